Background: an optimization exercise with open tools, aiming at small area and a short achievable clock period. Do not read the settings as production practice. In this exercise RTL edits were held to simulation tests only and were not proved equivalent to the original. Runs are listed by start time; runs that overlapped did not see each other's results, and the first one shown may already differ from the original design. The series may have gaps, and a smaller design here may also do less where the tests do not look. Power figures rest on the tool's default switching activity, not on a simulated workload.

File: flow/design.v
module glade_shf (
    input  wire        clk,
    input  wire        rst,
    input  wire        trig,
    input  wire [3:0]  op,
    input  wire [63:0] a,
    input  wire [63:0] bsrc,
    input  wire [63:0] t,
    output reg  [63:0] q,
    output reg         err
);
    localparam [3:0] OP_SLL    = 4'd0,
                     OP_SRL    = 4'd1,
                     OP_SRA    = 4'd2,
                     OP_ROL    = 4'd3,
                     OP_ROR    = 4'd4,
                     OP_BFEXTU = 4'd5,
                     OP_BFEXTS = 4'd6,
                     OP_BFINS  = 4'd7,
                     OP_BREV   = 4'd8,
                     OP_BSWAP  = 4'd9,
                     OP_CLZ    = 4'd10,
                     OP_CTZ    = 4'd11,
                     OP_POPC   = 4'd12;
    wire        big_amt = |t[63:6];
    wire [5:0]  amt     = t[5:0];
    wire [63:0] sll_res = big_amt ? 64'd0 : (a << amt);
    wire [63:0] srl_res = big_amt ? 64'd0 : (a >> amt);
    wire signed [63:0] a_signed = a;
    wire [63:0] sra_shift = a_signed >>> amt;
    wire [63:0] sra_res = big_amt ? {64{a[63]}} : sra_shift;
    wire [63:0] rol_res = (a << amt) | (a >> (7'd64 - {1'b0, amt}));
    wire [63:0] ror_res = (a >> amt) | (a << (7'd64 - {1'b0, amt}));
    wire [5:0]  pos       = t[5:0];
    wire [6:0]  width_raw = t[14:8];
    wire        field_bad = (|t[7:6]) | (|t[63:15]) | (width_raw > 7'd64);
    wire [6:0]  room      = 7'd64 - {1'b0, pos};
    wire [6:0]  width     = (width_raw > room) ? room : width_raw;
    wire [63:0] low_mask  = (width == 7'd64) ? 64'hFFFF_FFFF_FFFF_FFFF
                                             : ((64'd1 << width) - 64'd1);
    wire [63:0] field     = (a >> pos) & low_mask;
    wire        field_top = (width == 7'd0) ? 1'b0 : field[width - 7'd1];
    wire [63:0] bfextu_res = field;
    wire [63:0] bfexts_res = field_top ? (field | ~low_mask) : field;
    wire [63:0] bfins_res  = (a & ~(low_mask << pos)) | ((bsrc & low_mask) << pos);
    reg  [63:0] brev_res;
    reg  [63:0] bswap_res;
    integer i;
    always @(*) begin
        for (i = 0; i < 64; i = i + 1)
            brev_res[i] = t[63 - i];
        for (i = 0; i < 8; i = i + 1)
            bswap_res[8*i +: 8] = t[8*(7 - i) +: 8];
    end
    reg  [6:0]  clz_res;
    reg  [6:0]  ctz_res;
    reg  [6:0]  popc_res;
    always @(*) begin
        clz_res = 7'd64;
        for (i = 0; i < 64; i = i + 1)
            if (t[i]) clz_res = 7'd63 - i[6:0];
        ctz_res = 7'd64;
        for (i = 63; i >= 0; i = i - 1)
            if (t[i]) ctz_res = i[6:0];
        popc_res = 7'd0;
        for (i = 0; i < 64; i = i + 1)
            popc_res = popc_res + {6'd0, t[i]};
    end
    reg  [63:0] res;
    reg         bad;
    always @(*) begin
        bad = 1'b0;
        res = 64'd0;
        case (op)
            OP_SLL:    res = sll_res;
            OP_SRL:    res = srl_res;
            OP_SRA:    res = sra_res;
            OP_ROL:    res = rol_res;
            OP_ROR:    res = ror_res;
            OP_BFEXTU: begin res = bfextu_res; bad = field_bad; end
            OP_BFEXTS: begin res = bfexts_res; bad = field_bad; end
            OP_BFINS:  begin res = bfins_res;  bad = field_bad; end
            OP_BREV:   res = brev_res;
            OP_BSWAP:  res = bswap_res;
            OP_CLZ:    res = {57'd0, clz_res};
            OP_CTZ:    res = {57'd0, ctz_res};
            OP_POPC:   res = {57'd0, popc_res};
            default:   bad = 1'b1;
        endcase
    end
    always @(posedge clk) begin
        if (rst) begin
            q   <= 64'd0;
            err <= 1'b0;
        end else begin
            err <= trig & bad;
            if (trig & ~bad)
                q <= res;
        end
    end
endmodule
File: flow/run.sh
#!/bin/bash
# synth_recipe.tcl (not shown) runs the flow's synth.tcl, then flattens the netlist and writes it again
# the make line also repeats each setting of config.mk as NAME=value (left out here)
make -C /OpenROAD-flow-scripts/flow DESIGN_CONFIG=/design/flow/config.mk WORK_HOME=/design/flow/orfs CLKGATE_MAP_FILE= SYNTH_SCRIPT=/design/flow/synth_recipe.tcl finish
File: flow/config.mk
export PLATFORM = sky130hd
export DESIGN_NAME = glade_shf
export DESIGN_NICKNAME = glade_shf
export VERILOG_FILES = /design/flow/design.v
export SDC_FILE = /design/flow/constraint.sdc
export NUM_CORES = 4
export LEC_CHECK = 0
export CAP_MARGIN = 30
export CORE_MARGIN = 2
export CORE_UTILIZATION = 18
export PLACE_DENSITY = 0.35
export SLEW_MARGIN = 35
File: flow/constraint.sdc
create_clock -name core_clock -period 11.0 [get_ports {clk}]
set_input_delay 2.2000 -clock core_clock [delete_from_list [all_inputs] [get_ports {clk}]]
set_output_delay 2.2000 -clock core_clock [all_outputs]
set_load 0.01 [all_outputs]
==> results of run 1 <==
## metal layers
| metal | wire length, µm | vias up |
|---|---|---|
| met5 | 200 | - |
| met4 | 65700 | 24 |
| met3 | 44300 | 1638 |
| met2 | 233000 | 4986 |
| met1 | 210000 | 33000 |
| li1 | - | 24900 |
## worst max path at each step
stage | to | slack, ns
finish | q[53] | 0.68
global placement | q[20] | 0.38
detailed placement | q[20] | 0.52
CTS | q[20] | 0.92
floorplan | q[19] | 0.006
global route | q[14] | 0.71
## cell type report
type                       count  area, µm²
antenna                       68        170
clock buffer                  11        253
clock inverter                 4       76.3
fill                       25000     167000
inverter                     159        634
multi-input combinational   5331      36300
sequential                    65       1300
tap                         2871       3590
timing repair buffer        1167       9650
## metrics by stage
stage	hold WS, ns	cell area [µm²]	worst slack, ns	cells
5_1_grt	0.519	51800	0.711	9621
4_1_cts	0.493	51700	0.921	9607
6_report	0.489	51900	0.682	9676
3_5_place_dp	0.481	51400	0.524	9592
2_1_floorplan	0.511	40000	0.00646	6168
3_3_place_gp	0.487	51000	0.379	9589
## power by group
part	internal [mW]	total (mW)	switching (mW)
registers	0.256	0.295	0.0391
logic	2.39	7.72	5.33
clock network	0.210	0.372	0.161
total	2.86	8.39	5.53
## cell usage after synthesis, types with 21 or more instances
library cell / number / area share [%]
a2111oi_0: 21 / 0.46
a211o_1: 31 / 0.69
a211oi_1: 141 / 2.7
a21o_1: 46 / 0.87
a21oi_1: 500 / 6.3
a221o_1: 36 / 0.91
a221oi_1: 113 / 2.5
a22o_1: 23 / 0.51
a22oi_1: 40 / 0.76
a311oi_1: 49 / 1.1
a31oi_1: 90 / 1.4
a32oi_1: 30 / 0.66
and2_1: 32 / 0.51
and3_1: 37 / 0.58
buf_1: 109 / 1.0
buf_2: 55 / 0.70
clkbuf_1: 443 / 4.2
dfxtp_1: 65 / 3.3
fa_1: 54 / 2.7
ha_1: 32 / 1.0
inv_1: 145 / 1.4
mux2_2: 111 / 3.2
mux2i_1: 312 / 7.9
mux4_2: 128 / 7.3
nand2_1: 749 / 7.1
nand2b_1: 45 / 0.71
nand3_1: 167 / 2.1
nand4_1: 42 / 0.66
nor2_1: 807 / 7.6
nor2b_1: 35 / 0.55
nor3_1: 172 / 2.2
nor4_1: 53 / 0.84
o2111ai_1: 38 / 0.84
o211a_1: 24 / 0.61
o211ai_1: 136 / 2.6
o21a_1: 33 / 0.63
o21ai_0: 530 / 6.7
o21bai_1: 22 / 0.42
o221ai_1: 63 / 1.4
o22ai_1: 126 / 2.0
o31ai_1: 62 / 1.2
o32ai_1: 32 / 0.71
or2_2: 23 / 0.36
or3_1: 24 / 0.38
## worst min-delay path, cell delays in order (launching register included)
cell and delay, ns:
dfxtp_1 0.31, nor2_1 0.09, nor3_1 0.04
## flip-flops by register name (all words and copies together) (netlist names)
register and flops:
q 64, err 1
## kinds of logic after synthesis
family                   count (synthesis)  synth area share, %
XOR/XNOR                                29                0.676
multiplexers                           552                 18.4
buffers and inverters                  772                 7.59
flip-flops                              65                 3.29
AO/OA/AOI/OAI                         2431                 41.7
AND/OR/NAND/NOR                       2233                 24.6
adder cells (fa/ha/maj)                 86                 3.74
==> impl_metrics.toml, run 1 <==
[detailed_routing]
drc = 0
dr.first_iter.drc_count = 10300
drtPass1Iterations = 8
num_vias = 64500
totalWireLength_um = 554000
antenna_left = 0
wl_per_cell_um = 57.2
vias_per_cell = 6.67

[logic_synthesis]
yosys_register_bits = 65
synth_ff_type = "dfxtp_1"
yosys_warnings = 1
ys_types = 107
syn-num-nets = 6453
synthCells = 6168
syn_area_per_cell_um2 = 6.42
synth_area_mm2 = 0.0396
async_flop_share_pct = 0
synth-edff-count = 0
seq_area_frac_synth_pct = 3.29

[run]
maxCapViolCount = 0

[clock_network]
cts.sinks = 65
clk_pin_slew_ns = 0.07
cts_htree_levels = 3
clk_latency_ns = 0.41
numCtsBuffers = 9
post_cts_buffers = 0
ctsHoldBuffers = 0
cts_root_buf = "clkbuf_16"
cts_resized = 0
ctsLongestPathBuffers = 2
cts_tree = "built"

[layout]
num-nets-final = 7018
drive_above_1_share_pct = 21.4
area_delta_synth_final_pct = 31.2
final_cell_mix = "buf_4, nor2_1, nand2_1, o21ai_0, a21oi_1"
layout_commonest_cell = "buf_4"
fin_util_pct = 23.7

[timing]
worst_clock_skew_ns = 0
hold_viol_final = 0
finalSetupViolCount = 0
period_share_pct = 93.8
fmax_ghz = 0.0969
slew_violations = 0
tightest_slew_ns = 1.20
setup_tns_ns = 0
slew_headroom_pct = 19.2
rsz0062_at_grt = "no"
period_minus_slack_ns = 10.32

[floorplan]
num_rows = 172
dieArea_mm2 = 0.224
core-area_mm2 = 0.219
die_h_um = 473
start_util_pct = 18.1
die_w_um = 473
ios = 264

[worst_hold_path]
hold_path_class = "flop to flop"
whs_endpoint = "q[14]"
min_path_cells = 2
min-delay-start = "q[14]"

[worst_setup_path]
worst_ep_arrival_time_ns = 10.58
startpoint_type = "input port"
cp-end-kind = "flop"
path_buf_inv = 8
reg2reg_from = "q[53]"
cp_max_fo = 18
worst-setup-path-type = "input port to flop"
crit_start = "t[0]"
crit_family = "simple AND/OR/NAND/NOR gates"
slowest_stage = "mux2i_1"
path_common_cell = "buf_4"
worst_ep_required_time_ns = 11.26
worstSetupPathDepth = 30
max_stage_delay_ns = 0.58
timing.rr.end = "q[53]"
r2r_setup_slack_ns = 9.67
ff2ff_path_depth = 3

[global_route]
grt.overflow.total = 0
grt_pass1_vias = 60100
use_met1_pct = 55.3
grt_use_total_pct = 47.7
antenna_found_initial = 108
grt_pass1_wl_um = 695000
met3_usage_pct = 11.2
grt_use_met2_pct = 71.6
grt_max_degree = 138
grt_busiest_layer = "met2"

[placement]
io_buffers = 263
globalplace.congestion = 1.10
hpwl_um = 453000

[run_status]
status = "timing/DRC/antenna clean"

[power]
ir_drop_mv = 0.285
p_leak_nw = 19.4
power_mw = 8.39
power.density_mw_per_mm2 = 161
==> inputs of run 2 (changes only) <==
==> flow/design.v (replaced) <==
module glade_shf (
    input  wire        clk,
    input  wire        rst,
    input  wire        trig,
    input  wire [3:0]  op,
    input  wire [63:0] a,
    input  wire [63:0] bsrc,
    input  wire [63:0] t,
    output reg  [63:0] q,
    output reg         err
);
    integer i;
    wire op_sll    = (op == 4'd0);
    wire op_srl    = (op == 4'd1);
    wire op_sra    = (op == 4'd2);
    wire op_rol    = (op == 4'd3);
    wire op_ror    = (op == 4'd4);
    wire op_bfextu = (op == 4'd5);
    wire op_bfexts = (op == 4'd6);
    wire op_bfins  = (op == 4'd7);
    wire op_brev   = (op == 4'd8);
    wire op_bswap  = (op == 4'd9);
    wire op_clz    = (op == 4'd10);
    wire op_ctz    = (op == 4'd11);
    wire op_popc   = (op == 4'd12);
    wire op_resv   = (op[3:2] == 2'b11) & (op[1:0] != 2'b00);
    wire [5:0] n     = t[5:0];
    wire       big   = |t[63:6];
    wire [6:0] w     = t[14:8];
    wire       fbad  = (|t[7:6]) | (|t[63:15]) | (w[6] & (|w[5:0]));
    wire       op_bf = op_bfextu | op_bfexts | op_bfins;
    wire       bad   = op_resv | (op_bf & fbad);
    wire       en    = trig & ~rst & ~bad;
    wire       hold  = ~rst & ~(trig & ~bad);
    wire       left = op_sll | op_rol | op_bfins;
    reg  [5:0] r;
    always @(*) begin
        r[0] = n[0];
        for (i = 1; i < 6; i = i + 1)
            r[i] = n[i] ^ (left & (|(n & ((6'd1 << i) - 6'd1))));
    end
    wire [63:0] src = op_bfins ? bsrc : a;
    wire [63:0] s0 = r[0] ? {src[0],    src[63:1]}  : src;
    wire [63:0] s1 = r[1] ? {s0[1:0],   s0[63:2]}   : s0;
    wire [63:0] s2 = r[2] ? {s1[3:0],   s1[63:4]}   : s1;
    wire [63:0] s3 = r[3] ? {s2[7:0],   s2[63:8]}   : s2;
    wire [63:0] s4 = r[4] ? {s3[15:0],  s3[63:16]}  : s3;
    wire [63:0] rot = r[5] ? {s4[31:0], s4[63:32]}  : s4;
    wire [6:0] S = {1'b0, n} + w;
    wire [6:0] X = op_bfins ? S : w;
    function automatic [63:0] ge6(input [5:0] x);
        reg [63:0] g;
        integer k, j, h;
        begin
            g = 64'd0;
            g[0] = 1'b1;               
            for (k = 0; k < 6; k = k + 1) begin
                h = 1 << k;
                for (j = 0; j < 32; j = j + 1) begin
                    if (j < h) begin
                        g[h + j] = ~x[k] | g[j];
                        g[j]     = ~x[k] & g[j];
                    end
                end
            end
            ge6 = g;
        end
    endfunction
    wire [63:0] G = ge6(n);
    wire [63:0] M = {64{X[6]}} | ~ge6(X[5:0]);
    reg  [63:0] R;
    always @(*)
        for (i = 0; i < 64; i = i + 1)
            R[i] = G[63 - i];
    wire [63:0] a_up = {a[62:0], 1'b0};
    wire        sign = (|w) & (S[6] ? a[63] : a_up[S[5:0]]);
    wire sel_all = en & (op_rol | op_ror);
    wire sel_g   = en & ((op_sll & ~big) | op_bfins);
    wire sel_r   = en & (((op_srl | op_sra) & ~big) | op_bfextu | op_bfexts);
    wire use_m   = op_bf;
    reg  [63:0] u;
    always @(*)
        for (i = 0; i < 64; i = i + 1)
            u[i] = op_clz ? t[63 - i] : t[i];
    reg [63:0] v0;
    reg [31:0] v1; reg [31:0]   p1;
    reg [15:0] v2; reg [31:0]   p2;
    reg [7:0]  v3; reg [23:0]   p3;
    reg [3:0]  v4; reg [15:0]   p4;
    reg [1:0]  v5; reg [9:0]    p5;
    reg        v6; reg [5:0]    p6;
    always @(*) begin
        v0 = u;
        for (i = 0; i < 32; i = i + 1) begin
            v1[i] = v0[2*i] | v0[2*i+1];
            p1[i] = ~v0[2*i];
        end
        for (i = 0; i < 16; i = i + 1) begin
            v2[i] = v1[2*i] | v1[2*i+1];
            p2[2*i +: 2] = v1[2*i] ? {1'b0, p1[2*i]} : {1'b1, p1[2*i+1]};
        end
        for (i = 0; i < 8; i = i + 1) begin
            v3[i] = v2[2*i] | v2[2*i+1];
            p3[3*i +: 3] = v2[2*i] ? {1'b0, p2[4*i +: 2]} : {1'b1, p2[4*i+2 +: 2]};
        end
        for (i = 0; i < 4; i = i + 1) begin
            v4[i] = v3[2*i] | v3[2*i+1];
            p4[4*i +: 4] = v3[2*i] ? {1'b0, p3[6*i +: 3]} : {1'b1, p3[6*i+3 +: 3]};
        end
        for (i = 0; i < 2; i = i + 1) begin
            v5[i] = v4[2*i] | v4[2*i+1];
            p5[5*i +: 5] = v4[2*i] ? {1'b0, p4[8*i +: 4]} : {1'b1, p4[8*i+4 +: 4]};
        end
        v6 = v5[0] | v5[1];
        p6 = v5[0] ? {1'b0, p5[4:0]} : {1'b1, p5[9:5]};
    end
    wire [6:0] tz_v = {~v6, p6 & {6{v6}}};
    wire pc_1 = t[0] ^ t[1] ^ t[2];
    wire pc_2 = (t[0] & t[1]) | (t[0] & t[2]) | (t[1] & t[2]);
    wire pc_3 = t[3] ^ t[4] ^ t[5];
    wire pc_4 = (t[3] & t[4]) | (t[3] & t[5]) | (t[4] & t[5]);
    wire pc_5 = t[6] ^ t[7] ^ t[8];
    wire pc_6 = (t[6] & t[7]) | (t[6] & t[8]) | (t[7] & t[8]);
    wire pc_7 = t[9] ^ t[10] ^ t[11];
    wire pc_8 = (t[9] & t[10]) | (t[9] & t[11]) | (t[10] & t[11]);
    wire pc_9 = t[12] ^ t[13] ^ t[14];
    wire pc_10 = (t[12] & t[13]) | (t[12] & t[14]) | (t[13] & t[14]);
    wire pc_11 = t[15] ^ t[16] ^ t[17];
    wire pc_12 = (t[15] & t[16]) | (t[15] & t[17]) | (t[16] & t[17]);
    wire pc_13 = t[18] ^ t[19] ^ t[20];
    wire pc_14 = (t[18] & t[19]) | (t[18] & t[20]) | (t[19] & t[20]);
    wire pc_15 = t[21] ^ t[22] ^ t[23];
    wire pc_16 = (t[21] & t[22]) | (t[21] & t[23]) | (t[22] & t[23]);
    wire pc_17 = t[24] ^ t[25] ^ t[26];
    wire pc_18 = (t[24] & t[25]) | (t[24] & t[26]) | (t[25] & t[26]);
    wire pc_19 = t[27] ^ t[28] ^ t[29];
    wire pc_20 = (t[27] & t[28]) | (t[27] & t[29]) | (t[28] & t[29]);
    wire pc_21 = t[30] ^ t[31] ^ t[32];
    wire pc_22 = (t[30] & t[31]) | (t[30] & t[32]) | (t[31] & t[32]);
    wire pc_23 = t[33] ^ t[34] ^ t[35];
    wire pc_24 = (t[33] & t[34]) | (t[33] & t[35]) | (t[34] & t[35]);
    wire pc_25 = t[36] ^ t[37] ^ t[38];
    wire pc_26 = (t[36] & t[37]) | (t[36] & t[38]) | (t[37] & t[38]);
    wire pc_27 = t[39] ^ t[40] ^ t[41];
    wire pc_28 = (t[39] & t[40]) | (t[39] & t[41]) | (t[40] & t[41]);
    wire pc_29 = t[42] ^ t[43] ^ t[44];
    wire pc_30 = (t[42] & t[43]) | (t[42] & t[44]) | (t[43] & t[44]);
    wire pc_31 = t[45] ^ t[46] ^ t[47];
    wire pc_32 = (t[45] & t[46]) | (t[45] & t[47]) | (t[46] & t[47]);
    wire pc_33 = t[48] ^ t[49] ^ t[50];
    wire pc_34 = (t[48] & t[49]) | (t[48] & t[50]) | (t[49] & t[50]);
    wire pc_35 = t[51] ^ t[52] ^ t[53];
    wire pc_36 = (t[51] & t[52]) | (t[51] & t[53]) | (t[52] & t[53]);
    wire pc_37 = t[54] ^ t[55] ^ t[56];
    wire pc_38 = (t[54] & t[55]) | (t[54] & t[56]) | (t[55] & t[56]);
    wire pc_39 = t[57] ^ t[58] ^ t[59];
    wire pc_40 = (t[57] & t[58]) | (t[57] & t[59]) | (t[58] & t[59]);
    wire pc_41 = t[60] ^ t[61] ^ t[62];
    wire pc_42 = (t[60] & t[61]) | (t[60] & t[62]) | (t[61] & t[62]);
    wire pc_43 = pc_1 ^ pc_3 ^ pc_5;
    wire pc_44 = (pc_1 & pc_3) | (pc_1 & pc_5) | (pc_3 & pc_5);
    wire pc_45 = pc_7 ^ pc_9 ^ pc_11;
    wire pc_46 = (pc_7 & pc_9) | (pc_7 & pc_11) | (pc_9 & pc_11);
    wire pc_47 = pc_13 ^ pc_15 ^ pc_17;
    wire pc_48 = (pc_13 & pc_15) | (pc_13 & pc_17) | (pc_15 & pc_17);
    wire pc_49 = pc_19 ^ pc_21 ^ pc_23;
    wire pc_50 = (pc_19 & pc_21) | (pc_19 & pc_23) | (pc_21 & pc_23);
    wire pc_51 = pc_25 ^ pc_27 ^ pc_29;
    wire pc_52 = (pc_25 & pc_27) | (pc_25 & pc_29) | (pc_27 & pc_29);
    wire pc_53 = pc_31 ^ pc_33 ^ pc_35;
    wire pc_54 = (pc_31 & pc_33) | (pc_31 & pc_35) | (pc_33 & pc_35);
    wire pc_55 = pc_37 ^ pc_39 ^ pc_41;
    wire pc_56 = (pc_37 & pc_39) | (pc_37 & pc_41) | (pc_39 & pc_41);
    wire pc_57 = pc_2 ^ pc_4 ^ pc_6;
    wire pc_58 = (pc_2 & pc_4) | (pc_2 & pc_6) | (pc_4 & pc_6);
    wire pc_59 = pc_8 ^ pc_10 ^ pc_12;
    wire pc_60 = (pc_8 & pc_10) | (pc_8 & pc_12) | (pc_10 & pc_12);
    wire pc_61 = pc_14 ^ pc_16 ^ pc_18;
    wire pc_62 = (pc_14 & pc_16) | (pc_14 & pc_18) | (pc_16 & pc_18);
    wire pc_63 = pc_20 ^ pc_22 ^ pc_24;
    wire pc_64 = (pc_20 & pc_22) | (pc_20 & pc_24) | (pc_22 & pc_24);
    wire pc_65 = pc_26 ^ pc_28 ^ pc_30;
    wire pc_66 = (pc_26 & pc_28) | (pc_26 & pc_30) | (pc_28 & pc_30);
    wire pc_67 = pc_32 ^ pc_34 ^ pc_36;
    wire pc_68 = (pc_32 & pc_34) | (pc_32 & pc_36) | (pc_34 & pc_36);
    wire pc_69 = pc_38 ^ pc_40 ^ pc_42;
    wire pc_70 = (pc_38 & pc_40) | (pc_38 & pc_42) | (pc_40 & pc_42);
    wire pc_71 = pc_43 ^ pc_45 ^ pc_47;
    wire pc_72 = (pc_43 & pc_45) | (pc_43 & pc_47) | (pc_45 & pc_47);
    wire pc_73 = pc_49 ^ pc_51 ^ pc_53;
    wire pc_74 = (pc_49 & pc_51) | (pc_49 & pc_53) | (pc_51 & pc_53);
    wire pc_75 = pc_44 ^ pc_46 ^ pc_48;
    wire pc_76 = (pc_44 & pc_46) | (pc_44 & pc_48) | (pc_46 & pc_48);
    wire pc_77 = pc_50 ^ pc_52 ^ pc_54;
    wire pc_78 = (pc_50 & pc_52) | (pc_50 & pc_54) | (pc_52 & pc_54);
    wire pc_79 = pc_56 ^ pc_57 ^ pc_59;
    wire pc_80 = (pc_56 & pc_57) | (pc_56 & pc_59) | (pc_57 & pc_59);
    wire pc_81 = pc_61 ^ pc_63 ^ pc_65;
    wire pc_82 = (pc_61 & pc_63) | (pc_61 & pc_65) | (pc_63 & pc_65);
    wire pc_83 = pc_58 ^ pc_60 ^ pc_62;
    wire pc_84 = (pc_58 & pc_60) | (pc_58 & pc_62) | (pc_60 & pc_62);
    wire pc_85 = pc_64 ^ pc_66 ^ pc_68;
    wire pc_86 = (pc_64 & pc_66) | (pc_64 & pc_68) | (pc_66 & pc_68);
    wire pc_87 = pc_71 ^ pc_73 ^ pc_55;
    wire pc_88 = (pc_71 & pc_73) | (pc_71 & pc_55) | (pc_73 & pc_55);
    wire pc_89 = pc_72 ^ pc_74 ^ pc_75;
    wire pc_90 = (pc_72 & pc_74) | (pc_72 & pc_75) | (pc_74 & pc_75);
    wire pc_91 = pc_77 ^ pc_79 ^ pc_81;
    wire pc_92 = (pc_77 & pc_79) | (pc_77 & pc_81) | (pc_79 & pc_81);
    wire pc_93 = pc_76 ^ pc_78 ^ pc_80;
    wire pc_94 = (pc_76 & pc_78) | (pc_76 & pc_80) | (pc_78 & pc_80);
    wire pc_95 = pc_82 ^ pc_83 ^ pc_85;
    wire pc_96 = (pc_82 & pc_83) | (pc_82 & pc_85) | (pc_83 & pc_85);
    wire pc_97 = pc_88 ^ pc_89 ^ pc_91;
    wire pc_98 = (pc_88 & pc_89) | (pc_88 & pc_91) | (pc_89 & pc_91);
    wire pc_99 = pc_90 ^ pc_92 ^ pc_93;
    wire pc_100 = (pc_90 & pc_92) | (pc_90 & pc_93) | (pc_92 & pc_93);
    wire pc_101 = pc_94 ^ pc_96 ^ pc_84;
    wire pc_102 = (pc_94 & pc_96) | (pc_94 & pc_84) | (pc_96 & pc_84);
    wire pc_103 = pc_97 ^ pc_67 ^ pc_69;
    wire pc_104 = (pc_97 & pc_67) | (pc_97 & pc_69) | (pc_67 & pc_69);
    wire pc_105 = pc_98 ^ pc_99 ^ pc_95;
    wire pc_106 = (pc_98 & pc_99) | (pc_98 & pc_95) | (pc_99 & pc_95);
    wire pc_107 = pc_100 ^ pc_101 ^ pc_86;
    wire pc_108 = (pc_100 & pc_101) | (pc_100 & pc_86) | (pc_101 & pc_86);
    wire pc_109 = pc_104 ^ pc_105 ^ pc_70;
    wire pc_110 = (pc_104 & pc_105) | (pc_104 & pc_70) | (pc_105 & pc_70);
    wire pc_111 = pc_110 ^ pc_106 ^ pc_107;
    wire pc_112 = (pc_110 & pc_106) | (pc_110 & pc_107) | (pc_106 & pc_107);
    wire pc_113 = pc_112 ^ pc_108 ^ pc_102;
    wire pc_114 = (pc_112 & pc_108) | (pc_112 & pc_102) | (pc_108 & pc_102);
    wire [5:0] pc_ra = {pc_114, pc_113, pc_111, pc_109, pc_103, pc_87};
    wire [5:0] pc_rb = {1'b0, 1'b0, 1'b0, 1'b0, 1'b0, t[63]};
    wire [6:0] popc_v_full = pc_ra + pc_rb;
    wire [6:0] popc_v = popc_v_full[6:0];
    wire [6:0] cnt = ({7{op_clz | op_ctz}} & tz_v) | ({7{op_popc}} & popc_v);
    wire f_sc  = en & ((op_sra & a[63]) | (op_bfexts & sign));
    wire f_a   = en & op_bfins;
    wire f_rev = en & op_brev;
    wire f_bsw = en & op_bswap;
    wire f_cnt = en;
    reg [63:0] res;
    reg        mk, fl;
    always @(*) begin
        for (i = 0; i < 64; i = i + 1) begin
            mk = sel_all | (((sel_g & G[i]) | (sel_r & R[i])) & (M[i] | ~use_m));
            fl = f_sc | (f_a & a[i]) | (f_rev & t[63 - i])
               | (f_bsw & t[8*(7 - i/8) + i%8]) | (hold & q[i]);
            if (i < 7) fl = fl | (f_cnt & cnt[i]);
            res[i] = mk ? rot[i] : fl;
        end
    end
    always @(posedge clk) begin
        q   <= res;
        err <= ~rst & trig & bad;
    end
endmodule
==> impl_metrics.toml, run 2 <==
[power]
ir_drop_mv = 0.149
power_mw = 2.52
p_leak_nw = 7.44
power.density_mw_per_mm2 = 124

[layout]
largest_register_ffs = 64
final_cell_mix = "clkdlybuf4s50_1, mux2i_1, nand2_1, nor2_1, a21oi_1"
layout_commonest_cell = "clkdlybuf4s50_1"
fillers = 9767
num-nets-final = 2614
regArea_mm2 = 0.00130
area_delta_synth_final_pct = 26.2
multi_input_area_mm2 = 0.0137
largest-register = "q"
drive_above_1_share_pct = 10.1
reg_top3 = "q: 64 flops, err: 1 flops"

[detailed_routing]
vias_per_cell = 5.81
num_vias = 20300
dr.first_iter.drc_count = 3008
totalWireLength_um = 117000
drc = 0
antenna_left = 0
wl_per_cell_um = 33.3
drtPass1Iterations = 25

[clock_network]
clk_pin_slew_ns = 0.06
numCtsBuffers = 9
cts.sinks = 65
ctsLongestPathBuffers = 2
clk_latency_ns = 0.35
cts_resized = 0
ctsHoldBuffers = 0
cts_htree_levels = 3
post_cts_buffers = 0
cts_root_buf = "clkbuf_16"
cts_tree = "built"

[logic_synthesis]
seq_area_frac_synth_pct = 8.09
yosys_register_bits = 65
ys_types = 90
yosys_warnings = 1
synth_top_area_cell = "mux2i_1"
synth_area_leaders = "mux2i_1, dfxtp_1, fa_1"
syn-num-nets = 2486
yosys-top-cells-count = "mux2i_1, nand2_1, clkbuf_1, nor2_1, a21oi_1"
yosys.area.top_type_share_pct = 14.7
synthCells = 2199
synth_most_common_cell = "mux2i_1"
async_flop_share_pct = 0
synth_area_mm2 = 0.0161
synth-edff-count = 0
synth_ff_type = "dfxtp_1"
syn_area_per_cell_um2 = 7.31

[worst_hold_path]
whs_endpoint = "q[13]"
min-delay-start = "q[13]"
hold_path_class = "flop to flop"
min_path_cells = 2

[worst_setup_path]
slowest_stage = "clkdlybuf4s50_1"
ff2ff_path_depth = 4
cp-end-kind = "flop"
cp_max_fo = 11
reg2reg_from = "q[1]"
max_stage_delay_ns = 0.79
path_common_cell = "fa_1"
worst_ep_arrival_time_ns = 8.97
crit_chain = "clkdlybuf4s50_1 -> fa_1 -> inv_1 -> fa_1 -> inv_1 -> fa_1 -> fa_1 -> fa_1 -> fa_1 -> inv_1 -> fa_1 -> fa_1 -> fa_1 -> xnor2_1 -> a222oi_1 -> nand3_1 -> a211o_1 -> mux2_2"
worst-setup-path-type = "input port to flop"
timing.rr.end = "q[1]"
worst_ep_required_time_ns = 11.25
path_buf_inv = 4
crit_family = "adder cells"
r2r_setup_slack_ns = 9.34
startpoint_type = "input port"

[placement]
hpwl_um = 92800
globalplace.congestion = 0.933
io_buffers = 263

[floorplan]
num_rows = 109
dieArea_mm2 = 0.0918
start_util_pct = 18.2
die_w_um = 303
core-area_mm2 = 0.0885
die_h_um = 303
ios = 264

[global_route]
grt_max_degree = 68
grt_use_total_pct = 24.6
grt.overflow.total = 0
grt_pass1_vias = 19000
antenna_found_initial = 3
grt_pass1_wl_um = 159000

[timing]
period_share_pct = 79.3
hold_viol_final = 0
rsz0062_at_grt = "no"
slew_headroom_pct = 30.9
setup_tns_ns = 0
finalSetupViolCount = 0
period_minus_slack_ns = 8.73
slew_violations = 0
fmax_ghz = 0.115
worst_clock_skew_ns = 0
tightest_slew_ns = 1.03

[run_status]
status = "timing/DRC/antenna clean"

[run]
maxCapViolCount = 0
[run 2: cell types whose count changed after synthesis, moves of 118 or more]
cell	change
nand2_1	-524
nor3_1	-133
a211oi_1	-118
clkbuf_1	-269
o21ai_0	-460
nor2_1	-654
a21oi_1	-365
[run 2: worst max path at each step]
stage	depth (start not counted)	slack, ns	end	start
final	18	2.27	q[4]	t[11]
after global routing	20	2.06	q[4]	t[30]
after CTS	18	2.30	q[4]	t[11]
after detailed placement	18	1.92	q[4]	t[11]
after global placement	20	1.95	q[4]	t[30]
after floorplan	19	2.47	q[4]	t[4]
[run 2: worst reg2reg max path: stages (launching register included)]
cell	delay [ns]
dfxtp_1	0.35
a22oi_1	0.21
nand2_1	0.10
or4_1	0.59
mux2_2	0.31
[run 2: cell type report]
cell class / count / area share (%)
flip-flops and latches: 65 / 6.41
inverters: 111 / 2.05
repair buffers: 337 / 15.5
clock buffers: 10 / 1.18
clock inverters: 6 / 0.357
well taps: 1165 / 7.18
multi-input cells: 1803 / 67.3
diodes: 3 / 0.0370
[run 2: kinds of logic (layout without fill, tap and decap cells)]
| logic type | count (synthesis) | after routing | share of synthesized area (%) |
|---|---|---|---|
| compound gates | 645 | 645 | 29.0 |
| other cells | 0 | 3 | 0 |
| flops | 65 | 65 | 8.09 |
| buf+inv | 331 | 464 | 8.21 |
| xor+xnor | 11 | 11 | 0.599 |
| fa+ha+maj | 88 | 88 | 9.55 |
| mux | 317 | 317 | 21.7 |
| simple gates | 742 | 742 | 22.8 |
[run 2: through the flow]
step	cells	utilization, %	setup slack [ns]	hold WS, ns	instance area (µm²)
floorplan	2199	-	2.47	0.571	16100
global placement	3462	22.4	1.95	0.582	19800
detailed placement	3480	22.5	1.92	0.585	19900
CTS	3496	22.9	2.30	0.604	20300
global route	3497	22.9	2.06	0.618	20300
finish	3500	22.9	2.27	0.582	20300
[run 2: metal layers]
layer	up-vias	wire [µm]	global-route usage, %
met5	-	0	0
met4	0	3700	7.00
met3	108	8060	2.55
met2	1102	53900	40.5
met1	10400	50800	33.8
li1	8716	-	-
[run 2: power breakdown]
part,switching [mW],internal (mW)
sequential,0.0314,0.259
clock,0.137,0.185
combinational,1.14,0.765
total,1.31,1.21
==> inputs of run 3 (changes only) <==
==> flow/design.v (replaced) <==
module glade_shf (
    input  wire        clk,
    input  wire        rst,
    input  wire        trig,
    input  wire [3:0]  op,
    input  wire [63:0] a,
    input  wire [63:0] bsrc,
    input  wire [63:0] t,
    output reg  [63:0] q,
    output reg         err
);
    integer i;
    wire op_sll    = (op == 4'd0);
    wire op_srl    = (op == 4'd1);
    wire op_sra    = (op == 4'd2);
    wire op_rol    = (op == 4'd3);
    wire op_ror    = (op == 4'd4);
    wire op_bfextu = (op == 4'd5);
    wire op_bfexts = (op == 4'd6);
    wire op_bfins  = (op == 4'd7);
    wire op_brev   = (op == 4'd8);
    wire op_bswap  = (op == 4'd9);
    wire op_clz    = (op == 4'd10);
    wire op_ctz    = (op == 4'd11);
    wire op_popc   = (op == 4'd12);
    wire op_resv   = (op[3:2] == 2'b11) & (op[1:0] != 2'b00);
    wire [5:0] n     = t[5:0];
    wire       big   = |t[63:6];
    wire [6:0] w     = t[14:8];
    wire       fbad  = (|t[7:6]) | (|t[63:15]) | (w[6] & (|w[5:0]));
    wire       op_bf = op_bfextu | op_bfexts | op_bfins;
    wire       bad   = op_resv | (op_bf & fbad);
    wire       en    = trig & ~rst & ~bad;
    wire       hold  = ~rst & ~(trig & ~bad);
    wire       left = op_sll | op_rol | op_bfins;
    reg  [5:0] r;
    always @(*) begin
        r[0] = n[0];
        for (i = 1; i < 6; i = i + 1)
            r[i] = n[i] ^ (left & (|(n & ((6'd1 << i) - 6'd1))));
    end
    wire [63:0] src = op_bfins ? bsrc : a;
    wire [63:0] s0 = r[0] ? {src[0],    src[63:1]}  : src;
    wire [63:0] s1 = r[1] ? {s0[1:0],   s0[63:2]}   : s0;
    wire [63:0] s2 = r[2] ? {s1[3:0],   s1[63:4]}   : s1;
    wire [63:0] s3 = r[3] ? {s2[7:0],   s2[63:8]}   : s2;
    wire [63:0] s4 = r[4] ? {s3[15:0],  s3[63:16]}  : s3;
    wire [63:0] rot = r[5] ? {s4[31:0], s4[63:32]}  : s4;
    wire [6:0] S = {1'b0, n} + w;
    wire [6:0] X = op_bfins ? S : w;
    function automatic [63:0] ge6(input [5:0] x);
        reg [63:0] g;
        integer k, j, h;
        begin
            g = 64'd0;
            g[0] = 1'b1;               
            for (k = 0; k < 6; k = k + 1) begin
                h = 1 << k;
                for (j = 0; j < 32; j = j + 1) begin
                    if (j < h) begin
                        g[h + j] = ~x[k] | g[j];
                        g[j]     = ~x[k] & g[j];
                    end
                end
            end
            ge6 = g;
        end
    endfunction
    wire [63:0] G = ge6(n);
    wire [63:0] M = {64{X[6]}} | ~ge6(X[5:0]);
    reg  [63:0] R;
    always @(*)
        for (i = 0; i < 64; i = i + 1)
            R[i] = G[63 - i];
    wire [63:0] a_up = {a[62:0], 1'b0};
    wire        sign = (|w) & (S[6] ? a[63] : a_up[S[5:0]]);
    wire sel_all = en & (op_rol | op_ror);
    wire sel_g   = en & ((op_sll & ~big) | op_bfins);
    wire sel_r   = en & (((op_srl | op_sra) & ~big) | op_bfextu | op_bfexts);
    wire use_m   = op_bf;
    reg  [63:0] u;
    always @(*)
        for (i = 0; i < 64; i = i + 1)
            u[i] = op_clz ? t[63 - i] : t[i];
    reg [63:0] v0;
    reg [31:0] v1; reg [31:0]   p1;
    reg [15:0] v2; reg [31:0]   p2;
    reg [7:0]  v3; reg [23:0]   p3;
    reg [3:0]  v4; reg [15:0]   p4;
    reg [1:0]  v5; reg [9:0]    p5;
    reg        v6; reg [5:0]    p6;
    always @(*) begin
        v0 = u;
        for (i = 0; i < 32; i = i + 1) begin
            v1[i] = v0[2*i] | v0[2*i+1];
            p1[i] = ~v0[2*i];
        end
        for (i = 0; i < 16; i = i + 1) begin
            v2[i] = v1[2*i] | v1[2*i+1];
            p2[2*i +: 2] = v1[2*i] ? {1'b0, p1[2*i]} : {1'b1, p1[2*i+1]};
        end
        for (i = 0; i < 8; i = i + 1) begin
            v3[i] = v2[2*i] | v2[2*i+1];
            p3[3*i +: 3] = v2[2*i] ? {1'b0, p2[4*i +: 2]} : {1'b1, p2[4*i+2 +: 2]};
        end
        for (i = 0; i < 4; i = i + 1) begin
            v4[i] = v3[2*i] | v3[2*i+1];
            p4[4*i +: 4] = v3[2*i] ? {1'b0, p3[6*i +: 3]} : {1'b1, p3[6*i+3 +: 3]};
        end
        for (i = 0; i < 2; i = i + 1) begin
            v5[i] = v4[2*i] | v4[2*i+1];
            p5[5*i +: 5] = v4[2*i] ? {1'b0, p4[8*i +: 4]} : {1'b1, p4[8*i+4 +: 4]};
        end
        v6 = v5[0] | v5[1];
        p6 = v5[0] ? {1'b0, p5[4:0]} : {1'b1, p5[9:5]};
    end
    wire [6:0] tz_v = {~v6, p6 & {6{v6}}};
    wire pc_1, pc_2; assign {pc_2, pc_1} = t[0] + t[10] + t[11];
    wire pc_3, pc_4; assign {pc_4, pc_3} = t[12] + t[13] + t[14];
    wire pc_5, pc_6; assign {pc_6, pc_5} = t[15] + t[16] + t[17];
    wire pc_7, pc_8; assign {pc_8, pc_7} = t[18] + t[19] + t[1];
    wire pc_9, pc_10; assign {pc_10, pc_9} = t[20] + t[21] + t[22];
    wire pc_11, pc_12; assign {pc_12, pc_11} = t[23] + t[24] + t[25];
    wire pc_13, pc_14; assign {pc_14, pc_13} = t[26] + t[27] + t[28];
    wire pc_15, pc_16; assign {pc_16, pc_15} = t[29] + t[2] + t[30];
    wire pc_17, pc_18; assign {pc_18, pc_17} = t[31] + t[32] + t[33];
    wire pc_19, pc_20; assign {pc_20, pc_19} = t[34] + t[35] + t[36];
    wire pc_21, pc_22; assign {pc_22, pc_21} = t[37] + t[38] + t[39];
    wire pc_23, pc_24; assign {pc_24, pc_23} = t[3] + t[40] + t[41];
    wire pc_25, pc_26; assign {pc_26, pc_25} = t[42] + t[43] + t[44];
    wire pc_27, pc_28; assign {pc_28, pc_27} = t[45] + t[46] + t[47];
    wire pc_29, pc_30; assign {pc_30, pc_29} = t[48] + t[49] + t[4];
    wire pc_31, pc_32; assign {pc_32, pc_31} = t[50] + t[51] + t[52];
    wire pc_33, pc_34; assign {pc_34, pc_33} = t[53] + t[54] + t[55];
    wire pc_35, pc_36; assign {pc_36, pc_35} = t[56] + t[57] + t[58];
    wire pc_37, pc_38; assign {pc_38, pc_37} = t[59] + t[5] + t[60];
    wire pc_39, pc_40; assign {pc_40, pc_39} = t[61] + t[62] + t[63];
    wire pc_41, pc_42; assign {pc_42, pc_41} = t[6] + t[7] + t[8];
    wire pc_43, pc_44; assign {pc_44, pc_43} = t[9] + pc_1 + pc_11;
    wire pc_45, pc_46; assign {pc_46, pc_45} = pc_13 + pc_15 + pc_17;
    wire pc_47, pc_48; assign {pc_48, pc_47} = pc_19 + pc_21 + pc_23;
    wire pc_49, pc_50; assign {pc_50, pc_49} = pc_25 + pc_27 + pc_29;
    wire pc_51, pc_52; assign {pc_52, pc_51} = pc_3 + pc_31 + pc_33;
    wire pc_53, pc_54; assign {pc_54, pc_53} = pc_35 + pc_37 + pc_39;
    wire pc_55, pc_56; assign {pc_56, pc_55} = pc_41 + pc_5 + pc_7;
    wire pc_57, pc_58; assign {pc_58, pc_57} = pc_9 + pc_43 + pc_45;
    wire pc_59, pc_60; assign {pc_60, pc_59} = pc_47 + pc_49 + pc_51;
    wire pc_61, pc_62; assign {pc_62, pc_61} = pc_53 + pc_55 + pc_57;
    wire pc_63, pc_64; assign {pc_64, pc_63} = pc_10 + pc_12 + pc_14;
    wire pc_65, pc_66; assign {pc_66, pc_65} = pc_16 + pc_18 + pc_2;
    wire pc_67, pc_68; assign {pc_68, pc_67} = pc_20 + pc_22 + pc_24;
    wire pc_69, pc_70; assign {pc_70, pc_69} = pc_26 + pc_28 + pc_30;
    wire pc_71, pc_72; assign {pc_72, pc_71} = pc_32 + pc_34 + pc_36;
    wire pc_73, pc_74; assign {pc_74, pc_73} = pc_38 + pc_4 + pc_40;
    wire pc_75, pc_76; assign {pc_76, pc_75} = pc_42 + pc_6 + pc_8;
    wire pc_77, pc_78; assign {pc_78, pc_77} = pc_44 + pc_46 + pc_48;
    wire pc_79, pc_80; assign {pc_80, pc_79} = pc_50 + pc_52 + pc_54;
    wire pc_81, pc_82; assign {pc_82, pc_81} = pc_56 + pc_63 + pc_65;
    wire pc_83, pc_84; assign {pc_84, pc_83} = pc_67 + pc_69 + pc_71;
    wire pc_85, pc_86; assign {pc_86, pc_85} = pc_73 + pc_75 + pc_58;
    wire pc_87, pc_88; assign {pc_88, pc_87} = pc_60 + pc_77 + pc_79;
    wire pc_89, pc_90; assign {pc_90, pc_89} = pc_81 + pc_83 + pc_62;
    wire pc_91, pc_92; assign {pc_92, pc_91} = pc_85 + pc_87 + pc_89;
    wire pc_93, pc_94; assign {pc_94, pc_93} = pc_64 + pc_66 + pc_68;
    wire pc_95, pc_96; assign {pc_96, pc_95} = pc_70 + pc_72 + pc_74;
    wire pc_97, pc_98; assign {pc_98, pc_97} = pc_76 + pc_78 + pc_80;
    wire pc_99, pc_100; assign {pc_100, pc_99} = pc_82 + pc_84 + pc_93;
    wire pc_101, pc_102; assign {pc_102, pc_101} = pc_95 + pc_86 + pc_88;
    wire pc_103, pc_104; assign {pc_104, pc_103} = pc_97 + pc_99 + pc_101;
    wire pc_105, pc_106; assign {pc_106, pc_105} = pc_90 + pc_103 + pc_92;
    wire pc_107, pc_108; assign {pc_108, pc_107} = pc_94 + pc_96 + pc_100;
    wire pc_109, pc_110; assign {pc_110, pc_109} = pc_98 + pc_107 + pc_102;
    wire pc_111, pc_112; assign {pc_112, pc_111} = pc_104 + pc_109 + pc_106;
    wire pc_113, pc_114; assign {pc_114, pc_113} = pc_108 + pc_110 + pc_112;
    wire [5:0] pc_ra = {pc_114, pc_113, pc_111, pc_105, pc_91, pc_59};
    wire [5:0] pc_rb = {1'b0, 1'b0, 1'b0, 1'b0, 1'b0, pc_61};
    wire [6:0] popc_v_full = pc_ra + pc_rb;
    wire [6:0] popc_v = popc_v_full[6:0];
    wire [6:0] cnt = ({7{op_clz | op_ctz}} & tz_v) | ({7{op_popc}} & popc_v);
    wire f_sc  = en & ((op_sra & a[63]) | (op_bfexts & sign));
    wire f_a   = en & op_bfins;
    wire f_rev = en & op_brev;
    wire f_bsw = en & op_bswap;
    wire f_cnt = en;
    reg [63:0] res;
    reg        mk, fl;
    always @(*) begin
        for (i = 0; i < 64; i = i + 1) begin
            mk = sel_all | (((sel_g & G[i]) | (sel_r & R[i])) & (M[i] | ~use_m));
            fl = f_sc | (f_a & a[i]) | (f_rev & t[63 - i])
               | (f_bsw & t[8*(7 - i/8) + i%8]) | (hold & q[i]);
            if (i < 7) fl = fl | (f_cnt & cnt[i]);
            res[i] = mk ? rot[i] : fl;
        end
    end
    always @(posedge clk) begin
        q   <= res;
        err <= ~rst & trig & bad;
    end
endmodule
==> impl_metrics.toml, run 3 <==
[layout]
area_delta_synth_final_pct = 27.5
layout_commonest_cell = "mux2i_1"
reg_top3 = "q: 64 flops, err: 1 flops"
design_area_mm2 = 0.0191
largest_register_ffs = 64
instances_no_fill = 3144
largest-register = "q"
num-nets-final = 2330
fin_util_pct = 23.2
final_cell_mix = "mux2i_1, clkdlybuf4s50_1, nand2_1, nor2_1, a21oi_1"
fillers = 8954
drive_above_1_share_pct = 7.79

[clock_network]
clk_pin_slew_ns = 0.07
cts_tree = "built"
ctsLongestPathBuffers = 2
cts.sinks = 65
ctsHoldBuffers = 0
post_cts_buffers = 0
cts_htree_levels = 3
cts_root_buf = "clkbuf_16"
cts_resized = 0
numCtsBuffers = 9
clk_latency_ns = 0.35

[logic_synthesis]
ys_types = 92
yosys-top-cells-count = "mux2i_1, nand2_1, nor2_1, a21oi_1, clkbuf_1"
seq_area_frac_synth_pct = 8.71
synth_area_mm2 = 0.0149
synth-edff-count = 0
async_flop_share_pct = 0
synth_top_area_cell = "mux2i_1"
synth_area_leaders = "mux2i_1, dfxtp_1, fa_1"
synthCells = 1890
yosys_register_bits = 65
yosys_warnings = 1
synth_most_common_cell = "mux2i_1"
syn-num-nets = 2157
syn_area_per_cell_um2 = 7.91
yosys.area.top_type_share_pct = 28.5
synth_ff_type = "dfxtp_1"

[worst_hold_path]
hold_path_class = "flop to flop"

[run_status]
status = "timing/DRC/antenna clean"

[timing]
slew_headroom_pct = 34.5
rsz0062_at_grt = "no"
holdWs_ns = 0.606
period_minus_slack_ns = 8.53
slew_violations = 0
setup_slack_ns = 2.47
setup_tns_ns = 0
hold_viol_final = 0
finalSetupViolCount = 0
worst_clock_skew_ns = 0
fmax_ghz = 0.117
period_share_pct = 77.6
tightest_slew_ns = 0.973

[detailed_routing]
antenna_left = 0
num_vias = 17200
wl_per_cell_um = 31.7
drtPass1Iterations = 10
vias_per_cell = 5.47
drc = 0
totalWireLength_um = 99800
dr.first_iter.drc_count = 2558

[placement]
io_buffers = 263
globalplace.congestion = 0.938
hpwl_um = 81300
dpl.cell_count = 3120
placed_area_mm2 = 0.0187
pre_cts_slack_ns = 2.13

[worst_setup_path]
cp_max_fo = 15
worst-setup-path-type = "input port to flop"
worst_ep_required_time_ns = 11.20
startpoint_type = "input port"
cp-end-kind = "flop"
worst_ep_arrival_time_ns = 8.74

[power]
power_mw = 2.28
power.density_mw_per_mm2 = 119
p_leak_nw = 7.40
ir_drop_mv = 0.113

[floorplan]
dieArea_mm2 = 0.0853
num_rows = 105
die_w_um = 292
die_h_um = 292
core-area_mm2 = 0.0821
start_util_pct = 18.2
ios = 264

[global_route]
grt_pass1_vias = 16700
antenna_found_initial = 9
grt_max_degree = 73
grt.overflow.total = 0
grt_use_total_pct = 22.6
grt_pass1_wl_um = 137000

[run]
maxCapViolCount = 0
[run 3: cell type report]
type / instances / area [µm²] / area share (%)
multi-input cells: 1590 / 12800 / 67.0
well taps: 1070 / 1340 / 7.03
inverters: 70 / 263 / 1.38
repair buffers: 327 / 3080 / 16.2
clock buffers: 10 / 239 / 1.25
diodes: 6 / 15.0 / 0.0788
flip-flops and latches: 65 / 1300 / 6.83
clock inverters: 6 / 46.3 / 0.243
[run 3: routing by layer]
layer / routed length, µm / GRT usage, % / up-vias
met3: 7360 / 2.91 / 100
li1: - / - / 7544
met1: 43500 / 31.2 / 8652
met5: 0 / 0 / -
met2: 45900 / 36.7 / 912
met4: 3010 / 6.50 / 0
[run 3: power breakdown]
group | leakage [nW] | internal [mW] | total, mW | switching (mW)
clock network | 0.136 | 0.161 | 0.299 | 0.137
logic | 6.73 | 0.675 | 1.69 | 1.01
registers | 0.530 | 0.259 | 0.292 | 0.0329
total | 7.40 | 1.09 | 2.28 | 1.18
[run 3: worst paths after layout]
check | start | end | slack, ns | cells past startpoint
hold reg to reg | q[13] | q[13] | 0.61 | 4
setup reg to reg | q[1] | q[1] | 9.50 | 3
hold / removal | q[13] | q[13] | 0.61 | 4
setup / recovery | t[14] | q[5] | 2.47 | 17
[run 3: cells by family (layout without fill, tap and decap cells)]
logic type | count (synthesis) | in the layout | synth area share, %
and+or+nand+nor | 541 | 541 | 17.2
AOI/OAI and AO/OA | 500 | 500 | 22.9
muxes | 467 | 467 | 34.8
buffers and inverters | 235 | 413 | 6.80
adders and majority gates | 68 | 68 | 8.61
DFF | 65 | 65 | 8.71
xor gates and xnor gates | 14 | 14 | 0.997
other | 0 | 6 | 0
[run 3: critical path, stage by stage]
cell and delay [ns]:
clkdlybuf4s50_1 0.79, fa_1 0.68, inv_1 0.06, fa_1 0.50
fa_1 0.45, fa_1 0.48, fa_1 0.57, fa_1 0.43
fa_1 0.40, fa_1 0.43, fa_1 0.52, nor3_1 0.26
xnor2_1 0.13, a221oi_1 0.28, o21ai_0 0.13, a211oi_1 0.28
mux2i_1 0.11
==> inputs of run 4 (changes only) <==
--- a/flow/config.mk
+++ b/flow/config.mk
@@ -9,4 +9,5 @@
 export CORE_MARGIN = 2
-export CORE_UTILIZATION = 18
-export PLACE_DENSITY = 0.35
+export CORE_UTILIZATION = 40
+export PLACE_DENSITY = 0.6
+export SETUP_SLACK_MARGIN = 3.5
 export SLEW_MARGIN = 35
==> impl_metrics.toml, run 4 <==
[run_status]
status = "timing/DRC/antenna clean"

[global_route]
antenna_found_initial = 10
grt_pass1_vias = 16700
grt_max_degree = 73
grt_pass1_wl_um = 120000
grt_use_total_pct = 42.7
grt.overflow.total = 0

[placement]
io_buffers = 263
globalplace.congestion = 1.05
hpwl_um = 66600

[power]
power.density_mw_per_mm2 = 122
p_leak_nw = 7.53
power_mw = 2.25
ir_drop_mv = 0.219

[detailed_routing]
totalWireLength_um = 84500
dr.first_iter.drc_count = 2814
num_vias = 17600
vias_per_cell = 6.95
antenna_left = 0
drtPass1Iterations = 10
drc = 0
wl_per_cell_um = 33.3

[logic_synthesis]
yosys_warnings = 1
yosys-top-cells-count = "mux2i_1, nand2_1, nor2_1, a21oi_1, clkbuf_1"
synth_ff_type = "dfxtp_1"
synth_area_leaders = "mux2i_1, dfxtp_1, fa_1"
yosys.area.top_type_share_pct = 28.5
synth-edff-count = 0
synth_area_mm2 = 0.0149
yosys_register_bits = 65
seq_area_frac_synth_pct = 8.71
synthCells = 1890
async_flop_share_pct = 0
syn_area_per_cell_um2 = 7.91
ys_types = 92
synth_most_common_cell = "mux2i_1"
synth_top_area_cell = "mux2i_1"
syn-num-nets = 2157

[worst_setup_path]
path_buf_inv = 4
ff2ff_path_depth = 3
startpoint_type = "input port"
worst-setup-path-type = "input port to flop"
slowest_stage = "fa_2"
r2r_setup_slack_ns = 9.56
timing.rr.end = "q[1]"
path_common_cell = "fa_2"
worst_ep_arrival_time_ns = 7.62
cp_max_fo = 2
crit_family = "adder cells"
reg2reg_from = "q[1]"
max_stage_delay_ns = 0.55
worst_ep_required_time_ns = 11.19
cp-end-kind = "flop"
crit_chain = "clkdlybuf4s50_1 -> buf_6 -> fa_1 -> inv_2 -> fa_2 -> fa_1 -> fa_2 -> fa_1 -> fa_1 -> fa_2 -> fa_2 -> fa_2 -> buf_4 -> xnor2_1 -> a222oi_1 -> o21ai_1 -> nor2_1 -> mux2i_1"

[clock_network]
ctsLongestPathBuffers = 2
cts.sinks = 65
cts_htree_levels = 3
numCtsBuffers = 9
cts_tree = "built"
clk_latency_ns = 0.35
cts_root_buf = "clkbuf_16"
clk_pin_slew_ns = 0.06

[timing]
slew_violations = 0
holdWs_ns = 0.596
slew_headroom_pct = 29.7
rsz0062_at_grt = "yes"
finalSetupViolCount = 0
setup_tns_ns = 0
period_minus_slack_ns = 7.43
worst_clock_skew_ns = 0
hold_viol_final = 0
tightest_slew_ns = 1.05
fmax_ghz = 0.135
period_share_pct = 67.5

[layout]
drive_above_1_share_pct = 8.87
largest-register = "q"
reg_top3 = "q: 64 flops, err: 1 flops"
area_delta_synth_final_pct = 23.1
regArea_mm2 = 0.00130
largest_register_ffs = 64
final_cell_mix = "mux2i_1, clkdlybuf4s50_1, nand2_1, nor2_1, a21oi_1"
multi_input_area_mm2 = 0.0128
layout_commonest_cell = "mux2i_1"
num-nets-final = 2324
fillers = 3639

[worst_hold_path]
min-delay-start = "q[19]"
hold_path_class = "flop to flop"
min_path_cells = 4
whs_endpoint = "q[19]"

[floorplan]
die_h_um = 197
die_w_um = 197
core-area_mm2 = 0.0367
dieArea_mm2 = 0.0389
num_rows = 70
start_util_pct = 40.7
ios = 264

[run]
maxCapViolCount = 0
==> run 4: cell counts after synthesis <==
Identical to the previous run, type by type.
==> run 4: timing repair <==
item                                    4_1_cts  5_1_grt
cloned                                        1        0
endpoints found under the setup margin        4        3
pin swaps                                    10       11
setup buffers                                 5        0
hold buffers                                  0        0
resized for setup                            72       22
==> run 4: how the worst max path moves through the flow <==
stage,from,to,slack (ns),cells after the start
6_report,t[28],q[4],3.57,18
5_1_grt,t[28],q[5],3.40,18
4_1_cts,t[28],q[4],3.54,18
3_5_place_dp,t[13],q[5],2.43,17
3_3_place_gp,t[13],q[5],2.48,17
2_1_floorplan,t[34],q[5],3.50,16
==> run 4: cell families (layout without fill, tap and decap cells) <==
kind of cell / after synthesis / count (layout) / share of synthesized area, %
compound gates: 500 / 500 / 22.9
xor+xnor: 14 / 14 / 0.997
simple gates: 541 / 541 / 17.2
fa+ha+maj: 68 / 68 / 8.61
buf+inv: 235 / 407 / 6.80
mux: 467 / 467 / 34.8
flops: 65 / 65 / 8.71
other cells: 0 / 6 / 0
==> run 4: tightest hold or removal path, cell delays in order (launching register included) <==
cell and delay, ns:
dfxtp_1 0.31, nand2_1 0.05, nand2_1 0.04, nor2_1 0.08, mux2i_1 0.07
==> run 4: cell type report <==
| type | instances | area share (%) |
|---|---|---|
| Antenna cell | 6 | 0.0816 |
| Clock buffer | 10 | 1.30 |
| Clock inverter | 6 | 0.408 |
| Inverter | 70 | 1.43 |
| Multi-Input combinational cell | 1590 | 69.8 |
| Sequential cell | 65 | 7.07 |
| Tap cell | 468 | 3.18 |
| Timing Repair Buffer | 321 | 16.7 |
==> run 4: power by group <==
| group | switching [mW] | internal (mW) | leakage [nW] |
|---|---|---|---|
| Clock | 0.136 | 0.185 | 0.151 |
| Combinational | 0.936 | 0.712 | 6.85 |
| Sequential | 0.0220 | 0.259 | 0.530 |
| Total | 1.09 | 1.16 | 7.53 |
==> run 4: stage by stage <==
| step | setup WS (ns) | area (µm²) | instances | utilization, % |
|---|---|---|---|---|
| 6_report | 3.57 | 18400 | 2536 | 50.1 |
| 3_3_place_gp | 2.48 | 17900 | 2501 | 48.7 |
| 3_5_place_dp | 2.43 | 17900 | 2504 | 48.9 |
| 2_1_floorplan | 3.50 | 14900 | 1890 | - |
| 5_1_grt | 3.40 | 18400 | 2536 | 50.1 |
| 4_1_cts | 3.54 | 18300 | 2526 | 49.9 |
==> run 4: layer usage <==
layer / wire, µm / track usage (%) / up-vias
met5: 23 / 0 / -
met2: 36300 / 64.6 / 1248
met3: 8880 / 8.78 / 270
met1: 32700 / 55.1 / 8576
li1: - / - / 7524
met4: 6550 / 28.2 / 4
==> inputs of run 5 (changes only) <==
==> flow/flow/run.sh (new file) <==
#!/bin/bash
# The standard layout (standard.sh, all ORFS steps to finish) with one change:
# the buffers that buffer_ports puts on every input and output port are
# sky130_fd_sc_hd__buf_1 cells rather than the resizer's default choice
# (clkdlybuf4s50_1, a slow delay cell). The timing repair can still resize them.
# make's output goes to flow_make.log; each ORFS step logs under orfs/logs/.
set -euo pipefail
export BUFFER_PORTS_ARGS="-buffer_cell sky130_fd_sc_hd__buf_1"
bash standard.sh > flow_make.log 2>&1
==> flow/standard.sh (new file) <==
#!/bin/bash
# synth_recipe.tcl (not shown) runs the flow's synth.tcl, then flattens the netlist and writes it again
# the make line also repeats each setting of config.mk as NAME=value (left out here)
make -C /OpenROAD-flow-scripts/flow DESIGN_CONFIG=/design/flow/config.mk WORK_HOME=/design/flow/orfs CLKGATE_MAP_FILE= SYNTH_SCRIPT=/design/flow/synth_recipe.tcl "${@:-finish}"
removed: flow/run.sh
==> impl_metrics.toml, run 5 <==
[worst_setup_path]
cp-end-kind = "flop"
path_common_cell = "fa_2"
cp_max_fo = 8
slowest_stage = "fa_1"
path_buf_inv = 2
startpoint_type = "input port"
crit_chain = "buf_2 -> fa_1 -> inv_1 -> fa_2 -> fa_2 -> fa_2 -> fa_1 -> fa_2 -> fa_2 -> fa_2 -> fa_1 -> nor3_2 -> xnor2_1 -> a221oi_2 -> o21ai_1 -> a211oi_2 -> mux2i_1"
max_stage_delay_ns = 0.60
crit_family = "adder cells"
worst_ep_arrival_time_ns = 7.53
worst-setup-path-type = "input port to flop"
worstSetupPathDepth = 17
worst_ep_required_time_ns = 11.18
ff2ff_path_depth = 3

[power]
comb_power_share_pct = 73.1
p_sw_mw = 1.13
internal_power_mw = 1.10
power_mw = 2.23
p_leak_nw = 6.87
pwr-share-clk_pct = 14.3
power.density_mw_per_mm2 = 132
power_frac_seq_pct = 12.7
swShare_pct = 50.7
ir_drop_mv = 0.189

[timing]
fmax_ghz = 0.136
hold_viol_final = 0
holdWs_ns = 0.601
worst_clock_skew_ns = 0
finalSetupViolCount = 0
setup_slack_ns = 3.65
period_minus_slack_ns = 7.35
rsz0062_at_grt = "no"
setup_tns_ns = 0
slew_headroom_pct = 30.4
tightest_slew_ns = 1.04
slew_violations = 0
period_share_pct = 66.8

[detailed_routing]
num_vias = 17600
vias_per_cell = 6.93
drtPass1Iterations = 15
drc = 0
dr.first_iter.drc_count = 3093
wl_per_cell_um = 32.0
totalWireLength_um = 81100
antenna_left = 0

[placement]
hpwl_um = 63700
placed_area_mm2 = 0.0163
io_buffers = 263
globalplace.congestion = 1.05
dpl.cell_count = 2510
pre_cts_slack_ns = 2.74

[run]
maxCapViolCount = 0

[run_status]
status = "timing/DRC/antenna clean"

[logic_synthesis]
synth_area_mm2 = 0.0149
yosys_register_bits = 65
yosys-top-cells-count = "mux2i_1, nand2_1, nor2_1, a21oi_1, clkbuf_1"
synth-edff-count = 0
synthCells = 1890
syn_area_per_cell_um2 = 7.91
yosys.area.top_type_share_pct = 28.5
async_flop_share_pct = 0
synth_top_area_cell = "mux2i_1"
seq_area_frac_synth_pct = 8.71
ys_types = 92
yosys_warnings = 1
synth_area_leaders = "mux2i_1, dfxtp_1, fa_1"
syn-num-nets = 2157
synth_ff_type = "dfxtp_1"
synth_most_common_cell = "mux2i_1"

[layout]
drive_above_1_share_pct = 10.2
largest-register = "q"
final_cell_mix = "mux2i_1, buf_1, nand2_1, nor2_1, a21oi_1"
fin_util_pct = 45.9
fillers = 3675
multi_input_area_mm2 = 0.0128
largest_register_ffs = 64
num-nets-final = 2327
reg_top3 = "q: 64 flops, err: 1 flops"
instances_no_fill = 2537
layout_commonest_cell = "mux2i_1"
area_delta_synth_final_pct = 12.8
design_area_mm2 = 0.0169
regArea_mm2 = 0.00130

[floorplan]
die_h_um = 197
die_w_um = 197
start_util_pct = 40.7
ios = 264
core-area_mm2 = 0.0367
dieArea_mm2 = 0.0389
num_rows = 70

[clock_network]
cts_root_buf = "clkbuf_16"
cts.sinks = 65
cts_htree_levels = 3
numCtsBuffers = 9
ctsLongestPathBuffers = 2
cts_tree = "built"
clk_latency_ns = 0.34
clk_pin_slew_ns = 0.08
ctsHoldBuffers = 0

[global_route]
grt_pass1_wl_um = 114000
grt_max_degree = 73
grt_use_total_pct = 40.2
grt.overflow.total = 0
grt_pass1_vias = 16300
antenna_found_initial = 5

[worst_hold_path]
min_path_cells = 4
hold_path_class = "flop to flop"
run 5: layer usage:
| metal | vias to the layer above | global-route usage (%) | part of all wire (%) |
|---|---|---|---|
| met5 | - | 0 | 0.016 |
| met4 | 2 | 24.7 | 7.7 |
| met3 | 252 | 8.88 | 12 |
| met2 | 1354 | 60.9 | 42 |
| met1 | 8449 | 52.0 | 38 |
| li1 | 7530 | - | - |
run 5: worst paths after layout:
path	slack, ns	to	startpoint
min	0.60	q[53]	q[53]
max	3.65	q[5]	t[26]
max reg2reg	9.61	q[3]	q[3]
min reg2reg	0.60	q[53]	q[53]
run 5: kinds of logic (layout without fill, tap and decap cells):
group	count (synthesis)	in the layout	share of synthesized area (%)
xor+xnor	14	14	0.997
other cells	0	4	0
mux	467	467	34.8
fa+ha+maj	68	68	8.61
simple gates	541	541	17.2
compound gates	500	500	22.9
flops	65	65	8.71
buf+inv	235	410	6.80
run 5: worst min-delay path, delay by kind of cell (launching register included):
| family | cells | cell delay (ns) |
|---|---|---|
| multiplexers | 1 | 0.07 |
| AND/OR/NAND/NOR | 3 | 0.18 |
| flip-flops | 1 | 0.31 |
run 5: repair_timing:
item                                    in CTS  in global routing
setup buffers                                1                  2
endpoints found under the setup margin       3                  3
cloned                                       0                  3
pin swaps                                    4                 12
gates resized for setup                     29                 34
run 5: layout make-up:
| class | count | area share, % |
|---|---|---|
| antenna | 4 | 0.0594 |
| clock buffer | 9 | 1.34 |
| sequential | 65 | 7.72 |
| timing repair buffer | 324 | 9.35 |
| inverter | 70 | 1.56 |
| multi-input combinational | 1590 | 76.0 |
| tap | 468 | 3.47 |
| clock inverter | 7 | 0.505 |
run 5: power groups by stage:
stage	sequential (mW)	clock, mW	combinational, mW
6_report	0.282	0.318	1.63
5_1_grt	0.282	0.323	1.75
4_1_cts	0.281	0.316	1.54
3_5_place_dp	0.287	0	1.50
3_3_place_gp	0.287	0	1.48
2_1_floorplan	0.285	0	1.01
==> inputs of run 6 (changes only) <==
==> flow/run.sh (new file) <==
#!/bin/bash
# synth_recipe.tcl (not shown) runs the flow's synth.tcl, then flattens the netlist and writes it again
# the make line also repeats each setting of config.mk as NAME=value (left out here)
make -C /OpenROAD-flow-scripts/flow DESIGN_CONFIG=/design/flow/config.mk WORK_HOME=/design/flow/orfs CLKGATE_MAP_FILE= SYNTH_SCRIPT=/design/flow/synth_recipe.tcl finish
--- a/flow/config.mk
+++ b/flow/config.mk
@@ -11,3 +11,3 @@
 export PLACE_DENSITY = 0.6
-export SETUP_SLACK_MARGIN = 3.5
+export SETUP_SLACK_MARGIN = 5
 export SLEW_MARGIN = 35
removed: flow/flow/run.sh
removed: flow/standard.sh
==> impl_metrics.toml, run 6 <==
[run_status]
status = "timing/DRC/antenna clean"

[timing]
slew_violations = 0
period_share_pct = 64.7
fmax_ghz = 0.141
setup_slack_ns = 3.88
hold_viol_final = 0
finalSetupViolCount = 0
worst_clock_skew_ns = 0
tightest_slew_ns = 1.14
setup_tns_ns = 0
rsz0062_at_grt = "yes"
period_minus_slack_ns = 7.12
slew_headroom_pct = 24.1

[global_route]
grt.overflow.total = 0
grt_pass1_vias = 16400
grt_max_degree = 73
grt_pass1_wl_um = 115000
grt_use_total_pct = 41.1
antenna_found_initial = 5

[worst_setup_path]
worst_ep_required_time_ns = 11.20
cp-end-kind = "flop"
startpoint_type = "input port"
cp_max_fo = 9
worst_ep_arrival_time_ns = 7.31
worst-setup-path-type = "input port to flop"

[run]
maxCapViolCount = 0

[detailed_routing]
drc = 0
wl_per_cell_um = 32.5
drtPass1Iterations = 14
vias_per_cell = 6.95
antenna_left = 0
num_vias = 17600
totalWireLength_um = 82300
dr.first_iter.drc_count = 2904

[logic_synthesis]
yosys_register_bits = 65
synth_ff_type = "dfxtp_1"
yosys-top-cells-count = "mux2i_1, nand2_1, nor2_1, a21oi_1, clkbuf_1"
synth_top_area_cell = "mux2i_1"
syn_area_per_cell_um2 = 7.91
syn-num-nets = 2157
synthCells = 1890
synth_area_mm2 = 0.0149
yosys_warnings = 1
seq_area_frac_synth_pct = 8.71
async_flop_share_pct = 0
yosys.area.top_type_share_pct = 28.5
synth_most_common_cell = "mux2i_1"
synth-edff-count = 0
synth_area_leaders = "mux2i_1, dfxtp_1, fa_1"
ys_types = 92

[layout]
largest_register_ffs = 64
reg_top3 = "q: 64 flops, err: 1 flops"
regArea_mm2 = 0.00130
drive_above_1_share_pct = 12.3
fillers = 3556
instances_no_fill = 2532
multi_input_area_mm2 = 0.0129
final_cell_mix = "mux2i_1, clkdlybuf4s50_1, nand2_1, a21oi_1, nor2_1"
layout_commonest_cell = "mux2i_1"
fin_util_pct = 50.4
area_delta_synth_final_pct = 23.8
num-nets-final = 2322
largest-register = "q"

[clock_network]
cts_htree_levels = 3
numCtsBuffers = 9
clk_latency_ns = 0.34
cts_tree = "built"
ctsHoldBuffers = 0
clk_pin_slew_ns = 0.07
cts.sinks = 65
ctsLongestPathBuffers = 2
cts_root_buf = "clkbuf_16"

[placement]
pre_cts_slack_ns = 2.75
hpwl_um = 64600
globalplace.congestion = 1.05
io_buffers = 263
dpl.cell_count = 2495

[floorplan]
dieArea_mm2 = 0.0389
die_w_um = 197
ios = 264
start_util_pct = 40.7
core-area_mm2 = 0.0367
num_rows = 70
die_h_um = 197

[power]
power.density_mw_per_mm2 = 134
p_leak_nw = 7.55
ir_drop_mv = 0.241

[worst_hold_path]
hold_path_class = "flop to flop"
==> run 6: cell types whose count changed in the layout (fill, tap and decap cells not counted), moves of 10 or more <==
cell / before / now
mux2i_2: 0 / 10
clkdlybuf4s50_1: 0 / 196
buf_1: 222 / 0
clkbuf_2: 20 / 1
mux2i_1: 426 / 416
buf_6: 4 / 15
dlygate4sd2_1: 0 / 11
==> run 6: cell type report <==
type,instances,area share (%)
timing repair buffer,319,16.8
sequential,65,7.03
multi-input combinational,1590,69.7
clock inverter,6,0.527
clock buffer,10,1.29
tap,468,3.16
antenna,4,0.0541
inverter,70,1.42
==> run 6: worst max-delay path, cell delays in order <==
cell	delay [ns]
dlygate4sd2_1	0.41
fa_1	0.59
inv_1	0.07
fa_2	0.40
fa_2	0.40
fa_1	0.45
fa_1	0.53
fa_1	0.44
fa_2	0.37
fa_2	0.56
nor3_2	0.05
xnor2_1	0.12
a221oi_1	0.26
o21ai_1	0.10
a211oi_1	0.25
mux2i_1	0.10
==> run 6: cells by family (layout without fill, tap and decap cells) <==
group | Yosys count | after routing | synth area share (%)
buf+inv | 235 | 405 | 6.80
other cells | 0 | 4 | 0
simple gates | 541 | 541 | 17.2
xor+xnor | 14 | 14 | 0.997
mux | 467 | 467 | 34.8
compound gates | 500 | 500 | 22.9
flops | 65 | 65 | 8.71
fa+ha+maj | 68 | 68 | 8.61
==> run 6: worst paths after layout <==
kind / endpoint / cells past startpoint / slack, ns / from
max: q[5] / 16 / 3.88 / t[19]
min: q[43] / 4 / 0.60 / q[43]
max reg2reg: q[1] / 3 / 9.62 / q[1]
min reg2reg: q[43] / 4 / 0.60 / q[43]
==> run 6: layer usage <==
layer  wire length (µm)  global-route usage [%]  up-vias
met1              31800                    53.5     8463
li1                   -                       -     7539
met3               9110                    8.04      258
met4               6460                    25.9        0
met2              35000                    62.4     1340
met5                  0                       0        -
==> run 6: repair_timing <==
action                                  CTS  global route
setup buffers                            11             3
endpoints found under the setup margin   64            64
gates resized for setup                 342            46
cloned                                    3             0
pin swaps                                24            20
==> run 6: per-stage QoR <==
stage / hold slack (ns) / instance area, µm² / total power, mW
2_1_floorplan: 0.578 / 15000 / 1.32
3_3_place_gp: 0.578 / 17800 / 1.87
3_5_place_dp: 0.587 / 17900 / 1.89
4_1_cts: 0.598 / 18400 / 2.40
5_1_grt: 0.625 / 18500 / 2.60
6_report: 0.602 / 18500 / 2.48
==> run 6: power breakdown <==
part | internal, mW | switching (mW)
registers | 0.259 | 0.0222
logic | 0.830 | 1.02
clock network | 0.209 | 0.139
==> inputs of run 7 (changes only) <==
==> flow/design.v (replaced) <==
module glade_shf (
    input  wire        clk,
    input  wire        rst,
    input  wire        trig,
    input  wire [3:0]  op,
    input  wire [63:0] a,
    input  wire [63:0] bsrc,
    input  wire [63:0] t,
    output reg  [63:0] q,
    output reg         err
);
    integer i;
    wire op_sll    = (op == 4'd0);
    wire op_srl    = (op == 4'd1);
    wire op_sra    = (op == 4'd2);
    wire op_rol    = (op == 4'd3);
    wire op_ror    = (op == 4'd4);
    wire op_bfextu = (op == 4'd5);
    wire op_bfexts = (op == 4'd6);
    wire op_bfins  = (op == 4'd7);
    wire op_brev   = (op == 4'd8);
    wire op_bswap  = (op == 4'd9);
    wire op_clz    = (op == 4'd10);
    wire op_ctz    = (op == 4'd11);
    wire op_popc   = (op == 4'd12);
    wire op_resv   = (op[3:2] == 2'b11) & (op[1:0] != 2'b00);
    wire [5:0] n     = t[5:0];
    wire       big   = |t[63:6];
    wire [6:0] w     = t[14:8];
    wire       fbad  = (|t[7:6]) | (|t[63:15]) | (w[6] & (|w[5:0]));
    wire       op_bf = op_bfextu | op_bfexts | op_bfins;
    wire       bad   = op_resv | (op_bf & fbad);
    wire       en    = trig & ~rst & ~bad;
    wire       hold  = ~rst & ~(trig & ~bad);
    wire       left = op_sll | op_rol | op_bfins;
    reg  [5:0] r;
    always @(*) begin
        r[0] = n[0];
        for (i = 1; i < 6; i = i + 1)
            r[i] = n[i] ^ (left & (|(n & ((6'd1 << i) - 6'd1))));
    end
    wire [63:0] src = op_bfins ? bsrc : a;
    wire [63:0] s0 = r[0] ? {src[0],    src[63:1]}  : src;
    wire [63:0] s1 = r[1] ? {s0[1:0],   s0[63:2]}   : s0;
    wire [63:0] s2 = r[2] ? {s1[3:0],   s1[63:4]}   : s1;
    wire [63:0] s3 = r[3] ? {s2[7:0],   s2[63:8]}   : s2;
    wire [63:0] s4 = r[4] ? {s3[15:0],  s3[63:16]}  : s3;
    wire [63:0] rot = r[5] ? {s4[31:0], s4[63:32]}  : s4;
    wire [6:0] S   = {1'b0, n} + w;
    wire [6:0] neg = 7'd64 - {1'b0, n};
    wire op_bfext = op_bfextu | op_bfexts;
    wire e_64  = en & (op_rol | op_ror | (op_sll & ~big) | (op_bfins & S[6]));
    wire e_neg = en & (((op_srl | op_sra) & ~big) | (op_bfext & S[6]));
    wire e_w   = en & op_bfext & ~S[6];
    wire e_s   = en & op_bfins & ~S[6];
    wire [6:0] E = ({7{e_64}} & 7'd64) | ({7{e_neg}} & neg) | ({7{e_w}} & w) | ({7{e_s}} & S);
    wire [5:0] L = {6{en & (op_sll | op_bfins)}} & n;
    function automatic [63:0] ge6(input [5:0] x);
        reg [63:0] g;
        integer k, j;
        begin
            g = 64'd0;
            g[0] = 1'b1;
            for (k = 0; k < 6; k = k + 1)
                for (j = 0; j < 32; j = j + 1)
                    if (j < (1 << k)) begin
                        g[(1 << k) + j] = ~x[k] | g[j];
                        g[j]            = ~x[k] & g[j];
                    end
            ge6 = g;
        end
    endfunction
    wire [63:0] GL = ge6(L);
    wire [63:0] GE = ge6(E[5:0]);
    wire [63:0] mk = GL & ({64{E[6]}} | ~GE);
    wire [63:0] a_up = {a[62:0], 1'b0};
    wire        sign = (|w) & (S[6] ? a[63] : a_up[S[5:0]]);
    reg  [63:0] u;
    always @(*)
        for (i = 0; i < 64; i = i + 1)
            u[i] = op_clz ? t[63 - i] : t[i];
    reg [63:0] v0;
    reg [31:0] v1; reg [31:0]   p1;
    reg [15:0] v2; reg [31:0]   p2;
    reg [7:0]  v3; reg [23:0]   p3;
    reg [3:0]  v4; reg [15:0]   p4;
    reg [1:0]  v5; reg [9:0]    p5;
    reg        v6; reg [5:0]    p6;
    always @(*) begin
        v0 = u;
        for (i = 0; i < 32; i = i + 1) begin
            v1[i] = v0[2*i] | v0[2*i+1];
            p1[i] = ~v0[2*i];
        end
        for (i = 0; i < 16; i = i + 1) begin
            v2[i] = v1[2*i] | v1[2*i+1];
            p2[2*i +: 2] = v1[2*i] ? {1'b0, p1[2*i]} : {1'b1, p1[2*i+1]};
        end
        for (i = 0; i < 8; i = i + 1) begin
            v3[i] = v2[2*i] | v2[2*i+1];
            p3[3*i +: 3] = v2[2*i] ? {1'b0, p2[4*i +: 2]} : {1'b1, p2[4*i+2 +: 2]};
        end
        for (i = 0; i < 4; i = i + 1) begin
            v4[i] = v3[2*i] | v3[2*i+1];
            p4[4*i +: 4] = v3[2*i] ? {1'b0, p3[6*i +: 3]} : {1'b1, p3[6*i+3 +: 3]};
        end
        for (i = 0; i < 2; i = i + 1) begin
            v5[i] = v4[2*i] | v4[2*i+1];
            p5[5*i +: 5] = v4[2*i] ? {1'b0, p4[8*i +: 4]} : {1'b1, p4[8*i+4 +: 4]};
        end
        v6 = v5[0] | v5[1];
        p6 = v5[0] ? {1'b0, p5[4:0]} : {1'b1, p5[9:5]};
    end
    wire [6:0] tz_v = {~v6, p6 & {6{v6}}};
    wire [6:0] cnt = {7{op_clz | op_ctz}} & tz_v;
    wire f_sc  = en & ((op_sra & a[63]) | (op_bfexts & sign));
    wire f_a   = en & op_bfins;
    wire f_rev = en & op_brev;
    wire f_bsw = en & op_bswap;
    wire f_cnt = en;
    wire f_pc  = en & op_popc;
    reg [63:0] base;
    reg        fl;
    always @(*) begin
        for (i = 0; i < 64; i = i + 1) begin
            fl = f_sc | (f_a & a[i]) | (f_rev & t[63 - i]) | (f_bsw & t[8*(7 - i/8) + i%8]) | (hold & q[i]);
            if (i < 7) fl = fl | (f_cnt & cnt[i]);
            base[i] = mk[i] ? rot[i] : fl;
        end
    end
    wire [6:0] res_lo;
    glade_shf_popc u_popc (.t(t), .f_pc(f_pc), .base(base[6:0]), .res(res_lo));
    wire [63:0] res = {base[63:7], res_lo};
    always @(posedge clk) begin
        q   <= res;
        err <= ~rst & trig & bad;
    end
endmodule
module glade_shf_popc (
    input  wire [63:0] t,
    input  wire        f_pc,
    input  wire [6:0]  base,
    output wire [6:0]  res
);
    wire [2:0] pc_g0;
    glade_shf_cnt4 u_pc_g0 (.x(t[3:0]), .c(pc_g0));
    wire [2:0] pc_g1;
    glade_shf_cnt4 u_pc_g1 (.x(t[7:4]), .c(pc_g1));
    wire [2:0] pc_g2;
    glade_shf_cnt4 u_pc_g2 (.x(t[11:8]), .c(pc_g2));
    wire pc_1, pc_2; assign {pc_2, pc_1} = t[12] + t[13] + t[14];
    wire pc_3, pc_4; assign {pc_4, pc_3} = t[15] + t[16] + t[17];
    wire pc_5, pc_6; assign {pc_6, pc_5} = t[18] + t[19] + t[20];
    wire pc_7, pc_8; assign {pc_8, pc_7} = t[21] + t[22] + t[23];
    wire pc_9, pc_10; assign {pc_10, pc_9} = t[24] + t[25] + t[26];
    wire pc_11, pc_12; assign {pc_12, pc_11} = t[27] + t[28] + t[29];
    wire pc_13, pc_14; assign {pc_14, pc_13} = t[30] + t[31] + t[32];
    wire pc_15, pc_16; assign {pc_16, pc_15} = t[33] + t[34] + t[35];
    wire pc_17, pc_18; assign {pc_18, pc_17} = t[36] + t[37] + t[38];
    wire pc_19, pc_20; assign {pc_20, pc_19} = t[39] + t[40] + t[41];
    wire pc_21, pc_22; assign {pc_22, pc_21} = t[42] + t[43] + t[44];
    wire pc_23, pc_24; assign {pc_24, pc_23} = t[45] + t[46] + t[47];
    wire pc_25, pc_26; assign {pc_26, pc_25} = t[48] + t[49] + t[50];
    wire pc_27, pc_28; assign {pc_28, pc_27} = t[51] + t[52] + t[53];
    wire pc_29, pc_30; assign {pc_30, pc_29} = t[54] + t[55] + t[56];
    wire pc_31, pc_32; assign {pc_32, pc_31} = t[57] + t[58] + t[59];
    wire pc_33, pc_34; assign {pc_34, pc_33} = t[60] + t[61] + t[62];
    wire pc_35, pc_36; assign {pc_36, pc_35} = t[63] + pc_1 + pc_11;
    wire pc_37, pc_38; assign {pc_38, pc_37} = pc_13 + pc_15 + pc_17;
    wire pc_39, pc_40; assign {pc_40, pc_39} = pc_19 + pc_21 + pc_23;
    wire pc_41, pc_42; assign {pc_42, pc_41} = pc_25 + pc_27 + pc_29;
    wire pc_43, pc_44; assign {pc_44, pc_43} = pc_3 + pc_31 + pc_33;
    wire pc_45, pc_46; assign {pc_46, pc_45} = pc_5 + pc_7 + pc_9;
    wire pc_47, pc_48; assign {pc_48, pc_47} = pc_g0[0] + pc_g1[0] + pc_g2[0];
    wire pc_49, pc_50; assign {pc_50, pc_49} = pc_35 + pc_37 + pc_39;
    wire pc_51, pc_52; assign {pc_52, pc_51} = pc_41 + pc_43 + pc_45;
    wire pc_53, pc_54; assign {pc_54, pc_53} = pc_47 + pc_49;
    wire pc_55, pc_56; assign {pc_56, pc_55} = pc_10 + pc_12 + pc_14;
    wire pc_57, pc_58; assign {pc_58, pc_57} = pc_16 + pc_18 + pc_2;
    wire pc_59, pc_60; assign {pc_60, pc_59} = pc_20 + pc_22 + pc_24;
    wire pc_61, pc_62; assign {pc_62, pc_61} = pc_26 + pc_28 + pc_30;
    wire pc_63, pc_64; assign {pc_64, pc_63} = pc_32 + pc_34 + pc_4;
    wire pc_65, pc_66; assign {pc_66, pc_65} = pc_6 + pc_8 + pc_g0[1];
    wire pc_67, pc_68; assign {pc_68, pc_67} = pc_g1[1] + pc_g2[1] + pc_36;
    wire pc_69, pc_70; assign {pc_70, pc_69} = pc_38 + pc_40 + pc_42;
    wire pc_71, pc_72; assign {pc_72, pc_71} = pc_44 + pc_46 + pc_55;
    wire pc_73, pc_74; assign {pc_74, pc_73} = pc_57 + pc_59 + pc_61;
    wire pc_75, pc_76; assign {pc_76, pc_75} = pc_63 + pc_48 + pc_65;
    wire pc_77, pc_78; assign {pc_78, pc_77} = pc_50 + pc_52 + pc_67;
    wire pc_79, pc_80; assign {pc_80, pc_79} = pc_69 + pc_71 + pc_73;
    wire pc_81, pc_82; assign {pc_82, pc_81} = pc_75 + pc_54 + pc_77;
    wire pc_83, pc_84; assign {pc_84, pc_83} = pc_g0[2] + pc_g1[2] + pc_g2[2];
    wire pc_85, pc_86; assign {pc_86, pc_85} = pc_56 + pc_58 + pc_60;
    wire pc_87, pc_88; assign {pc_88, pc_87} = pc_62 + pc_64 + pc_83;
    wire pc_89, pc_90; assign {pc_90, pc_89} = pc_66 + pc_68 + pc_70;
    wire pc_91, pc_92; assign {pc_92, pc_91} = pc_72 + pc_74 + pc_85;
    wire pc_93, pc_94; assign {pc_94, pc_93} = pc_87 + pc_76 + pc_78;
    wire pc_95, pc_96; assign {pc_96, pc_95} = pc_80 + pc_89 + pc_91;
    wire pc_97, pc_98; assign {pc_98, pc_97} = pc_82 + pc_93;
    wire pc_99, pc_100; assign {pc_100, pc_99} = pc_84 + pc_86 + pc_88;
    wire pc_101, pc_102; assign {pc_102, pc_101} = pc_90 + pc_92 + pc_99;
    wire pc_103, pc_104; assign {pc_104, pc_103} = pc_94 + pc_96 + pc_101;
    wire pc_105, pc_106; assign {pc_106, pc_105} = pc_100 + pc_102;
    wire [5:0] pc_ra = {pc_106, pc_104, pc_98, pc_95, pc_79, pc_51};
    wire [5:0] pc_rb = {1'b0, pc_105, pc_103, pc_97, pc_81, pc_53};
    wire [6:0] popc_v_full = pc_ra + pc_rb;
    wire [6:0] popc_v = popc_v_full[6:0];
    assign res = base | ({7{f_pc}} & popc_v);
endmodule
module glade_shf_cnt4 (input wire [3:0] x, output reg [2:0] c);
    always @(*)
        case (x)
            4'd0: c = 3'd0;
            4'd1: c = 3'd1;
            4'd2: c = 3'd1;
            4'd3: c = 3'd2;
            4'd4: c = 3'd1;
            4'd5: c = 3'd2;
            4'd6: c = 3'd2;
            4'd7: c = 3'd3;
            4'd8: c = 3'd1;
            4'd9: c = 3'd2;
            4'd10: c = 3'd2;
            4'd11: c = 3'd3;
            4'd12: c = 3'd2;
            4'd13: c = 3'd3;
            4'd14: c = 3'd3;
            4'd15: c = 3'd4;
        endcase
endmodule
==> flow/flow/run.sh (new file) <==
#!/bin/bash
# The standard layout (standard.sh, all ORFS steps to finish) with one change:
# the buffers that buffer_ports puts on every input and output port are
# sky130_fd_sc_hd__buf_1 cells rather than the resizer's default choice
# (clkdlybuf4s50_1, a slow delay cell). The timing repair can still resize them.
# make's output goes to flow_make.log; each ORFS step logs under orfs/logs/.
set -euo pipefail
export BUFFER_PORTS_ARGS="-buffer_cell sky130_fd_sc_hd__buf_1"
bash standard.sh > flow_make.log 2>&1
==> flow/standard.sh (new file) <==
#!/bin/bash
# synth_recipe.tcl (not shown) runs the flow's synth.tcl, then flattens the netlist and writes it again
# the make line also repeats each setting of config.mk as NAME=value (left out here)
make -C /OpenROAD-flow-scripts/flow DESIGN_CONFIG=/design/flow/config.mk WORK_HOME=/design/flow/orfs CLKGATE_MAP_FILE= SYNTH_SCRIPT=/design/flow/synth_recipe.tcl "${@:-finish}"
--- a/flow/config.mk
+++ b/flow/config.mk
@@ -11,3 +11,5 @@
 export PLACE_DENSITY = 0.6
-export SETUP_SLACK_MARGIN = 5
+export SETUP_SLACK_MARGIN = 3.5
 export SLEW_MARGIN = 35
+export SYNTH_HIERARCHICAL = 1
+export SYNTH_MINIMUM_KEEP_SIZE = 0
removed: flow/run.sh
==> impl_metrics.toml, run 7 <==
[power]
internal_power_mw = 1.03
ir_drop_mv = 0.273
p_sw_mw = 1.18
comb_power_share_pct = 73.0
swShare_pct = 53.4
power_frac_seq_pct = 12.6
pwr-share-clk_pct = 14.4
p_leak_nw = 6.61
power.density_mw_per_mm2 = 134

[worst_setup_path]
setup.worst_path.end = "q[5]"
worst-setup-path-type = "input port to flop"
path_buf_inv = 2
startpoint_type = "input port"
worst_ep_required_time_ns = 11.25
crit_family = "simple AND/OR/NAND/NOR gates"
crit_chain = "buf_1 -> nor4_1 -> nand3_1 -> or4_1 -> nor4_4 -> buf_6 -> nand3_2 -> o21ai_2 -> nand2_1 -> a311oi_1 -> mux2_1 -> o21bai_1 -> or3_1"
timing.rr.end = "q[3]"
crit_start = "t[6]"
ff2ff_path_depth = 5
max_stage_delay_ns = 0.83
r2r_setup_slack_ns = 9.49
reg2reg_from = "q[3]"
cp_max_fo = 66
cp-end-kind = "flop"
worst_ep_arrival_time_ns = 7.70
slowest_stage = "nor4_1"
worstSetupPathDepth = 13

[layout]
layout_commonest_cell = "mux2i_1"
largest_register_ffs = 64
area_delta_synth_final_pct = 11.9
design_area_mm2 = 0.0166
num-nets-final = 2139
largest-register = "q"
reg_top3 = "q: 64 flops, err: 1 flops"
drive_above_1_share_pct = 11.9
multi_input_area_mm2 = 0.0127
fillers = 3662
instances_no_fill = 2337
regArea_mm2 = 0.00130
final_cell_mix = "mux2i_1, buf_1, nor2_1, inv_1, mux4_2"

[worst_hold_path]
hold_path_class = "flop to flop"

[detailed_routing]
drc = 0
antenna_left = 0
num_vias = 16500
dr.first_iter.drc_count = 2184
wl_per_cell_um = 32.5
totalWireLength_um = 75800
drtPass1Iterations = 5
vias_per_cell = 7.05

[logic_synthesis]
synth_xor_area_share_pct = 1.10
syn_area_per_cell_um2 = 8.80
synth_area_leaders = "mux2i_1, mux4_2, dfxtp_1"
synth_compound_area_share_pct = 22.9
synthMuxAreaShare_pct = 38.5
synthSimpleGateAreaFrac_pct = 13.5
ys_types = 89
syn-num-nets = 1959
synth_fa_ha_area_share_pct = 9.23
synth_top_area_cell = "mux2i_1"
async_flop_share_pct = 0
synth_most_common_cell = "mux2i_1"
seq_area_frac_synth_pct = 8.79
yosys_warnings = 8
synth_comb_area_leader = "multiplexers"
synth_area_mm2 = 0.0148
synthCells = 1682
synth_ff_type = "dfxtp_1"
synth-edff-count = 0
yosys-top-cells-count = "mux2i_1, nor2_1, clkbuf_1, inv_1, mux4_2"
yosys.area.top_type_share_pct = 24.4
yosys_register_bits = 65

[floorplan]
core-area_mm2 = 0.0365
die_w_um = 196
dieArea_mm2 = 0.0386
die_h_um = 196
num_rows = 70
ios = 264
start_util_pct = 40.5

[clock_network]
clk_pin_slew_ns = 0.07
cts_htree_levels = 3
cts.sinks = 65
ctsLongestPathBuffers = 2
numCtsBuffers = 9
ctsHoldBuffers = 0
cts_tree = "built"
cts_root_buf = "clkbuf_16"
clk_latency_ns = 0.37

[placement]
globalplace.congestion = 1.05
io_buffers = 263
dpl.cell_count = 2318
placed_area_mm2 = 0.0162
pre_cts_slack_ns = 3.12
hpwl_um = 60100

[global_route]
antenna_found_initial = 6
grt_use_total_pct = 38.5
grt.overflow.total = 0
grt_pass1_wl_um = 108000
grt_pass1_vias = 15500
grt_max_degree = 71

[run_status]
status = "timing/DRC/antenna clean"

[timing]
rsz0062_at_grt = "no"
tightest_slew_ns = 0.938
slew_headroom_pct = 37.0
setup_tns_ns = 0
hold_viol_final = 0
period_minus_slack_ns = 7.45
setup_slack_ns = 3.55
slew_violations = 0
worst_clock_skew_ns = 0
fmax_ghz = 0.134
finalSetupViolCount = 0
period_share_pct = 67.8

[run]
maxCapViolCount = 0
run 7: cell count changes after synthesis, moves of 28 or more:
| cell | before | now |
|---|---|---|
| a22oi_1 | 44 | 16 |
| nor2_1 | 164 | 128 |
| a221o_1 | 0 | 62 |
| mux2i_1 | 426 | 361 |
| mux4_2 | 28 | 79 |
| a222oi_1 | 67 | 0 |
| a22o_1 | 1 | 59 |
| nand2_1 | 190 | 70 |
| a21oi_1 | 162 | 76 |
run 7: timing repair:
item / 4_1_cts / 5_1_grt
gates resized for setup: 1 / 0
endpoints found under the setup margin: 1 / 0
setup buffers: 0 / 0
run 7: area by class of cell:
type,count,area share [%]
clock inverter,7,0.423
multi-input combinational,1399,76.9
inverter,84,1.90
sequential,65,7.86
tap,468,3.54
timing repair buffer,303,7.98
clock buffer,9,1.36
antenna,2,0.0302
run 7: worst min path at each step:
stage | start | to | slack [ns] | depth (start not counted)
after floorplan | q[18] | q[18] | 0.63 | 3
after global placement | q[18] | q[18] | 0.61 | 3
after detailed placement | q[18] | q[18] | 0.61 | 3
after CTS | q[18] | q[18] | 0.63 | 3
after global routing | q[59] | q[59] | 0.67 | 3
final | q[18] | q[18] | 0.64 | 3
run 7: worst min-delay path: cells and delay by family, from the launching register on:
family           cells  cell delay [ns]
DFF                  1             0.35
muxes                1             0.12
and+or+nand+nor      2             0.15
run 7: per-layer routing:
metal | GRT usage, % | part of all wire (%) | vias to the layer above
met5 | 0 | 0.030 | -
met4 | 21.4 | 6.4 | 4
met3 | 7.14 | 12 | 235
met2 | 59.0 | 43 | 1237
met1 | 51.1 | 39 | 8060
li1 | - | - | 6942
run 7: Yosys stat by module, one instance, submodules excluded:
module          times used  area, µm²  flip-flops and latches  cells
glade_shf                1      13000                      65   1504
glade_shf_popc           1       1510                       0    139
glade_shf_cnt4           3       97.6                       0     13
run 7: cell families (layout without fill, tap and decap cells):
| family | after synthesis | in the layout |
|---|---|---|
| multiplexers | 467 | 467 |
| AO/OA/AOI/OAI | 454 | 454 |
| AND/OR/NAND/NOR | 384 | 384 |
| buffers and inverters | 218 | 403 |
| adder cells (fa/ha/maj) | 78 | 78 |
| flip-flops | 65 | 65 |
| XOR/XNOR | 16 | 16 |
| other | 0 | 2 |
run 7: power by group through the flow:
stage	registers [mW]	clock network (mW)	logic, mW
final	0.279	0.320	1.62
after detailed placement	0.282	0	1.57
after global routing	0.279	0.324	1.73
after CTS	0.277	0.315	1.58
after global placement	0.283	0	1.56
after floorplan	0.280	0	1.02
run 7: metrics by stage:
step	hold WS (ns)	util [%]	total power [mW]
after detailed placement	0.614	44.4	1.85
after global routing	0.672	45.3	2.33
after global placement	0.607	44.4	1.85
after floorplan	0.631	-	1.30
after CTS	0.633	45.2	2.17
final	0.643	45.4	2.22
==> inputs of run 8 (changes only) <==
--- a/flow/config.mk
+++ b/flow/config.mk
@@ -11,3 +11,3 @@
 export PLACE_DENSITY = 0.6
-export SETUP_SLACK_MARGIN = 3.5
+export SETUP_SLACK_MARGIN = 5
 export SLEW_MARGIN = 35
==> impl_metrics.toml, run 8 <==
[run_status]
status = "timing/DRC/antenna clean"

[clock_network]
clk_pin_slew_ns = 0.07
ctsLongestPathBuffers = 2
cts_tree = "built"
ctsHoldBuffers = 0
cts_root_buf = "clkbuf_16"
cts.sinks = 65
clk_latency_ns = 0.36
numCtsBuffers = 9
cts_htree_levels = 3

[logic_synthesis]
synth_area_mm2 = 0.0148
syn-num-nets = 1959
syn_area_per_cell_um2 = 8.80
synthCells = 1682
synth_top_area_cell = "mux2i_1"
synth_ff_type = "dfxtp_1"
yosys-top-cells-count = "mux2i_1, nor2_1, clkbuf_1, inv_1, mux4_2"
synth-edff-count = 0
ys_types = 89
async_flop_share_pct = 0
yosys_register_bits = 65
yosys_warnings = 8
synth_most_common_cell = "mux2i_1"
synth_area_leaders = "mux2i_1, mux4_2, dfxtp_1"
seq_area_frac_synth_pct = 8.79
yosys.area.top_type_share_pct = 24.4

[detailed_routing]
totalWireLength_um = 77200
wl_per_cell_um = 32.8
drtPass1Iterations = 6
drc = 0
antenna_left = 0
dr.first_iter.drc_count = 2278
vias_per_cell = 7.07
num_vias = 16700

[power]
power.density_mw_per_mm2 = 142
p_leak_nw = 7.00
ir_drop_mv = 0.453

[layout]
fillers = 3583
largest_register_ffs = 64
final_cell_mix = "mux2i_1, buf_1, nor2_1, mux4_2, inv_1"
num-nets-final = 2161
area_delta_synth_final_pct = 17.2
regArea_mm2 = 0.00130
instances_no_fill = 2358
largest-register = "q"
reg_top3 = "q: 64 flops, err: 1 flops"
drive_above_1_share_pct = 18.9
layout_commonest_cell = "mux2i_1"
multi_input_area_mm2 = 0.0130

[global_route]
grt_use_total_pct = 38.8
grt_pass1_wl_um = 109000
grt.overflow.total = 0
antenna_found_initial = 1
grt_max_degree = 71
grt_pass1_vias = 15600

[floorplan]
die_h_um = 196
ios = 264
die_w_um = 196
num_rows = 70
core-area_mm2 = 0.0365
start_util_pct = 40.5
dieArea_mm2 = 0.0386

[timing]
worst_clock_skew_ns = 0
hold_viol_final = 0
period_minus_slack_ns = 5.97
fmax_ghz = 0.168
period_share_pct = 54.2
rsz0062_at_grt = "yes"
tightest_slew_ns = 0.894
finalSetupViolCount = 0
setup_tns_ns = 0
slew_violations = 0
slew_headroom_pct = 40.4

[worst_setup_path]
worst-setup-path-type = "input port to flop"
cp-end-kind = "flop"
cp_max_fo = 36
startpoint_type = "input port"
worst_ep_required_time_ns = 11.25
worst_ep_arrival_time_ns = 6.22

[worst_hold_path]
hold_path_class = "flop to flop"

[placement]
hpwl_um = 60400
dpl.cell_count = 2317
globalplace.congestion = 1.04
io_buffers = 263

[run]
maxCapViolCount = 0
## run 8: cell counts after synthesis
Identical to the previous run, type by type.
## run 8: Yosys stat by module, one instance, submodules excluded
module,cells,copies in the design
glade_shf,1504,1
glade_shf_popc,139,1
glade_shf_cnt4,13,3
## run 8: timing repair
| action | in CTS | in global routing |
|---|---|---|
| resized for setup | 100 | 56 |
| gates cloned | 3 | 2 |
| endpoints found under the setup margin | 64 | 53 |
| setup buffers | 12 | 7 |
| pin swaps | 8 | 9 |
## run 8: cell families (layout without fill, tap and decap cells)
kind of cell,after synthesis,count (layout),share of synthesized area [%]
AOI/OAI and AO/OA,454,454,22.9
xor gates and xnor gates,16,16,1.10
adders and majority gates,78,78,9.23
buffers and inverters,218,425,5.93
DFF,65,65,8.79
muxes,467,467,38.5
other,0,1,0
and+or+nand+nor,384,384,13.5
## run 8: layout make-up
type	instances	share of cell area (%)
multi-input combinational	1399	75.2
clock inverter	7	0.447
tap	468	3.38
inverter	84	1.82
clock buffer	9	1.30
antenna	1	0.0144
timing repair buffer	325	10.3
sequential	65	7.50
## run 8: stage by stage
stage	worst slack, ns	power (mW)	utilization (%)	area, µm²	hold slack [ns]
final	5.03	2.47	47.5	17300	0.648
after global routing	4.89	2.59	47.5	17300	0.699
after CTS	5.00	2.33	46.8	17100	0.653
after detailed placement	3.51	1.93	44.6	16300	0.628
after global placement	3.20	1.91	44.5	16300	0.638
after floorplan	5.02	1.41	-	14900	0.631
## run 8: worst paths after layout
kind	start	to	slack, ns	cells past startpoint
max reg2reg	q[3]	q[3]	9.43	5
min reg2reg	q[61]	q[61]	0.65	3
max	op[3]	q[5]	5.03	14
min	q[61]	q[61]	0.65	3
## run 8: routing by layer
metal	track usage, %	up-vias	part of all wire [%]
met2	58.6	1239	43
met5	0	-	0
met4	22.3	0	6.6
met3	7.14	212	11
met1	51.9	8236	40
li1	-	6983	-
## run 8: critical path, cell delays in order
cell	delay, ns
buf_1	0.28
or4_4	0.61
a21oi_2	0.25
xnor2_4	0.15
buf_12	0.24
buf_16	0.28
mux2i_2	0.36
mux2i_1	0.15
mux2i_1	0.22
mux2_2	0.20
mux2i_1	0.27
mux2_1	0.42
o21bai_1	0.15
or3_1	0.36
## run 8: power breakdown
part / total (mW) / switching [mW] / internal (mW)
clock: 0.325 / 0.147 / 0.178
combinational: 1.86 / 1.07 / 0.794
sequential: 0.280 / 0.0239 / 0.256
total: 2.47 / 1.24 / 1.23
==> inputs of run 9 (changes only) <==
--- a/flow/config.mk
+++ b/flow/config.mk
@@ -7,2 +7,3 @@
 export LEC_CHECK = 0
+export ABC_AREA = 1
 export CAP_MARGIN = 30
==> impl_metrics.toml, run 9 <==
[detailed_routing]
antenna_left = 0
wl_per_cell_um = 26.9
dr.first_iter.drc_count = 3263
drc = 0
num_vias = 21700
vias_per_cell = 6.21
drtPass1Iterations = 9
totalWireLength_um = 94200

[clock_network]
cts.sinks = 65
cts_tree = "built"
cts_htree_levels = 3
clk_pin_slew_ns = 0.06
ctsLongestPathBuffers = 2
numCtsBuffers = 9
cts_root_buf = "clkbuf_16"
clk_latency_ns = 0.36

[worst_setup_path]
reg2reg_from = "q[0]"
worst_ep_required_time_ns = 11.25
cp_max_fo = 7
ff2ff_path_depth = 7
r2r_setup_slack_ns = 9.22
worst_ep_arrival_time_ns = 6.21
startpoint_type = "input port"
worst-setup-path-type = "input port to flop"
timing.rr.end = "q[0]"
cp-end-kind = "flop"

[power]
power.density_mw_per_mm2 = 133
p_leak_nw = 8.78
ir_drop_mv = 0.182
power_mw = 2.30

[global_route]
grt_busiest_layer = "met2"
grt_pass1_vias = 19700
use_met1_pct = 57.5
grt_use_total_pct = 45.3
grt_use_met2_pct = 65.1
met3_usage_pct = 13.0
antenna_found_initial = 6
grt_pass1_wl_um = 134000
grt_max_degree = 130
grt.overflow.total = 0

[layout]
layout_commonest_cell = "nand2_1"
largest-register = "q"
fin_util_pct = 46.0
drive_above_1_share_pct = 6.60
reg_top3 = "q: 64 flops, err: 1 flops"
largest_register_ffs = 64
num-nets-final = 3255
area_delta_synth_final_pct = 12.8
fillers = 4212
final_cell_mix = "nand2_1, nand3_1, inv_1, o21ai_0, buf_1"

[logic_synthesis]
synth_ff_type = "dfxtp_1"
synth-edff-count = 0
syn_area_per_cell_um2 = 5.48
yosys.area.top_type_share_pct = 21.3
async_flop_share_pct = 0
ys_types = 50
synth_most_common_cell = "nand2_1"
synthCells = 2808
yosys_register_bits = 65
synth_area_mm2 = 0.0154
yosys-top-cells-count = "nand2_1, nand3_1, inv_1, o21ai_0, nor2_1"
syn-num-nets = 3085
seq_area_frac_synth_pct = 8.45
yosys_warnings = 8
synth_area_leaders = "nand2_1, nand3_1, dfxtp_1"
synth_top_area_cell = "nand2_1"

[floorplan]
num_rows = 71
dieArea_mm2 = 0.0401
start_util_pct = 40.8
core-area_mm2 = 0.0378
ios = 264
die_h_um = 200
die_w_um = 200

[worst_hold_path]
hold_path_class = "flop to flop"
min-delay-start = "q[27]"
whs_endpoint = "q[27]"
min_path_cells = 4

[timing]
tightest_slew_ns = 0.860
period_minus_slack_ns = 5.96
holdWs_ns = 0.632
fmax_ghz = 0.168
worst_clock_skew_ns = 0
slew_headroom_pct = 41.1
finalSetupViolCount = 0
period_share_pct = 54.2
setup_tns_ns = 0
rsz0062_at_grt = "yes"
hold_viol_final = 0
slew_violations = 0

[run_status]
status = "timing/DRC/antenna clean"

[run]
maxCapViolCount = 0

[placement]
globalplace.congestion = 1.15
hpwl_um = 77400
io_buffers = 263
## run 9: Yosys stat by module (local to each module, per instance)
| module | flip-flops and latches | cell area, µm² |
|---|---|---|
| glade_shf | 65 | 13500 |
| glade_shf_popc | 0 | 1500 |
| glade_shf_cnt4 | 0 | 128 |
## run 9: per-layer routing
layer | up-vias | routed length [µm]
met5 | - | 40
met4 | 6 | 8640
met3 | 347 | 12500
met2 | 1622 | 37600
met1 | 10000 | 35500
li1 | 9740 | -
## run 9: metrics by stage
stage | area, µm² | worst slack [ns] | instances
6_report | 17400 | 5.04 | 3499
5_1_grt | 17400 | 4.91 | 3494
4_1_cts | 17100 | 5.00 | 3479
3_5_place_dp | 16700 | 3.88 | 3461
3_3_place_gp | 16600 | 3.86 | 3461
2_1_floorplan | 15400 | 5.06 | 2808
## run 9: cell type report
| class | instances | area (µm²) | share of cell area [%] |
|---|---|---|---|
| multi-input combinational | 2316 | 12500 | 72.2 |
| inverter | 279 | 1060 | 6.10 |
| antenna | 5 | 12.5 | 0.0721 |
| tap | 511 | 639 | 3.68 |
| clock buffer | 10 | 239 | 1.38 |
| timing repair buffer | 307 | 1490 | 8.60 |
| clock inverter | 6 | 72.6 | 0.418 |
| sequential | 65 | 1300 | 7.49 |
## run 9: repair_timing
item                       CTS  global route
pin swaps                    4            11
setup buffers                0            14
hold buffers                 0             0
setup endpoints to repair   64            12
gates cloned                 2             0
resized for setup           37            55
## run 9: cells by family after synthesis
kind of cell	count (synthesis)	synth area share, %
buf+inv	427	11.3
xor+xnor	9	0.561
compound gates	467	17.2
fa+ha+maj	78	8.87
flops	65	8.45
mux	113	7.35
simple gates	1649	46.3
## run 9: power breakdown
part	internal (mW)	total, mW	switching [mW]
logic	0.578	1.71	1.14
clock network	0.185	0.321	0.136
registers	0.253	0.270	0.0177
total	1.02	2.30	1.29
## run 9: critical path, cell delays in order
cell and delay, ns:
buf_2 0.17, fa_1 0.50, inv_1 0.11, fa_1 0.43, fa_1 0.47, fa_2 0.43
fa_1 0.54, inv_1 0.04, fa_1 0.49, ha_4 0.32, nand2_1 0.07, nor2_1 0.11
nand2_1 0.08, nand3_1 0.08, nand2_1 0.05, nand3_1 0.08, nand2_1 0.06
## run 9: worst max path at each step
stage                      from    to  slack (ns)  cells after the start
after floorplan           t[21]  q[5]        5.06                     16
after global placement     t[0]  q[1]        3.86                     21
after detailed placement   t[0]  q[1]        3.88                     21
after CTS                 t[24]  q[5]        5.00                     17
after global routing       t[0]  q[5]        4.91                     22
final                     t[42]  q[5]        5.04                     17
==> inputs of run 10 (changes only) <==
--- a/flow/config.mk
+++ b/flow/config.mk
@@ -8,3 +8,3 @@
 export ABC_AREA = 1
-export CAP_MARGIN = 30
+export CAP_MARGIN = 10
 export CORE_MARGIN = 2
@@ -13,3 +13,3 @@
 export SETUP_SLACK_MARGIN = 5
-export SLEW_MARGIN = 35
+export SLEW_MARGIN = 10
 export SYNTH_HIERARCHICAL = 1
==> impl_metrics.toml, run 10 <==
[logic_synthesis]
synth_compound_area_share_pct = 17.2
synth_area_mm2 = 0.0154
syn-num-nets = 3085
synth_xor_area_share_pct = 0.561
yosys_warnings = 8
synth_most_common_cell = "nand2_1"
syn_area_per_cell_um2 = 5.48
yosys.area.top_type_share_pct = 21.3
yosys_register_bits = 65
synth-edff-count = 0
synth_comb_area_leader = "simple AND/OR/NAND/NOR gates"
yosys-top-cells-count = "nand2_1, nand3_1, inv_1, o21ai_0, nor2_1"
synth_fa_ha_area_share_pct = 8.87
synth_top_area_cell = "nand2_1"
async_flop_share_pct = 0
synthSimpleGateAreaFrac_pct = 46.3
ys_types = 50
seq_area_frac_synth_pct = 8.45
synth_area_leaders = "nand2_1, nand3_1, dfxtp_1"
synthCells = 2808
synth_ff_type = "dfxtp_1"
synthMuxAreaShare_pct = 7.35

[layout]
largest_register_ffs = 64
design_area_mm2 = 0.0173
fillers = 4219
drive_above_1_share_pct = 6.48
layout_commonest_cell = "nand2_1"
largest-register = "q"
area_delta_synth_final_pct = 12.5
reg_top3 = "q: 64 flops, err: 1 flops"
final_cell_mix = "nand2_1, nand3_1, inv_1, o21ai_0, buf_1"
num-nets-final = 3252

[timing]
tightest_slew_ns = 1.19
setup_tns_ns = 0
hold_viol_final = 0
period_share_pct = 54.0
period_minus_slack_ns = 5.95
finalSetupViolCount = 0
worst_clock_skew_ns = 0
fmax_ghz = 0.168
slew_headroom_pct = 20.5
rsz0062_at_grt = "yes"
slew_violations = 0

[run_status]
status = "timing/DRC/antenna clean"

[placement]
placed_area_mm2 = 0.0166
io_buffers = 263
hpwl_um = 77400
globalplace.congestion = 1.15

[global_route]
grt_pass1_vias = 19700
grt.overflow.total = 0
grt_use_total_pct = 45.5
grt_max_degree = 130
grt_pass1_wl_um = 134000
antenna_found_initial = 7

[worst_setup_path]
path_common_cell = "nand2_1"
crit_start = "t[28]"
cp-end-kind = "flop"
ff2ff_path_depth = 6
crit_chain = "buf_1 -> fa_1 -> fa_1 -> inv_1 -> fa_1 -> fa_2 -> inv_1 -> fa_1 -> ha_1 -> ha_2 -> nand2_1 -> nand2_1 -> nand2_1 -> nand3_1 -> nand2_1 -> nand3_1 -> nand2_1"
max_stage_delay_ns = 0.55
startpoint_type = "input port"
worst_ep_required_time_ns = 11.25
r2r_setup_slack_ns = 9.20
cp_max_fo = 6
slowest_stage = "fa_1"
worst_ep_arrival_time_ns = 6.19
worst-setup-path-type = "input port to flop"
setup.worst_path.end = "q[5]"
timing.rr.end = "q[52]"
reg2reg_from = "q[52]"

[clock_network]
clk_latency_ns = 0.35
cts.sinks = 65
ctsLongestPathBuffers = 2
ctsHoldBuffers = 0
clk_pin_slew_ns = 0.06
numCtsBuffers = 9
cts_tree = "built"
cts_htree_levels = 3
cts_root_buf = "clkbuf_16"

[floorplan]
dieArea_mm2 = 0.0401
num_rows = 71
die_w_um = 200
die_h_um = 200
start_util_pct = 40.8
ios = 264
core-area_mm2 = 0.0378

[power]
ir_drop_mv = 0.169
pwr-share-clk_pct = 13.9
p_leak_nw = 8.76
swShare_pct = 55.8
internal_power_mw = 1.03
comb_power_share_pct = 74.5
power.density_mw_per_mm2 = 134
power_mw = 2.32
p_sw_mw = 1.30
power_frac_seq_pct = 11.6

[worst_hold_path]
hold_path_class = "flop to flop"

[detailed_routing]
drtPass1Iterations = 7
totalWireLength_um = 94800
vias_per_cell = 6.22
dr.first_iter.drc_count = 3121
num_vias = 21700
wl_per_cell_um = 27.1
drc = 0
antenna_left = 0

[run]
maxCapViolCount = 0
run 10: what timing repair did:
item / CTS / global route
pin swaps: 5 / 9
resized for setup: 39 / 54
cloned: 2 / 0
setup buffers: 2 / 10
endpoints found under the setup margin: 64 / 21
run 10: layout make-up:
| type | count | area (µm²) | share of cell area, % |
|---|---|---|---|
| antenna | 3 | 7.51 | 0.0433 |
| clock inverter | 6 | 72.6 | 0.419 |
| timing repair buffer | 304 | 1470 | 8.50 |
| clock buffer | 10 | 239 | 1.38 |
| sequential | 65 | 1300 | 7.51 |
| tap | 511 | 639 | 3.69 |
| inverter | 279 | 1050 | 6.08 |
| multi-input combinational | 2316 | 12500 | 72.4 |
run 10: critical path: cells and delay by family:
family / cells / cell delay [ns]
adders and majority gates: 7 / 3.06
buffers and inverters: 3 / 0.46
and+or+nand+nor: 7 / 0.47
run 10: how the worst min path moves through the flow:
stage	from	end	slack, ns	depth (start not counted)
2_1_floorplan	q[57]	q[57]	0.61	4
5_1_grt	q[50]	q[50]	0.68	4
6_report	q[50]	q[50]	0.61	4
3_5_place_dp	q[50]	q[50]	0.60	4
4_1_cts	q[50]	q[50]	0.62	4
3_3_place_gp	q[37]	q[37]	0.60	4
run 10: power groups by stage:
| stage | combinational (mW) | clock, mW | sequential, mW |
|---|---|---|---|
| after CTS | 1.58 | 0.322 | 0.268 |
| final | 1.73 | 0.323 | 0.270 |
| after detailed placement | 1.54 | 0 | 0.274 |
| after floorplan | 1.00 | 0 | 0.274 |
| after global placement | 1.51 | 0 | 0.273 |
| after global routing | 1.87 | 0.329 | 0.270 |
run 10: per-module statistics from Yosys, one instance, submodules excluded:
module	cell area (µm²)	flip-flops and latches	times used
glade_shf_popc	1500	0	1
glade_shf	13500	65	1
glade_shf_cnt4	128	0	3
run 10: kinds of logic (layout without fill, tap and decap cells):
logic type	Yosys count	in the layout
flip-flops	65	65
AO/OA/AOI/OAI	467	467
buffers and inverters	427	599
AND/OR/NAND/NOR	1649	1649
XOR/XNOR	9	9
other	0	3
adder cells (fa/ha/maj)	78	78
multiplexers	113	113
run 10: metrics by stage:
step,worst slack (ns),cells,utilization [%],hold WS [ns]
finish,5.05,3494,45.9,0.610
global route,4.91,3491,45.8,0.679
CTS,5.00,3481,45.3,0.623
detailed placement,3.87,3461,44.1,0.603
global placement,3.86,3461,44.1,0.598
floorplan,5.06,2808,-,0.605
run 10: routing by layer:
| layer | GRT usage [%] | share of wire (%) | up-vias |
|---|---|---|---|
| met2 | 66.6 | 41 | 1627 |
| met1 | 58.3 | 38 | 10100 |
| met5 | 0 | 0.036 | - |
| met3 | 11.8 | 13 | 305 |
| li1 | - | - | 9734 |
| met4 | 31.1 | 8.0 | 2 |
==> inputs of run 11 (changes only) <==
--- a/flow/design.v
+++ b/flow/design.v
@@ -148,59 +148,57 @@
     glade_shf_cnt4 u_pc_g1 (.x(t[7:4]), .c(pc_g1));
-    wire [2:0] pc_g2;
-    glade_shf_cnt4 u_pc_g2 (.x(t[11:8]), .c(pc_g2));
-    wire pc_1, pc_2; assign {pc_2, pc_1} = t[12] + t[13] + t[14];
-    wire pc_3, pc_4; assign {pc_4, pc_3} = t[15] + t[16] + t[17];
-    wire pc_5, pc_6; assign {pc_6, pc_5} = t[18] + t[19] + t[20];
-    wire pc_7, pc_8; assign {pc_8, pc_7} = t[21] + t[22] + t[23];
-    wire pc_9, pc_10; assign {pc_10, pc_9} = t[24] + t[25] + t[26];
-    wire pc_11, pc_12; assign {pc_12, pc_11} = t[27] + t[28] + t[29];
-    wire pc_13, pc_14; assign {pc_14, pc_13} = t[30] + t[31] + t[32];
-    wire pc_15, pc_16; assign {pc_16, pc_15} = t[33] + t[34] + t[35];
-    wire pc_17, pc_18; assign {pc_18, pc_17} = t[36] + t[37] + t[38];
-    wire pc_19, pc_20; assign {pc_20, pc_19} = t[39] + t[40] + t[41];
-    wire pc_21, pc_22; assign {pc_22, pc_21} = t[42] + t[43] + t[44];
-    wire pc_23, pc_24; assign {pc_24, pc_23} = t[45] + t[46] + t[47];
-    wire pc_25, pc_26; assign {pc_26, pc_25} = t[48] + t[49] + t[50];
-    wire pc_27, pc_28; assign {pc_28, pc_27} = t[51] + t[52] + t[53];
-    wire pc_29, pc_30; assign {pc_30, pc_29} = t[54] + t[55] + t[56];
-    wire pc_31, pc_32; assign {pc_32, pc_31} = t[57] + t[58] + t[59];
-    wire pc_33, pc_34; assign {pc_34, pc_33} = t[60] + t[61] + t[62];
-    wire pc_35, pc_36; assign {pc_36, pc_35} = t[63] + pc_1 + pc_11;
-    wire pc_37, pc_38; assign {pc_38, pc_37} = pc_13 + pc_15 + pc_17;
-    wire pc_39, pc_40; assign {pc_40, pc_39} = pc_19 + pc_21 + pc_23;
-    wire pc_41, pc_42; assign {pc_42, pc_41} = pc_25 + pc_27 + pc_29;
-    wire pc_43, pc_44; assign {pc_44, pc_43} = pc_3 + pc_31 + pc_33;
-    wire pc_45, pc_46; assign {pc_46, pc_45} = pc_5 + pc_7 + pc_9;
-    wire pc_47, pc_48; assign {pc_48, pc_47} = pc_g0[0] + pc_g1[0] + pc_g2[0];
-    wire pc_49, pc_50; assign {pc_50, pc_49} = pc_35 + pc_37 + pc_39;
-    wire pc_51, pc_52; assign {pc_52, pc_51} = pc_41 + pc_43 + pc_45;
-    wire pc_53, pc_54; assign {pc_54, pc_53} = pc_47 + pc_49;
-    wire pc_55, pc_56; assign {pc_56, pc_55} = pc_10 + pc_12 + pc_14;
-    wire pc_57, pc_58; assign {pc_58, pc_57} = pc_16 + pc_18 + pc_2;
-    wire pc_59, pc_60; assign {pc_60, pc_59} = pc_20 + pc_22 + pc_24;
-    wire pc_61, pc_62; assign {pc_62, pc_61} = pc_26 + pc_28 + pc_30;
-    wire pc_63, pc_64; assign {pc_64, pc_63} = pc_32 + pc_34 + pc_4;
-    wire pc_65, pc_66; assign {pc_66, pc_65} = pc_6 + pc_8 + pc_g0[1];
-    wire pc_67, pc_68; assign {pc_68, pc_67} = pc_g1[1] + pc_g2[1] + pc_36;
-    wire pc_69, pc_70; assign {pc_70, pc_69} = pc_38 + pc_40 + pc_42;
-    wire pc_71, pc_72; assign {pc_72, pc_71} = pc_44 + pc_46 + pc_55;
-    wire pc_73, pc_74; assign {pc_74, pc_73} = pc_57 + pc_59 + pc_61;
-    wire pc_75, pc_76; assign {pc_76, pc_75} = pc_63 + pc_48 + pc_65;
-    wire pc_77, pc_78; assign {pc_78, pc_77} = pc_50 + pc_52 + pc_67;
-    wire pc_79, pc_80; assign {pc_80, pc_79} = pc_69 + pc_71 + pc_73;
-    wire pc_81, pc_82; assign {pc_82, pc_81} = pc_75 + pc_54 + pc_77;
-    wire pc_83, pc_84; assign {pc_84, pc_83} = pc_g0[2] + pc_g1[2] + pc_g2[2];
-    wire pc_85, pc_86; assign {pc_86, pc_85} = pc_56 + pc_58 + pc_60;
-    wire pc_87, pc_88; assign {pc_88, pc_87} = pc_62 + pc_64 + pc_83;
+    wire pc_1, pc_2; assign {pc_2, pc_1} = t[10] + t[11] + t[12];
+    wire pc_3, pc_4; assign {pc_4, pc_3} = t[13] + t[14] + t[15];
+    wire pc_5, pc_6; assign {pc_6, pc_5} = t[16] + t[17] + t[18];
+    wire pc_7, pc_8; assign {pc_8, pc_7} = t[19] + t[20] + t[21];
+    wire pc_9, pc_10; assign {pc_10, pc_9} = t[22] + t[23] + t[24];
+    wire pc_11, pc_12; assign {pc_12, pc_11} = t[25] + t[26] + t[27];
+    wire pc_13, pc_14; assign {pc_14, pc_13} = t[28] + t[29] + t[30];
+    wire pc_15, pc_16; assign {pc_16, pc_15} = t[31] + t[32] + t[33];
+    wire pc_17, pc_18; assign {pc_18, pc_17} = t[34] + t[35] + t[36];
+    wire pc_19, pc_20; assign {pc_20, pc_19} = t[37] + t[38] + t[39];
+    wire pc_21, pc_22; assign {pc_22, pc_21} = t[40] + t[41] + t[42];
+    wire pc_23, pc_24; assign {pc_24, pc_23} = t[43] + t[44] + t[45];
+    wire pc_25, pc_26; assign {pc_26, pc_25} = t[46] + t[47] + t[48];
+    wire pc_27, pc_28; assign {pc_28, pc_27} = t[49] + t[50] + t[51];
+    wire pc_29, pc_30; assign {pc_30, pc_29} = t[52] + t[53] + t[54];
+    wire pc_31, pc_32; assign {pc_32, pc_31} = t[55] + t[56] + t[57];
+    wire pc_33, pc_34; assign {pc_34, pc_33} = t[58] + t[59] + t[60];
+    wire pc_35, pc_36; assign {pc_36, pc_35} = t[61] + t[62] + t[63];
+    wire pc_37, pc_38; assign {pc_38, pc_37} = t[8] + t[9] + pc_1;
+    wire pc_39, pc_40; assign {pc_40, pc_39} = pc_11 + pc_13 + pc_15;
+    wire pc_41, pc_42; assign {pc_42, pc_41} = pc_17 + pc_19 + pc_21;
+    wire pc_43, pc_44; assign {pc_44, pc_43} = pc_23 + pc_25 + pc_27;
+    wire pc_45, pc_46; assign {pc_46, pc_45} = pc_29 + pc_3 + pc_31;
+    wire pc_47, pc_48; assign {pc_48, pc_47} = pc_33 + pc_35 + pc_5;
+    wire pc_49, pc_50; assign {pc_50, pc_49} = pc_7 + pc_9 + pc_g0[0];
+    wire pc_51, pc_52; assign {pc_52, pc_51} = pc_g1[0] + pc_37 + pc_39;
+    wire pc_53, pc_54; assign {pc_54, pc_53} = pc_41 + pc_43 + pc_45;
+    wire pc_55, pc_56; assign {pc_56, pc_55} = pc_47 + pc_49 + pc_51;
+    wire pc_57, pc_58; assign {pc_58, pc_57} = pc_10 + pc_12 + pc_14;
+    wire pc_59, pc_60; assign {pc_60, pc_59} = pc_16 + pc_18 + pc_2;
+    wire pc_61, pc_62; assign {pc_62, pc_61} = pc_20 + pc_22 + pc_24;
+    wire pc_63, pc_64; assign {pc_64, pc_63} = pc_26 + pc_28 + pc_30;
+    wire pc_65, pc_66; assign {pc_66, pc_65} = pc_32 + pc_34 + pc_36;
+    wire pc_67, pc_68; assign {pc_68, pc_67} = pc_4 + pc_6 + pc_8;
+    wire pc_69, pc_70; assign {pc_70, pc_69} = pc_g0[1] + pc_g1[1] + pc_38;
+    wire pc_71, pc_72; assign {pc_72, pc_71} = pc_40 + pc_42 + pc_44;
+    wire pc_73, pc_74; assign {pc_74, pc_73} = pc_46 + pc_48 + pc_57;
+    wire pc_75, pc_76; assign {pc_76, pc_75} = pc_59 + pc_61 + pc_63;
+    wire pc_77, pc_78; assign {pc_78, pc_77} = pc_65 + pc_67 + pc_50;
+    wire pc_79, pc_80; assign {pc_80, pc_79} = pc_52 + pc_54 + pc_69;
+    wire pc_81, pc_82; assign {pc_82, pc_81} = pc_71 + pc_73 + pc_75;
+    wire pc_83, pc_84; assign {pc_84, pc_83} = pc_77 + pc_56 + pc_79;
+    wire pc_85, pc_86; assign {pc_86, pc_85} = pc_g0[2] + pc_g1[2] + pc_58;
+    wire pc_87, pc_88; assign {pc_88, pc_87} = pc_60 + pc_62 + pc_64;
     wire pc_89, pc_90; assign {pc_90, pc_89} = pc_66 + pc_68 + pc_70;
-    wire pc_91, pc_92; assign {pc_92, pc_91} = pc_72 + pc_74 + pc_85;
-    wire pc_93, pc_94; assign {pc_94, pc_93} = pc_87 + pc_76 + pc_78;
-    wire pc_95, pc_96; assign {pc_96, pc_95} = pc_80 + pc_89 + pc_91;
-    wire pc_97, pc_98; assign {pc_98, pc_97} = pc_82 + pc_93;
-    wire pc_99, pc_100; assign {pc_100, pc_99} = pc_84 + pc_86 + pc_88;
-    wire pc_101, pc_102; assign {pc_102, pc_101} = pc_90 + pc_92 + pc_99;
-    wire pc_103, pc_104; assign {pc_104, pc_103} = pc_94 + pc_96 + pc_101;
+    wire pc_91, pc_92; assign {pc_92, pc_91} = pc_72 + pc_74 + pc_76;
+    wire pc_93, pc_94; assign {pc_94, pc_93} = pc_85 + pc_87 + pc_78;
+    wire pc_95, pc_96; assign {pc_96, pc_95} = pc_80 + pc_82 + pc_89;
+    wire pc_97, pc_98; assign {pc_98, pc_97} = pc_91 + pc_93 + pc_84;
+    wire pc_99, pc_100; assign {pc_100, pc_99} = pc_86 + pc_88 + pc_90;
+    wire pc_101, pc_102; assign {pc_102, pc_101} = pc_92 + pc_94 + pc_99;
+    wire pc_103, pc_104; assign {pc_104, pc_103} = pc_96 + pc_101;
     wire pc_105, pc_106; assign {pc_106, pc_105} = pc_100 + pc_102;
-    wire [5:0] pc_ra = {pc_106, pc_104, pc_98, pc_95, pc_79, pc_51};
-    wire [5:0] pc_rb = {1'b0, pc_105, pc_103, pc_97, pc_81, pc_53};
+    wire [5:0] pc_ra = {pc_106, pc_104, pc_98, pc_95, pc_81, pc_53};
+    wire [5:0] pc_rb = {1'b0, pc_105, pc_103, pc_97, pc_83, pc_55};
     wire [6:0] popc_v_full = pc_ra + pc_rb;
--- a/flow/config.mk
+++ b/flow/config.mk
@@ -8,3 +8,3 @@
 export ABC_AREA = 1
-export CAP_MARGIN = 10
+export CAP_MARGIN = 30
 export CORE_MARGIN = 2
@@ -13,3 +13,3 @@
 export SETUP_SLACK_MARGIN = 5
-export SLEW_MARGIN = 10
+export SLEW_MARGIN = 35
 export SYNTH_HIERARCHICAL = 1
==> impl_metrics.toml, run 11 <==
[power]
power.density_mw_per_mm2 = 137
power_mw = 2.35
p_leak_nw = 8.59
ir_drop_mv = 0.214

[logic_synthesis]
yosys_warnings = 8
synth_area_leaders = "nand2_1, nand3_1, dfxtp_1"
async_flop_share_pct = 0
synthCells = 2792
synth_area_mm2 = 0.0153
synth_top_area_cell = "nand2_1"
yosys_register_bits = 65
syn_area_per_cell_um2 = 5.48
yosys.area.top_type_share_pct = 21.2
syn-num-nets = 3066
yosys-top-cells-count = "nand2_1, nand3_1, inv_1, o21ai_0, nor2_1"
synth-edff-count = 0
synth_most_common_cell = "nand2_1"
synth_ff_type = "dfxtp_1"
ys_types = 50
seq_area_frac_synth_pct = 8.50

[timing]
tightest_slew_ns = 1.05
slew_headroom_pct = 30.2
fmax_ghz = 0.168
finalSetupViolCount = 0
period_minus_slack_ns = 5.96
holdWs_ns = 0.596
rsz0062_at_grt = "yes"
hold_viol_final = 0
setup_slack_ns = 5.04
worst_clock_skew_ns = 0
period_share_pct = 54.2
slew_violations = 0
setup_tns_ns = 0

[clock_network]
clk_latency_ns = 0.34
cts_htree_levels = 3
cts_root_buf = "clkbuf_16"
cts.sinks = 65
numCtsBuffers = 9
ctsLongestPathBuffers = 2
cts_tree = "built"
clk_pin_slew_ns = 0.06

[detailed_routing]
vias_per_cell = 6.22
drtPass1Iterations = 6
wl_per_cell_um = 27.5
dr.first_iter.drc_count = 3490
totalWireLength_um = 95600
antenna_left = 0
drc = 0
num_vias = 21600

[worst_setup_path]
worst_ep_arrival_time_ns = 6.20
startpoint_type = "input port"
reg2reg_from = "q[53]"
cp-end-kind = "flop"
timing.rr.end = "q[53]"
r2r_setup_slack_ns = 9.12
worst_ep_required_time_ns = 11.24
setup.worst_path.end = "q[5]"
cp_max_fo = 5
ff2ff_path_depth = 6
crit_start = "t[32]"
worst-setup-path-type = "input port to flop"

[layout]
num-nets-final = 3223
area_delta_synth_final_pct = 11.8
largest-register = "q"
fillers = 4274
largest_register_ffs = 64
drive_above_1_share_pct = 5.69
instances_no_fill = 3471
layout_commonest_cell = "nand2_1"
design_area_mm2 = 0.0171
final_cell_mix = "nand2_1, nand3_1, inv_1, buf_1, o21ai_0"
reg_top3 = "q: 64 flops, err: 1 flops"
fin_util_pct = 45.5

[floorplan]
core-area_mm2 = 0.0377
die_w_um = 200
ios = 264
die_h_um = 200
num_rows = 71
dieArea_mm2 = 0.0399
start_util_pct = 40.6

[global_route]
grt_max_degree = 131
grt_pass1_wl_um = 131000
grt_use_total_pct = 46.5
grt_pass1_vias = 19000
grt.overflow.total = 0
antenna_found_initial = 8

[placement]
hpwl_um = 78200
pre_cts_slack_ns = 3.97
dpl.cell_count = 3444
io_buffers = 263
globalplace.congestion = 1.12
placed_area_mm2 = 0.0166

[run_status]
status = "timing/DRC/antenna clean"

[worst_hold_path]
min-delay-start = "q[62]"
hold_path_class = "flop to flop"

[run]
maxCapViolCount = 0
run 11: cell count changes after synthesis, sizes merged:
cell / delta
nand2: -10
ha: -4
nand3: -4
inv: +2
fa: +1
nor3: -1
run 11: timing repair:
item,4_1_cts,5_1_grt
pin swaps,4,12
gates resized for setup,36,40
endpoints found under the hold margin,0,0
setup buffers,1,2
cloned,0,2
endpoints found under the setup margin,64,39
hold buffers,0,0
run 11: final cells by class:
class | instances | area [µm²] | share of cell area (%)
Inverter | 281 | 1070 | 6.23
Timing Repair Buffer | 294 | 1350 | 7.88
Sequential cell | 65 | 1300 | 7.60
Multi-Input combinational cell | 2298 | 12500 | 72.7
Antenna cell | 6 | 15.0 | 0.0877
Clock inverter | 7 | 71.3 | 0.417
Clock buffer | 9 | 225 | 1.32
Tap cell | 511 | 639 | 3.73
run 11: how the worst min path moves through the flow:
| stage | to | cells after the start |
|---|---|---|
| 3_3_place_gp | q[62] | 4 |
| 3_5_place_dp | q[62] | 4 |
| 6_report | q[62] | 4 |
| 4_1_cts | q[62] | 4 |
| 5_1_grt | q[62] | 4 |
| 2_1_floorplan | q[57] | 4 |
run 11: per-module statistics from Yosys (local to each module, per instance):
module / cells inside / times used / area (µm²)
glade_shf: 2586 / 1 / 13500
glade_shf_popc: 158 / 1 / 1540
glade_shf_cnt4: 24 / 2 / 128
run 11: report_power, final:
part / leakage (nW) / total, mW / switching [mW] / internal, mW
Combinational: 7.93 / 1.78 / 1.17 / 0.603
Sequential: 0.528 / 0.273 / 0.0203 / 0.253
Clock: 0.137 / 0.301 / 0.126 / 0.175
Total: 8.59 / 2.35 / 1.32 / 1.03
run 11: worst max-delay path, stage by stage:
cell and delay, ns:
buf_4 0.15, fa_1 0.56, inv_1 0.07, fa_1 0.51
inv_1 0.06, fa_1 0.52, inv_2 0.04, fa_2 0.38
fa_2 0.36, fa_1 0.51, inv_2 0.07, ha_4 0.30
nand2_1 0.05, nor2_1 0.08, nand2_1 0.09, nand3_2 0.08
nand2_1 0.05, nand3_1 0.08, nand2_1 0.05
run 11: kinds of logic after synthesis:
group           synth area share (%)
flops                           8.50
compound gates                  17.3
fa+ha+maj                       8.73
xor+xnor                       0.564
mux                             7.39
simple gates                    46.2
buf+inv                         11.4
run 11: per-layer routing:
metal	up-vias	global-route usage, %	share of wire, %	routed length, µm
met1	9966	61.7	39	37300
met2	1655	65.8	40	37800
met5	-	0	0.030	29
met3	288	12.9	14	12900
li1	9658	-	-	-
met4	6	29.7	7.9	7570
==> inputs of run 12 (changes only) <==
==> flow/design.v: back to that of run 7 <==
--- a/flow/config.mk
+++ b/flow/config.mk
@@ -8,8 +8,8 @@
 export ABC_AREA = 1
-export CAP_MARGIN = 30
+export CAP_MARGIN = 5
 export CORE_MARGIN = 2
-export CORE_UTILIZATION = 40
-export PLACE_DENSITY = 0.6
+export CORE_UTILIZATION = 48
+export PLACE_DENSITY = 0.65
 export SETUP_SLACK_MARGIN = 5
-export SLEW_MARGIN = 35
+export SLEW_MARGIN = 5
 export SYNTH_HIERARCHICAL = 1
==> impl_metrics.toml, run 12 <==
[detailed_routing]
num_vias = 22100
dr.first_iter.drc_count = 4431
drtPass1Iterations = 9
wl_per_cell_um = 26.9
totalWireLength_um = 91000
antenna_left = 0
vias_per_cell = 6.53
drc = 0

[power]
p_leak_nw = 8.74
p_sw_mw = 1.28
ir_drop_mv = 0.270
power.density_mw_per_mm2 = 135
power_mw = 2.32
pwr-share-clk_pct = 14.0
comb_power_share_pct = 74.3
power_frac_seq_pct = 11.7
internal_power_mw = 1.04
swShare_pct = 55.2

[worst_setup_path]
path_common_cell = "fa_1"
cp-end-kind = "flop"
crit_chain = "buf_1 -> fa_2 -> inv_1 -> fa_2 -> fa_1 -> fa_1 -> fa_1 -> inv_1 -> fa_1 -> ha_4 -> nand2_2 -> nor2_1 -> nand2_1 -> nand3_1 -> nand2_1 -> nand3_1 -> nand2_1"
startpoint_type = "input port"
cp_max_fo = 7
r2r_setup_slack_ns = 9.22
max_stage_delay_ns = 0.56
ff2ff_path_depth = 6
timing.rr.end = "q[54]"
slowest_stage = "fa_2"
worst_ep_required_time_ns = 11.25
reg2reg_from = "q[54]"
path_buf_inv = 3
worst-setup-path-type = "input port to flop"
crit_family = "adder cells"
worst_ep_arrival_time_ns = 6.18

[worst_hold_path]
hold_path_class = "flop to flop"
min-delay-start = "q[37]"
min_path_cells = 4
whs_endpoint = "q[37]"

[floorplan]
ios = 264
core-area_mm2 = 0.0316
dieArea_mm2 = 0.0335
num_rows = 65
start_util_pct = 48.8
die_w_um = 183
die_h_um = 183

[clock_network]
numCtsBuffers = 9
ctsHoldBuffers = 0
cts_root_buf = "clkbuf_16"
ctsLongestPathBuffers = 2
clk_pin_slew_ns = 0.06
cts_htree_levels = 3
cts.sinks = 65
cts_tree = "built"
clk_latency_ns = 0.36

[run_status]
status = "timing/DRC/antenna clean"

[layout]
largest-register = "q"
drive_above_1_share_pct = 6.35
layout_commonest_cell = "nand2_1"
largest_register_ffs = 64
design_area_mm2 = 0.0172
fin_util_pct = 54.5
area_delta_synth_final_pct = 11.6
reg_top3 = "q: 64 flops, err: 1 flops"
num-nets-final = 3250
final_cell_mix = "nand2_1, nand3_1, inv_1, o21ai_0, buf_1"

[logic_synthesis]
synth_most_common_cell = "nand2_1"
seq_area_frac_synth_pct = 8.45
yosys.area.top_type_share_pct = 21.3
ys_types = 50
syn_area_per_cell_um2 = 5.48
yosys-top-cells-count = "nand2_1, nand3_1, inv_1, o21ai_0, nor2_1"
synth-edff-count = 0
synth_top_area_cell = "nand2_1"
async_flop_share_pct = 0
synth_area_mm2 = 0.0154
synth_area_leaders = "nand2_1, nand3_1, dfxtp_1"
yosys_register_bits = 65
synth_ff_type = "dfxtp_1"
synthCells = 2808
syn-num-nets = 3085
yosys_warnings = 8

[global_route]
antenna_found_initial = 8
grt_pass1_wl_um = 128000
grt_max_degree = 100
grt_pass1_vias = 19400
grt.overflow.total = 0
grt_use_total_pct = 52.4

[timing]
slew_violations = 0
period_share_pct = 53.9
period_minus_slack_ns = 5.93
fmax_ghz = 0.169
worst_clock_skew_ns = 0
slew_headroom_pct = 34.4
hold_viol_final = 0
setup_tns_ns = 0
tightest_slew_ns = 0.985
finalSetupViolCount = 0
rsz0062_at_grt = "yes"

[run]
maxCapViolCount = 0

[placement]
globalplace.congestion = 1.19
placed_area_mm2 = 0.0165
io_buffers = 263
hpwl_um = 72800
run 12: Yosys stat by module, one instance, submodules excluded:
| module | cells | cell area (µm²) | flip-flops and latches | copies in the design |
|---|---|---|---|---|
| glade_shf_cnt4 | 24 | 128 | 0 | 3 |
| glade_shf | 2586 | 13500 | 65 | 1 |
| glade_shf_popc | 150 | 1500 | 0 | 1 |
run 12: worst max path at each step:
stage / slack, ns / start / end / cells after the start
6_report: 5.07 / t[41] / q[5] / 17
5_1_grt: 4.96 / t[0] / q[2] / 20
4_1_cts: 5.00 / t[42] / q[5] / 17
3_5_place_dp: 3.96 / t[0] / q[0] / 23
3_3_place_gp: 3.97 / t[0] / q[0] / 23
2_1_floorplan: 5.06 / t[21] / q[5] / 16
run 12: per-layer routing:
| metal | part of all wire (%) | track usage [%] | vias up |
|---|---|---|---|
| met3 | 15 | 18.3 | 434 |
| li1 | - | - | 9725 |
| met4 | 11 | 42.8 | 18 |
| met2 | 38 | 72.2 | 1847 |
| met5 | 0.23 | 1.48 | - |
| met1 | 36 | 65.3 | 10100 |
run 12: metrics by stage:
stage | cells | hold slack (ns) | setup WS [ns]
after detailed placement | 3352 | 0.607 | 3.96
after global routing | 3382 | 0.675 | 4.96
final | 3382 | 0.632 | 5.07
after CTS | 3370 | 0.626 | 5.00
after global placement | 3352 | 0.612 | 3.97
after floorplan | 2808 | 0.605 | 5.06
run 12: power by group through the flow:
stage          Sequential, mW  Combinational [mW]  Clock [mW]
2_1_floorplan           0.274                1.00           0
3_3_place_gp            0.275                1.46           0
3_5_place_dp            0.275                1.49           0
4_1_cts                 0.270                1.53       0.317
5_1_grt                 0.271                1.87       0.329
6_report                0.272                1.72       0.324
run 12: cells by family (layout without fill, tap and decap cells):
logic type	Yosys count	after routing	share of synthesized area, %
AO/OA/AOI/OAI	467	467	17.2
XOR/XNOR	9	9	0.561
adder cells (fa/ha/maj)	78	78	8.87
buffers and inverters	427	597	11.3
flip-flops	65	65	8.45
multiplexers	113	113	7.35
other	0	2	0
AND/OR/NAND/NOR	1649	1649	46.3
run 12: tightest hold or removal path, stage by stage, from the launching register on:
cell     delay [ns]
dfxtp_1        0.33
nand2_1        0.06
nand3_1        0.07
o21ai_0        0.07
nand2_1        0.07
run 12: area by class of cell:
type / count / area [µm²]
Multi-Input combinational cell: 2316 / 12600
Antenna cell: 2 / 5.00
Clock inverter: 7 / 86.3
Tap cell: 402 / 503
Fill cell: 3361 / 14400
Timing Repair Buffer: 302 / 1450
Sequential cell: 65 / 1300
Clock buffer: 9 / 225
Inverter: 279 / 1060
run 12: timing repair:
action,in CTS,in global routing
pin swaps,2,13
gates resized for setup,30,74
setup endpoints to repair,64,15
setup buffers,0,10
cloned,2,0
==> inputs of run 13 (changes only) <==
--- a/flow/design.v
+++ b/flow/design.v
@@ -144,63 +144,61 @@
 );
-    wire [2:0] pc_g0;
-    glade_shf_cnt4 u_pc_g0 (.x(t[3:0]), .c(pc_g0));
-    wire [2:0] pc_g1;
-    glade_shf_cnt4 u_pc_g1 (.x(t[7:4]), .c(pc_g1));
-    wire [2:0] pc_g2;
-    glade_shf_cnt4 u_pc_g2 (.x(t[11:8]), .c(pc_g2));
-    wire pc_1, pc_2; assign {pc_2, pc_1} = t[12] + t[13] + t[14];
-    wire pc_3, pc_4; assign {pc_4, pc_3} = t[15] + t[16] + t[17];
-    wire pc_5, pc_6; assign {pc_6, pc_5} = t[18] + t[19] + t[20];
-    wire pc_7, pc_8; assign {pc_8, pc_7} = t[21] + t[22] + t[23];
-    wire pc_9, pc_10; assign {pc_10, pc_9} = t[24] + t[25] + t[26];
-    wire pc_11, pc_12; assign {pc_12, pc_11} = t[27] + t[28] + t[29];
-    wire pc_13, pc_14; assign {pc_14, pc_13} = t[30] + t[31] + t[32];
-    wire pc_15, pc_16; assign {pc_16, pc_15} = t[33] + t[34] + t[35];
-    wire pc_17, pc_18; assign {pc_18, pc_17} = t[36] + t[37] + t[38];
-    wire pc_19, pc_20; assign {pc_20, pc_19} = t[39] + t[40] + t[41];
-    wire pc_21, pc_22; assign {pc_22, pc_21} = t[42] + t[43] + t[44];
-    wire pc_23, pc_24; assign {pc_24, pc_23} = t[45] + t[46] + t[47];
-    wire pc_25, pc_26; assign {pc_26, pc_25} = t[48] + t[49] + t[50];
-    wire pc_27, pc_28; assign {pc_28, pc_27} = t[51] + t[52] + t[53];
-    wire pc_29, pc_30; assign {pc_30, pc_29} = t[54] + t[55] + t[56];
-    wire pc_31, pc_32; assign {pc_32, pc_31} = t[57] + t[58] + t[59];
-    wire pc_33, pc_34; assign {pc_34, pc_33} = t[60] + t[61] + t[62];
-    wire pc_35, pc_36; assign {pc_36, pc_35} = t[63] + pc_1 + pc_11;
-    wire pc_37, pc_38; assign {pc_38, pc_37} = pc_13 + pc_15 + pc_17;
-    wire pc_39, pc_40; assign {pc_40, pc_39} = pc_19 + pc_21 + pc_23;
-    wire pc_41, pc_42; assign {pc_42, pc_41} = pc_25 + pc_27 + pc_29;
-    wire pc_43, pc_44; assign {pc_44, pc_43} = pc_3 + pc_31 + pc_33;
-    wire pc_45, pc_46; assign {pc_46, pc_45} = pc_5 + pc_7 + pc_9;
-    wire pc_47, pc_48; assign {pc_48, pc_47} = pc_g0[0] + pc_g1[0] + pc_g2[0];
-    wire pc_49, pc_50; assign {pc_50, pc_49} = pc_35 + pc_37 + pc_39;
-    wire pc_51, pc_52; assign {pc_52, pc_51} = pc_41 + pc_43 + pc_45;
-    wire pc_53, pc_54; assign {pc_54, pc_53} = pc_47 + pc_49;
-    wire pc_55, pc_56; assign {pc_56, pc_55} = pc_10 + pc_12 + pc_14;
-    wire pc_57, pc_58; assign {pc_58, pc_57} = pc_16 + pc_18 + pc_2;
-    wire pc_59, pc_60; assign {pc_60, pc_59} = pc_20 + pc_22 + pc_24;
-    wire pc_61, pc_62; assign {pc_62, pc_61} = pc_26 + pc_28 + pc_30;
-    wire pc_63, pc_64; assign {pc_64, pc_63} = pc_32 + pc_34 + pc_4;
-    wire pc_65, pc_66; assign {pc_66, pc_65} = pc_6 + pc_8 + pc_g0[1];
-    wire pc_67, pc_68; assign {pc_68, pc_67} = pc_g1[1] + pc_g2[1] + pc_36;
-    wire pc_69, pc_70; assign {pc_70, pc_69} = pc_38 + pc_40 + pc_42;
-    wire pc_71, pc_72; assign {pc_72, pc_71} = pc_44 + pc_46 + pc_55;
-    wire pc_73, pc_74; assign {pc_74, pc_73} = pc_57 + pc_59 + pc_61;
-    wire pc_75, pc_76; assign {pc_76, pc_75} = pc_63 + pc_48 + pc_65;
-    wire pc_77, pc_78; assign {pc_78, pc_77} = pc_50 + pc_52 + pc_67;
-    wire pc_79, pc_80; assign {pc_80, pc_79} = pc_69 + pc_71 + pc_73;
-    wire pc_81, pc_82; assign {pc_82, pc_81} = pc_75 + pc_54 + pc_77;
-    wire pc_83, pc_84; assign {pc_84, pc_83} = pc_g0[2] + pc_g1[2] + pc_g2[2];
-    wire pc_85, pc_86; assign {pc_86, pc_85} = pc_56 + pc_58 + pc_60;
-    wire pc_87, pc_88; assign {pc_88, pc_87} = pc_62 + pc_64 + pc_83;
-    wire pc_89, pc_90; assign {pc_90, pc_89} = pc_66 + pc_68 + pc_70;
-    wire pc_91, pc_92; assign {pc_92, pc_91} = pc_72 + pc_74 + pc_85;
-    wire pc_93, pc_94; assign {pc_94, pc_93} = pc_87 + pc_76 + pc_78;
-    wire pc_95, pc_96; assign {pc_96, pc_95} = pc_80 + pc_89 + pc_91;
-    wire pc_97, pc_98; assign {pc_98, pc_97} = pc_82 + pc_93;
-    wire pc_99, pc_100; assign {pc_100, pc_99} = pc_84 + pc_86 + pc_88;
-    wire pc_101, pc_102; assign {pc_102, pc_101} = pc_90 + pc_92 + pc_99;
-    wire pc_103, pc_104; assign {pc_104, pc_103} = pc_94 + pc_96 + pc_101;
-    wire pc_105, pc_106; assign {pc_106, pc_105} = pc_100 + pc_102;
-    wire [5:0] pc_ra = {pc_106, pc_104, pc_98, pc_95, pc_79, pc_51};
-    wire [5:0] pc_rb = {1'b0, pc_105, pc_103, pc_97, pc_81, pc_53};
+    wire pc_1, pc_2; assign {pc_2, pc_1} = t[0] + t[10] + t[11];
+    wire pc_3, pc_4; assign {pc_4, pc_3} = t[12] + t[13] + t[14];
+    wire pc_5, pc_6; assign {pc_6, pc_5} = t[15] + t[16] + t[17];
+    wire pc_7, pc_8; assign {pc_8, pc_7} = t[18] + t[19] + t[1];
+    wire pc_9, pc_10; assign {pc_10, pc_9} = t[20] + t[21] + t[22];
+    wire pc_11, pc_12; assign {pc_12, pc_11} = t[23] + t[24] + t[25];
+    wire pc_13, pc_14; assign {pc_14, pc_13} = t[26] + t[27] + t[28];
+    wire pc_15, pc_16; assign {pc_16, pc_15} = t[29] + t[2] + t[30];
+    wire pc_17, pc_18; assign {pc_18, pc_17} = t[31] + t[32] + t[33];
+    wire pc_19, pc_20; assign {pc_20, pc_19} = t[34] + t[35] + t[36];
+    wire pc_21, pc_22; assign {pc_22, pc_21} = t[37] + t[38] + t[39];
+    wire pc_23, pc_24; assign {pc_24, pc_23} = t[3] + t[40] + t[41];
+    wire pc_25, pc_26; assign {pc_26, pc_25} = t[42] + t[43] + t[44];
+    wire pc_27, pc_28; assign {pc_28, pc_27} = t[45] + t[46] + t[47];
+    wire pc_29, pc_30; assign {pc_30, pc_29} = t[48] + t[49] + t[4];
+    wire pc_31, pc_32; assign {pc_32, pc_31} = t[50] + t[51] + t[52];
+    wire pc_33, pc_34; assign {pc_34, pc_33} = t[53] + t[54] + t[55];
+    wire pc_35, pc_36; assign {pc_36, pc_35} = t[56] + t[57] + t[58];
+    wire pc_37, pc_38; assign {pc_38, pc_37} = t[59] + t[5] + t[60];
+    wire pc_39, pc_40; assign {pc_40, pc_39} = t[61] + t[62] + t[63];
+    wire pc_41, pc_42; assign {pc_42, pc_41} = t[6] + t[7] + t[8];
+    wire pc_43, pc_44; assign {pc_44, pc_43} = t[9] + pc_1 + pc_11;
+    wire pc_45, pc_46; assign {pc_46, pc_45} = pc_13 + pc_15 + pc_17;
+    wire pc_47, pc_48; assign {pc_48, pc_47} = pc_19 + pc_21 + pc_23;
+    wire pc_49, pc_50; assign {pc_50, pc_49} = pc_25 + pc_27 + pc_29;
+    wire pc_51, pc_52; assign {pc_52, pc_51} = pc_3 + pc_31 + pc_33;
+    wire pc_53, pc_54; assign {pc_54, pc_53} = pc_35 + pc_37 + pc_39;
+    wire pc_55, pc_56; assign {pc_56, pc_55} = pc_41 + pc_5 + pc_7;
+    wire pc_57, pc_58; assign {pc_58, pc_57} = pc_9 + pc_43 + pc_45;
+    wire pc_59, pc_60; assign {pc_60, pc_59} = pc_47 + pc_49 + pc_51;
+    wire pc_61, pc_62; assign {pc_62, pc_61} = pc_53 + pc_55 + pc_57;
+    wire pc_63, pc_64; assign {pc_64, pc_63} = pc_10 + pc_12 + pc_14;
+    wire pc_65, pc_66; assign {pc_66, pc_65} = pc_16 + pc_18 + pc_2;
+    wire pc_67, pc_68; assign {pc_68, pc_67} = pc_20 + pc_22 + pc_24;
+    wire pc_69, pc_70; assign {pc_70, pc_69} = pc_26 + pc_28 + pc_30;
+    wire pc_71, pc_72; assign {pc_72, pc_71} = pc_32 + pc_34 + pc_36;
+    wire pc_73, pc_74; assign {pc_74, pc_73} = pc_38 + pc_4 + pc_40;
+    wire pc_75, pc_76; assign {pc_76, pc_75} = pc_42 + pc_6 + pc_8;
+    wire pc_77, pc_78; assign {pc_78, pc_77} = pc_44 + pc_46 + pc_48;
+    wire pc_79, pc_80; assign {pc_80, pc_79} = pc_50 + pc_52 + pc_54;
+    wire pc_81, pc_82; assign {pc_82, pc_81} = pc_56 + pc_63 + pc_65;
+    wire pc_83, pc_84; assign {pc_84, pc_83} = pc_67 + pc_69 + pc_71;
+    wire pc_85, pc_86; assign {pc_86, pc_85} = pc_73 + pc_75 + pc_58;
+    wire pc_87, pc_88; assign {pc_88, pc_87} = pc_60 + pc_77 + pc_79;
+    wire pc_89, pc_90; assign {pc_90, pc_89} = pc_81 + pc_83 + pc_62;
+    wire pc_91, pc_92; assign {pc_92, pc_91} = pc_85 + pc_87 + pc_89;
+    wire pc_93, pc_94; assign {pc_94, pc_93} = pc_64 + pc_66 + pc_68;
+    wire pc_95, pc_96; assign {pc_96, pc_95} = pc_70 + pc_72 + pc_74;
+    wire pc_97, pc_98; assign {pc_98, pc_97} = pc_76 + pc_78 + pc_80;
+    wire pc_99, pc_100; assign {pc_100, pc_99} = pc_82 + pc_84 + pc_93;
+    wire pc_101, pc_102; assign {pc_102, pc_101} = pc_95 + pc_86 + pc_88;
+    wire pc_103, pc_104; assign {pc_104, pc_103} = pc_97 + pc_99 + pc_101;
+    wire pc_105, pc_106; assign {pc_106, pc_105} = pc_90 + pc_103;
+    wire pc_107, pc_108; assign {pc_108, pc_107} = pc_94 + pc_96 + pc_100;
+    wire pc_109, pc_110; assign {pc_110, pc_109} = pc_98 + pc_107 + pc_102;
+    wire pc_111, pc_112; assign {pc_112, pc_111} = pc_104 + pc_109;
+    wire pc_113, pc_114; assign {pc_114, pc_113} = pc_108 + pc_110 + pc_112;
+    wire [5:0] pc_ra = {pc_114, pc_113, pc_106, pc_92, pc_91, pc_59};
+    wire [5:0] pc_rb = {1'b0, 1'b0, pc_111, pc_105, 1'b0, pc_61};
     wire [6:0] popc_v_full = pc_ra + pc_rb;
@@ -209,22 +207 @@
 endmodule
-module glade_shf_cnt4 (input wire [3:0] x, output reg [2:0] c);
-    always @(*)
-        case (x)
-            4'd0: c = 3'd0;
-            4'd1: c = 3'd1;
-            4'd2: c = 3'd1;
-            4'd3: c = 3'd2;
-            4'd4: c = 3'd1;
-            4'd5: c = 3'd2;
-            4'd6: c = 3'd2;
-            4'd7: c = 3'd3;
-            4'd8: c = 3'd1;
-            4'd9: c = 3'd2;
-            4'd10: c = 3'd2;
-            4'd11: c = 3'd3;
-            4'd12: c = 3'd2;
-            4'd13: c = 3'd3;
-            4'd14: c = 3'd3;
-            4'd15: c = 3'd4;
-        endcase
-endmodule
--- a/flow/config.mk
+++ b/flow/config.mk
@@ -8,8 +8,8 @@
 export ABC_AREA = 1
-export CAP_MARGIN = 5
+export CAP_MARGIN = 10
 export CORE_MARGIN = 2
-export CORE_UTILIZATION = 48
-export PLACE_DENSITY = 0.65
+export CORE_UTILIZATION = 40
+export PLACE_DENSITY = 0.6
 export SETUP_SLACK_MARGIN = 5
-export SLEW_MARGIN = 5
+export SLEW_MARGIN = 10
 export SYNTH_HIERARCHICAL = 1
==> impl_metrics.toml, run 13 <==
[worst_setup_path]
cp-end-kind = "flop"
worst-setup-path-type = "input port to flop"
cp_max_fo = 6
worst_ep_required_time_ns = 11.25
startpoint_type = "input port"
worst_ep_arrival_time_ns = 6.39

[logic_synthesis]
synth_compound_area_share_pct = 17.4
yosys.area.top_type_share_pct = 20.9
synth_top_area_cell = "nand2_1"
seq_area_frac_synth_pct = 8.63
synth_fa_ha_area_share_pct = 8.68
yosys_warnings = 7
synthMuxAreaShare_pct = 7.50
syn-num-nets = 3012
synthCells = 2742
synth_xor_area_share_pct = 0.572
ys_types = 50
synth_most_common_cell = "nand2_1"
async_flop_share_pct = 0
synth_ff_type = "dfxtp_1"
synthSimpleGateAreaFrac_pct = 45.9
yosys-top-cells-count = "nand2_1, nand3_1, inv_1, o21ai_0, nor2_1"
syn_area_per_cell_um2 = 5.50
synth_comb_area_leader = "simple AND/OR/NAND/NOR gates"
synth-edff-count = 0
synth_area_leaders = "nand2_1, nand3_1, dfxtp_1"
yosys_register_bits = 65
synth_area_mm2 = 0.0151

[global_route]
grt.overflow.total = 0
grt_use_total_pct = 45.0
grt_pass1_wl_um = 127000
antenna_found_initial = 7
grt_max_degree = 129
grt_pass1_vias = 19100

[timing]
slew_violations = 0
worst_clock_skew_ns = 0
slew_headroom_pct = 22.0
period_minus_slack_ns = 6.14
finalSetupViolCount = 0
period_share_pct = 55.8
fmax_ghz = 0.163
hold_viol_final = 0
rsz0062_at_grt = "yes"
holdWs_ns = 0.637
setup_tns_ns = 0
tightest_slew_ns = 1.17

[layout]
area_delta_synth_final_pct = 13.5
final_cell_mix = "nand2_1, nand3_1, inv_1, o21ai_0, buf_1"
instances_no_fill = 3426
design_area_mm2 = 0.0171
reg_top3 = "q: 64 flops, err: 1 flops"
largest-register = "q"
layout_commonest_cell = "nand2_1"
drive_above_1_share_pct = 7.29
fin_util_pct = 45.8
largest_register_ffs = 64
num-nets-final = 3175

[placement]
hpwl_um = 72800
dpl.cell_count = 3393
io_buffers = 263
placed_area_mm2 = 0.0164
globalplace.congestion = 1.12

[power]
power.density_mw_per_mm2 = 148
ir_drop_mv = 0.188
p_leak_nw = 8.56

[run]
maxCapViolCount = 0

[clock_network]
ctsLongestPathBuffers = 2
numCtsBuffers = 9
cts_root_buf = "clkbuf_16"
clk_pin_slew_ns = 0.06
cts_tree = "built"
cts.sinks = 65
clk_latency_ns = 0.35
cts_htree_levels = 3

[detailed_routing]
wl_per_cell_um = 26.4
vias_per_cell = 6.26
dr.first_iter.drc_count = 3594
antenna_left = 0
drc = 0
num_vias = 21400
totalWireLength_um = 90400
drtPass1Iterations = 8

[floorplan]
die_h_um = 198
die_w_um = 198
ios = 264
num_rows = 71
start_util_pct = 40.3
core-area_mm2 = 0.0374
dieArea_mm2 = 0.0393

[worst_hold_path]
hold_path_class = "flop to flop"

[run_status]
status = "timing/DRC/antenna clean"
[run 13: final timing paths]
path,start,endpoint,slack (ns),depth (start not counted)
min reg2reg,q[27],q[27],0.64,4
max reg2reg,q[14],q[14],9.02,6
min,q[27],q[27],0.64,4
max,t[46],q[5],4.86,18
[run 13: final cells by class]
cell class	count	area [µm²]
Multi-Input combinational cell	2259	12300
Timing Repair Buffer	300	1530
Clock inverter	5	62.6
Antenna cell	5	12.5
Tap cell	511	639
Sequential cell	65	1300
Clock buffer	11	243
Fill cell	4143	20300
Inverter	270	1020
[run 13: modules after synthesis (local to each module, per instance)]
module          times used  flops+latches
glade_shf                1             65
glade_shf_popc           1              0
[run 13: report_power, final]
part           leakage, nW  total [mW]  switching, mW  internal, mW
Sequential           0.528       0.273         0.0204         0.253
Combinational         7.89        1.95           1.26         0.696
Clock                0.142       0.311          0.128         0.183
[run 13: cell families after synthesis]
group,after synthesis
AO/OA/AOI/OAI,464
AND/OR/NAND/NOR,1602
flip-flops,65
buffers and inverters,418
adder cells (fa/ha/maj),71
multiplexers,113
XOR/XNOR,9
[run 13: repair_timing]
action                                  CTS  global route
endpoints found under the setup margin   64            58
pin swaps                                20            14
resized for setup                        96            37
hold buffers                              0             0
setup buffers                            10             0
gates cloned                              2             0
[run 13: per-stage QoR]
stage | total power, mW | setup WS [ns]
after floorplan | 1.42 | 4.91
after global routing | 2.70 | 4.79
after detailed placement | 2.00 | 4.03
final | 2.54 | 4.86
after CTS | 2.37 | 4.91
after global placement | 1.96 | 4.06
[run 13: layer usage]
metal,GRT usage (%),vias up,share of wire (%)
met2,62.1,1629,39
met1,58.4,9982,38
met4,34.8,8,9.2
met5,0,-,0.044
li1,-,9509,-
met3,12.9,316,14
[run 13: critical path, cell delays in order]
cell,delay [ns]
buf_4,0.17
fa_1,0.52
inv_1,0.06
fa_2,0.49
fa_2,0.42
fa_2,0.40
fa_2,0.54
inv_2,0.04
fa_2,0.57
ha_4,0.22
ha_4,0.31
nand2_2,0.06
nor2_2,0.09
nand2_1,0.08
nand2_1,0.06
nand2_1,0.05
nand3_1,0.06
nand2_1,0.04
==> inputs of run 14 (changes only) <==
==> flow/design.v: back to that of run 11 <==
==> flow/flow/run.sh (replaced) <==
#!/bin/bash
# The standard layout (standard.sh, all ORFS steps to finish) with two changes:
# - synthesis is ORFS's synth.tcl run by synth_recipe.tcl as usual, except that
#   abc maps the logic with flow/abc_map.script (area-oriented amap) in place
#   of ORFS's abc script; registers are mapped before abc, so they are the
#   standard synthesis's registers;
# - the buffers that buffer_ports puts on every input and output port are
#   sky130_fd_sc_hd__buf_1 cells rather than the resizer's default choice
#   (clkdlybuf4s50_1, a slow delay cell); the timing repair can still resize them.
# make's output goes to flow_make.log; each ORFS step logs under orfs/logs/.
set -euo pipefail
here=$(pwd)
sed "s#log_cmd abc {\*}\$abc_args#log_cmd abc {*}[lreplace \$abc_args 1 1 $here/flow/abc_map.script]#" \
  "$FLOW_HOME/scripts/synth.tcl" > my_synth_core.tcl
grep -q "abc_map.script" my_synth_core.tcl
sed "s#source \$::env(SCRIPTS_DIR)/synth.tcl#source $here/my_synth_core.tcl#" synth_recipe.tcl > my_synth.tcl
grep -q "my_synth_core.tcl" my_synth.tcl
sed "s#SYNTH_SCRIPT=[^ ]*#SYNTH_SCRIPT=$here/my_synth.tcl#" standard.sh > my_standard.sh
grep -q "SYNTH_SCRIPT=$here/my_synth.tcl" my_standard.sh
export BUFFER_PORTS_ARGS="-buffer_cell sky130_fd_sc_hd__buf_1"
bash my_standard.sh > flow_make.log 2>&1
==> flow/flow/abc_map.script (new file) <==
strash
dch
amap -m
topo
stime -c
buffer -c
upsize -c
dnsize -c
--- a/flow/config.mk
+++ b/flow/config.mk
@@ -7,3 +7,2 @@
 export LEC_CHECK = 0
-export ABC_AREA = 1
 export CAP_MARGIN = 10
==> impl_metrics.toml, run 14 <==
[logic_synthesis]
yosys.area.top_type_share_pct = 19.9
synth_area_mm2 = 0.0129
syn-num-nets = 2139
yosys-top-cells-count = "o22a_1, o22ai_1, inv_1, nor2_1, clkbuf_1"
ys_types = 69
synth_ff_type = "dfxtp_1"
seq_area_frac_synth_pct = 10.1
synth_area_leaders = "o22a_1, o22ai_1, dfxtp_1"
synth-edff-count = 0
synthCells = 1865
syn_area_per_cell_um2 = 6.93
async_flop_share_pct = 0
synth_top_area_cell = "o22a_1"
yosys_register_bits = 65
synth_most_common_cell = "o22a_1"
yosys_warnings = 8

[timing]
setup_slack_ns = 4.76
rsz0062_at_grt = "yes"
fmax_ghz = 0.160
holdWs_ns = 0.473
worst_clock_skew_ns = 0
slew_violations = 0
tightest_slew_ns = 1.19
finalSetupViolCount = 0
slew_headroom_pct = 18.9
setup_tns_ns = 0
period_share_pct = 56.7
period_minus_slack_ns = 6.24
hold_viol_final = 0

[layout]
largest_register_ffs = 64
drive_above_1_share_pct = 17.6
final_cell_mix = "o22a_1, buf_1, o22ai_1, inv_1, nor2_1"
design_area_mm2 = 0.0163
largest-register = "q"
layout_commonest_cell = "o22a_1"
fin_util_pct = 51.5
reg_top3 = "q: 64 flops, err: 1 flops"
instances_no_fill = 2493
fillers = 3267
area_delta_synth_final_pct = 26.5
num-nets-final = 2351

[worst_setup_path]
startpoint_type = "input port"
ff2ff_path_depth = 3
worst_ep_arrival_time_ns = 6.52
worst-setup-path-type = "input port to flop"
cp_max_fo = 7
worst_ep_required_time_ns = 11.28
slowest_stage = "or4_4"
worstSetupPathDepth = 25
path_buf_inv = 7
cp-end-kind = "flop"
max_stage_delay_ns = 0.46
crit_family = "simple AND/OR/NAND/NOR gates"
path_common_cell = "buf_4"

[power]
ir_drop_mv = 0.472
power_mw = 2.73
p_leak_nw = 5.95
power.density_mw_per_mm2 = 167

[placement]
io_buffers = 263
dpl.cell_count = 2393
globalplace.congestion = 1.10
pre_cts_slack_ns = 2.41
placed_area_mm2 = 0.0141
hpwl_um = 66900

[clock_network]
ctsLongestPathBuffers = 2
clk_pin_slew_ns = 0.06
cts_tree = "built"
ctsHoldBuffers = 0
clk_latency_ns = 0.36
cts_root_buf = "clkbuf_16"
cts_htree_levels = 3
cts.sinks = 65
numCtsBuffers = 9

[detailed_routing]
totalWireLength_um = 88400
dr.first_iter.drc_count = 3604
num_vias = 19200
drc = 0
vias_per_cell = 7.69
wl_per_cell_um = 35.5
drtPass1Iterations = 12
antenna_left = 0

[global_route]
grt_pass1_wl_um = 121000
grt_max_degree = 71
grt.overflow.total = 0
grt_pass1_vias = 16900
grt_use_total_pct = 49.8
antenna_found_initial = 17

[worst_hold_path]
hold_path_class = "flop to flop"
min_path_cells = 2

[run_status]
status = "timing/DRC/antenna clean"

[floorplan]
core-area_mm2 = 0.0317
die_h_um = 184
num_rows = 65
ios = 264
die_w_um = 184
start_util_pct = 40.7
dieArea_mm2 = 0.0338

[run]
maxCapViolCount = 0
-- run 14: cell count changes after synthesis, sizes merged, moves of 20 or more --
cell | before | now
o22a | 0 | 294
o221ai | 0 | 42
inv | 265 | 245
nand3 | 526 | 7
mux2i | 113 | 0
a31oi | 0 | 27
o22ai | 14 | 242
nand2 | 849 | 88
a22oi | 2 | 29
buf | 75 | 31
o21ai | 279 | 78
clkbuf | 73 | 130
o221a | 0 | 24
-- run 14: per-layer routing --
metal | up-vias | part of all wire, % | GRT usage, %
li1 | 7706 | - | -
met1 | 8973 | 35 | 59.7
met2 | 1929 | 37 | 67.5
met3 | 554 | 18 | 26.3
met4 | 20 | 9.5 | 35.0
met5 | - | 0.25 | 1.63
-- run 14: timing repair --
item	in CTS	in global routing
pin swaps	27	32
resized for setup	138	134
gates cloned	8	7
setup buffers	27	33
setup endpoints to repair	64	63
-- run 14: logic make-up after synthesis --
group | Yosys count | synth area share, %
simple gates | 358 | 12.4
compound gates | 956 | 55.1
fa+ha+maj | 75 | 10.3
buf+inv | 409 | 12.0
flops | 65 | 10.1
xor+xnor | 2 | 0.136
-- run 14: layout make-up --
class                      instances  area [µm²]  share of cell area (%)
multi-input combinational       1392       11000                    67.5
timing repair buffer             357        2150                    13.1
sequential                        65        1300                    7.96
inverter                         248         986                    6.03
tap                              402         503                    3.08
clock buffer                       9         225                    1.38
clock inverter                     7        93.8                   0.574
timing repair inverter             4        27.5                   0.168
antenna                            9        22.5                   0.138
-- run 14: power by group --
part	total, mW	leakage (nW)	switching [mW]	internal [mW]
Sequential	0.280	0.529	0.0274	0.253
Clock	0.332	0.152	0.134	0.199
Combinational	2.12	5.27	1.14	0.975
Total	2.73	5.95	1.30	1.43
-- run 14: worst min-delay path, stage by stage (launching register included) --
cell	delay [ns]
dfxtp_1	0.31
nand2_1	0.05
a31oi_1	0.07
-- run 14: path summary, 6_finish.rpt --
check,end,start,slack (ns)
worst max register to register,q[30],q[30],9.27
worst max-delay path,q[62],t[17],4.76
worst min-delay path,q[55],q[55],0.47
worst min register to register,q[55],q[55],0.47
-- run 14: per-module statistics from Yosys (local to each module, per instance) --
| module | area (µm²) | copies in the design | flip-flops and latches | cells inside |
|---|---|---|---|---|
| glade_shf | 11200 | 1 | 65 | 1692 |
| glade_shf_popc | 1500 | 1 | 0 | 143 |
| glade_shf_cnt4 | 97.6 | 2 | 0 | 15 |
==> inputs of run 15 (changes only) <==
--- a/flow/flow/run.sh
+++ b/flow/flow/run.sh
@@ -3,3 +3,3 @@
 # - synthesis is ORFS's synth.tcl run by synth_recipe.tcl as usual, except that
-#   abc maps the logic with flow/abc_map.script (area-oriented amap) in place
+#   abc maps the logic with flow/abc_map.script (&nf with more area recovery) in place
 #   of ORFS's abc script; registers are mapped before abc, so they are the
==> flow/flow/abc_map.script (replaced) <==
&get -n
&st
&dch
&nf -R 1000
&put
topo
stime -c
buffer -c
upsize -c
dnsize -c
==> impl_metrics.toml, run 15 <==
[logic_synthesis]
synth_most_common_cell = "nand2_1"
syn_area_per_cell_um2 = 7.66
synth_area_mm2 = 0.0138
synth-edff-count = 0
synth_area_leaders = "mux2i_1, mux4_2, dfxtp_1"
syn-num-nets = 2069
yosys.area.top_type_share_pct = 15.1
synthCells = 1795
yosys_register_bits = 65
ys_types = 72
seq_area_frac_synth_pct = 9.46
synth_ff_type = "dfxtp_1"
async_flop_share_pct = 0
synth_top_area_cell = "mux2i_1"
yosys_warnings = 8
yosys-top-cells-count = "nand2_1, mux2i_1, a21oi_1, nor2_1, o21ai_0"

[placement]
dpl.cell_count = 2417
hpwl_um = 68900
placed_area_mm2 = 0.0152
io_buffers = 263
globalplace.congestion = 1.09
pre_cts_slack_ns = 2.89

[floorplan]
core-area_mm2 = 0.0337
die_w_um = 189
ios = 264
start_util_pct = 40.8
dieArea_mm2 = 0.0359
num_rows = 67
die_h_um = 189

[worst_setup_path]
startpoint_type = "input port"
worst_ep_required_time_ns = 11.23
cp-end-kind = "flop"
worst_ep_arrival_time_ns = 6.30
worst-setup-path-type = "input port to flop"
cp_max_fo = 55

[timing]
setup_tns_ns = 0
period_minus_slack_ns = 6.08
rsz0062_at_grt = "yes"
worst_clock_skew_ns = 0
tightest_slew_ns = 1.01
finalSetupViolCount = 0
slew_headroom_pct = 32.5
hold_viol_final = 0
period_share_pct = 55.2
slew_violations = 0
fmax_ghz = 0.165
setup_slack_ns = 4.92

[global_route]
antenna_found_initial = 9
grt.overflow.total = 0
grt_pass1_vias = 15900
grt_pass1_wl_um = 120000
grt_max_degree = 124
grt_use_total_pct = 47.4

[power]
comb_power_share_pct = 72.7
internal_power_mw = 1.12
pwr-share-clk_pct = 14.5
power_mw = 2.29
swShare_pct = 51.3
power_frac_seq_pct = 12.8
ir_drop_mv = 0.545
p_sw_mw = 1.18
p_leak_nw = 6.51
power.density_mw_per_mm2 = 138

[run]
maxCapViolCount = 0

[layout]
num-nets-final = 2306
multi_input_area_mm2 = 0.0121
largest-register = "q"
drive_above_1_share_pct = 18.4
layout_commonest_cell = "nand2_1"
reg_top3 = "q: 64 flops, err: 1 flops"
instances_no_fill = 2492
fillers = 3462
final_cell_mix = "nand2_1, buf_1, mux2i_1, a21oi_1, nor2_1"
design_area_mm2 = 0.0166
area_delta_synth_final_pct = 20.9
largest_register_ffs = 64
regArea_mm2 = 0.00130

[detailed_routing]
wl_per_cell_um = 35.3
dr.first_iter.drc_count = 3082
vias_per_cell = 7.04
drc = 0
antenna_left = 0
totalWireLength_um = 88000
drtPass1Iterations = 13
num_vias = 17500

[clock_network]
clk_pin_slew_ns = 0.06
cts_htree_levels = 3
cts_tree = "built"
cts_root_buf = "clkbuf_16"
cts.sinks = 65
ctsHoldBuffers = 0
numCtsBuffers = 9
ctsLongestPathBuffers = 2
clk_latency_ns = 0.34

[worst_hold_path]
hold_path_class = "flop to flop"

[run_status]
status = "timing/DRC/antenna clean"
[run 15: cell types whose count changed after synthesis, sizes merged, moves of 34 or more]
cell and change:
o22a -294, o22ai -238, mux2i +208, inv -162, nand2 +160, a21oi +97
mux4 +79, nand3 +79, o21ai +78, a222oi +59, a221oi -47, o221ai -37
mux2 +36, clkbuf -34
[run 15: per-module statistics from Yosys (local to each module, per instance)]
module / cells inside / cell area [µm²] / flip-flops and latches / times used
glade_shf: 1629 / 12100 / 65 / 1
glade_shf_cnt4: 12 / 98.8 / 0 / 2
glade_shf_popc: 142 / 1490 / 0 / 1
[run 15: kinds of logic after synthesis]
logic type,count (synthesis),share of synthesized area (%)
AOI/OAI and AO/OA,490,22.8
xor gates and xnor gates,19,1.26
adders and majority gates,75,9.72
buffers and inverters,215,6.12
DFF,65,9.46
muxes,323,31.0
and+or+nand+nor,608,19.6
[run 15: what timing repair did]
item                                    CTS  global route
cloned                                    2             2
pin swaps                                19            18
setup buffers                            30            18
gates resized for setup                  96            67
endpoints found under the setup margin   64            61
[run 15: worst max-delay path, cell delays in order]
cell	delay, ns
buf_1	0.30
nor2b_2	0.36
and3_2	0.45
buf_6	0.48
mux4_2	0.41
mux2i_1	0.45
mux2_2	0.27
a21oi_1	0.15
o21ai_1	0.45
nand2_1	0.09
o21ai_1	0.22
a21oi_1	0.11
or2_2	0.30
[run 15: routing by layer]
metal	global-route usage, %	share of wire (%)
met3	15.7	15
met2	67.3	40
met4	30.1	8.6
met5	0	0.0091
met1	61.6	37
[run 15: layout make-up]
| type | instances | area share [%] |
|---|---|---|
| clock inverter | 6 | 0.542 |
| clock buffer | 10 | 1.44 |
| multi-input combinational | 1515 | 72.8 |
| inverter | 83 | 1.87 |
| timing repair buffer | 358 | 12.0 |
| sequential | 65 | 7.83 |
| tap | 448 | 3.37 |
| antenna | 7 | 0.105 |
[run 15: worst paths after layout]
kind,start,end,slack [ns],depth (start not counted)
min reg2reg,q[28],q[28],0.66,4
max reg2reg,q[3],q[3],9.00,5
max,op[2],q[2],4.92,13
min,q[28],q[28],0.66,4
[run 15: metrics by stage]
stage	hold WS, ns	utilization, %
floorplan	0.635	-
CTS	0.658	47.9
global placement	0.637	45.2
global route	0.718	49.3
finish	0.657	49.3
detailed placement	0.632	45.2
[run 15: power by group through the flow]
stage / Clock [mW] / Combinational, mW / Sequential, mW
after floorplan: 0 / 0.983 / 0.280
after global placement: 0 / 1.48 / 0.295
after detailed placement: 0 / 1.48 / 0.294
after CTS: 0.333 / 1.57 / 0.289
after global routing: 0.342 / 1.78 / 0.290
final: 0.332 / 1.67 / 0.293
==> inputs of run 16 (changes only) <==
==> flow/flow/run.sh (replaced) <==
#!/bin/bash
# The standard layout (standard.sh, all ORFS steps to finish) with two changes:
# - the buffers that buffer_ports puts on every input and output port are
#   sky130_fd_sc_hd__buf_1 cells rather than the resizer's default choice
#   (clkdlybuf4s50_1, a slow delay cell); the timing repair can still resize them;
# - the timing repair aims for 5.25 ns of setup slack at the fixed clock period.
# make's output goes to flow_make.log; each ORFS step logs under orfs/logs/.
set -euo pipefail
export BUFFER_PORTS_ARGS="-buffer_cell sky130_fd_sc_hd__buf_1"
export SETUP_SLACK_MARGIN=5.25
bash standard.sh > flow_make.log 2>&1
--- a/flow/config.mk
+++ b/flow/config.mk
@@ -7,2 +7,3 @@
 export LEC_CHECK = 0
+export ABC_AREA = 1
 export CAP_MARGIN = 10
@@ -11,3 +12,2 @@
 export PLACE_DENSITY = 0.6
-export SETUP_SLACK_MARGIN = 5
 export SLEW_MARGIN = 10
removed: flow/flow/abc_map.script
==> impl_metrics.toml, run 16 <==
[logic_synthesis]
yosys-top-cells-count = "nand2_1, nand3_1, inv_1, o21ai_0, nor2_1"
yosys_register_bits = 65
ys_types = 50
synth_area_mm2 = 0.0153
syn-num-nets = 3066
async_flop_share_pct = 0
synth-edff-count = 0
seq_area_frac_synth_pct = 8.50
yosys_warnings = 8
synth_area_leaders = "nand2_1, nand3_1, dfxtp_1"
yosys.area.top_type_share_pct = 21.2
syn_area_per_cell_um2 = 5.48
synthCells = 2792
synth_top_area_cell = "nand2_1"
synth_most_common_cell = "nand2_1"
synth_ff_type = "dfxtp_1"

[worst_setup_path]
worst_ep_required_time_ns = 11.25
worst-setup-path-type = "input port to flop"
cp_max_fo = 5
worst_ep_arrival_time_ns = 6.19
startpoint_type = "input port"
cp-end-kind = "flop"

[detailed_routing]
totalWireLength_um = 96500
drc = 0
drtPass1Iterations = 10
wl_per_cell_um = 27.8
num_vias = 21600
vias_per_cell = 6.23
dr.first_iter.drc_count = 3143
antenna_left = 0

[clock_network]
clk_pin_slew_ns = 0.06
cts_tree = "built"
numCtsBuffers = 9
ctsHoldBuffers = 0
ctsLongestPathBuffers = 2
cts.sinks = 65
cts_htree_levels = 3
clk_latency_ns = 0.34
cts_root_buf = "clkbuf_16"

[run_status]
status = "timing/DRC/antenna clean"

[layout]
instances_no_fill = 3473
reg_top3 = "q: 64 flops, err: 1 flops"
area_delta_synth_final_pct = 12.8
largest_register_ffs = 64
layout_commonest_cell = "nand2_1"
num-nets-final = 3224
final_cell_mix = "nand2_1, nand3_1, inv_1, o21ai_0, buf_1"
fin_util_pct = 45.9
fillers = 4285
largest-register = "q"
drive_above_1_share_pct = 6.63

[worst_hold_path]
hold_path_class = "flop to flop"

[floorplan]
ios = 264
start_util_pct = 40.6
num_rows = 71
die_w_um = 200
dieArea_mm2 = 0.0399
core-area_mm2 = 0.0377
die_h_um = 200

[timing]
worst_clock_skew_ns = 0
hold_viol_final = 0
setup_tns_ns = 0
slew_violations = 0
period_share_pct = 54.0
rsz0062_at_grt = "yes"
tightest_slew_ns = 1.07
slew_headroom_pct = 28.5
fmax_ghz = 0.168
finalSetupViolCount = 0
period_minus_slack_ns = 5.94

[global_route]
grt_pass1_vias = 19500
grt_max_degree = 128
grt_pass1_wl_um = 133000
antenna_found_initial = 7
grt_use_total_pct = 47.3
grt.overflow.total = 0

[placement]
dpl.cell_count = 3441
globalplace.congestion = 1.11
hpwl_um = 78000
io_buffers = 263

[power]
power.density_mw_per_mm2 = 143
p_leak_nw = 8.70
ir_drop_mv = 0.233

[run]
maxCapViolCount = 0
## run 16: cell types whose count changed in the layout (fill, tap and decap cells not counted), sizes merged, moves of 36 or more
cell and delta:
a21oi -84, a222oi -60, buf -76, inv +192, mux2 -36, mux2i -95, mux4 -79, nand2 +623
nand3 +446, o21ai +123
## run 16: logic make-up (layout without fill, tap and decap cells)
group	Yosys count	count (layout)	synth area share (%)
compound gates	467	467	17.3
xor+xnor	9	9	0.564
fa+ha+maj	75	75	8.73
buf+inv	429	592	11.4
flops	65	65	8.50
mux	113	113	7.39
other cells	0	7	0
simple gates	1634	1634	46.2
## run 16: final timing paths
check                           startpoint     to  slack, ns  cells past startpoint
worst min-delay path                 q[62]  q[62]       0.58                      4
worst min register to register       q[62]  q[62]       0.58                      4
worst max-delay path                 t[36]   q[5]       5.06                     17
worst max register to register       q[52]  q[52]       8.90                      6
## run 16: report_power, final
part | internal, mW | total (mW) | switching [mW]
sequential | 0.253 | 0.273 | 0.0209
combinational | 0.643 | 1.84 | 1.20
clock | 0.228 | 0.353 | 0.125
## run 16: stage by stage
stage	area, µm²	power (mW)	hold WS (ns)	setup slack [ns]
after CTS	17000	2.34	0.577	5.03
after global routing	17300	2.60	0.626	4.93
final	17300	2.47	0.581	5.06
after floorplan	15400	1.35	0.605	5.13
after detailed placement	16600	1.93	0.561	4.07
after global placement	16600	1.93	0.562	4.21
## run 16: critical path, cell delays in order
cell and delay, ns:
buf_1 0.31, fa_1 0.49, inv_1 0.09, fa_1 0.45, fa_2 0.37, fa_1 0.51, fa_2 0.37, fa_2 0.59
inv_2 0.06, ha_4 0.29, nand2_1 0.06, nor2_1 0.09, nand2_1 0.07, nand3_1 0.08, nand2_1 0.05, nand3_1 0.07
nand2_1 0.05
## run 16: cell type report
class	instances	area (µm²)	share of cell area [%]
Tap cell	511	639	3.70
Inverter	281	1080	6.23
Antenna cell	7	17.5	0.101
Sequential cell	65	1300	7.53
Timing Repair Buffer	294	1380	7.98
Multi-Input combinational cell	2298	12500	72.4
Clock inverter	5	103	0.594
Timing Repair inverter	1	7.51	0.0435
Clock buffer	11	243	1.41
## run 16: per-module statistics from Yosys (local to each module, per instance)
module          cell area, µm²  cells  times used  flip-flops and latches
glade_shf                13500   2586           1                      65
glade_shf_popc            1540    158           1                       0
glade_shf_cnt4             128     24           2                       0
## run 16: timing repair
item	4_1_cts	5_1_grt
resized for setup	43	66
setup endpoints to repair	64	64
endpoints found under the hold margin	0	0
gates cloned	0	3
pin swaps	2	5
setup buffers	2	4
## run 16: routing by layer
metal	vias up	global-route usage, %	wire length (µm)
met5	-	0	25
met1	10100	61.1	37700
met2	1584	65.9	37500
li1	9660	-	-
met4	4	33.4	8120
met3	300	15.3	13100
==> inputs of run 17 (changes only) <==
--- a/flow/design.v
+++ b/flow/design.v
@@ -42,8 +42,4 @@
     wire [63:0] src = op_bfins ? bsrc : a;
-    wire [63:0] s0 = r[0] ? {src[0],    src[63:1]}  : src;
-    wire [63:0] s1 = r[1] ? {s0[1:0],   s0[63:2]}   : s0;
-    wire [63:0] s2 = r[2] ? {s1[3:0],   s1[63:4]}   : s1;
-    wire [63:0] s3 = r[3] ? {s2[7:0],   s2[63:8]}   : s2;
-    wire [63:0] s4 = r[4] ? {s3[15:0],  s3[63:16]}  : s3;
-    wire [63:0] rot = r[5] ? {s4[31:0], s4[63:32]}  : s4;
+    wire [63:0] rot;
+    glade_shf_rot u_rot (.src(src), .r(r), .rot(rot));
     wire [6:0] S   = {1'b0, n} + w;
@@ -207,2 +203,14 @@
 endmodule
+module glade_shf_rot (
+    input  wire [63:0] src,
+    input  wire [5:0]  r,
+    output wire [63:0] rot
+);
+    wire [63:0] s0 = r[0] ? {src[0],    src[63:1]}  : src;
+    wire [63:0] s1 = r[1] ? {s0[1:0],   s0[63:2]}   : s0;
+    wire [63:0] s2 = r[2] ? {s1[3:0],   s1[63:4]}   : s1;
+    wire [63:0] s3 = r[3] ? {s2[7:0],   s2[63:8]}   : s2;
+    wire [63:0] s4 = r[4] ? {s3[15:0],  s3[63:16]}  : s3;
+    assign rot = r[5] ? {s4[31:0], s4[63:32]}  : s4;
+endmodule
 module glade_shf_cnt4 (input wire [3:0] x, output reg [2:0] c);
==> flow/flow/run.sh (replaced) <==
#!/bin/bash
# The standard layout (standard.sh, all ORFS steps to finish) with two changes:
# - synthesis is ORFS's synth.tcl run by synth_recipe.tcl as usual, except that
#   abc maps the rotator module (glade_shf_rot) with flow/abc_rot.script
#   (area-oriented amap) and the other modules with ORFS's own abc script;
#   registers are mapped before abc, so they are the standard synthesis's;
# - the buffers that buffer_ports puts on every input and output port are
#   sky130_fd_sc_hd__buf_1 cells rather than the resizer's default choice
#   (clkdlybuf4s50_1, a slow delay cell); the timing repair can still resize them.
# make's output goes to flow_make.log; each ORFS step logs under orfs/logs/.
set -euo pipefail
here=$(pwd)
sed "s#^\( *\)log_cmd abc {\*}\$abc_args\$#\1log_cmd abc {*}[lreplace \$abc_args 1 1 $here/flow/abc_rot.script] glade_shf_rot\n\1log_cmd abc {*}\$abc_args glade_shf glade_shf_popc glade_shf_cnt4#" \
  "$FLOW_HOME/scripts/synth.tcl" > my_synth_core.tcl
grep -q "abc_rot.script\] glade_shf_rot" my_synth_core.tcl
grep -q "abc_args glade_shf glade_shf_popc glade_shf_cnt4" my_synth_core.tcl
sed "s#source \$::env(SCRIPTS_DIR)/synth.tcl#source $here/my_synth_core.tcl#" synth_recipe.tcl > my_synth.tcl
grep -q "my_synth_core.tcl" my_synth.tcl
sed "s#SYNTH_SCRIPT=[^ ]*#SYNTH_SCRIPT=$here/my_synth.tcl#" standard.sh > my_standard.sh
grep -q "SYNTH_SCRIPT=$here/my_synth.tcl" my_standard.sh
export BUFFER_PORTS_ARGS="-buffer_cell sky130_fd_sc_hd__buf_1"
bash my_standard.sh > flow_make.log 2>&1
==> flow/flow/abc_rot.script (new file) <==
strash
dch
amap -m
topo
stime -c
buffer -c
upsize -c
dnsize -c
--- a/flow/config.mk
+++ b/flow/config.mk
@@ -8,3 +8,3 @@
 export ABC_AREA = 1
-export CAP_MARGIN = 10
+export CAP_MARGIN = 30
 export CORE_MARGIN = 2
@@ -12,3 +12,4 @@
 export PLACE_DENSITY = 0.6
-export SLEW_MARGIN = 10
+export SETUP_SLACK_MARGIN = 5
+export SLEW_MARGIN = 35
 export SYNTH_HIERARCHICAL = 1
==> impl_metrics.toml, run 17 <==
[logic_synthesis]
synth_area_leaders = "nand2_1, o22a_1, dfxtp_1"
ys_types = 49
synth_most_common_cell = "nand2_1"
yosys_warnings = 8
yosys_register_bits = 65
synth_ff_type = "dfxtp_1"
async_flop_share_pct = 0
seq_area_frac_synth_pct = 8.98
yosys.area.top_type_share_pct = 17.2
syn-num-nets = 2748
synth_area_mm2 = 0.0145
syn_area_per_cell_um2 = 5.86
synthCells = 2474
synth_top_area_cell = "nand2_1"
yosys-top-cells-count = "nand2_1, inv_1, o22a_1, o21ai_0, nor2_1"
synth-edff-count = 0

[run]
maxCapViolCount = 0

[floorplan]
core-area_mm2 = 0.0357
dieArea_mm2 = 0.0378
die_h_um = 194
ios = 264
die_w_um = 194
num_rows = 69
start_util_pct = 40.6

[worst_setup_path]
worst_ep_required_time_ns = 11.21
r2r_setup_slack_ns = 9.24
startpoint_type = "input port"
path_buf_inv = 3
max_stage_delay_ns = 0.95
cp_max_fo = 21
worst_ep_arrival_time_ns = 6.29
crit_chain = "buf_1 -> nor2_1 -> nand3_1 -> a21oi_1 -> nand3_1 -> nand2_4 -> nand2_4 -> inv_2 -> o21ai_1 -> nand2_1 -> nor2_2 -> buf_4 -> nand3_2 -> o21ai_0 -> o21ai_0"
worst-setup-path-type = "input port to flop"
crit_family = "simple AND/OR/NAND/NOR gates"
slowest_stage = "o21ai_0"
cp-end-kind = "flop"

[clock_network]
cts_htree_levels = 3
ctsLongestPathBuffers = 2
ctsHoldBuffers = 0
cts.sinks = 65
clk_latency_ns = 0.37
numCtsBuffers = 9
cts_root_buf = "clkbuf_16"
clk_pin_slew_ns = 0.08
cts_tree = "built"

[detailed_routing]
dr.first_iter.drc_count = 3339
antenna_left = 0
drtPass1Iterations = 25
drc = 0
wl_per_cell_um = 28.0
vias_per_cell = 6.54
num_vias = 20200
totalWireLength_um = 86400

[power]
p_sw_mw = 1.25
p_leak_nw = 7.33
swShare_pct = 52.8
internal_power_mw = 1.12
comb_power_share_pct = 73.5
power_frac_seq_pct = 11.5
pwr-share-clk_pct = 15.0
power.density_mw_per_mm2 = 146
ir_drop_mv = 0.246

[layout]
final_cell_mix = "nand2_1, inv_1, o22a_1, buf_1, o21ai_0"
area_delta_synth_final_pct = 12.2
drive_above_1_share_pct = 6.89
largest-register = "q"
layout_commonest_cell = "nand2_1"
antenna_cells = 0
num-nets-final = 2897
fillers = 3967
reg_top3 = "q: 64 flops, err: 1 flops"
largest_register_ffs = 64
fin_util_pct = 45.6

[global_route]
use_met1_pct = 59.3
grt_use_met2_pct = 63.2
grt_busiest_layer = "met2"
grt_pass1_wl_um = 120000
met3_usage_pct = 11.4
grt_pass1_vias = 17500
antenna_found_initial = 1
grt_max_degree = 118
grt.overflow.total = 0
grt_use_total_pct = 43.6

[timing]
tightest_slew_ns = 1.02
fmax_ghz = 0.164
slew_headroom_pct = 31.6
hold_viol_final = 0
holdWs_ns = 0.613
period_share_pct = 55.4
period_minus_slack_ns = 6.09
worst_clock_skew_ns = 0
rsz0062_at_grt = "yes"
setup_slack_ns = 4.91
slew_violations = 0
finalSetupViolCount = 0
setup_tns_ns = 0

[placement]
globalplace.congestion = 1.11
io_buffers = 263
hpwl_um = 70600
pre_cts_slack_ns = 3.92

[run_status]
status = "timing/DRC/antenna clean"

[worst_hold_path]
hold_path_class = "flop to flop"
-- run 17: changes by cell type after synthesis, moves of 19 or more --
cell      previous run  this run
o211ai_1            26         4
clkbuf_1            72       105
mux2i_1            113         0
o22a_1               0       256
nand3_1            528       147
a21oi_1             85        65
nand2_1            863       664
o22ai_1             14       139
a221oi_1            39        58
-- run 17: per-module statistics from Yosys (local to each module, per instance) --
module	cell area [µm²]	copies in the design	cells
glade_shf_popc	1540	1	157
glade_shf	9280	1	1801
glade_shf_cnt4	128	2	24
glade_shf_rot	3410	1	468
-- run 17: power by group through the flow --
stage               combinational (mW)  clock [mW]  sequential, mW
CTS                               1.50       0.354           0.270
finish                            1.74       0.356           0.272
floorplan                         1.05           0           0.273
global route                      1.87       0.360           0.271
detailed placement                1.49           0           0.276
global placement                  1.48           0           0.276
-- run 17: logic make-up after synthesis --
| group | after synthesis | synth area share [%] |
|---|---|---|
| and+or+nand+nor | 1059 | 30.6 |
| AOI/OAI and AO/OA | 818 | 38.1 |
| buffers and inverters | 447 | 12.5 |
| adders and majority gates | 75 | 9.22 |
| DFF | 65 | 8.98 |
| xor gates and xnor gates | 10 | 0.605 |
-- run 17: layer usage --
metal	wire length, µm	up-vias
met1	34100	9427
met3	11400	280
met2	35300	1557
met5	0	-
li1	-	8928
met4	5580	0
-- run 17: path summary, 6_finish.rpt --
check,startpoint,endpoint,cells after the start
setup / recovery,t[9],q[23],15
hold / removal,q[17],q[17],4
setup reg to reg,q[10],q[10],6
hold reg to reg,q[17],q[17],4
-- run 17: worst register-to-register path: cells and delay by family (launching register included) --
kind	cells	cell delay (ns)
AOI/OAI and AO/OA	2	0.76
DFF	1	0.41
and+or+nand+nor	4	0.49
-- run 17: cell type report --
| cell class | instances | area (µm²) | share of cell area, % |
|---|---|---|---|
| Clock buffer | 9 | 225 | 1.39 |
| Clock inverter | 7 | 101 | 0.623 |
| Sequential cell | 65 | 1300 | 8.00 |
| Tap cell | 461 | 577 | 3.55 |
| Inverter | 290 | 1100 | 6.78 |
| Multi-Input combinational cell | 1962 | 11600 | 71.4 |
| Timing Repair Buffer | 295 | 1350 | 8.30 |
-- run 17: repair_timing --
item | in CTS | in global routing
setup buffers | 1 | 2
pin swaps | 2 | 20
resized for setup | 32 | 68
setup endpoints to repair | 64 | 60
-- run 17: stage by stage --
stage	std cells	total power [mW]	instance area, µm²
floorplan	2474	1.32	14500
global placement	3070	1.76	15700
detailed placement	3070	1.76	15700
CTS	3087	2.13	16100
global route	3089	2.50	16300
finish	3089	2.37	16300
==> inputs of run 18 (changes only) <==
--- a/flow/design.v
+++ b/flow/design.v
@@ -72,3 +72,4 @@
     wire [63:0] a_up = {a[62:0], 1'b0};
-    wire        sign = (|w) & (S[6] ? a[63] : a_up[S[5:0]]);
+    wire        sign;
+    glade_shf_sign u_sign (.a_up(a_up), .a63(a[63]), .S(S), .wnz(|w), .sign(sign));
     reg  [63:0] u;
@@ -77,35 +78,4 @@
             u[i] = op_clz ? t[63 - i] : t[i];
-    reg [63:0] v0;
-    reg [31:0] v1; reg [31:0]   p1;
-    reg [15:0] v2; reg [31:0]   p2;
-    reg [7:0]  v3; reg [23:0]   p3;
-    reg [3:0]  v4; reg [15:0]   p4;
-    reg [1:0]  v5; reg [9:0]    p5;
-    reg        v6; reg [5:0]    p6;
-    always @(*) begin
-        v0 = u;
-        for (i = 0; i < 32; i = i + 1) begin
-            v1[i] = v0[2*i] | v0[2*i+1];
-            p1[i] = ~v0[2*i];
-        end
-        for (i = 0; i < 16; i = i + 1) begin
-            v2[i] = v1[2*i] | v1[2*i+1];
-            p2[2*i +: 2] = v1[2*i] ? {1'b0, p1[2*i]} : {1'b1, p1[2*i+1]};
-        end
-        for (i = 0; i < 8; i = i + 1) begin
-            v3[i] = v2[2*i] | v2[2*i+1];
-            p3[3*i +: 3] = v2[2*i] ? {1'b0, p2[4*i +: 2]} : {1'b1, p2[4*i+2 +: 2]};
-        end
-        for (i = 0; i < 4; i = i + 1) begin
-            v4[i] = v3[2*i] | v3[2*i+1];
-            p4[4*i +: 4] = v3[2*i] ? {1'b0, p3[6*i +: 3]} : {1'b1, p3[6*i+3 +: 3]};
-        end
-        for (i = 0; i < 2; i = i + 1) begin
-            v5[i] = v4[2*i] | v4[2*i+1];
-            p5[5*i +: 5] = v4[2*i] ? {1'b0, p4[8*i +: 4]} : {1'b1, p4[8*i+4 +: 4]};
-        end
-        v6 = v5[0] | v5[1];
-        p6 = v5[0] ? {1'b0, p5[4:0]} : {1'b1, p5[9:5]};
-    end
-    wire [6:0] tz_v = {~v6, p6 & {6{v6}}};
+    wire [6:0] tz_v;
+    glade_shf_ctz u_ctz (.u(u), .z(tz_v));
     wire [6:0] cnt = {7{op_clz | op_ctz}} & tz_v;
@@ -215,2 +185,50 @@
 endmodule
+module glade_shf_ctz (
+    input  wire [63:0] u,
+    output wire [6:0]  z
+);
+    integer i;
+    reg [63:0] v0;
+    reg [31:0] v1; reg [31:0]   p1;
+    reg [15:0] v2; reg [31:0]   p2;
+    reg [7:0]  v3; reg [23:0]   p3;
+    reg [3:0]  v4; reg [15:0]   p4;
+    reg [1:0]  v5; reg [9:0]    p5;
+    reg        v6; reg [5:0]    p6;
+    always @(*) begin
+        v0 = u;
+        for (i = 0; i < 32; i = i + 1) begin
+            v1[i] = v0[2*i] | v0[2*i+1];
+            p1[i] = ~v0[2*i];
+        end
+        for (i = 0; i < 16; i = i + 1) begin
+            v2[i] = v1[2*i] | v1[2*i+1];
+            p2[2*i +: 2] = v1[2*i] ? {1'b0, p1[2*i]} : {1'b1, p1[2*i+1]};
+        end
+        for (i = 0; i < 8; i = i + 1) begin
+            v3[i] = v2[2*i] | v2[2*i+1];
+            p3[3*i +: 3] = v2[2*i] ? {1'b0, p2[4*i +: 2]} : {1'b1, p2[4*i+2 +: 2]};
+        end
+        for (i = 0; i < 4; i = i + 1) begin
+            v4[i] = v3[2*i] | v3[2*i+1];
+            p4[4*i +: 4] = v3[2*i] ? {1'b0, p3[6*i +: 3]} : {1'b1, p3[6*i+3 +: 3]};
+        end
+        for (i = 0; i < 2; i = i + 1) begin
+            v5[i] = v4[2*i] | v4[2*i+1];
+            p5[5*i +: 5] = v4[2*i] ? {1'b0, p4[8*i +: 4]} : {1'b1, p4[8*i+4 +: 4]};
+        end
+        v6 = v5[0] | v5[1];
+        p6 = v5[0] ? {1'b0, p5[4:0]} : {1'b1, p5[9:5]};
+    end
+    assign z = {~v6, p6 & {6{v6}}};
+endmodule
+module glade_shf_sign (
+    input  wire [63:0] a_up,
+    input  wire        a63,
+    input  wire [6:0]  S,
+    input  wire        wnz,
+    output wire        sign
+);
+    assign sign = wnz & (S[6] ? a63 : a_up[S[5:0]]);
+endmodule
 module glade_shf_cnt4 (input wire [3:0] x, output reg [2:0] c);
--- a/flow/flow/run.sh
+++ b/flow/flow/run.sh
@@ -3,3 +3,4 @@
 # - synthesis is ORFS's synth.tcl run by synth_recipe.tcl as usual, except that
-#   abc maps the rotator module (glade_shf_rot) with flow/abc_rot.script
+#   abc maps the rotator, trailing-zero count and field-sign modules
+#   (glade_shf_rot, glade_shf_ctz, glade_shf_sign) with flow/abc_rot.script
 #   (area-oriented amap) and the other modules with ORFS's own abc script;
@@ -12,6 +13,8 @@
 here=$(pwd)
-sed "s#^\( *\)log_cmd abc {\*}\$abc_args\$#\1log_cmd abc {*}[lreplace \$abc_args 1 1 $here/flow/abc_rot.script] glade_shf_rot\n\1log_cmd abc {*}\$abc_args glade_shf glade_shf_popc glade_shf_cnt4#" \
+amap_mods="glade_shf_rot glade_shf_ctz glade_shf_sign"
+other_mods="glade_shf glade_shf_popc glade_shf_cnt4"
+sed "s#^\( *\)log_cmd abc {\*}\$abc_args\$#\1log_cmd abc {*}[lreplace \$abc_args 1 1 $here/flow/abc_rot.script] $amap_mods\n\1log_cmd abc {*}\$abc_args $other_mods#" \
   "$FLOW_HOME/scripts/synth.tcl" > my_synth_core.tcl
-grep -q "abc_rot.script\] glade_shf_rot" my_synth_core.tcl
-grep -q "abc_args glade_shf glade_shf_popc glade_shf_cnt4" my_synth_core.tcl
+grep -q "abc_rot.script\] $amap_mods" my_synth_core.tcl
+grep -q "abc_args $other_mods" my_synth_core.tcl
 sed "s#source \$::env(SCRIPTS_DIR)/synth.tcl#source $here/my_synth_core.tcl#" synth_recipe.tcl > my_synth.tcl
==> impl_metrics.toml, run 18 <==
[timing]
setup_slack_ns = 5.05
holdWs_ns = 0.550
hold_viol_final = 0
setup_tns_ns = 0
tightest_slew_ns = 0.942
worst_clock_skew_ns = 0
rsz0062_at_grt = "yes"
fmax_ghz = 0.168
period_minus_slack_ns = 5.95
slew_headroom_pct = 37.1
finalSetupViolCount = 0
period_share_pct = 54.1
slew_violations = 0

[worst_setup_path]
max_stage_delay_ns = 0.46
crit_chain = "buf_1 -> buf_4 -> ha_1 -> nand2_1 -> nor2_1 -> nor2_1 -> xnor2_2 -> inv_1 -> nand2_1 -> a31oi_1 -> a311oi_1 -> o32ai_2 -> o221a_1 -> nand3_1 -> nand2_1 -> nand2_4 -> buf_12 -> nand2_1 -> a21oi_2 -> o221ai_1 -> nand2_1 -> nand2_1"
worst_ep_required_time_ns = 11.22
cp_max_fo = 12
path_buf_inv = 4
slowest_stage = "xnor2_2"
worst-setup-path-type = "input port to flop"
path_common_cell = "nand2_1"
cp-end-kind = "flop"
crit_family = "compound AO/OA/AOI/OAI gates"
startpoint_type = "input port"
worst_ep_arrival_time_ns = 6.17

[logic_synthesis]
async_flop_share_pct = 0
yosys_register_bits = 65
seq_area_frac_synth_pct = 8.92
syn_area_per_cell_um2 = 6.16
synth_area_mm2 = 0.0146
synth_most_common_cell = "nand2_1"
synth_ff_type = "dfxtp_1"
ys_types = 66
synth_top_area_cell = "nand2_1"
syn-num-nets = 2645
synthCells = 2371
synth_area_leaders = "nand2_1, o22a_1, dfxtp_1"
yosys-top-cells-count = "nand2_1, o22a_1, inv_1, nor2_1, nand3_1"
yosys.area.top_type_share_pct = 18.3
yosys_warnings = 9
synth-edff-count = 0

[power]
p_leak_nw = 7.44
ir_drop_mv = 0.429
power.density_mw_per_mm2 = 135

[detailed_routing]
drtPass1Iterations = 9
totalWireLength_um = 89800
num_vias = 19900
antenna_left = 0
vias_per_cell = 6.65
wl_per_cell_um = 29.9
drc = 0
dr.first_iter.drc_count = 2938

[clock_network]
numCtsBuffers = 9
cts_htree_levels = 3
ctsHoldBuffers = 0
cts.sinks = 65
ctsLongestPathBuffers = 2
clk_pin_slew_ns = 0.06
cts_tree = "built"
clk_latency_ns = 0.37
cts_root_buf = "clkbuf_16"

[floorplan]
num_rows = 69
core-area_mm2 = 0.0357
die_w_um = 195
die_h_um = 195
ios = 264
dieArea_mm2 = 0.0380
start_util_pct = 40.8

[layout]
reg_top3 = "q: 64 flops, err: 1 flops"
layout_commonest_cell = "nand2_1"
largest-register = "q"
design_area_mm2 = 0.0166
num-nets-final = 2804
final_cell_mix = "nand2_1, o22a_1, buf_1, inv_1, nor2_1"
multi_input_area_mm2 = 0.0120
regArea_mm2 = 0.00130
area_delta_synth_final_pct = 14.1
fillers = 3890
largest_register_ffs = 64
drive_above_1_share_pct = 9.70
instances_no_fill = 2998

[worst_hold_path]
hold_path_class = "flop to flop"

[placement]
pre_cts_slack_ns = 3.07
dpl.cell_count = 2955
globalplace.congestion = 1.08
io_buffers = 263
placed_area_mm2 = 0.0157
hpwl_um = 71500

[run]
maxCapViolCount = 0

[run_status]
status = "timing/DRC/antenna clean"

[global_route]
grt.overflow.total = 0
antenna_found_initial = 2
grt_use_total_pct = 45.0
grt_pass1_wl_um = 124000
grt_pass1_vias = 17700
grt_max_degree = 101
[run 18: layer usage]
layer,share of wire (%),vias up,track usage [%]
met5,0.014,-,0
met4,8.0,2,27.9
met3,13,351,12.5
met2,40,1542,65.2
met1,39,9306,59.0
li1,-,8733,-
[run 18: final timing paths]
| kind | startpoint | to | slack [ns] | depth (start not counted) |
|---|---|---|---|---|
| setup / recovery | t[2] | q[48] | 5.05 | 22 |
| hold / removal | q[63] | q[63] | 0.55 | 2 |
| setup reg to reg | q[48] | q[48] | 9.63 | 6 |
| hold reg to reg | q[63] | q[63] | 0.55 | 2 |
[run 18: cells by family (layout without fill, tap and decap cells)]
logic type / count (synthesis) / after routing / synth area share (%)
compound gates: 713 / 713 / 36.2
xor+xnor: 9 / 9 / 0.540
fa+ha+maj: 75 / 75 / 9.16
buf+inv: 389 / 553 / 11.2
flops: 65 / 65 / 8.92
other cells: 1 / 3 / 0.0257
simple gates: 1119 / 1119 / 34.0
[run 18: area by class of cell]
cell class / instances / area share, %
diodes: 2 / 0.0301
clock buffers: 9 / 1.35
clock inverters: 7 / 0.466
inverters: 228 / 5.43
multi-input cells: 1917 / 71.8
flip-flops and latches: 65 / 7.82
well taps: 461 / 3.47
repair buffers: 308 / 9.57
repair inverters: 1 / 0.0451
[run 18: repair_timing]
action / CTS / global route
setup buffers: 9 / 9
setup endpoints to repair: 64 / 55
resized for setup: 66 / 40
endpoints found under the hold margin: 0 / 0
gates cloned: 4 / 3
pin swaps: 2 / 7
[run 18: worst register-to-register path, stage by stage (launching register included)]
cell and delay (ns):
dfxtp_1 0.31, nand2_1 0.06, nand2_1 0.09, a21oi_2 0.26, o221ai_1 0.27, nand2_1 0.13, nand2_1 0.11
[run 18: power breakdown]
group | leakage (nW) | total [mW] | switching (mW) | internal, mW
logic | 6.76 | 1.66 | 1.01 | 0.651
registers | 0.528 | 0.271 | 0.0194 | 0.251
clock network | 0.146 | 0.320 | 0.142 | 0.178
total | 7.44 | 2.25 | 1.17 | 1.08
[run 18: modules after synthesis (local to each module, per instance)]
module	cell area, µm²	cells
glade_shf	8170	1500
glade_shf_rot	3410	468
glade_shf_popc	1550	163
glade_shf_ctz	668	118
glade_shf_sign	541	74
glade_shf_cnt4	128	24
[run 18: per-stage QoR]
step,util [%],total power [mW]
after floorplan,-,1.34
after global placement,43.8,1.80
after detailed placement,43.9,1.80
after CTS,45.8,2.15
after global routing,46.6,2.39
final,46.6,2.25
==> inputs of run 19 (changes only) <==
--- a/flow/design.v
+++ b/flow/design.v
@@ -114,57 +114,59 @@
     glade_shf_cnt4 u_pc_g1 (.x(t[7:4]), .c(pc_g1));
-    wire pc_1, pc_2; assign {pc_2, pc_1} = t[10] + t[11] + t[12];
-    wire pc_3, pc_4; assign {pc_4, pc_3} = t[13] + t[14] + t[15];
-    wire pc_5, pc_6; assign {pc_6, pc_5} = t[16] + t[17] + t[18];
-    wire pc_7, pc_8; assign {pc_8, pc_7} = t[19] + t[20] + t[21];
-    wire pc_9, pc_10; assign {pc_10, pc_9} = t[22] + t[23] + t[24];
-    wire pc_11, pc_12; assign {pc_12, pc_11} = t[25] + t[26] + t[27];
-    wire pc_13, pc_14; assign {pc_14, pc_13} = t[28] + t[29] + t[30];
-    wire pc_15, pc_16; assign {pc_16, pc_15} = t[31] + t[32] + t[33];
-    wire pc_17, pc_18; assign {pc_18, pc_17} = t[34] + t[35] + t[36];
-    wire pc_19, pc_20; assign {pc_20, pc_19} = t[37] + t[38] + t[39];
-    wire pc_21, pc_22; assign {pc_22, pc_21} = t[40] + t[41] + t[42];
-    wire pc_23, pc_24; assign {pc_24, pc_23} = t[43] + t[44] + t[45];
-    wire pc_25, pc_26; assign {pc_26, pc_25} = t[46] + t[47] + t[48];
-    wire pc_27, pc_28; assign {pc_28, pc_27} = t[49] + t[50] + t[51];
-    wire pc_29, pc_30; assign {pc_30, pc_29} = t[52] + t[53] + t[54];
-    wire pc_31, pc_32; assign {pc_32, pc_31} = t[55] + t[56] + t[57];
-    wire pc_33, pc_34; assign {pc_34, pc_33} = t[58] + t[59] + t[60];
-    wire pc_35, pc_36; assign {pc_36, pc_35} = t[61] + t[62] + t[63];
-    wire pc_37, pc_38; assign {pc_38, pc_37} = t[8] + t[9] + pc_1;
-    wire pc_39, pc_40; assign {pc_40, pc_39} = pc_11 + pc_13 + pc_15;
-    wire pc_41, pc_42; assign {pc_42, pc_41} = pc_17 + pc_19 + pc_21;
-    wire pc_43, pc_44; assign {pc_44, pc_43} = pc_23 + pc_25 + pc_27;
-    wire pc_45, pc_46; assign {pc_46, pc_45} = pc_29 + pc_3 + pc_31;
-    wire pc_47, pc_48; assign {pc_48, pc_47} = pc_33 + pc_35 + pc_5;
-    wire pc_49, pc_50; assign {pc_50, pc_49} = pc_7 + pc_9 + pc_g0[0];
-    wire pc_51, pc_52; assign {pc_52, pc_51} = pc_g1[0] + pc_37 + pc_39;
-    wire pc_53, pc_54; assign {pc_54, pc_53} = pc_41 + pc_43 + pc_45;
-    wire pc_55, pc_56; assign {pc_56, pc_55} = pc_47 + pc_49 + pc_51;
-    wire pc_57, pc_58; assign {pc_58, pc_57} = pc_10 + pc_12 + pc_14;
-    wire pc_59, pc_60; assign {pc_60, pc_59} = pc_16 + pc_18 + pc_2;
-    wire pc_61, pc_62; assign {pc_62, pc_61} = pc_20 + pc_22 + pc_24;
-    wire pc_63, pc_64; assign {pc_64, pc_63} = pc_26 + pc_28 + pc_30;
-    wire pc_65, pc_66; assign {pc_66, pc_65} = pc_32 + pc_34 + pc_36;
-    wire pc_67, pc_68; assign {pc_68, pc_67} = pc_4 + pc_6 + pc_8;
-    wire pc_69, pc_70; assign {pc_70, pc_69} = pc_g0[1] + pc_g1[1] + pc_38;
-    wire pc_71, pc_72; assign {pc_72, pc_71} = pc_40 + pc_42 + pc_44;
-    wire pc_73, pc_74; assign {pc_74, pc_73} = pc_46 + pc_48 + pc_57;
-    wire pc_75, pc_76; assign {pc_76, pc_75} = pc_59 + pc_61 + pc_63;
-    wire pc_77, pc_78; assign {pc_78, pc_77} = pc_65 + pc_67 + pc_50;
-    wire pc_79, pc_80; assign {pc_80, pc_79} = pc_52 + pc_54 + pc_69;
-    wire pc_81, pc_82; assign {pc_82, pc_81} = pc_71 + pc_73 + pc_75;
-    wire pc_83, pc_84; assign {pc_84, pc_83} = pc_77 + pc_56 + pc_79;
-    wire pc_85, pc_86; assign {pc_86, pc_85} = pc_g0[2] + pc_g1[2] + pc_58;
-    wire pc_87, pc_88; assign {pc_88, pc_87} = pc_60 + pc_62 + pc_64;
+    wire [2:0] pc_g2;
+    glade_shf_cnt4 u_pc_g2 (.x(t[11:8]), .c(pc_g2));
+    wire pc_1, pc_2; assign {pc_2, pc_1} = t[12] + t[13] + t[14];
+    wire pc_3, pc_4; assign {pc_4, pc_3} = t[15] + t[16] + t[17];
+    wire pc_5, pc_6; assign {pc_6, pc_5} = t[18] + t[19] + t[20];
+    wire pc_7, pc_8; assign {pc_8, pc_7} = t[21] + t[22] + t[23];
+    wire pc_9, pc_10; assign {pc_10, pc_9} = t[24] + t[25] + t[26];
+    wire pc_11, pc_12; assign {pc_12, pc_11} = t[27] + t[28] + t[29];
+    wire pc_13, pc_14; assign {pc_14, pc_13} = t[30] + t[31] + t[32];
+    wire pc_15, pc_16; assign {pc_16, pc_15} = t[33] + t[34] + t[35];
+    wire pc_17, pc_18; assign {pc_18, pc_17} = t[36] + t[37] + t[38];
+    wire pc_19, pc_20; assign {pc_20, pc_19} = t[39] + t[40] + t[41];
+    wire pc_21, pc_22; assign {pc_22, pc_21} = t[42] + t[43] + t[44];
+    wire pc_23, pc_24; assign {pc_24, pc_23} = t[45] + t[46] + t[47];
+    wire pc_25, pc_26; assign {pc_26, pc_25} = t[48] + t[49] + t[50];
+    wire pc_27, pc_28; assign {pc_28, pc_27} = t[51] + t[52] + t[53];
+    wire pc_29, pc_30; assign {pc_30, pc_29} = t[54] + t[55] + t[56];
+    wire pc_31, pc_32; assign {pc_32, pc_31} = t[57] + t[58] + t[59];
+    wire pc_33, pc_34; assign {pc_34, pc_33} = t[60] + t[61] + t[62];
+    wire pc_35, pc_36; assign {pc_36, pc_35} = t[63] + pc_1 + pc_11;
+    wire pc_37, pc_38; assign {pc_38, pc_37} = pc_13 + pc_15 + pc_17;
+    wire pc_39, pc_40; assign {pc_40, pc_39} = pc_19 + pc_21 + pc_23;
+    wire pc_41, pc_42; assign {pc_42, pc_41} = pc_25 + pc_27 + pc_29;
+    wire pc_43, pc_44; assign {pc_44, pc_43} = pc_3 + pc_31 + pc_33;
+    wire pc_45, pc_46; assign {pc_46, pc_45} = pc_5 + pc_7 + pc_9;
+    wire pc_47, pc_48; assign {pc_48, pc_47} = pc_g0[0] + pc_g1[0] + pc_g2[0];
+    wire pc_49, pc_50; assign {pc_50, pc_49} = pc_35 + pc_37 + pc_39;
+    wire pc_51, pc_52; assign {pc_52, pc_51} = pc_41 + pc_43 + pc_45;
+    wire pc_53, pc_54; assign {pc_54, pc_53} = pc_47 + pc_49;
+    wire pc_55, pc_56; assign {pc_56, pc_55} = pc_10 + pc_12 + pc_14;
+    wire pc_57, pc_58; assign {pc_58, pc_57} = pc_16 + pc_18 + pc_2;
+    wire pc_59, pc_60; assign {pc_60, pc_59} = pc_20 + pc_22 + pc_24;
+    wire pc_61, pc_62; assign {pc_62, pc_61} = pc_26 + pc_28 + pc_30;
+    wire pc_63, pc_64; assign {pc_64, pc_63} = pc_32 + pc_34 + pc_4;
+    wire pc_65, pc_66; assign {pc_66, pc_65} = pc_6 + pc_8 + pc_g0[1];
+    wire pc_67, pc_68; assign {pc_68, pc_67} = pc_g1[1] + pc_g2[1] + pc_36;
+    wire pc_69, pc_70; assign {pc_70, pc_69} = pc_38 + pc_40 + pc_42;
+    wire pc_71, pc_72; assign {pc_72, pc_71} = pc_44 + pc_46 + pc_55;
+    wire pc_73, pc_74; assign {pc_74, pc_73} = pc_57 + pc_59 + pc_61;
+    wire pc_75, pc_76; assign {pc_76, pc_75} = pc_63 + pc_48 + pc_65;
+    wire pc_77, pc_78; assign {pc_78, pc_77} = pc_50 + pc_52 + pc_67;
+    wire pc_79, pc_80; assign {pc_80, pc_79} = pc_69 + pc_71 + pc_73;
+    wire pc_81, pc_82; assign {pc_82, pc_81} = pc_75 + pc_54 + pc_77;
+    wire pc_83, pc_84; assign {pc_84, pc_83} = pc_g0[2] + pc_g1[2] + pc_g2[2];
+    wire pc_85, pc_86; assign {pc_86, pc_85} = pc_56 + pc_58 + pc_60;
+    wire pc_87, pc_88; assign {pc_88, pc_87} = pc_62 + pc_64 + pc_83;
     wire pc_89, pc_90; assign {pc_90, pc_89} = pc_66 + pc_68 + pc_70;
-    wire pc_91, pc_92; assign {pc_92, pc_91} = pc_72 + pc_74 + pc_76;
-    wire pc_93, pc_94; assign {pc_94, pc_93} = pc_85 + pc_87 + pc_78;
-    wire pc_95, pc_96; assign {pc_96, pc_95} = pc_80 + pc_82 + pc_89;
-    wire pc_97, pc_98; assign {pc_98, pc_97} = pc_91 + pc_93 + pc_84;
-    wire pc_99, pc_100; assign {pc_100, pc_99} = pc_86 + pc_88 + pc_90;
-    wire pc_101, pc_102; assign {pc_102, pc_101} = pc_92 + pc_94 + pc_99;
-    wire pc_103, pc_104; assign {pc_104, pc_103} = pc_96 + pc_101;
+    wire pc_91, pc_92; assign {pc_92, pc_91} = pc_72 + pc_74 + pc_85;
+    wire pc_93, pc_94; assign {pc_94, pc_93} = pc_87 + pc_76 + pc_78;
+    wire pc_95, pc_96; assign {pc_96, pc_95} = pc_80 + pc_89 + pc_91;
+    wire pc_97, pc_98; assign {pc_98, pc_97} = pc_82 + pc_93;
+    wire pc_99, pc_100; assign {pc_100, pc_99} = pc_84 + pc_86 + pc_88;
+    wire pc_101, pc_102; assign {pc_102, pc_101} = pc_90 + pc_92 + pc_99;
+    wire pc_103, pc_104; assign {pc_104, pc_103} = pc_94 + pc_96 + pc_101;
     wire pc_105, pc_106; assign {pc_106, pc_105} = pc_100 + pc_102;
-    wire [5:0] pc_ra = {pc_106, pc_104, pc_98, pc_95, pc_81, pc_53};
-    wire [5:0] pc_rb = {1'b0, pc_105, pc_103, pc_97, pc_83, pc_55};
+    wire [5:0] pc_ra = {pc_106, pc_104, pc_98, pc_95, pc_79, pc_51};
+    wire [5:0] pc_rb = {1'b0, pc_105, pc_103, pc_97, pc_81, pc_53};
     wire [6:0] popc_v_full = pc_ra + pc_rb;
==> impl_metrics.toml, run 19 <==
[floorplan]
die_w_um = 194
start_util_pct = 40.6
die_h_um = 194
dieArea_mm2 = 0.0376
core-area_mm2 = 0.0356
num_rows = 69
ios = 264

[worst_setup_path]
crit_family = "compound AO/OA/AOI/OAI gates"
startpoint_type = "input port"
worst_ep_required_time_ns = 11.25
slowest_stage = "a22oi_1"
worst_ep_arrival_time_ns = 6.17
cp_max_fo = 34
worst-setup-path-type = "input port to flop"
path_buf_inv = 5
max_stage_delay_ns = 0.42
crit_chain = "buf_12 -> buf_12 -> ha_2 -> buf_4 -> inv_4 -> a22oi_1 -> o221ai_1 -> a32o_1 -> o21ai_2 -> o32ai_4 -> o221a_1 -> nand3_1 -> nand2_2 -> nand2_8 -> buf_12 -> nand2_1 -> a21oi_1 -> o221ai_1 -> nand2_1 -> nand2_1"
cp-end-kind = "flop"

[logic_synthesis]
synth_comb_area_leader = "compound AO/OA/AOI/OAI gates"
synth-edff-count = 0
yosys.area.top_type_share_pct = 19.1
synth_compound_area_share_pct = 36.3
async_flop_share_pct = 0
ys_types = 60
syn_area_per_cell_um2 = 6.02
synth_top_area_cell = "nand2_1"
yosys_register_bits = 65
synth_most_common_cell = "nand2_1"
synthSimpleGateAreaFrac_pct = 33.9
syn-num-nets = 2675
synth_area_mm2 = 0.0144
seq_area_frac_synth_pct = 9.01
synth_ff_type = "dfxtp_1"
synth_area_leaders = "nand2_1, o22a_1, dfxtp_1"
synthMuxAreaShare_pct = 0
synth_xor_area_share_pct = 0.546
synth_fa_ha_area_share_pct = 9.46
yosys_warnings = 9
synthCells = 2398
yosys-top-cells-count = "nand2_1, o22a_1, inv_1, nor2_1, nand3_1"

[clock_network]
ctsLongestPathBuffers = 2
cts.sinks = 65
cts_root_buf = "clkbuf_16"
cts_htree_levels = 3
ctsHoldBuffers = 0
cts_tree = "built"
clk_latency_ns = 0.36
clk_pin_slew_ns = 0.07
numCtsBuffers = 9

[layout]
instances_no_fill = 3031
regArea_mm2 = 0.00130
num-nets-final = 2832
layout_commonest_cell = "nand2_1"
final_cell_mix = "nand2_1, o22a_1, buf_1, inv_1, nor2_1"
largest_register_ffs = 64
drive_above_1_share_pct = 8.59
fillers = 4010
multi_input_area_mm2 = 0.0120
reg_top3 = "q: 64 flops, err: 1 flops"
area_delta_synth_final_pct = 15.6
largest-register = "q"

[timing]
tightest_slew_ns = 0.975
hold_viol_final = 0
fmax_ghz = 0.169
rsz0062_at_grt = "yes"
slew_headroom_pct = 34.9
setup_slack_ns = 5.08
period_share_pct = 53.9
slew_violations = 0
setup_tns_ns = 0
period_minus_slack_ns = 5.92
worst_clock_skew_ns = 0
finalSetupViolCount = 0

[detailed_routing]
vias_per_cell = 6.71
num_vias = 20300
wl_per_cell_um = 30.2
totalWireLength_um = 91600
antenna_left = 0
drtPass1Iterations = 9
drc = 0
dr.first_iter.drc_count = 3276

[placement]
io_buffers = 263
hpwl_um = 71300
pre_cts_slack_ns = 3.34
globalplace.congestion = 1.12
dpl.cell_count = 2981

[global_route]
grt_pass1_vias = 18100
grt_max_degree = 72
grt.overflow.total = 0
grt_use_total_pct = 45.9
met3_usage_pct = 14.1
use_met1_pct = 62.8
antenna_found_initial = 7
grt_busiest_layer = "met2"
grt_use_met2_pct = 65.1
grt_pass1_wl_um = 127000

[worst_hold_path]
hold_path_class = "flop to flop"

[power]
power.density_mw_per_mm2 = 138
swShare_pct = 53.1
p_leak_nw = 7.33
pwr-share-clk_pct = 15.2
comb_power_share_pct = 73.1
p_sw_mw = 1.22
ir_drop_mv = 0.253
internal_power_mw = 1.08
power_frac_seq_pct = 11.7

[run]
maxCapViolCount = 0

[run_status]
status = "timing/DRC/antenna clean"
==> run 19: worst min-delay path, cell delays in order (launching register included) <==
cell and delay [ns]:
dfxtp_1 0.34, nand2_1 0.07, a31oi_1 0.07
==> run 19: logic make-up (layout without fill, tap and decap cells) <==
group	count (synthesis)	in the layout
flip-flops	65	65
AO/OA/AOI/OAI	718	718
AND/OR/NAND/NOR	1146	1147
adder cells (fa/ha/maj)	78	78
buffers and inverters	381	542
XOR/XNOR	9	9
other	1	11
==> run 19: Yosys stat by module, one instance, submodules excluded <==
module | flip-flops and latches | copies in the design | cells inside | cell area, µm²
glade_shf | 65 | 1 | 1517 | 7940
glade_shf_cnt4 | 0 | 3 | 24 | 128
glade_shf_ctz | 0 | 1 | 118 | 668
glade_shf_popc | 0 | 1 | 149 | 1500
glade_shf_rot | 0 | 1 | 468 | 3410
glade_shf_sign | 0 | 1 | 74 | 541
==> run 19: power by group through the flow <==
stage | registers, mW | logic (mW) | clock network (mW)
2_1_floorplan | 0.272 | 1.06 | 0
3_3_place_gp | 0.274 | 1.55 | 0
3_5_place_dp | 0.274 | 1.53 | 0
4_1_cts | 0.268 | 1.58 | 0.343
5_1_grt | 0.269 | 1.79 | 0.351
6_report | 0.270 | 1.68 | 0.349
==> run 19: final timing paths <==
check	cells after the start	from	end	slack, ns
worst max-delay path	20	t[0]	q[45]	5.08
worst min-delay path	2	q[63]	q[63]	0.53
worst max register to register	6	q[45]	q[45]	9.70
worst min register to register	2	q[63]	q[63]	0.53
==> run 19: layout make-up <==
type / count / share of cell area (%)
Multi-Input combinational cell: 1953 / 71.8
Timing Repair Buffer: 305 / 9.64
Sequential cell: 65 / 7.79
Inverter: 221 / 5.21
Tap cell: 461 / 3.46
Clock buffer: 10 / 1.43
Clock inverter: 6 / 0.540
Antenna cell: 10 / 0.150
==> run 19: per-stage QoR <==
stage | hold WS, ns | utilization [%] | cell area [µm²] | power (mW)
4_1_cts | 0.522 | 46.0 | 16300 | 2.19
6_report | 0.532 | 46.9 | 16700 | 2.30
3_5_place_dp | 0.509 | 43.7 | 15600 | 1.81
5_1_grt | 0.541 | 46.9 | 16700 | 2.41
2_1_floorplan | 0.504 | - | 14500 | 1.33
3_3_place_gp | 0.501 | 43.7 | 15500 | 1.82
==> run 19: metal layers <==
metal | wire [µm] | vias to the layer above | part of all wire, %
li1 | - | 8829 | -
met1 | 36100 | 9613 | 39
met2 | 36900 | 1597 | 40
met3 | 13600 | 280 | 15
met4 | 4960 | 6 | 5.4
met5 | 41 | - | 0.045
==> run 19: what timing repair did <==
item | CTS | global route
cloned | 6 | 2
setup endpoints to repair | 64 | 64
setup buffers | 9 | 7
pin swaps | 5 | 22
resized for setup | 74 | 63
==> inputs of run 20 (changes only) <==
==> flow/design.v: back to that of run 18 <==
--- a/flow/config.mk
+++ b/flow/config.mk
@@ -11,3 +11,3 @@
 export CORE_UTILIZATION = 40
-export PLACE_DENSITY = 0.6
+export PLACE_DENSITY = 0.5
 export SETUP_SLACK_MARGIN = 5
==> impl_metrics.toml, run 20 <==
[layout]
final_cell_mix = "nand2_1, o22a_1, buf_1, inv_1, nor2_1"
multi_input_area_mm2 = 0.0121
instances_no_fill = 2997
area_delta_synth_final_pct = 14.5
largest-register = "q"
fillers = 3985
reg_top3 = "q: 64 flops, err: 1 flops"
drive_above_1_share_pct = 10.2
regArea_mm2 = 0.00130
largest_register_ffs = 64
num-nets-final = 2802
layout_commonest_cell = "nand2_1"

[worst_hold_path]
hold_path_class = "flop to flop"
min-delay-start = "q[31]"

[detailed_routing]
vias_per_cell = 6.68
wl_per_cell_um = 30.6
num_vias = 20000
drtPass1Iterations = 10
dr.first_iter.drc_count = 3277
antenna_left = 0
totalWireLength_um = 91900
drc = 0

[logic_synthesis]
synth_most_common_cell = "nand2_1"
synthMuxAreaShare_pct = 0
synth_comb_area_leader = "compound AO/OA/AOI/OAI gates"
synth_top_area_cell = "nand2_1"
yosys_register_bits = 65
synth-edff-count = 0
synth_area_mm2 = 0.0146
synthSimpleGateAreaFrac_pct = 34.0
syn-num-nets = 2645
synthCells = 2371
synth_compound_area_share_pct = 36.2
synth_area_leaders = "nand2_1, o22a_1, dfxtp_1"
ys_types = 66
synth_xor_area_share_pct = 0.540
syn_area_per_cell_um2 = 6.16
seq_area_frac_synth_pct = 8.92
yosys-top-cells-count = "nand2_1, o22a_1, inv_1, nor2_1, nand3_1"
synth_fa_ha_area_share_pct = 9.16
yosys_warnings = 9
async_flop_share_pct = 0
synth_ff_type = "dfxtp_1"
yosys.area.top_type_share_pct = 18.3

[timing]
slew_violations = 0
period_minus_slack_ns = 6.04
hold_viol_final = 0
finalSetupViolCount = 0
fmax_ghz = 0.166
slew_headroom_pct = 35.7
rsz0062_at_grt = "yes"
period_share_pct = 54.9
tightest_slew_ns = 0.964
setup_slack_ns = 4.96
worst_clock_skew_ns = 0
setup_tns_ns = 0

[clock_network]
clk_pin_slew_ns = 0.07
cts.sinks = 65
cts_tree = "built"
cts_root_buf = "clkbuf_16"
ctsLongestPathBuffers = 2
cts_htree_levels = 3
numCtsBuffers = 9
ctsHoldBuffers = 0
clk_latency_ns = 0.37

[global_route]
antenna_found_initial = 6
grt_max_degree = 116
grt_pass1_wl_um = 126000
grt_pass1_vias = 17700
grt.overflow.total = 0
grt_use_total_pct = 45.7

[placement]
io_buffers = 263
globalplace.congestion = 1.14
dpl.cell_count = 2956
pre_cts_slack_ns = 2.97
hpwl_um = 72700

[worst_setup_path]
reg2reg_from = "q[37]"
worst_ep_required_time_ns = 11.31
startpoint_type = "input port"
cp_max_fo = 12
worst-setup-path-type = "input port to flop"
worst_ep_arrival_time_ns = 6.35
crit_start = "t[8]"
cp-end-kind = "flop"

[run]
maxCapViolCount = 0

[floorplan]
ios = 264
die_w_um = 195
start_util_pct = 40.8
core-area_mm2 = 0.0357
num_rows = 69
dieArea_mm2 = 0.0380
die_h_um = 195

[power]
p_leak_nw = 7.41
ir_drop_mv = 0.277
power.density_mw_per_mm2 = 142

[run_status]
status = "timing/DRC/antenna clean"
## run 20: cell types whose count changed in the layout (fill, tap and decap cells not counted), moves of 7 or more
| cell | before | now |
|---|---|---|
| a21oi_1 | 92 | 79 |
| a21oi_2 | 1 | 12 |
| a221oi_2 | 3 | 10 |
| diode_2 | 10 | 3 |
| fa_1 | 37 | 47 |
| fa_2 | 15 | 6 |
| inv_2 | 18 | 28 |
| nand2_1 | 729 | 705 |
| nand3_1 | 128 | 137 |
| nor2_1 | 174 | 154 |
| nor2_8 | 0 | 7 |
## run 20: cell families (layout without fill, tap and decap cells)
| family | Yosys count | count (layout) |
|---|---|---|
| and+or+nand+nor | 1119 | 1119 |
| AOI/OAI and AO/OA | 713 | 713 |
| adders and majority gates | 75 | 75 |
| DFF | 65 | 65 |
| other | 1 | 4 |
| buffers and inverters | 389 | 551 |
| xor gates and xnor gates | 9 | 9 |
## run 20: stage by stage
step / hold slack, ns / utilization, % / area [µm²] / power, mW
2_1_floorplan: 0.504 / - / 14600 / 1.34
3_3_place_gp: 0.484 / 43.9 / 15700 / 1.81
3_5_place_dp: 0.486 / 44.0 / 15700 / 1.81
4_1_cts: 0.503 / 45.7 / 16300 / 2.20
5_1_grt: 0.566 / 46.7 / 16700 / 2.50
6_report: 0.503 / 46.7 / 16700 / 2.38
## run 20: timing repair
item / CTS / global route
pin swaps: 4 / 23
gates cloned: 2 / 3
setup endpoints to repair: 64 / 64
gates resized for setup: 52 / 52
setup buffers: 10 / 7
## run 20: power breakdown
group	internal [mW]	switching (mW)	total [mW]
combinational	0.696	1.05	1.75
clock	0.207	0.144	0.351
sequential	0.251	0.0239	0.275
total	1.15	1.22	2.38
## run 20: final timing paths
check | cells after the start | end | slack [ns]
setup / recovery | 20 | q[29] | 4.96
hold / removal | 2 | q[31] | 0.50
setup reg to reg | 6 | q[37] | 9.48
hold reg to reg | 2 | q[31] | 0.50
## run 20: per-module statistics from Yosys, one instance, submodules excluded
module / flops+latches / cell area [µm²] / copies in the design / cells inside
glade_shf: 65 / 8170 / 1 / 1500
glade_shf_ctz: 0 / 668 / 1 / 118
glade_shf_popc: 0 / 1550 / 1 / 163
glade_shf_sign: 0 / 541 / 1 / 74
glade_shf_rot: 0 / 3410 / 1 / 468
glade_shf_cnt4: 0 / 128 / 2 / 24
## run 20: metal layers
layer	wire length, µm	up-vias	global-route usage, %
li1	-	8717	-
met1	36300	9424	60.4
met2	35900	1567	64.3
met3	13400	320	16.5
met4	6270	4	24.9
met5	22	-	0
## run 20: area by class of cell
class	instances	area share (%)
diodes	3	0.0449
clock buffers	11	1.45
clock inverters	5	0.509
inverters	228	5.46
multi-input cells	1917	72.1
flip-flops and latches	65	7.79
well taps	461	3.45
repair buffers	306	9.11
repair inverters	1	0.0449
## run 20: worst max-delay path, cell delays in order
cell and delay [ns]:
buf_4 0.19, ha_4 0.17, inv_1 0.07, fa_1 0.42, xnor2_2 0.25, buf_6 0.22
clkinvlp_4 0.18, a221oi_1 0.39, a311oi_2 0.11, o32ai_4 0.44, o221a_1 0.27, nand3_1 0.08
nand2_1 0.14, nand2_4 0.15, clkinvlp_4 0.11, buf_4 0.27, a221oi_2 0.06, o211ai_1 0.35
nand2_1 0.15, nand2_1 0.09
==> inputs of run 21 (changes only) <==
--- a/flow/flow/run.sh
+++ b/flow/flow/run.sh
@@ -3,5 +3,5 @@
 # - synthesis is ORFS's synth.tcl run by synth_recipe.tcl as usual, except that
-#   abc maps the rotator, trailing-zero count and field-sign modules
-#   (glade_shf_rot, glade_shf_ctz, glade_shf_sign) with flow/abc_rot.script
-#   (area-oriented amap) and the other modules with ORFS's own abc script;
+#   abc maps every module but the population count (glade_shf_popc) with
+#   flow/abc_rot.script (amap, weighted towards area) and glade_shf_popc with
+#   ORFS's own abc script;
 #   registers are mapped before abc, so they are the standard synthesis's;
@@ -13,4 +13,4 @@
 here=$(pwd)
-amap_mods="glade_shf_rot glade_shf_ctz glade_shf_sign"
-other_mods="glade_shf glade_shf_popc glade_shf_cnt4"
+amap_mods="glade_shf_rot glade_shf_ctz glade_shf_sign glade_shf_cnt4 glade_shf"
+other_mods="glade_shf_popc"
 sed "s#^\( *\)log_cmd abc {\*}\$abc_args\$#\1log_cmd abc {*}[lreplace \$abc_args 1 1 $here/flow/abc_rot.script] $amap_mods\n\1log_cmd abc {*}\$abc_args $other_mods#" \
==> flow/flow/abc_rot.script (replaced) <==
strash
dch
amap -m -Q 3
topo
stime -c
buffer -c
upsize -c
dnsize -c
--- a/flow/config.mk
+++ b/flow/config.mk
@@ -11,3 +11,3 @@
 export CORE_UTILIZATION = 40
-export PLACE_DENSITY = 0.5
+export PLACE_DENSITY = 0.6
 export SETUP_SLACK_MARGIN = 5
==> impl_metrics.toml, run 21 <==
[power]
comb_power_share_pct = 73.5
swShare_pct = 51.0
power.density_mw_per_mm2 = 139
p_sw_mw = 1.12
ir_drop_mv = 0.683
p_leak_nw = 5.76
power_frac_seq_pct = 12.6
internal_power_mw = 1.07
power_mw = 2.19
pwr-share-clk_pct = 13.8

[global_route]
grt_max_degree = 93
grt_pass1_vias = 16300
grt_use_total_pct = 44.0
grt.overflow.total = 0
antenna_found_initial = 0
grt_pass1_wl_um = 115000

[logic_synthesis]
async_flop_share_pct = 0
synth_ff_type = "dfxtp_1"
synth-edff-count = 0
synth_compound_area_share_pct = 54.5
yosys.area.top_type_share_pct = 16.7
ys_types = 86
yosys-top-cells-count = "inv_1, o22ai_1, o22a_1, clkbuf_1, nor2_1"
syn-num-nets = 2124
synth_top_area_cell = "o22a_1"
syn_area_per_cell_um2 = 7.36
synth_xor_area_share_pct = 0.459
synthMuxAreaShare_pct = 0.496
seq_area_frac_synth_pct = 9.56
yosys_warnings = 9
synth_comb_area_leader = "compound AO/OA/AOI/OAI gates"
synth_fa_ha_area_share_pct = 9.81
synthCells = 1850
synthSimpleGateAreaFrac_pct = 11.5
yosys_register_bits = 65
synth_most_common_cell = "inv_1"
synth_area_leaders = "o22a_1, o22ai_1, dfxtp_1"
synth_area_mm2 = 0.0136

[clock_network]
ctsHoldBuffers = 0
clk_pin_slew_ns = 0.06
clk_latency_ns = 0.35
cts.sinks = 65
cts_tree = "built"
numCtsBuffers = 9
cts_htree_levels = 3
ctsLongestPathBuffers = 2
cts_root_buf = "clkbuf_16"

[run]
maxCapViolCount = 0

[placement]
pre_cts_slack_ns = 3.61
globalplace.congestion = 1.05
io_buffers = 263
hpwl_um = 65600

[timing]
tightest_slew_ns = 1.02
worst_clock_skew_ns = 0
setup_slack_ns = 4.98
fmax_ghz = 0.166
setup_tns_ns = 0
rsz0062_at_grt = "no"
period_minus_slack_ns = 6.02
period_share_pct = 54.7
slew_headroom_pct = 31.2
finalSetupViolCount = 0
slew_violations = 0
hold_viol_final = 0

[worst_setup_path]
cp_max_fo = 12
worst_ep_arrival_time_ns = 6.26
worst_ep_required_time_ns = 11.24
r2r_setup_slack_ns = 9.64
cp-end-kind = "flop"
worst-setup-path-type = "input port to flop"
startpoint_type = "input port"

[detailed_routing]
antenna_left = 0
num_vias = 18100
vias_per_cell = 7.40
wl_per_cell_um = 33.3
dr.first_iter.drc_count = 2777
totalWireLength_um = 81300
drc = 0
drtPass1Iterations = 9

[layout]
reg_top3 = "q: 64 flops, err: 1 flops"
final_cell_mix = "o22a_1, o22ai_1, buf_1, inv_1, nor2_1"
largest-register = "q"
regArea_mm2 = 0.00130
layout_commonest_cell = "o22a_1"
largest_register_ffs = 64
area_delta_synth_final_pct = 15.9
num-nets-final = 2263
multi_input_area_mm2 = 0.0111
fin_util_pct = 47.1
drive_above_1_share_pct = 10.5
fillers = 3566
antenna_cells = 0

[floorplan]
start_util_pct = 40.6
core-area_mm2 = 0.0335
die_w_um = 189
dieArea_mm2 = 0.0355
num_rows = 67
die_h_um = 189
ios = 264

[run_status]
status = "timing/DRC/antenna clean"

[worst_hold_path]
hold_path_class = "flop to flop"
==> run 21: power groups by stage <==
stage | sequential (mW) | clock [mW] | combinational, mW
floorplan | 0.274 | 0 | 1.03
global placement | 0.279 | 0 | 1.45
detailed placement | 0.279 | 0 | 1.46
CTS | 0.275 | 0.302 | 1.49
global route | 0.276 | 0.313 | 1.74
finish | 0.276 | 0.303 | 1.61
==> run 21: worst paths after layout <==
path            to  cells after the start   from
max          q[27]                     14  t[26]
min          q[50]                      2  q[50]
max reg2reg   q[7]                      2   q[7]
min reg2reg  q[50]                      2  q[50]
==> run 21: worst max-delay path, stage by stage <==
cell	delay, ns
buf_1	0.12
inv_1	0.39
nand4_1	0.12
or4_1	0.61
nor4_2	0.45
a22oi_1	0.19
nor3_4	0.33
a222oi_1	0.19
buf_4	0.23
nor2_4	0.27
inv_2	0.07
o21ai_1	0.37
nand3_1	0.33
o2bb2a_1	0.38
==> run 21: repair_timing <==
action                                  4_1_cts  5_1_grt
resized for setup                            77       66
endpoints found under the setup margin       64       64
setup buffers                                 3        0
endpoints found under the hold margin         0        0
pin swaps                                     0        6
==> run 21: per-stage QoR <==
stage                     instance area (µm²)  cells  hold slack, ns
after detailed placement                14900   2423           0.564
after global placement                  14900   2423           0.552
final                                   15800   2442           0.583
after global routing                    15800   2442           0.629
after floorplan                         13600   1850           0.583
after CTS                               15500   2442           0.575
==> run 21: cells by family after synthesis <==
group / after synthesis
buf+inv: 465
compound gates: 946
mux: 6
other cells: 1
fa+ha+maj: 75
simple gates: 288
flops: 65
xor+xnor: 4
==> run 21: cell type report <==
cell class / instances / share of cell area, %
clock inverter: 6 / 0.428
sequential: 65 / 8.25
inverter: 288 / 7.19
tap: 448 / 3.55
clock buffer: 10 / 1.45
timing repair buffer: 305 / 8.88
multi-input combinational: 1320 / 70.3
==> run 21: per-layer routing <==
metal | track usage (%) | vias to the layer above | share of wire, %
li1 | - | 7725 | -
met1 | 60.4 | 8594 | 40
met2 | 64.0 | 1467 | 41
met3 | 11.1 | 281 | 13
met4 | 21.3 | 0 | 6.1
met5 | 0 | - | 0
==> run 21: per-module statistics from Yosys (local to each module, per instance) <==
module	cells	cell area, µm²
glade_shf_sign	74	548
glade_shf	1006	7180
glade_shf_rot	468	3410
glade_shf_popc	163	1550
glade_shf_cnt4	13	106
glade_shf_ctz	113	717
==> inputs of run 22 (changes only) <==
--- a/flow/flow/run.sh
+++ b/flow/flow/run.sh
@@ -3,6 +3,7 @@
 # - synthesis is ORFS's synth.tcl run by synth_recipe.tcl as usual, except that
-#   abc maps every module but the population count (glade_shf_popc) with
-#   flow/abc_rot.script (amap, weighted towards area) and glade_shf_popc with
-#   ORFS's own abc script;
-#   registers are mapped before abc, so they are the standard synthesis's;
+#   abc maps the rotator, trailing-zero count, field-sign and nibble-count
+#   modules with flow/abc_blocks.script (area-only amap), the top module with
+#   flow/abc_top.script (amap weighted towards area) and the population count
+#   (glade_shf_popc) with ORFS's own abc script; registers are mapped before
+#   abc, so they are the standard synthesis's;
 # - the buffers that buffer_ports puts on every input and output port are
@@ -13,7 +14,9 @@
 here=$(pwd)
-amap_mods="glade_shf_rot glade_shf_ctz glade_shf_sign glade_shf_cnt4 glade_shf"
+block_mods="glade_shf_rot glade_shf_ctz glade_shf_sign glade_shf_cnt4"
+top_mods="glade_shf"
 other_mods="glade_shf_popc"
-sed "s#^\( *\)log_cmd abc {\*}\$abc_args\$#\1log_cmd abc {*}[lreplace \$abc_args 1 1 $here/flow/abc_rot.script] $amap_mods\n\1log_cmd abc {*}\$abc_args $other_mods#" \
+sed "s#^\( *\)log_cmd abc {\*}\$abc_args\$#\1log_cmd abc {*}[lreplace \$abc_args 1 1 $here/flow/abc_blocks.script] $block_mods\n\1log_cmd abc {*}[lreplace \$abc_args 1 1 $here/flow/abc_top.script] $top_mods\n\1log_cmd abc {*}\$abc_args $other_mods#" \
   "$FLOW_HOME/scripts/synth.tcl" > my_synth_core.tcl
-grep -q "abc_rot.script\] $amap_mods" my_synth_core.tcl
+grep -q "abc_blocks.script\] $block_mods" my_synth_core.tcl
+grep -q "abc_top.script\] $top_mods" my_synth_core.tcl
 grep -q "abc_args $other_mods" my_synth_core.tcl
==> flow/flow/abc_blocks.script (new file) <==
strash
dch
amap -m
topo
stime -c
buffer -c
upsize -c
dnsize -c
==> flow/flow/abc_top.script (new file) <==
strash
dch
amap -m -Q 3
topo
stime -c
buffer -c
upsize -c
dnsize -c
removed: flow/flow/abc_rot.script
==> impl_metrics.toml, run 22 <==
[run_status]
status = "timing/DRC/antenna clean"

[logic_synthesis]
ys_types = 81
async_flop_share_pct = 0
synth_xor_area_share_pct = 0.259
yosys.area.top_type_share_pct = 17.1
synth_area_mm2 = 0.0135
yosys_warnings = 9
syn_area_per_cell_um2 = 7.29
seq_area_frac_synth_pct = 9.61
synth_ff_type = "dfxtp_1"
synth_most_common_cell = "o22a_1"
synth_area_leaders = "o22a_1, o22ai_1, dfxtp_1"
synth_fa_ha_area_share_pct = 9.87
synthMuxAreaShare_pct = 0.499
synthCells = 1859
synthSimpleGateAreaFrac_pct = 12.4
synth_comb_area_leader = "compound AO/OA/AOI/OAI gates"
synth_top_area_cell = "o22a_1"
yosys_register_bits = 65
synth_compound_area_share_pct = 54.2
synth-edff-count = 0
syn-num-nets = 2133
yosys-top-cells-count = "o22a_1, o22ai_1, inv_1, clkbuf_1, nor2_1"

[worst_setup_path]
worst_ep_required_time_ns = 11.25
cp-end-kind = "flop"
worst_ep_arrival_time_ns = 6.25
startpoint_type = "input port"
cp_max_fo = 10
worst-setup-path-type = "input port to flop"

[power]
internal_power_mw = 1.14
p_sw_mw = 1.16
power.density_mw_per_mm2 = 145
comb_power_share_pct = 73.5
ir_drop_mv = 0.244
p_leak_nw = 5.78
pwr-share-clk_pct = 14.5
swShare_pct = 50.6
power_mw = 2.30
power_frac_seq_pct = 12.0

[layout]
instances_no_fill = 2472
drive_above_1_share_pct = 11.8
area_delta_synth_final_pct = 16.9
final_cell_mix = "o22a_1, o22ai_1, buf_1, inv_1, nor2_1"
design_area_mm2 = 0.0158
layout_commonest_cell = "o22a_1"
largest-register = "q"
largest_register_ffs = 64
reg_top3 = "q: 64 flops, err: 1 flops"
fin_util_pct = 47.3
num-nets-final = 2288

[global_route]
grt_pass1_wl_um = 110000
met3_usage_pct = 13.7
use_met1_pct = 55.2
grt_busiest_layer = "met2"
grt_use_met2_pct = 61.3
grt.overflow.total = 0
grt_pass1_vias = 16000
grt_max_degree = 128
grt_use_total_pct = 42.2
antenna_found_initial = 6

[floorplan]
ios = 264
core-area_mm2 = 0.0334
die_h_um = 188
dieArea_mm2 = 0.0353
start_util_pct = 40.5
num_rows = 67
die_w_um = 188

[detailed_routing]
drc = 0
totalWireLength_um = 79300
wl_per_cell_um = 32.1
antenna_left = 0
vias_per_cell = 7.41
drtPass1Iterations = 9
num_vias = 18300
dr.first_iter.drc_count = 3248

[clock_network]
cts_tree = "built"
cts_root_buf = "clkbuf_16"
cts.sinks = 65
cts_htree_levels = 3
numCtsBuffers = 9
clk_pin_slew_ns = 0.06
clk_latency_ns = 0.35
ctsLongestPathBuffers = 2

[timing]
setup_tns_ns = 0
period_share_pct = 54.5
slew_headroom_pct = 27.8
period_minus_slack_ns = 6.00
setup_slack_ns = 5.00
slew_violations = 0
rsz0062_at_grt = "yes"
tightest_slew_ns = 1.08
hold_viol_final = 0
finalSetupViolCount = 0
worst_clock_skew_ns = 0
holdWs_ns = 0.572
fmax_ghz = 0.167

[placement]
globalplace.congestion = 1.13
io_buffers = 263
dpl.cell_count = 2430
pre_cts_slack_ns = 3.27
hpwl_um = 61800
placed_area_mm2 = 0.0148

[run]
maxCapViolCount = 0

[worst_hold_path]
hold_path_class = "flop to flop"
run 22: cell types whose count changed after synthesis, moves of 4 or more:
cell / delta
or4_1: -5
o22a_1: +4
o221ai_1: -13
a22oi_1: +25
nor4_1: -4
nand2_1: +8
o21ai_1: +4
inv_1: -17
nand3_1: -5
nor3_1: +4
nor2_1: +29
run 22: area by class of cell:
class	instances	area (µm²)
Antenna cell	5	12.5
Clock buffer	10	239
Clock inverter	6	91.3
Fill cell	3436	17600
Inverter	272	1090
Multi-Input combinational cell	1347	11000
Sequential cell	65	1300
Tap cell	448	561
Timing Repair Buffer	319	1580
run 22: path summary, 6_finish.rpt:
| kind | slack (ns) | cells after the start | end | startpoint |
|---|---|---|---|---|
| worst max register to register | 9.62 | 2 | q[29] | q[29] |
| worst min register to register | 0.57 | 2 | q[43] | q[43] |
| worst min-delay path | 0.57 | 2 | q[43] | q[43] |
| worst max-delay path | 5.00 | 22 | q[0] | t[8] |
run 22: kinds of logic (layout without fill, tap and decap cells):
kind of cell,count (synthesis),count (layout)
other,1,6
XOR/XNOR,4,4
AND/OR/NAND/NOR,320,320
multiplexers,6,6
AO/OA/AOI/OAI,941,941
adder cells (fa/ha/maj),75,75
flip-flops,65,65
buffers and inverters,447,607
run 22: repair_timing:
action | in CTS | in global routing
hold buffers | 0 | 0
setup endpoints to repair | 64 | 50
gates cloned | 0 | 3
setup buffers | 7 | 10
resized for setup | 56 | 93
pin swaps | 5 | 35
hold endpoints to repair | 0 | 0
run 22: critical path, stage by stage:
cell	delay, ns
buf_2	0.14
ha_1	0.15
inv_1	0.08
fa_1	0.54
clkinvlp_4	0.11
buf_12	0.16
buf_12	0.13
o221ai_1	0.06
nand3_1	0.11
nand2_1	0.08
a31oi_1	0.05
a311oi_2	0.36
o32ai_4	0.20
o221a_1	0.29
a31oi_2	0.23
nor4_4	0.09
clkbuf_16	0.17
inv_2	0.09
o221ai_1	0.13
a2111o_1	0.42
mux2_1	0.29
a21o_1	0.15
run 22: per-module statistics from Yosys, one instance, submodules excluded:
module,flops+latches,cells,area (µm²),copies in the design
glade_shf,65,1006,7180,1
glade_shf_cnt4,0,15,97.6,2
glade_shf_rot,0,468,3410,1
glade_shf_ctz,0,118,668,1
glade_shf_popc,0,163,1550,1
glade_shf_sign,0,74,541,1
run 22: metal layers:
layer  part of all wire (%)  vias to the layer above
met5                  0.015                        -
met4                    6.9                        2
met3                     15                      337
met2                     40                     1609
met1                     38                     8600
li1                       -                     7761
run 22: power by group through the flow:
stage	combinational [mW]	clock [mW]	sequential [mW]
2_1_floorplan	1.02	0	0.274
3_3_place_gp	1.43	0	0.279
3_5_place_dp	1.44	0	0.279
4_1_cts	1.48	0.329	0.274
5_1_grt	1.81	0.339	0.275
6_report	1.69	0.334	0.276

[afterwards: timing with drivers on the ports]
No port has a modelled driver above. Below, the same layouts with a new extraction and two added sets of constraints. Step 1, drivers: a clkbuf_16 drives clk and a buf_2 each remaining input, both assumed. Step 2 times the ports against the registers' clock, not the clock port: input delays grow and output delays shrink by t, the midpoint of the rising clock arrivals with the driver on. Three values: ideal ports, drivers, drivers and shift; two values: the first two.
run	t (ns)	setup slack, ns	worst setup path at the end	cell pins on the clock port's net
run 1	0.477	0.682 / 0.719 / 0.243	input to register	1
run 2	0.411	2.273 / 2.295 / 1.884	input to register	1
run 3	0.406	2.465 / 2.495 / 2.089	input to register	1
run 4	0.389	3.571 / 3.596 / 3.207	input to register	1
run 5	0.395	3.653 / 3.682 / 3.288	input to register	1
run 6	0.402	3.884 / 3.887 / 3.485	input to register	1
run 7	0.422	3.546 / 3.573 / 3.151	input to register	1
run 8	0.422	5.034 / 5.052 / 4.630	input to register	1
run 9	0.414	5.043 / 5.069 / 4.655	input to register	1
run 10	0.407	5.055 / 5.076 / 4.668	input to register	1
run 11	0.393	5.039 / 5.051 / 4.658	input to register	1
run 12	0.413	5.069 / 5.094 / 4.680	input to register	1
run 13	0.405	4.860 / 4.885 / 4.480	input to register	1
run 14	0.398	4.765 / 4.786 / 4.388	input to register	1
run 15	0.389	4.925 / 4.944 / 4.555	input to register	1
run 16	0.401	5.057 / 5.085 / 4.684	input to register	1
run 17	0.422	4.911 / 4.935 / 4.512	input to register	1
run 18	0.411	5.050 / 5.077 / 4.665	input to register	1
run 19	0.411	5.076 / 5.077 / 4.665	input to register	1
run 20	0.424	4.962 / 4.993 / 4.569	input to register	1
run 21	0.395	4.979 / 5.003 / 4.608	input to register	1
run 22	0.399	5.000 / 5.013 / 4.614	input to register	1
After both steps setup and hold are still met in every run listed. The setup slack of run 1, which loses most, moves by +0.037 ns with the drivers and by -0.439 ns with both steps.
